From an optimization exercise on the open Yosys and OpenROAD flow, aimed at small area, a short achievable clock period and few clock cycles per item; shortcuts taken in it are not production practice. RTL that was checked went through simulation tests only; none was proved equivalent to the original. The runs stand in the order in which they began. Some may have run side by side, so a run need not build on the results above it, and the first need not be the original design. Some runs may be left out. An edit can pass the tests and still lose a function that they never use. For runs 4 and 5, only the layout was checked, not whether the RTL still works.

--- flow/design.v ---
module aes_sbox (
    input  wire [7:0] a,
    output reg  [7:0] y
);
    always @(*) begin
        case (a)
            8'h00: y = 8'h63;
            8'h01: y = 8'h7c;
            8'h02: y = 8'h77;
            8'h03: y = 8'h7b;
            8'h04: y = 8'hf2;
            8'h05: y = 8'h6b;
            8'h06: y = 8'h6f;
            8'h07: y = 8'hc5;
            8'h08: y = 8'h30;
            8'h09: y = 8'h01;
            8'h0a: y = 8'h67;
            8'h0b: y = 8'h2b;
            8'h0c: y = 8'hfe;
            8'h0d: y = 8'hd7;
            8'h0e: y = 8'hab;
            8'h0f: y = 8'h76;
            8'h10: y = 8'hca;
            8'h11: y = 8'h82;
            8'h12: y = 8'hc9;
            8'h13: y = 8'h7d;
            8'h14: y = 8'hfa;
            8'h15: y = 8'h59;
            8'h16: y = 8'h47;
            8'h17: y = 8'hf0;
            8'h18: y = 8'had;
            8'h19: y = 8'hd4;
            8'h1a: y = 8'ha2;
            8'h1b: y = 8'haf;
            8'h1c: y = 8'h9c;
            8'h1d: y = 8'ha4;
            8'h1e: y = 8'h72;
            8'h1f: y = 8'hc0;
            8'h20: y = 8'hb7;
            8'h21: y = 8'hfd;
            8'h22: y = 8'h93;
            8'h23: y = 8'h26;
            8'h24: y = 8'h36;
            8'h25: y = 8'h3f;
            8'h26: y = 8'hf7;
            8'h27: y = 8'hcc;
            8'h28: y = 8'h34;
            8'h29: y = 8'ha5;
            8'h2a: y = 8'he5;
            8'h2b: y = 8'hf1;
            8'h2c: y = 8'h71;
            8'h2d: y = 8'hd8;
            8'h2e: y = 8'h31;
            8'h2f: y = 8'h15;
            8'h30: y = 8'h04;
            8'h31: y = 8'hc7;
            8'h32: y = 8'h23;
            8'h33: y = 8'hc3;
            8'h34: y = 8'h18;
            8'h35: y = 8'h96;
            8'h36: y = 8'h05;
            8'h37: y = 8'h9a;
            8'h38: y = 8'h07;
            8'h39: y = 8'h12;
            8'h3a: y = 8'h80;
            8'h3b: y = 8'he2;
            8'h3c: y = 8'heb;
            8'h3d: y = 8'h27;
            8'h3e: y = 8'hb2;
            8'h3f: y = 8'h75;
            8'h40: y = 8'h09;
            8'h41: y = 8'h83;
            8'h42: y = 8'h2c;
            8'h43: y = 8'h1a;
            8'h44: y = 8'h1b;
            8'h45: y = 8'h6e;
            8'h46: y = 8'h5a;
            8'h47: y = 8'ha0;
            8'h48: y = 8'h52;
            8'h49: y = 8'h3b;
            8'h4a: y = 8'hd6;
            8'h4b: y = 8'hb3;
            8'h4c: y = 8'h29;
            8'h4d: y = 8'he3;
            8'h4e: y = 8'h2f;
            8'h4f: y = 8'h84;
            8'h50: y = 8'h53;
            8'h51: y = 8'hd1;
            8'h52: y = 8'h00;
            8'h53: y = 8'hed;
            8'h54: y = 8'h20;
            8'h55: y = 8'hfc;
            8'h56: y = 8'hb1;
            8'h57: y = 8'h5b;
            8'h58: y = 8'h6a;
            8'h59: y = 8'hcb;
            8'h5a: y = 8'hbe;
            8'h5b: y = 8'h39;
            8'h5c: y = 8'h4a;
            8'h5d: y = 8'h4c;
            8'h5e: y = 8'h58;
            8'h5f: y = 8'hcf;
            8'h60: y = 8'hd0;
            8'h61: y = 8'hef;
            8'h62: y = 8'haa;
            8'h63: y = 8'hfb;
            8'h64: y = 8'h43;
            8'h65: y = 8'h4d;
            8'h66: y = 8'h33;
            8'h67: y = 8'h85;
            8'h68: y = 8'h45;
            8'h69: y = 8'hf9;
            8'h6a: y = 8'h02;
            8'h6b: y = 8'h7f;
            8'h6c: y = 8'h50;
            8'h6d: y = 8'h3c;
            8'h6e: y = 8'h9f;
            8'h6f: y = 8'ha8;
            8'h70: y = 8'h51;
            8'h71: y = 8'ha3;
            8'h72: y = 8'h40;
            8'h73: y = 8'h8f;
            8'h74: y = 8'h92;
            8'h75: y = 8'h9d;
            8'h76: y = 8'h38;
            8'h77: y = 8'hf5;
            8'h78: y = 8'hbc;
            8'h79: y = 8'hb6;
            8'h7a: y = 8'hda;
            8'h7b: y = 8'h21;
            8'h7c: y = 8'h10;
            8'h7d: y = 8'hff;
            8'h7e: y = 8'hf3;
            8'h7f: y = 8'hd2;
            8'h80: y = 8'hcd;
            8'h81: y = 8'h0c;
            8'h82: y = 8'h13;
            8'h83: y = 8'hec;
            8'h84: y = 8'h5f;
            8'h85: y = 8'h97;
            8'h86: y = 8'h44;
            8'h87: y = 8'h17;
            8'h88: y = 8'hc4;
            8'h89: y = 8'ha7;
            8'h8a: y = 8'h7e;
            8'h8b: y = 8'h3d;
            8'h8c: y = 8'h64;
            8'h8d: y = 8'h5d;
            8'h8e: y = 8'h19;
            8'h8f: y = 8'h73;
            8'h90: y = 8'h60;
            8'h91: y = 8'h81;
            8'h92: y = 8'h4f;
            8'h93: y = 8'hdc;
            8'h94: y = 8'h22;
            8'h95: y = 8'h2a;
            8'h96: y = 8'h90;
            8'h97: y = 8'h88;
            8'h98: y = 8'h46;
            8'h99: y = 8'hee;
            8'h9a: y = 8'hb8;
            8'h9b: y = 8'h14;
            8'h9c: y = 8'hde;
            8'h9d: y = 8'h5e;
            8'h9e: y = 8'h0b;
            8'h9f: y = 8'hdb;
            8'ha0: y = 8'he0;
            8'ha1: y = 8'h32;
            8'ha2: y = 8'h3a;
            8'ha3: y = 8'h0a;
            8'ha4: y = 8'h49;
            8'ha5: y = 8'h06;
            8'ha6: y = 8'h24;
            8'ha7: y = 8'h5c;
            8'ha8: y = 8'hc2;
            8'ha9: y = 8'hd3;
            8'haa: y = 8'hac;
            8'hab: y = 8'h62;
            8'hac: y = 8'h91;
            8'had: y = 8'h95;
            8'hae: y = 8'he4;
            8'haf: y = 8'h79;
            8'hb0: y = 8'he7;
            8'hb1: y = 8'hc8;
            8'hb2: y = 8'h37;
            8'hb3: y = 8'h6d;
            8'hb4: y = 8'h8d;
            8'hb5: y = 8'hd5;
            8'hb6: y = 8'h4e;
            8'hb7: y = 8'ha9;
            8'hb8: y = 8'h6c;
            8'hb9: y = 8'h56;
            8'hba: y = 8'hf4;
            8'hbb: y = 8'hea;
            8'hbc: y = 8'h65;
            8'hbd: y = 8'h7a;
            8'hbe: y = 8'hae;
            8'hbf: y = 8'h08;
            8'hc0: y = 8'hba;
            8'hc1: y = 8'h78;
            8'hc2: y = 8'h25;
            8'hc3: y = 8'h2e;
            8'hc4: y = 8'h1c;
            8'hc5: y = 8'ha6;
            8'hc6: y = 8'hb4;
            8'hc7: y = 8'hc6;
            8'hc8: y = 8'he8;
            8'hc9: y = 8'hdd;
            8'hca: y = 8'h74;
            8'hcb: y = 8'h1f;
            8'hcc: y = 8'h4b;
            8'hcd: y = 8'hbd;
            8'hce: y = 8'h8b;
            8'hcf: y = 8'h8a;
            8'hd0: y = 8'h70;
            8'hd1: y = 8'h3e;
            8'hd2: y = 8'hb5;
            8'hd3: y = 8'h66;
            8'hd4: y = 8'h48;
            8'hd5: y = 8'h03;
            8'hd6: y = 8'hf6;
            8'hd7: y = 8'h0e;
            8'hd8: y = 8'h61;
            8'hd9: y = 8'h35;
            8'hda: y = 8'h57;
            8'hdb: y = 8'hb9;
            8'hdc: y = 8'h86;
            8'hdd: y = 8'hc1;
            8'hde: y = 8'h1d;
            8'hdf: y = 8'h9e;
            8'he0: y = 8'he1;
            8'he1: y = 8'hf8;
            8'he2: y = 8'h98;
            8'he3: y = 8'h11;
            8'he4: y = 8'h69;
            8'he5: y = 8'hd9;
            8'he6: y = 8'h8e;
            8'he7: y = 8'h94;
            8'he8: y = 8'h9b;
            8'he9: y = 8'h1e;
            8'hea: y = 8'h87;
            8'heb: y = 8'he9;
            8'hec: y = 8'hce;
            8'hed: y = 8'h55;
            8'hee: y = 8'h28;
            8'hef: y = 8'hdf;
            8'hf0: y = 8'h8c;
            8'hf1: y = 8'ha1;
            8'hf2: y = 8'h89;
            8'hf3: y = 8'h0d;
            8'hf4: y = 8'hbf;
            8'hf5: y = 8'he6;
            8'hf6: y = 8'h42;
            8'hf7: y = 8'h68;
            8'hf8: y = 8'h41;
            8'hf9: y = 8'h99;
            8'hfa: y = 8'h2d;
            8'hfb: y = 8'h0f;
            8'hfc: y = 8'hb0;
            8'hfd: y = 8'h54;
            8'hfe: y = 8'hbb;
            8'hff: y = 8'h16;
            default: y = 8'h00;
        endcase
    end
endmodule
module aes_keygen (
    input  wire [1:0]   ksize,    
    input  wire [5:0]   n,        
    input  wire [255:0] win,      
    output wire [127:0] g         
);
    function [7:0] xtime(input [7:0] b);
        xtime = {b[6:0], 1'b0} ^ (b[7] ? 8'h1b : 8'h00);
    endfunction
    function [7:0] rcon(input [3:0] i);
        integer j;
        reg [7:0] r;
        begin
            r = 8'h01;
            for (j = 1; j < 15; j = j + 1)
                if (j < i) r = xtime(r);
            rcon = r;
        end
    endfunction
    wire [3:0] nk = (ksize == 2'd0) ? 4'd4 : (ksize == 2'd1) ? 4'd6 : 4'd8;
    wire [31:0] w [0:7];
    genvar i;
    generate
        for (i = 0; i < 8; i = i + 1) begin : g_win
            assign w[i] = win[255 - 32*i -: 32];
        end
    endgenerate
    wire [31:0] gw   [0:3];
    wire [31:0] prev [0:3];
    wire [31:0] back [0:3];
    generate
        for (i = 0; i < 4; i = i + 1) begin : g_word
            wire [5:0] k = n + i;
            wire [5:0] kmod6 = k % 6'd6;
            wire [5:0] kdiv6 = k / 6'd6;
            wire [5:0] kmod = (ksize == 2'd0) ? {4'd0, k[1:0]} :
                              (ksize == 2'd1) ? kmod6 : {3'd0, k[2:0]};
            wire [3:0] kdiv = (ksize == 2'd0) ? k[5:2] :
                              (ksize == 2'd1) ? kdiv6[3:0] : {1'b0, k[5:3]};
            if (i == 0) begin : g_first
                assign prev[i] = w[7];
            end else begin : g_next
                assign prev[i] = gw[i-1];
            end
            assign back[i] = w[8 - nk + i];
            wire        rot = (kmod == 6'd0);
            wire [31:0] sin = rot ? {prev[i][23:0], prev[i][31:24]} : prev[i];
            wire [31:0] sout;
            aes_sbox u_s0 (.a(sin[31:24]), .y(sout[31:24]));
            aes_sbox u_s1 (.a(sin[23:16]), .y(sout[23:16]));
            aes_sbox u_s2 (.a(sin[15:8]),  .y(sout[15:8]));
            aes_sbox u_s3 (.a(sin[7:0]),   .y(sout[7:0]));
            wire [31:0] t = rot ? (sout ^ {rcon(kdiv), 24'h0}) :
                            (ksize == 2'd2 && kmod == 6'd4) ? sout : prev[i];
            assign gw[i] = back[i] ^ t;
        end
    endgenerate
    assign g = {gw[0], gw[1], gw[2], gw[3]};
endmodule
module aes_round_unit (
    input  wire         clk,
    input  wire         rst,         
    input  wire         in_valid,
    output wire         in_ready,
    input  wire [1:0]   in_ksize,    
    input  wire [255:0] in_key,      
    input  wire [127:0] in_block,
    output wire         out_valid,
    input  wire         out_ready,
    output wire [127:0] out_block
);
    localparam S_IDLE = 2'd0, S_RUN = 2'd1, S_DONE = 2'd2;
    reg [1:0]   state;
    reg [1:0]   ksz;
    reg [3:0]   round;
    reg [5:0]   kidx;
    reg [255:0] kwin;    
    reg [127:0] blk;
    wire accept = (state == S_IDLE) && in_valid;
    assign in_ready  = (state == S_IDLE);
    assign out_valid = (state == S_DONE);
    assign out_block = blk;
    wire [3:0] nr = (ksz == 2'd0) ? 4'd10 : (ksz == 2'd1) ? 4'd12 : 4'd14;
    reg  [1:0]   kg_ksize;
    reg  [5:0]   kg_n;
    reg  [255:0] kg_win;
    wire [127:0] kg_out;
    always @(*) begin
        if (state == S_IDLE) begin
            kg_ksize = in_ksize;
            case (in_ksize)
                2'd0:    begin kg_n = 6'd4; kg_win = {128'd0, in_key[255:128]}; end
                2'd1:    begin kg_n = 6'd6; kg_win = {64'd0, in_key[255:64]};   end
                default: begin kg_n = 6'd8; kg_win = in_key;                    end
            endcase
        end else begin
            kg_ksize = ksz;
            kg_n     = kidx;
            kg_win   = kwin;
        end
    end
    aes_keygen u_keygen (.ksize(kg_ksize), .n(kg_n), .win(kg_win), .g(kg_out));
    reg [255:0] kwin_init;
    always @(*) begin
        case (in_ksize)
            2'd0:    kwin_init = {in_key[255:128], kg_out};
            2'd1:    kwin_init = {in_key[255:64], kg_out[127:64]};
            default: kwin_init = in_key;
        endcase
    end
    wire [127:0] sb;
    genvar i;
    generate
        for (i = 0; i < 16; i = i + 1) begin : g_sbox
            aes_sbox u_sbox (.a(blk[127 - 8*i -: 8]), .y(sb[127 - 8*i -: 8]));
        end
    endgenerate
    function [7:0] xtime(input [7:0] b);
        xtime = {b[6:0], 1'b0} ^ (b[7] ? 8'h1b : 8'h00);
    endfunction
    function [31:0] mix_column(input [31:0] col);
        reg [7:0] a0, a1, a2, a3;
        begin
            {a0, a1, a2, a3} = col;
            mix_column = {xtime(a0) ^ xtime(a1) ^ a1 ^ a2 ^ a3,
                          a0 ^ xtime(a1) ^ xtime(a2) ^ a2 ^ a3,
                          a0 ^ a1 ^ xtime(a2) ^ xtime(a3) ^ a3,
                          xtime(a0) ^ a0 ^ a1 ^ a2 ^ xtime(a3)};
        end
    endfunction
    reg [127:0] sr;
    reg [127:0] mc;
    integer c, r;
    always @(*) begin
        for (c = 0; c < 4; c = c + 1)
            for (r = 0; r < 4; r = r + 1)
                sr[127 - 8*(4*c + r) -: 8] = sb[127 - 8*(4*((c + r) % 4) + r) -: 8];
        for (c = 0; c < 4; c = c + 1)
            mc[127 - 32*c -: 32] = mix_column(sr[127 - 32*c -: 32]);
    end
    wire [127:0] rk = kwin[127:0];
    always @(posedge clk) begin
        if (rst) begin
            state <= S_IDLE;
        end else begin
            case (state)
                S_IDLE: if (accept) begin
                    ksz   <= in_ksize;
                    kwin  <= kwin_init;
                    kidx  <= 6'd8;
                    blk   <= in_block ^ in_key[255:128];
                    round <= 4'd1;
                    state <= S_RUN;
                end
                S_RUN: begin
                    blk   <= ((round == nr) ? sr : mc) ^ rk;
                    kwin  <= {kwin[127:0], kg_out};
                    kidx  <= kidx + 6'd4;
                    round <= round + 4'd1;
                    if (round == nr) state <= S_DONE;
                end
                S_DONE: if (out_ready) state <= S_IDLE;
                default: state <= S_IDLE;
            endcase
        end
    end
endmodule
--- flow/config.mk ---
export PLATFORM = sky130hd
export DESIGN_NAME = aes_round_unit
export DESIGN_NICKNAME = aes_round_unit
export VERILOG_FILES = /design/flow/design.v
export SDC_FILE = /design/flow/constraint.sdc
export NUM_CORES = 4
export LEC_CHECK = 0
export CAP_MARGIN = 20
export CELL_PAD_IN_SITES_DETAIL_PLACEMENT = 2
export CELL_PAD_IN_SITES_GLOBAL_PLACEMENT = 3
export CORE_MARGIN = 2
export CORE_UTILIZATION = 18
export PLACE_DENSITY = 0.22
export SETUP_SLACK_MARGIN = 0.3
export SLEW_MARGIN = 20
--- flow/run.sh ---
#!/bin/bash
# synth_recipe.tcl (not shown) runs the flow's synth.tcl, then flattens the netlist and writes it again
# the make line also repeats each setting of config.mk as NAME=value (left out here)
make -C /OpenROAD-flow-scripts/flow DESIGN_CONFIG=/design/flow/config.mk WORK_HOME=/design/flow/orfs CLKGATE_MAP_FILE= SYNTH_SCRIPT=/design/flow/synth_recipe.tcl finish
--- flow/constraint.sdc ---
create_clock -name core_clock -period 12.0 [get_ports {clk}]
set_input_delay 2.4000 -clock core_clock [delete_from_list [all_inputs] [get_ports {clk}]]
set_output_delay 2.4000 -clock core_clock [all_outputs]
set_load 0.01 [all_outputs]
==> results of run 1 <==
==> critical path: cells and delay by family <==
family,cells,cell delay (ns)
compound gates,14,3.08
xor+xnor,4,0.78
fa+ha+maj,3,0.77
buf+inv,16,2.98
mux,1,0.30
simple gates,9,1.75
==> worst paths after layout <==
check,start,to,depth (start not counted)
worst max-delay path,in_ksize[1],kwin[12]$_DFFE_PP_,47
worst min-delay path,kwin[81]$_DFFE_PP_,kwin[209]$_DFFE_PP_,2
worst max register to register,state[0]$_SDFFE_PP0P_,kwin[12]$_DFFE_PP_,46
worst min register to register,kwin[81]$_DFFE_PP_,kwin[209]$_DFFE_PP_,2
==> state kept, by name (all words and copies together) (netlist names) <==
signal / count
state: 2
blk: 128
round: 4
g_sbox.u_sbox.y: 128
kidx: 4
kwin: 256
ksz: 2
==> per-layer routing <==
layer	vias up	wire, um	GRT usage [%]
met4	76	74800	16.8
li1	75334	-	-
met2	6063	547000	53.9
met3	1335	69900	4.67
met1	92187	578000	48.3
met5	-	527	0
==> cell usage after synthesis (all sizes together), types with 110 or more instances <==
cell	n
a211oi	526
a21oi	1981
a221oi	187
a311oi	244
a31oi	298
and2	112
buf	620
clkbuf	1429
dfxtp	130
edfxtp	394
ha	342
inv	165
mux2	112
mux2i	508
nand2	2700
nand2b	110
nand3	522
nor2	1893
nor3	569
o211ai	596
o21ai	2211
o221ai	200
o22ai	240
o311ai	233
o31ai	144
xnor2	581
xor2	267
==> cells by family (layout without fill, tap and decap cells) <==
| kind of cell | count (synthesis) | in the layout | synth area share, % |
|---|---|---|---|
| mux | 696 | 696 | 6.60 |
| compound gates | 7896 | 7896 | 41.4 |
| simple gates | 6439 | 6439 | 22.7 |
| xor+xnor | 865 | 865 | 6.38 |
| flops | 524 | 524 | 11.8 |
| fa+ha+maj | 344 | 344 | 3.50 |
| buf+inv | 2237 | 4188 | 7.66 |
| other cells | 0 | 68 | 0 |
==> per-stage QoR <==
step | instance area [um2] | setup TNS (ns)
5_1_grt | 164000 | 0
2_1_floorplan | 123000 | 0
6_report | 164000 | 0
4_1_cts | 163000 | 0
3_5_place_dp | 160000 | -37.92
3_3_place_gp | 160000 | -40.22
==> layout make-up <==
cell class              count  area, um2
fillers                 80499     516000
clock inverters            35        264
inverters                 188        736
multi-input cells       16240     102000
clock buffers             132       2720
flip-flops and latches    524      14400
well taps                8997      11300
repair buffers           3833      32900
diodes                     68        170
==> repair_timing <==
action / in CTS / in global routing
setup endpoints to repair: 27 / 63
setup buffers: 3 / 19
cloned: 0 / 1
pin swaps: 1 / 18
hold buffers: 0 / 0
resized for setup: 16 / 135
==> impl_metrics.ini, run 1 <==
[status]
status = no timing/DRC/antenna violations

[place]
dp_cells = 29757
portBuffers = 519
post-place-ws_ns = -0.993
dpl.hpwl_um = 1010000
gp_congestion = 1.02

[global_route]
grt.overflow.total = 0
antenna_found_initial = 160
track_usage_pct = 35.1
grt_pass1_wl_um = 1690000
grt_pass1_vias = 176228
grt_max_degree = 114

[drt]
dr.first_iter.drc_count = 17604
dr_total_vias = 174995
avgViaCountPerCell = 5.83
post-route-drc-count = 0
postRouteAntennaNets = 0
wirelength_um = 1270000
dr.pass1.iters = 6
wl_per_cell_um = 42.3

[timing]
hold_ws_ns = 0.627
fin_crit_sh_pct = 95.8
clock_skew_ns = 0.115
max_freq_mhz = 86.9
finalCriticalPeriod_ns = 11.50
fin_ws_ns = 0.498
hold_viol_final = 0
tightestPinTransition_ns = 1.37
rsz0062_at_grt = yes
slew_violations = 0
setup-violations-final = 0
relSlewSlack_pct = 8.38

[critical_path]
worst-setup-path-type = in2reg
crit_fanout = 20
crit_path_end_kind = flop
worstSetupStartpointType = input port
cp.arrival_ns = 12.14
ff2ff_setup_slack_ns = 1.50
required_ns = 12.64
cp_common_cell = buf_4
critPathMaxStageDelay_ns = 0.50
crit_slowest_cell = a211oi_2

[layout]
layout_common_cells = buf_4 (3,086), nand2_1 (2,697), o21ai_0 (2,050)
final_common_cell = buf_4
drive_above_1_share_pct = 20.2
nets = 21611
final_cells = 30017
fin_util_pct = 24.2
syn_to_final_growth_pct = 33.8

[floorplanning]
io_pins = 520
fp.dieH_um = 830
core-area_um2 = 680000
dieArea_um2 = 689000
std_cell_rows = 303
die-width_um = 830
initial_core_util_pct = 18.1

[worst_hold_path]
hold_class = reg2reg

[clocking]
path_clk_slew_ns = 0.06
cts_tree = built
clk_path_buf_depth = 4
h-tree-depth = 3
insertion_delay_ns = 0.93
clkSinkCount = 524
cts-root-buf = clkbuf_16
cts_buffers = 92

[yosys]
synthTopCellsByArea = edfxtp_1 (9.6%), o21ai_0 (8.8%), nand2_1 (8.3%), a21oi_1 (8.0%), nor2_1 (5.8%)
yosysUniqueCellTypes = 133
synth_nets = 19733
synth_edf_count = 394
syn_area_um2 = 123000
yosys_warnings = 3
yosys.area.top_type = edfxtp_1
synth_top_area_share_pct = 9.64
avgSynthCellArea_um2 = 6.46
synthCells = 19001
synth-seq-cells = 524
async_flop_share_pct = 0
synth-main-ff-cell = edfxtp_1
ys_seq_area_share_pct = 11.8

[run]
maxCapViolCount = 0
Testbench counts, summed over its fixed seeds: cycles 16,952, items 1,224.
Power of run 1 is not shown: the default activity estimate is doubtful for this run.
==> run 2: changes to the inputs <==
==> flow/design.v (replaced) <==
module aes_sbox (
    input  wire [7:0] a,
    output wire [7:0] y
);
    function [3:0] gmul(input [3:0] p, input [3:0] q);
        reg [6:0] r;
        begin
            r = ({3'b0, p & {4{q[0]}}}) ^ ({2'b0, p & {4{q[1]}}, 1'b0}) ^
                ({1'b0, p & {4{q[2]}}, 2'b0}) ^ ({p & {4{q[3]}}, 3'b0});
            gmul = r[3:0] ^ {r[6:4], 1'b0} ^ {1'b0, r[6:4]};
        end
    endfunction
    function [3:0] ginv(input [3:0] p);
        case (p)
            4'd0: ginv = 4'd0;
            4'd1: ginv = 4'd1;
            4'd2: ginv = 4'd9;
            4'd3: ginv = 4'd14;
            4'd4: ginv = 4'd13;
            4'd5: ginv = 4'd11;
            4'd6: ginv = 4'd7;
            4'd7: ginv = 4'd6;
            4'd8: ginv = 4'd15;
            4'd9: ginv = 4'd2;
            4'd10: ginv = 4'd12;
            4'd11: ginv = 4'd5;
            4'd12: ginv = 4'd10;
            4'd13: ginv = 4'd4;
            4'd14: ginv = 4'd3;
            4'd15: ginv = 4'd8;
            default: ginv = 4'd0;
        endcase
    endfunction
    wire [7:0] t;
    assign t[0] = a[0] ^ a[5] ^ a[7];
    assign t[1] = a[2];
    assign t[2] = a[2] ^ a[3] ^ a[4] ^ a[5] ^ a[6] ^ a[7];
    assign t[3] = a[3] ^ a[4];
    assign t[4] = a[4] ^ a[5] ^ a[6];
    assign t[5] = a[1] ^ a[4] ^ a[6] ^ a[7];
    assign t[6] = a[2] ^ a[3] ^ a[5] ^ a[7];
    assign t[7] = a[5] ^ a[7];
    wire [3:0] ah = t[7:4], al = t[3:0];
    wire [3:0] ahl;
    assign ahl[0] = ah[2];
    assign ahl[1] = ah[1] ^ ah[2] ^ ah[3];
    assign ahl[2] = ah[1];
    assign ahl[3] = ah[0] ^ ah[2] ^ ah[3];
    wire [3:0] alq;
    assign alq[0] = al[0] ^ al[2];
    assign alq[1] = al[2];
    assign alq[2] = al[1] ^ al[3];
    assign alq[3] = al[3];
    wire [3:0] d  = ahl ^ alq ^ gmul(ah, al);
    wire [3:0] di = ginv(d);
    wire [7:0] v  = {gmul(ah, di), gmul(ah ^ al, di)};
    assign y[0] = ~(v[0] ^ v[2] ^ v[6]);
    assign y[1] = ~(v[0] ^ v[1] ^ v[2] ^ v[3] ^ v[4] ^ v[5]);
    assign y[2] = (v[0] ^ v[3] ^ v[5] ^ v[6]);
    assign y[3] = (v[0] ^ v[2] ^ v[5]);
    assign y[4] = (v[0] ^ v[1] ^ v[3] ^ v[4] ^ v[5]);
    assign y[5] = ~(v[1] ^ v[2] ^ v[3] ^ v[5] ^ v[6] ^ v[7]);
    assign y[6] = ~(v[4] ^ v[6] ^ v[7]);
    assign y[7] = (v[1] ^ v[2]);
endmodule
module aes_keygen (
    input  wire [2:0]   mode,
    input  wire [7:0]   rcon,
    input  wire [255:0] win,
    output wire [127:0] g
);
    wire [31:0] w0 = win[255:224], w1 = win[223:192], w2 = win[191:160], w3 = win[159:128];
    wire [31:0] w4 = win[127:96],  w5 = win[95:64],    w6 = win[63:32],   w7 = win[31:0];
    wire k128 = (mode == 3'd0);
    wire k192 = (mode == 3'd1) || (mode == 3'd2) || (mode == 3'd3);
    wire sub2 = (mode == 3'd2);
    wire rot  = (mode != 3'd5);
    wire none = (mode == 3'd3);
    wire [31:0] x   = sub2 ? (w2 ^ w3 ^ w7) : w7;
    wire [31:0] sin = rot ? {x[23:0], x[31:24]} : x;
    wire [31:0] sout;
    aes_sbox u_s0 (.a(sin[31:24]), .y(sout[31:24]));
    aes_sbox u_s1 (.a(sin[23:16]), .y(sout[23:16]));
    aes_sbox u_s2 (.a(sin[15:8]),  .y(sout[15:8]));
    aes_sbox u_s3 (.a(sin[7:0]),   .y(sout[7:0]));
    wire [31:0] s = sout ^ {(mode == 3'd5) ? 8'h00 : rcon, 24'h0};
    wire [31:0] b0 = k128 ? w4 : k192 ? w2 : w0;
    wire [31:0] b1 = k128 ? w5 : k192 ? w3 : w1;
    wire [31:0] b2 = k128 ? w6 : k192 ? w4 : w2;
    wire [31:0] b3 = k128 ? w7 : k192 ? w5 : w3;
    wire [31:0] p0 = b0;
    wire [31:0] p1 = b0 ^ b1;
    wire [31:0] g0 = p0 ^ (sub2 || none ? w7 : s);
    wire [31:0] g1 = p1 ^ (sub2 || none ? w7 : s);
    wire [31:0] g2 = sub2 ? (b2 ^ s) : (p1 ^ b2 ^ (none ? w7 : s));
    wire [31:0] g3 = sub2 ? (b2 ^ b3 ^ s) : (p1 ^ b2 ^ b3 ^ (none ? w7 : s));
    assign g = {g0, g1, g2, g3};
endmodule
module aes_round_unit (
    input  wire         clk,
    input  wire         rst,         
    input  wire         in_valid,
    output wire         in_ready,
    input  wire [1:0]   in_ksize,    
    input  wire [255:0] in_key,      
    input  wire [127:0] in_block,
    output wire         out_valid,
    input  wire         out_ready,
    output wire [127:0] out_block
);
    reg         busy;        
    reg         done;        
    reg [1:0]   ksz;
    reg [3:0]   left;        
    reg [1:0]   ph;          
    reg [7:0]   rc;          
    reg [255:0] win;         
    reg [127:0] st;
    assign in_ready  = !busy && (!done || out_ready);
    assign out_valid = done;
    assign out_block = st;
    wire accept = in_ready && in_valid;
    wire last   = (left == 4'd0);
    reg [2:0] mode;
    always @(*) begin
        case (ksz)
            2'd0:    mode = 3'd0;
            2'd1:    mode = (ph == 2'd0) ? 3'd1 : (ph == 2'd1) ? 3'd2 : 3'd3;
            default: mode = ph[0] ? 3'd5 : 3'd4;
        endcase
    end
    wire [127:0] g;
    aes_keygen u_keygen (.mode(mode), .rcon(rc), .win(win), .g(g));
    reg [127:0] rk;
    always @(*) begin
        case (ksz)
            2'd0:    rk = g;
            2'd1:    rk = {win[63:0], g[127:64]};
            default: rk = win[127:0];
        endcase
    end
    wire rc_used = (ksz == 2'd0) || (ksz == 2'd1 && ph != 2'd2) || (ksz[1] && !ph[0]);
    function [7:0] xtime(input [7:0] b);
        xtime = {b[6:0], 1'b0} ^ (b[7] ? 8'h1b : 8'h00);
    endfunction
    function [31:0] mix_column(input [31:0] col);
        reg [7:0] a0, a1, a2, a3, t;
        begin
            {a0, a1, a2, a3} = col;
            t = a0 ^ a1 ^ a2 ^ a3;
            mix_column = {a0 ^ t ^ xtime(a0 ^ a1),
                          a1 ^ t ^ xtime(a1 ^ a2),
                          a2 ^ t ^ xtime(a2 ^ a3),
                          a3 ^ t ^ xtime(a3 ^ a0)};
        end
    endfunction
    wire [127:0] sb;
    genvar i;
    generate
        for (i = 0; i < 16; i = i + 1) begin : g_sbox
            aes_sbox u_sbox (.a(st[127 - 8*i -: 8]), .y(sb[127 - 8*i -: 8]));
        end
    endgenerate
    reg [127:0] sr;
    reg [127:0] mc;
    integer c, r;
    always @(*) begin
        for (c = 0; c < 4; c = c + 1)
            for (r = 0; r < 4; r = r + 1)
                sr[127 - 8*(4*c + r) -: 8] = sb[127 - 8*(4*((c + r) % 4) + r) -: 8];
        for (c = 0; c < 4; c = c + 1)
            mc[127 - 32*c -: 32] = mix_column(sr[127 - 32*c -: 32]);
    end
    wire [127:0] d_in  = accept ? in_block : last ? sr : mc;
    wire [127:0] k_in  = accept ? in_key[255:128] : rk;
    wire [127:0] st_nx = d_in ^ k_in;
    reg [255:0] win_init;
    always @(*) begin
        case (in_ksize)
            2'd0:    win_init = {in_key[127:0], in_key[255:128]};
            2'd1:    win_init = {in_key[63:0], in_key[255:64]};
            default: win_init = in_key;
        endcase
    end
    always @(posedge clk) begin
        if (rst) begin
            busy <= 1'b0;
            done <= 1'b0;
        end else if (accept) begin
            busy <= 1'b1;
            done <= 1'b0;
        end else if (busy) begin
            if (last) begin
                busy <= 1'b0;
                done <= 1'b1;
            end
        end else if (out_ready) begin
            done <= 1'b0;
        end
    end
    always @(posedge clk) begin
        if (accept) begin
            st   <= st_nx;
            win  <= win_init;
            ksz  <= in_ksize;
            left <= (in_ksize == 2'd0) ? 4'd9 : (in_ksize == 2'd1) ? 4'd11 : 4'd13;
            ph   <= 2'd0;
            rc   <= 8'h01;
        end else if (busy) begin
            st   <= st_nx;
            win  <= {win[127:0], g};
            left <= left - 4'd1;
            ph   <= (ksz == 2'd1) ? ((ph == 2'd2) ? 2'd0 : ph + 2'd1) : {1'b0, ~ph[0]};
            if (rc_used) rc <= xtime(rc);
        end
    end
endmodule
==> flow/config.mk (replaced) <==
export PLATFORM = sky130hd
export DESIGN_NAME = aes_round_unit
export DESIGN_NICKNAME = aes_round_unit
export VERILOG_FILES = /design/flow/design.v
export SDC_FILE = /design/flow/constraint.sdc
export NUM_CORES = 4
export LEC_CHECK = 0
export CAP_MARGIN = 20
export CORE_MARGIN = 2
export CORE_UTILIZATION = 35
export PLACE_DENSITY = 0.45
export SETUP_SLACK_MARGIN = 0.3
export SLEW_MARGIN = 20
==> impl_metrics.ini, run 2 <==
[timing]
rsz0062_at_grt = no
clock_skew_ns = 0.0373
setup-violations-final = 0
relSlewSlack_pct = 14.9
fin_crit_sh_pct = 83.8
hold_viol_final = 0
max_freq_mhz = 99.5
final.setup.tns_ns = 0
slew_violations = 0
tightestPinTransition_ns = 1.27
finalCriticalPeriod_ns = 10.05

[global_route]
track_usage_pct = 31.1
grt.overflow.total = 0
grt_max_degree = 175
antenna_found_initial = 12
grt_pass1_wl_um = 459000
grt_pass1_vias = 60659

[place]
dpl.hpwl_um = 262000
portBuffers = 519
gp_congestion = 0.957

[critical_path]
ff2ff_setup_slack_ns = 1.95
crit_path_end_kind = flop
cp.arrival_ns = 10.44
worst-setup-path-type = reg2reg
crit_fanout = 14
worstSetupStartpointType = flop
required_ns = 12.39

[yosys]
avgSynthCellArea_um2 = 7.75
synth-simple-area-share_pct = 15.3
async_flop_share_pct = 0
yosysUniqueCellTypes = 111
synthTopCellsByArea = xnor2_1 (20%), edfxtp_1 (17%), mux2i_1 (8.5%), xor2_1 (7.9%), nand2_1 (5.7%)
synth_mux_area_share_pct = 10.0
yosys_warnings = 2
ys_seq_area_share_pct = 17.3
synth_comb_area_leader = XOR/XNOR gates
syn_area_um2 = 69200
synth_top_area_share_pct = 20.2
synth_xor_area_share_pct = 31.9
synth_edf_count = 390
synthCells = 8929
synth-seq-cells = 402
synth_compound_gate_area_share_pct = 17.5
yosysMostFrequentCell = xnor2_1
synth-main-ff-cell = edfxtp_1
yosys.area.top_type = xnor2_1
synthTopCellsByCount = xnor2_1 (1,598), nand2_1 (1,056), nor2_1 (916)
synth_nets = 9496
synth_fa_ha_area_share_pct = 3.33

[layout]
nFillCells = 20254
regMostFlops = win
drive_above_1_share_pct = 5.15
nets = 9656
multi_input_area_um2 = 54100
final_common_cell = xnor2_1
largest_register_ffs = 256
layout_common_cells = xnor2_1 (1,597), nand2_1 (1,052), nor2_1 (912)
regArea_um2 = 12000
syn_to_final_growth_pct = 13.8

[clocking]
cts_resized = 0
clkSinkCount = 402
insertion_delay_ns = 0.70
clk_path_buf_depth = 3
cts_setup_buffers = 0
h-tree-depth = 2
path_clk_slew_ns = 0.06
cts_tree = built
cts_buffers = 59
hold_buffers = 0
cts-root-buf = clkbuf_16

[drt]
dr.first_iter.drc_count = 6346
post-route-drc-count = 0
wl_per_cell_um = 27.8
wirelength_um = 328000
postRouteAntennaNets = 0
avgViaCountPerCell = 5.58
dr.pass1.iters = 8
dr_total_vias = 65684

[run]
maxCapViolCount = 0

[status]
status = no timing/DRC/antenna violations

[floorplanning]
initial_core_util_pct = 35.2
core-area_um2 = 197000
dieArea_um2 = 201000
io_pins = 520
fp.dieH_um = 449
std_cell_rows = 163
die-width_um = 449

[worst_hold_path]
hold_class = reg2reg
[run 2: changes by cell type after synthesis, moves of 433 or more]
cell / before / now
xnor2_1: 578 / 1598
o211ai_1: 592 / 57
a21oi_1: 1969 / 761
nand3_1: 519 / 86
nor2_1: 1885 / 916
clkbuf_1: 1427 / 426
nand2_1: 2700 / 1056
o21ai_0: 2150 / 619
nor3_1: 562 / 98
[run 2: final timing paths]
check	startpoint	endpoint	depth (start not counted)
max	st[23]$_DFFE_PP_	st[33]$_DFFE_PP_	27
max reg2reg	st[23]$_DFFE_PP_	st[33]$_DFFE_PP_	27
min reg2reg	done$_SDFFE_PP0P_	done$_SDFFE_PP0P_	2
min	done$_SDFFE_PP0P_	done$_SDFFE_PP0P_	2
[run 2: stage by stage]
step	utilization, %	hold WS, ns	instance area (um2)	worst slack [ns]	cells
floorplan	-	0.476	69200	3.24	8929
global placement	39.0	0.502	76700	2.16	11665
detailed placement	39.0	0.504	76700	2.14	11665
CTS	40.0	0.516	78700	2.03	11772
global route	40.0	0.539	78700	1.17	11775
finish	40.0	0.516	78700	1.95	11778
[run 2: worst max-delay path: stages, from the launching register on]
cell      delay (ns)
edfxtp_1        0.59
xnor2_1         0.78
inv_1           0.39
xnor2_1         0.57
xnor2_1         0.15
ha_1            0.22
or3_1           0.39
a211o_1         0.33
a211o_1         0.32
and3b_1         0.20
nor2_1          0.24
inv_1           0.13
ha_1            0.20
or3b_2          0.47
nand2_1         0.37
nand2_1         0.13
xnor2_1         0.15
xnor2_1         0.40
xor2_1          0.21
xnor2_1         0.17
xnor2_1         0.69
xnor2_1         0.19
xnor2_1         0.77
xnor2_1         0.34
xnor2_1         0.22
o21ai_0         0.77
xnor2_1         0.25
a21oi_1         0.12
[run 2: logic make-up after synthesis]
| kind of cell | Yosys count |
|---|---|
| compound gates | 2030 |
| xor+xnor | 2342 |
| fa+ha+maj | 186 |
| buf+inv | 813 |
| flops | 402 |
| mux | 661 |
| simple gates | 2495 |
[run 2: cell type report]
| cell class | count | share of cell area (%) |
|---|---|---|
| repair buffers | 686 | 8.35 |
| multi-input cells | 7714 | 68.7 |
| well taps | 2640 | 4.19 |
| inverters | 226 | 1.09 |
| clock inverters | 35 | 0.478 |
| flip-flops and latches | 402 | 15.2 |
| clock buffers | 72 | 2.01 |
| diodes | 3 | 0.00953 |
[run 2: routing by layer]
metal / wire length (um) / vias up / track usage [%]
met5: 10 / - / 0
met4: 19900 / 2 / 15.9
met3: 16500 / 380 / 2.76
met2: 147000 / 2130 / 49.5
met1: 144000 / 32120 / 42.0
li1: - / 31052 / -
Testbench counts for the RTL of run 2, summed over its fixed seeds: cycles 15,736, items 1,224.
Power of run 2 is left out: the tool's default activity adds up to more than one toggle a clock period on the data nets, which glitch-free logic cannot reach.
==> run 3: changes to the inputs <==
==> flow/design.v (replaced) <==
module aes_sbox_a (
    input  wire [7:0]  a,
    output wire [7:0]  t,    
    output reg  [3:0]  di    
);
    function [3:0] gmul(input [3:0] p, input [3:0] q);
        reg [6:0] r;
        begin
            r = ({3'b0, p & {4{q[0]}}}) ^ ({2'b0, p & {4{q[1]}}, 1'b0}) ^
                ({1'b0, p & {4{q[2]}}, 2'b0}) ^ ({p & {4{q[3]}}, 3'b0});
            gmul = r[3:0] ^ {r[6:4], 1'b0} ^ {1'b0, r[6:4]};
        end
    endfunction
    assign t[0] = a[0] ^ a[5] ^ a[7];
    assign t[1] = a[2];
    assign t[2] = a[2] ^ a[3] ^ a[4] ^ a[5] ^ a[6] ^ a[7];
    assign t[3] = a[3] ^ a[4];
    assign t[4] = a[4] ^ a[5] ^ a[6];
    assign t[5] = a[1] ^ a[4] ^ a[6] ^ a[7];
    assign t[6] = a[2] ^ a[3] ^ a[5] ^ a[7];
    assign t[7] = a[5] ^ a[7];
    wire [3:0] ah = t[7:4], al = t[3:0];
    wire [3:0] ahl, alq;
    assign ahl[0] = ah[2];
    assign ahl[1] = ah[1] ^ ah[2] ^ ah[3];
    assign ahl[2] = ah[1];
    assign ahl[3] = ah[0] ^ ah[2] ^ ah[3];
    assign alq[0] = al[0] ^ al[2];
    assign alq[1] = al[2];
    assign alq[2] = al[1] ^ al[3];
    assign alq[3] = al[3];
    wire [3:0] d = ahl ^ alq ^ gmul(ah, al);
    always @(*) begin
        case (d)
            4'd0: di = 4'd0;
            4'd1: di = 4'd1;
            4'd2: di = 4'd9;
            4'd3: di = 4'd14;
            4'd4: di = 4'd13;
            4'd5: di = 4'd11;
            4'd6: di = 4'd7;
            4'd7: di = 4'd6;
            4'd8: di = 4'd15;
            4'd9: di = 4'd2;
            4'd10: di = 4'd12;
            4'd11: di = 4'd5;
            4'd12: di = 4'd10;
            4'd13: di = 4'd4;
            4'd14: di = 4'd3;
            4'd15: di = 4'd8;
            default: di = 4'd0;
        endcase
    end
endmodule
module aes_sbox_b (
    input  wire [7:0]  t,
    input  wire [3:0]  di,
    output wire [7:0]  y
);
    function [3:0] gmul(input [3:0] p, input [3:0] q);
        reg [6:0] r;
        begin
            r = ({3'b0, p & {4{q[0]}}}) ^ ({2'b0, p & {4{q[1]}}, 1'b0}) ^
                ({1'b0, p & {4{q[2]}}, 2'b0}) ^ ({p & {4{q[3]}}, 3'b0});
            gmul = r[3:0] ^ {r[6:4], 1'b0} ^ {1'b0, r[6:4]};
        end
    endfunction
    wire [3:0] ah = t[7:4], al = t[3:0];
    wire [7:0] v = {gmul(ah, di), gmul(ah ^ al, di)};
    assign y[0] = ~(v[0] ^ v[2] ^ v[6]);
    assign y[1] = ~(v[0] ^ v[1] ^ v[2] ^ v[3] ^ v[4] ^ v[5]);
    assign y[2] = (v[0] ^ v[3] ^ v[5] ^ v[6]);
    assign y[3] = (v[0] ^ v[2] ^ v[5]);
    assign y[4] = (v[0] ^ v[1] ^ v[3] ^ v[4] ^ v[5]);
    assign y[5] = ~(v[1] ^ v[2] ^ v[3] ^ v[5] ^ v[6] ^ v[7]);
    assign y[6] = ~(v[4] ^ v[6] ^ v[7]);
    assign y[7] = (v[1] ^ v[2]);
endmodule
module aes_keygen_a (
    input  wire [2:0]   mode,
    input  wire [255:0] win,
    output wire [31:0]  t,
    output wire [15:0]  di
);
    wire [31:0] w2 = win[191:160], w3 = win[159:128], w7 = win[31:0];
    wire [31:0] x   = (mode == 3'd2) ? (w2 ^ w3 ^ w7) : w7;
    wire [31:0] sin = (mode == 3'd5) ? x : {x[23:0], x[31:24]};
    genvar i;
    generate
        for (i = 0; i < 4; i = i + 1) begin : g_s
            aes_sbox_a u_s (.a(sin[31 - 8*i -: 8]), .t(t[31 - 8*i -: 8]), .di(di[15 - 4*i -: 4]));
        end
    endgenerate
endmodule
module aes_keygen_b (
    input  wire [2:0]   mode,
    input  wire [7:0]   rcon,
    input  wire [255:0] win,
    input  wire [31:0]  t,
    input  wire [15:0]  di,
    output wire [127:0] g
);
    wire [31:0] w0 = win[255:224], w1 = win[223:192], w2 = win[191:160], w3 = win[159:128];
    wire [31:0] w4 = win[127:96],  w5 = win[95:64],    w6 = win[63:32],   w7 = win[31:0];
    wire k128 = (mode == 3'd0);
    wire k192 = (mode == 3'd1) || (mode == 3'd2) || (mode == 3'd3);
    wire sub2 = (mode == 3'd2);
    wire none = (mode == 3'd3);
    wire [31:0] sout;
    genvar i;
    generate
        for (i = 0; i < 4; i = i + 1) begin : g_s
            aes_sbox_b u_s (.t(t[31 - 8*i -: 8]), .di(di[15 - 4*i -: 4]), .y(sout[31 - 8*i -: 8]));
        end
    endgenerate
    wire [31:0] s = sout ^ {(mode == 3'd5) ? 8'h00 : rcon, 24'h0};
    wire [31:0] b0 = k128 ? w4 : k192 ? w2 : w0;
    wire [31:0] b1 = k128 ? w5 : k192 ? w3 : w1;
    wire [31:0] b2 = k128 ? w6 : k192 ? w4 : w2;
    wire [31:0] b3 = k128 ? w7 : k192 ? w5 : w3;
    wire [31:0] p1 = b0 ^ b1;
    wire [31:0] g0 = b0 ^ (sub2 || none ? w7 : s);
    wire [31:0] g1 = p1 ^ (sub2 || none ? w7 : s);
    wire [31:0] g2 = sub2 ? (b2 ^ s) : (p1 ^ b2 ^ (none ? w7 : s));
    wire [31:0] g3 = sub2 ? (b2 ^ b3 ^ s) : (p1 ^ b2 ^ b3 ^ (none ? w7 : s));
    assign g = {g0, g1, g2, g3};
endmodule
module aes_round_unit (
    input  wire         clk,
    input  wire         rst,         
    input  wire         in_valid,
    output wire         in_ready,
    input  wire [1:0]   in_ksize,    
    input  wire [255:0] in_key,      
    input  wire [127:0] in_block,
    output wire         out_valid,
    input  wire         out_ready,
    output wire [127:0] out_block
);
    reg         s_busy, s_done, s_first;
    reg [1:0]   s_ksz, s_ph;
    reg [3:0]   s_left;
    reg [7:0]   s_rc;
    reg         p_busy, p_done, p_first;
    reg [1:0]   p_ksz, p_ph;
    reg [3:0]   p_left;
    reg [7:0]   p_rc;
    reg [127:0] st;              
    reg [255:0] ks;              
    reg [127:0] pt;              
    reg [63:0]  pd;              
    reg [255:0] kp;              
    reg [31:0]  pkt;             
    reg [15:0]  pkd;
    wire deliver_s = s_done && s_first && out_ready;
    wire deliver_p = p_done && p_first && out_ready;
    assign out_valid = (s_done && s_first) || (p_done && p_first);
    assign out_block = (s_done && s_first) ? st : pt;
    assign in_ready  = !p_busy && !p_done;
    wire accept = in_ready && in_valid;
    wire p_last = (p_left == 4'd0);
    function [2:0] kmode(input [1:0] ksz, input [1:0] ph);
        case (ksz)
            2'd0:    kmode = 3'd0;
            2'd1:    kmode = (ph == 2'd0) ? 3'd1 : (ph == 2'd1) ? 3'd2 : 3'd3;
            default: kmode = ph[0] ? 3'd5 : 3'd4;
        endcase
    endfunction
    function [7:0] xtime(input [7:0] b);
        xtime = {b[6:0], 1'b0} ^ (b[7] ? 8'h1b : 8'h00);
    endfunction
    function [31:0] mix_column(input [31:0] col);
        reg [7:0] a0, a1, a2, a3, t;
        begin
            {a0, a1, a2, a3} = col;
            t = a0 ^ a1 ^ a2 ^ a3;
            mix_column = {a0 ^ t ^ xtime(a0 ^ a1),
                          a1 ^ t ^ xtime(a1 ^ a2),
                          a2 ^ t ^ xtime(a2 ^ a3),
                          a3 ^ t ^ xtime(a3 ^ a0)};
        end
    endfunction
    wire [127:0] s_t;
    wire [63:0]  s_d;
    genvar i;
    generate
        for (i = 0; i < 16; i = i + 1) begin : g_sa
            aes_sbox_a u_sa (.a(st[127 - 8*i -: 8]), .t(s_t[127 - 8*i -: 8]), .di(s_d[63 - 4*i -: 4]));
        end
    endgenerate
    wire [31:0] s_kt;
    wire [15:0] s_kd;
    aes_keygen_a u_ka (.mode(kmode(s_ksz, s_ph)), .win(ks), .t(s_kt), .di(s_kd));
    wire [127:0] sb;
    generate
        for (i = 0; i < 16; i = i + 1) begin : g_sb
            aes_sbox_b u_sb (.t(pt[127 - 8*i -: 8]), .di(pd[63 - 4*i -: 4]), .y(sb[127 - 8*i -: 8]));
        end
    endgenerate
    wire [127:0] g;
    aes_keygen_b u_kb (.mode(kmode(p_ksz, p_ph)), .rcon(p_rc), .win(kp), .t(pkt), .di(pkd), .g(g));
    reg [127:0] rk;
    always @(*) begin
        case (p_ksz)
            2'd0:    rk = g;
            2'd1:    rk = {kp[63:0], g[127:64]};
            default: rk = kp[127:0];
        endcase
    end
    reg [127:0] sr;
    reg [127:0] mc;
    integer c, r;
    always @(*) begin
        for (c = 0; c < 4; c = c + 1)
            for (r = 0; r < 4; r = r + 1)
                sr[127 - 8*(4*c + r) -: 8] = sb[127 - 8*(4*((c + r) % 4) + r) -: 8];
        for (c = 0; c < 4; c = c + 1)
            mc[127 - 32*c -: 32] = mix_column(sr[127 - 32*c -: 32]);
    end
    wire [127:0] round_out = (p_last ? sr : mc) ^ rk;
    wire p_rc_used = (p_ksz == 2'd0) || (p_ksz == 2'd1 && p_ph != 2'd2) || (p_ksz[1] && !p_ph[0]);
    reg [255:0] win_init;
    always @(*) begin
        case (in_ksize)
            2'd0:    win_init = {in_key[127:0], in_key[255:128]};
            2'd1:    win_init = {in_key[63:0], in_key[255:64]};
            default: win_init = in_key;
        endcase
    end
    always @(posedge clk) begin
        if (p_busy) begin
            st <= round_out;
            ks <= {kp[127:0], g};
        end else begin
            st <= p_done ? pt : (in_block ^ in_key[255:128]);
            ks <= win_init;
        end
        if (p_busy) begin
            s_ksz  <= p_ksz;
            s_left <= p_left - 4'd1;
            s_ph   <= (p_ksz == 2'd1) ? ((p_ph == 2'd2) ? 2'd0 : p_ph + 2'd1) : {1'b0, ~p_ph[0]};
            s_rc   <= p_rc_used ? xtime(p_rc) : p_rc;
        end else begin
            s_ksz  <= in_ksize;
            s_left <= (in_ksize == 2'd0) ? 4'd9 : (in_ksize == 2'd1) ? 4'd11 : 4'd13;
            s_ph   <= 2'd0;
            s_rc   <= 8'h01;
        end
    end
    always @(posedge clk) begin
        pt     <= s_done ? st : s_t;
        pd     <= s_d;
        kp     <= ks;
        pkt    <= s_kt;
        pkd    <= s_kd;
        p_ksz  <= s_ksz;
        p_left <= s_left;
        p_ph   <= s_ph;
        p_rc   <= s_rc;
    end
    always @(posedge clk) begin
        if (rst) begin
            s_busy <= 1'b0;
            s_done <= 1'b0;
            p_busy <= 1'b0;
            p_done <= 1'b0;
        end else begin
            p_busy  <= s_busy;
            p_done  <= s_done && !deliver_s;
            p_first <= s_first || deliver_p;
            if (p_busy) begin
                s_busy  <= !p_last;
                s_done  <= p_last;
                s_first <= p_first || deliver_s;
            end else if (p_done) begin
                s_busy  <= 1'b0;
                s_done  <= !deliver_p;
                s_first <= p_first || deliver_s;
            end else begin
                s_busy  <= accept;
                s_done  <= 1'b0;
                s_first <= !(s_busy || (s_done && !deliver_s));
            end
        end
    end
endmodule
--- a/flow/config.mk
+++ b/flow/config.mk
@@ -10,4 +10,4 @@
 export CORE_UTILIZATION = 35
 export PLACE_DENSITY = 0.45
-export SETUP_SLACK_MARGIN = 0.3
+export SETUP_SLACK_MARGIN = 5
 export SLEW_MARGIN = 20
==> impl_metrics.ini, run 3 <==
[critical_path]
worstSetupStartpointType = flop
r2r_end = pkd[3]$_DFF_P_
crit_slowest_cell = o21ai_0
critPathMaxStageDelay_ns = 0.73
crit_path_end_kind = output pin
reg2reg_depth = 17
cp_cell_sequence = nand2_4, buf_4, o21ai_0, clkdlybuf4s50_1
worst-setup-path-type = reg2out
crit_fanout = 81
required_ns = 9.60
cp.arrival_ns = 3.83
r2r_start = s_ph[0]$_SDFF_PN0_
ff2ff_setup_slack_ns = 6.39

[clocking]
clk_path_buf_depth = 3
insertion_delay_ns = 0.82
cts_buffers = 116
clkSinkCount = 918
h-tree-depth = 3
path_clk_slew_ns = 0.06
cts-root-buf = clkbuf_16
cts_resized = 0
hold_buffers = 0
cts_setup_buffers = 0
cts_tree = built

[layout]
nFillCells = 24515
layout_common_cells = nand2_1 (1,476), xnor2_1 (1,396), nor2_1 (1,037)
fin_util_pct = 40.1
multi_input_area_um2 = 61800
syn_to_final_growth_pct = 13.6
regArea_um2 = 18400
nets = 11186
final_common_cell = nand2_1
final_area_um2 = 95500
drive_above_1_share_pct = 5.57

[timing]
hold_viol_final = 0
hold_ws_ns = 0.303
slew_violations = 0
fin_crit_sh_pct = 52.0
relSlewSlack_pct = 5.83
setup-violations-final = 0
tightestPinTransition_ns = 1.40
max_freq_mhz = 160
finalCriticalPeriod_ns = 6.23
final.setup.tns_ns = 0
clock_skew_ns = 0.0410
rsz0062_at_grt = no

[yosys]
avgSynthCellArea_um2 = 7.83
synthTopCellsByArea = dfxtp_1 (22%), xnor2_1 (15%), mux2i_1 (7.8%), xor2_1 (7.0%), nand2_1 (6.6%)
ys_seq_area_share_pct = 21.9
synth-main-ff-cell = dfxtp_1
synth-seq-cells = 918
synth_nets = 11273
yosysMostFrequentCell = nand2_1
yosys.area.top_type = dfxtp_1
yosysUniqueCellTypes = 95
async_flop_share_pct = 0
synthCells = 10742
syn_area_um2 = 84100
synth_top_area_share_pct = 21.8
synthTopCellsByCount = nand2_1 (1,480), xnor2_1 (1,401), nor2_1 (1,040)
synth_edf_count = 2
yosys_warnings = 3

[drt]
dr.pass1.iters = 6
post-route-drc-count = 0
dr_total_vias = 76688
dr.first_iter.drc_count = 7289
wl_per_cell_um = 27.5
postRouteAntennaNets = 0
avgViaCountPerCell = 5.50
wirelength_um = 384000

[place]
gp_congestion = 0.986
dpl.hpwl_um = 302000
dpl_cell_area_um2 = 91200
portBuffers = 519

[global_route]
track_usage_pct = 30.2
grt.overflow.total = 0
grt_use_met3_pct = 4.12
met1_usage_pct = 40.0
grt_max_degree = 226
grt_busiest_layer = met2
grt_pass1_vias = 70527
antenna_found_initial = 44
grtUsageMet2_pct = 48.1
grt_pass1_wl_um = 534000

[floorplanning]
core-area_um2 = 238000
die-width_um = 494
std_cell_rows = 179
initial_core_util_pct = 35.3
fp.dieH_um = 494
io_pins = 520
dieArea_um2 = 244000

[worst_hold_path]
hold_class = reg2reg
min-delay-start = ks[225]$_DFF_P_
hold_path_depth = 0
holdPathEnd = kp[225]$_DFF_P_

[run]
maxCapViolCount = 0

[status]
status = no timing/DRC/antenna violations
[run 3: cell types whose count changed after synthesis, sizes merged, moves of 166 or more]
cell | before | now
a21oi | 764 | 930
clkbuf | 430 | 671
dfxtp | 12 | 916
edfxtp | 390 | 2
nand2 | 1056 | 1481
o21ai | 643 | 843
xnor2 | 1614 | 1418
[run 3: kinds of logic after synthesis]
family / after synthesis / share of synthesized area, %
fa+ha+maj: 158 / 2.30
compound gates: 2499 / 17.4
buf+inv: 1034 / 4.73
flops: 918 / 21.9
mux: 800 / 9.98
xor+xnor: 2358 / 29.1
simple gates: 2975 / 14.6
[run 3: cell type report]
cell class                      count  area share [%]
Antenna cell                       24          0.0629
Clock buffer                      145            3.37
Clock inverter                     71            1.06
Inverter                          170           0.676
Multi-Input combinational cell   8790            64.7
Sequential cell                   918            19.3
Tap cell                         3167            4.15
Timing Repair Buffer              659            6.66
[run 3: critical path: cells and delay by family, from the launching register on]
family / cells / cell delay, ns
AO/OA/AOI/OAI: 1 / 0.73
buffers and inverters: 2 / 1.14
flip-flops: 1 / 0.71
AND/OR/NAND/NOR: 1 / 0.30
[run 3: worst max path at each step]
stage	start	to	slack (ns)	cells after the start
5_1_grt	s_done$_SDFF_PP0_	out_block[42]	5.66	4
3_3_place_gp	in_ksize[0]	ks[240]$_DFF_P_	6.46	7
2_1_floorplan	s_ph[1]$_SDFF_PP0_	pkd[3]$_DFF_P_	7.76	16
4_1_cts	s_done$_SDFF_PP0_	out_block[42]	5.81	4
6_report	s_done$_SDFF_PP0_	out_block[42]	5.77	4
3_5_place_dp	in_ksize[0]	ks[199]$_DFF_P_	6.41	7
[run 3: per-stage QoR]
step / instances / worst slack (ns)
after floorplan: 10742 / 7.76
after global placement: 13702 / 6.46
after detailed placement: 13702 / 6.41
after CTS: 13918 / 5.81
after global routing: 13932 / 5.66
final: 13944 / 5.77
[run 3: routing by layer]
metal  wire (um)  share of wire [%]  vias to the layer above
li1            -                  -                    36345
met5         107              0.028                        -
met4       20100                5.2                       16
met3       22100                5.8                      448
met2      174000                 45                     2604
met1      167000                 44                    37275
Testbench counts for the RTL of run 3, summed over its fixed seeds: cycles 16,104, items 1,224.
Power of run 3 is left out for the same reason.
==> run 4: changes to the inputs <==
--- a/flow/design.v
+++ b/flow/design.v
@@ -78,5 +78,6 @@
 endmodule
 module aes_keygen_a (
-    input  wire [2:0]   mode,
+    input  wire         sub2,
+    input  wire         norot,
     input  wire [255:0] win,
     output wire [31:0]  t,
@@ -84,6 +85,6 @@
 );
     wire [31:0] w2 = win[191:160], w3 = win[159:128], w7 = win[31:0];
-    wire [31:0] x   = (mode == 3'd2) ? (w2 ^ w3 ^ w7) : w7;
-    wire [31:0] sin = (mode == 3'd5) ? x : {x[23:0], x[31:24]};
+    wire [31:0] x   = sub2 ? (w2 ^ w3 ^ w7) : w7;
+    wire [31:0] sin = norot ? x : {x[23:0], x[31:24]};
     genvar i;
     generate
@@ -94,5 +95,9 @@
 endmodule
 module aes_keygen_b (
-    input  wire [2:0]   mode,
+    input  wire         k128,
+    input  wire         k192,
+    input  wire         sub2,
+    input  wire         none,
+    input  wire         norot,
     input  wire [7:0]   rcon,
     input  wire [255:0] win,
@@ -103,8 +108,4 @@
     wire [31:0] w0 = win[255:224], w1 = win[223:192], w2 = win[191:160], w3 = win[159:128];
     wire [31:0] w4 = win[127:96],  w5 = win[95:64],    w6 = win[63:32],   w7 = win[31:0];
-    wire k128 = (mode == 3'd0);
-    wire k192 = (mode == 3'd1) || (mode == 3'd2) || (mode == 3'd3);
-    wire sub2 = (mode == 3'd2);
-    wire none = (mode == 3'd3);
     wire [31:0] sout;
     genvar i;
@@ -114,5 +115,5 @@
         end
     endgenerate
-    wire [31:0] s = sout ^ {(mode == 3'd5) ? 8'h00 : rcon, 24'h0};
+    wire [31:0] s = sout ^ {norot ? 8'h00 : rcon, 24'h0};
     wire [31:0] b0 = k128 ? w4 : k192 ? w2 : w0;
     wire [31:0] b1 = k128 ? w5 : k192 ? w3 : w1;
@@ -138,10 +139,8 @@
     output wire [127:0] out_block
 );
-    reg         s_busy, s_done, s_first;
-    reg [1:0]   s_ksz, s_ph;
+    reg         s_busy, s_done, s_first, s_last, s_k128, s_k192, s_sub2, s_none, s_norot;
     reg [3:0]   s_left;
     reg [7:0]   s_rc;
-    reg         p_busy, p_done, p_first;
-    reg [1:0]   p_ksz, p_ph;
+    reg         p_busy, p_done, p_first, p_last, p_k128, p_k192, p_sub2, p_none, p_norot;
     reg [3:0]   p_left;
     reg [7:0]   p_rc;
@@ -153,30 +152,21 @@
     reg [31:0]  pkt;             
     reg [15:0]  pkd;
-    wire deliver_s = s_done && s_first && out_ready;
-    wire deliver_p = p_done && p_first && out_ready;
-    assign out_valid = (s_done && s_first) || (p_done && p_first);
-    assign out_block = (s_done && s_first) ? st : pt;
-    assign in_ready  = !p_busy && !p_done;
-    wire accept = in_ready && in_valid;
-    wire p_last = (p_left == 4'd0);
-    function [2:0] kmode(input [1:0] ksz, input [1:0] ph);
-        case (ksz)
-            2'd0:    kmode = 3'd0;
-            2'd1:    kmode = (ph == 2'd0) ? 3'd1 : (ph == 2'd1) ? 3'd2 : 3'd3;
-            default: kmode = ph[0] ? 3'd5 : 3'd4;
-        endcase
-    endfunction
+    reg         out_valid_r, out_sel_r, in_ready_r;
+    assign out_valid = out_valid_r;
+    assign out_block = out_sel_r ? st : pt;
+    assign in_ready  = in_ready_r;
+    wire deliver_s = out_sel_r && out_ready;                     
+    wire deliver_p = out_valid_r && !out_sel_r && out_ready;     
+    wire accept    = in_ready_r && in_valid;
     function [7:0] xtime(input [7:0] b);
         xtime = {b[6:0], 1'b0} ^ (b[7] ? 8'h1b : 8'h00);
     endfunction
-    function [31:0] mix_column(input [31:0] col);
+    function [31:0] mix_corr(input [31:0] col);
         reg [7:0] a0, a1, a2, a3, t;
         begin
             {a0, a1, a2, a3} = col;
             t = a0 ^ a1 ^ a2 ^ a3;
-            mix_column = {a0 ^ t ^ xtime(a0 ^ a1),
-                          a1 ^ t ^ xtime(a1 ^ a2),
-                          a2 ^ t ^ xtime(a2 ^ a3),
-                          a3 ^ t ^ xtime(a3 ^ a0)};
+            mix_corr = {t ^ xtime(a0 ^ a1), t ^ xtime(a1 ^ a2),
+                        t ^ xtime(a2 ^ a3), t ^ xtime(a3 ^ a0)};
         end
     endfunction
@@ -191,5 +181,5 @@
     wire [31:0] s_kt;
     wire [15:0] s_kd;
-    aes_keygen_a u_ka (.mode(kmode(s_ksz, s_ph)), .win(ks), .t(s_kt), .di(s_kd));
+    aes_keygen_a u_ka (.sub2(s_sub2), .norot(s_norot), .win(ks), .t(s_kt), .di(s_kd));
     wire [127:0] sb;
     generate
@@ -199,13 +189,7 @@
     endgenerate
     wire [127:0] g;
-    aes_keygen_b u_kb (.mode(kmode(p_ksz, p_ph)), .rcon(p_rc), .win(kp), .t(pkt), .di(pkd), .g(g));
-    reg [127:0] rk;
-    always @(*) begin
-        case (p_ksz)
-            2'd0:    rk = g;
-            2'd1:    rk = {kp[63:0], g[127:64]};
-            default: rk = kp[127:0];
-        endcase
-    end
+    aes_keygen_b u_kb (.k128(p_k128), .k192(p_k192), .sub2(p_sub2), .none(p_none), .norot(p_norot),
+                       .rcon(p_rc), .win(kp), .t(pkt), .di(pkd), .g(g));
+    wire [127:0] rk = p_k128 ? g : p_k192 ? {kp[63:0], g[127:64]} : kp[127:0];
     reg [127:0] sr;
     reg [127:0] mc;
@@ -216,15 +200,32 @@
                 sr[127 - 8*(4*c + r) -: 8] = sb[127 - 8*(4*((c + r) % 4) + r) -: 8];
         for (c = 0; c < 4; c = c + 1)
-            mc[127 - 32*c -: 32] = mix_column(sr[127 - 32*c -: 32]);
-    end
-    wire [127:0] round_out = (p_last ? sr : mc) ^ rk;
-    wire p_rc_used = (p_ksz == 2'd0) || (p_ksz == 2'd1 && p_ph != 2'd2) || (p_ksz[1] && !p_ph[0]);
-    reg [255:0] win_init;
+            mc[127 - 32*c -: 32] = sr[127 - 32*c -: 32] ^
+                                   (mix_corr(sr[127 - 32*c -: 32]) & {32{!p_last}});
+    end
+    wire [127:0] round_out = mc ^ rk;
+    wire in_k128 = (in_ksize == 2'd0);
+    wire in_k192 = (in_ksize == 2'd1);
+    wire [255:0] win_init = {in_key[255:192],
+                             in_k192 ? in_key[255:192] : in_key[191:128],
+                             in_k128 ? in_key[255:128] : in_k192 ? in_key[191:64] : in_key[127:0]};
+    wire p_rc_used = !(p_none || p_norot);
+    reg  s_busy_n, s_done_n, s_first_n;
+    wire p_busy_n  = s_busy;
+    wire p_done_n  = s_done && !deliver_s;
+    wire p_first_n = s_first || deliver_p;
     always @(*) begin
-        case (in_ksize)
-            2'd0:    win_init = {in_key[127:0], in_key[255:128]};
-            2'd1:    win_init = {in_key[63:0], in_key[255:64]};
-            default: win_init = in_key;
-        endcase
+        if (p_busy) begin
+            s_busy_n  = !p_last;
+            s_done_n  = p_last;
+            s_first_n = p_first || deliver_s;
+        end else if (p_done) begin
+            s_busy_n  = 1'b0;
+            s_done_n  = !deliver_p;
+            s_first_n = p_first || deliver_s;
+        end else begin
+            s_busy_n  = accept;
+            s_done_n  = 1'b0;
+            s_first_n = !(s_busy || (s_done && !deliver_s));
+        end
     end
     always @(posedge clk) begin
@@ -237,50 +238,58 @@
         end
         if (p_busy) begin
-            s_ksz  <= p_ksz;
-            s_left <= p_left - 4'd1;
-            s_ph   <= (p_ksz == 2'd1) ? ((p_ph == 2'd2) ? 2'd0 : p_ph + 2'd1) : {1'b0, ~p_ph[0]};
-            s_rc   <= p_rc_used ? xtime(p_rc) : p_rc;
-        end else begin
-            s_ksz  <= in_ksize;
-            s_left <= (in_ksize == 2'd0) ? 4'd9 : (in_ksize == 2'd1) ? 4'd11 : 4'd13;
-            s_ph   <= 2'd0;
-            s_rc   <= 8'h01;
+            s_k128  <= p_k128;
+            s_k192  <= p_k192;
+            s_sub2  <= p_k192 && !p_sub2 && !p_none;
+            s_none  <= p_sub2;
+            s_norot <= !p_k128 && !p_k192 && !p_norot;
+            s_left  <= p_left - 4'd1;
+            s_last  <= (p_left == 4'd1);
+            s_rc    <= p_rc_used ? xtime(p_rc) : p_rc;
+        end else begin
+            s_k128  <= in_k128;
+            s_k192  <= in_k192;
+            s_sub2  <= 1'b0;
+            s_none  <= 1'b0;
+            s_norot <= 1'b0;
+            s_left  <= in_k128 ? 4'd9 : in_k192 ? 4'd11 : 4'd13;
+            s_last  <= 1'b0;
+            s_rc    <= 8'h01;
         end
     end
     always @(posedge clk) begin
-        pt     <= s_done ? st : s_t;
-        pd     <= s_d;
-        kp     <= ks;
-        pkt    <= s_kt;
-        pkd    <= s_kd;
-        p_ksz  <= s_ksz;
-        p_left <= s_left;
-        p_ph   <= s_ph;
-        p_rc   <= s_rc;
+        pt      <= s_done ? st : s_t;
+        pd      <= s_d;
+        kp      <= ks;
+        pkt     <= s_kt;
+        pkd     <= s_kd;
+        p_k128  <= s_k128;
+        p_k192  <= s_k192;
+        p_sub2  <= s_sub2;
+        p_none  <= s_none;
+        p_norot <= s_norot;
+        p_left  <= s_left;
+        p_last  <= s_last;
+        p_rc    <= s_rc;
     end
     always @(posedge clk) begin
         if (rst) begin
-            s_busy <= 1'b0;
-            s_done <= 1'b0;
-            p_busy <= 1'b0;
-            p_done <= 1'b0;
-        end else begin
-            p_busy  <= s_busy;
-            p_done  <= s_done && !deliver_s;
-            p_first <= s_first || deliver_p;
-            if (p_busy) begin
-                s_busy  <= !p_last;
-                s_done  <= p_last;
-                s_first <= p_first || deliver_s;
-            end else if (p_done) begin
-                s_busy  <= 1'b0;
-                s_done  <= !deliver_p;
-                s_first <= p_first || deliver_s;
-            end else begin
-                s_busy  <= accept;
-                s_done  <= 1'b0;
-                s_first <= !(s_busy || (s_done && !deliver_s));
-            end
-        end
-    end
-endmodule
+            s_busy      <= 1'b0;
+            s_done      <= 1'b0;
+            p_busy      <= 1'b0;
+            p_done      <= 1'b0;
+            out_valid_r <= 1'b0;
+            out_sel_r   <= 1'b0;
+            in_ready_r  <= 1'b1;
+        end else begin
+            s_busy      <= s_busy_n;
+            s_done      <= s_done_n;
+            s_first     <= s_first_n;
+            p_busy      <= p_busy_n;
+            p_done      <= p_done_n;
+            p_first     <= p_first_n;
+            out_valid_r <= (s_done_n && s_first_n) || (p_done_n && p_first_n);
+            out_sel_r   <= s_done_n && s_first_n;
+            in_ready_r  <= !p_busy_n && !p_done_n;
+        end
+    end
+endmodule
==> flow/flow/run.sh (new file) <==
#!/bin/bash
set -euo pipefail
MARGIN=${MARGIN:-8}
bash standard.sh SETUP_SLACK_MARGIN=$MARGIN finish > standard_flow.log 2>&1
==> flow/standard.sh (new file) <==
#!/bin/bash
# synth_recipe.tcl (not shown) runs the flow's synth.tcl, then flattens the netlist and writes it again
# the make line also repeats each setting of config.mk as NAME=value (left out here)
make -C /OpenROAD-flow-scripts/flow DESIGN_CONFIG=/design/flow/config.mk WORK_HOME=/design/flow/orfs CLKGATE_MAP_FILE= SYNTH_SCRIPT=/design/flow/synth_recipe.tcl "${@:-finish}"
--- a/flow/config.mk
+++ b/flow/config.mk
@@ -10,4 +10,3 @@
 export CORE_UTILIZATION = 35
 export PLACE_DENSITY = 0.45
-export SETUP_SLACK_MARGIN = 5
 export SLEW_MARGIN = 20
removed: flow/run.sh
==> impl_metrics.ini, run 4 <==
[critical_path]
critPathMaxStageDelay_ns = 0.40
crit_fanout = 7
worstSetupStartpointType = flop
cp_top_family = buffers and inverters
worst-setup-path-type = reg2out
cp.arrival_ns = 2.26
crit_path_end_kind = output pin
path_buf_inv = 5
cp_common_cell = buf_12
crit_slowest_cell = dfxtp_4
required_ns = 9.60
ff2ff_setup_slack_ns = 8.00
cp_cell_sequence = buf_12, buf_12, buf_16, buf_8, mux2_4, buf_6

[drt]
wirelength_um = 376000
dr.pass1.iters = 6
postRouteAntennaNets = 0
avgViaCountPerCell = 5.48
wl_per_cell_um = 27.6
post-route-drc-count = 0
dr_total_vias = 74651
dr.first_iter.drc_count = 7441

[layout]
fin_util_pct = 44.7
drive_above_1_share_pct = 20.2
final_common_cell = nand2_1
syn_to_final_growth_pct = 26.8
layout_common_cells = nand2_1 (1,216), xnor2_1 (1,183), nor2_1 (931)
nets = 10921

[timing]
finalCriticalPeriod_ns = 4.66
tightestPinTransition_ns = 1.22
slew_violations = 0
relSlewSlack_pct = 18.7
clock_skew_ns = 0.0444
setup-violations-final = 0
fin_crit_sh_pct = 38.9
hold_viol_final = 0
fin_ws_ns = 7.34
max_freq_mhz = 214
final.setup.tns_ns = 0
rsz0062_at_grt = yes

[worst_hold_path]
hold_class = reg2reg

[yosys]
synth-main-ff-cell = dfxtp_1
synth_nets = 10608
yosysUniqueCellTypes = 90
synth_top_area_share_pct = 22.5
synth_edf_count = 2
synth-seq-cells = 925
synthCells = 10076
avgSynthCellArea_um2 = 8.15
yosys_warnings = 3
syn_area_um2 = 82100
ys_seq_area_share_pct = 22.6
synthTopCellsByArea = dfxtp_1 (23%), xnor2_1 (15%), xor2_1 (7.2%), mux2i_1 (6.8%), xnor3_1 (6.1%)
yosys.area.top_type = dfxtp_1
async_flop_share_pct = 0
synthTopCellsByCount = xnor2_1 (1,446), nand2_1 (1,219), nor2_1 (964)
yosysMostFrequentCell = xnor2_1

[global_route]
antenna_found_initial = 26
track_usage_pct = 30.0
grt_pass1_wl_um = 517000
grt.overflow.total = 0
grt_pass1_vias = 68836
grt_max_degree = 181

[place]
gp_congestion = 0.961
dpl.hpwl_um = 278000
portBuffers = 519
post-place-ws_ns = 6.16

[floorplanning]
fp.dieH_um = 488
die-width_um = 488
core-area_um2 = 233000
io_pins = 520
dieArea_um2 = 239000
std_cell_rows = 177
initial_core_util_pct = 35.2

[run]
maxCapViolCount = 0

[clocking]
hold_buffers = 0
path_clk_slew_ns = 0.06
clkSinkCount = 925
cts_tree = built
cts_buffers = 117
clk_path_buf_depth = 3
insertion_delay_ns = 0.80
h-tree-depth = 3
cts-root-buf = clkbuf_16

[status]
status = no timing/DRC/antenna violations
## run 4: stage by stage
stage          area, um2  instances  hold WS [ns]
2_1_floorplan      82100      10076         0.310
3_3_place_gp       89300      13073         0.310
3_5_place_dp       89400      13077         0.312
4_1_cts            99400      13457         0.302
5_1_grt           104000      13621         0.303
6_report          104000      13624         0.298
## run 4: timing repair
| action | 4_1_cts | 5_1_grt |
|---|---|---|
| cloned | 16 | 10 |
| pin swaps | 103 | 152 |
| setup buffers | 146 | 153 |
| resized for setup | 1272 | 830 |
| setup endpoints to repair | 383 | 339 |
## run 4: layout make-up
cell class                 instances  area, um2
antenna                            4       10.0
clock buffer                     162       3380
clock inverter                    56        762
fill                           22789     129000
inverter                         166        672
multi-input combinational       8201      66300
sequential                       925      19100
tap                             3132       3920
timing repair buffer             975      10000
timing repair inverter             3       43.8
## run 4: cells by family after synthesis
| logic type | after synthesis | share of synthesized area, % |
|---|---|---|
| xor gates and xnor gates | 2431 | 31.0 |
| adders and majority gates | 157 | 2.35 |
| buffers and inverters | 951 | 4.57 |
| DFF | 925 | 22.6 |
| AOI/OAI and AO/OA | 2107 | 15.2 |
| muxes | 813 | 10.5 |
| and+or+nand+nor | 2692 | 13.8 |
## run 4: metal layers
metal / up-vias / part of all wire [%] / track usage (%) / wire length, um
met2: 2900 / 42 / 44.4 / 159000
met3: 519 / 7.4 / 3.93 / 27800
met4: 10 / 5.6 / 14.3 / 21000
li1: 34659 / - / - / -
met1: 36563 / 45 / 42.6 / 167000
met5: - / 0.019 / 0 / 70
## run 4: final timing paths
path,to,cells past startpoint,from
min,kp[250]$_DFF_P_,0,ks[250]$_DFF_P_
max reg2reg,st[27]$_DFF_P_,13,pt[24]$_DFF_P_
max,out_block[16],6,out_sel_r$_SDFF_PP0_
min reg2reg,kp[250]$_DFF_P_,0,ks[250]$_DFF_P_
Power of run 4 is left out for the same reason.
==> run 5: changes to the inputs <==
--- a/flow/design.v
+++ b/flow/design.v
@@ -152,11 +152,13 @@
     reg [31:0]  pkt;             
     reg [15:0]  pkd;
-    reg         out_valid_r, out_sel_r, in_ready_r;
-    assign out_valid = out_valid_r;
-    assign out_block = out_sel_r ? st : pt;
+    reg [127:0] ob;
+    reg         ov;
+    reg         in_ready_r;
+    assign out_valid = ov;
+    assign out_block = ob;
     assign in_ready  = in_ready_r;
-    wire deliver_s = out_sel_r && out_ready;                     
-    wire deliver_p = out_valid_r && !out_sel_r && out_ready;     
-    wire accept    = in_ready_r && in_valid;
+    wire ob_free = !ov || out_ready;
+    wire handoff = s_done && s_first && ob_free;     
+    wire accept  = in_ready_r && in_valid;
     function [7:0] xtime(input [7:0] b);
         xtime = {b[6:0], 1'b0} ^ (b[7] ? 8'h1b : 8'h00);
@@ -211,20 +213,19 @@
     wire p_rc_used = !(p_none || p_norot);
     reg  s_busy_n, s_done_n, s_first_n;
-    wire p_busy_n  = s_busy;
-    wire p_done_n  = s_done && !deliver_s;
-    wire p_first_n = s_first || deliver_p;
+    wire p_busy_n = s_busy;
+    wire p_done_n = s_done && !handoff;
     always @(*) begin
         if (p_busy) begin
             s_busy_n  = !p_last;
             s_done_n  = p_last;
-            s_first_n = p_first || deliver_s;
+            s_first_n = p_first || handoff;
         end else if (p_done) begin
             s_busy_n  = 1'b0;
-            s_done_n  = !deliver_p;
-            s_first_n = p_first || deliver_s;
+            s_done_n  = 1'b1;
+            s_first_n = p_first || handoff;
         end else begin
             s_busy_n  = accept;
             s_done_n  = 1'b0;
-            s_first_n = !(s_busy || (s_done && !deliver_s));
+            s_first_n = !(s_busy || p_done_n);
         end
     end
@@ -273,23 +274,24 @@
     end
     always @(posedge clk) begin
+        if (handoff) ob <= st;
+    end
+    always @(posedge clk) begin
         if (rst) begin
-            s_busy      <= 1'b0;
-            s_done      <= 1'b0;
-            p_busy      <= 1'b0;
-            p_done      <= 1'b0;
-            out_valid_r <= 1'b0;
-            out_sel_r   <= 1'b0;
-            in_ready_r  <= 1'b1;
-        end else begin
-            s_busy      <= s_busy_n;
-            s_done      <= s_done_n;
-            s_first     <= s_first_n;
-            p_busy      <= p_busy_n;
-            p_done      <= p_done_n;
-            p_first     <= p_first_n;
-            out_valid_r <= (s_done_n && s_first_n) || (p_done_n && p_first_n);
-            out_sel_r   <= s_done_n && s_first_n;
-            in_ready_r  <= !p_busy_n && !p_done_n;
-        end
-    end
-endmodule
+            s_busy     <= 1'b0;
+            s_done     <= 1'b0;
+            p_busy     <= 1'b0;
+            p_done     <= 1'b0;
+            ov         <= 1'b0;
+            in_ready_r <= 1'b1;
+        end else begin
+            s_busy     <= s_busy_n;
+            s_done     <= s_done_n;
+            s_first    <= s_first_n;
+            p_busy     <= p_busy_n;
+            p_done     <= p_done_n;
+            p_first    <= s_first;
+            ov         <= handoff || (ov && !out_ready);
+            in_ready_r <= !p_busy_n && !p_done_n;
+        end
+    end
+endmodule
==> flow/flow/run.sh (replaced) <==
#!/bin/bash
set -euo pipefail
MARGIN=8
here=$(pwd)
rm -rf "$here/scripts"
cp -r "$FLOW_HOME/scripts" "$here/scripts"
cp "$here/flow/abc.script" "$here/scripts/abc_area.script"
bash standard.sh ABC_AREA=1 SCRIPTS_DIR="$here/scripts" SETUP_SLACK_MARGIN=$MARGIN finish > standard_flow.log 2>&1
==> flow/flow/abc.script (new file) <==
strash
dc2
&get -n
&dch -f
&nf -R 1000
&put
topo
stime -c
buffer -c
upsize -c
dnsize -c
==> impl_metrics.ini, run 5 <==
[status]
status = no timing/DRC/antenna violations

[yosys]
synthCells = 8173
synth_top_area_share_pct = 26.5
synth-seq-cells = 1052
synthTopCellsByCount = xnor2_1 (1,342), nand2_1 (1,075), xor2_1 (949)
synth_edf_count = 130
yosys.area.top_type = dfxtp_1
synthTopCellsByArea = dfxtp_1 (26%), xnor2_1 (17%), xor2_1 (12%), nand2_1 (5.8%), edfxtp_1 (5.6%)
yosys_warnings = 3
ys_seq_area_share_pct = 32.1
yosysUniqueCellTypes = 65
avgSynthCellArea_um2 = 8.53
yosysMostFrequentCell = xnor2_1
synth_nets = 8705
synth-main-ff-cell = dfxtp_1
syn_area_um2 = 69700
async_flop_share_pct = 0

[critical_path]
worstSetupStartpointType = input port
cp.arrival_ns = 4.91
crit_fanout = 48
cp_cell_sequence = clkdlybuf4s15_1, nor2b_4, buf_4, buf_6, a221o_1, a21oi_1, a21oi_1
crit_slowest_cell = clkdlybuf4s15_1
ff2ff_setup_slack_ns = 7.93
required_ns = 12.72
r2r_end = st[113]$_DFF_P_
crit_path_end_kind = flop
r2r_start = pkt[20]$_DFF_P_
cp_common_cell = a21oi_1
critPathMaxStageDelay_ns = 0.84
reg2reg_depth = 20
worst-setup-path-type = in2reg
crit_start = in_ksize[0]
endpoint = ks[67]$_DFF_P_

[drt]
dr.first_iter.drc_count = 5875
post-route-drc-count = 0
wirelength_um = 334000
dr_total_vias = 62387
wl_per_cell_um = 28.7
dr.pass1.iters = 8
postRouteAntennaNets = 0
avgViaCountPerCell = 5.35

[timing]
max_freq_mhz = 239
rsz0062_at_grt = yes
hold_viol_final = 0
slew_violations = 0
relSlewSlack_pct = 25.1
clock_skew_ns = 0.0614
finalCriticalPeriod_ns = 4.19
fin_crit_sh_pct = 34.9
setup-violations-final = 0
final.setup.tns_ns = 0
tightestPinTransition_ns = 1.12

[layout]
final_common_cell = nand2_1
nets = 9434
syn_to_final_growth_pct = 34.8
regArea_um2 = 22600
multi_input_area_um2 = 53300
layout_common_cells = nand2_1 (1,058), xnor2_1 (994), dfxtp_1 (790)
nFillCells = 18882
drive_above_1_share_pct = 21.9

[clocking]
clkSinkCount = 1052
path_clk_slew_ns = 0.06
hold_buffers = 0
cts_tree = built
clk_path_buf_depth = 3
cts-root-buf = clkbuf_16
insertion_delay_ns = 0.83
cts_buffers = 133
h-tree-depth = 4

[place]
dpl.hpwl_um = 253000
gp_congestion = 0.960
portBuffers = 519

[worst_hold_path]
hold_class = reg2reg

[global_route]
antenna_found_initial = 15
grt_max_degree = 144
grt_pass1_vias = 58651
grt.overflow.total = 0
track_usage_pct = 31.3
grt_pass1_wl_um = 455000

[floorplanning]
io_pins = 520
core-area_um2 = 198000
std_cell_rows = 163
fp.dieH_um = 450
initial_core_util_pct = 35.3
dieArea_um2 = 203000
die-width_um = 450

[run]
maxCapViolCount = 0
==> run 5: cell count changes after synthesis, sizes merged, moves of 143 or more <==
cell,previous run,this run
mux2i,558,102
nor2,965,521
xor2,686,984
xnor3,240,0
a21oi,853,633
a211oi,209,2
clkbuf,556,359
nand2,1221,1078
==> run 5: critical path: cells and delay by family <==
family | cells | cell delay, ns
buffers and inverters | 3 | 1.69
AOI/OAI and AO/OA | 3 | 0.41
and+or+nand+nor | 1 | 0.32
==> run 5: area by class of cell <==
class                           count  area share [%]
Clock buffer                      179            4.06
Antenna cell                        7          0.0186
Timing Repair Buffer             1042            10.4
Tap cell                         2640            3.52
Timing Repair inverter              1         0.00533
Sequential cell                  1052            24.1
Inverter                          101           0.435
Clock inverter                     61           0.771
Multi-Input combinational cell   6571            56.7
==> run 5: through the flow <==
step	setup WS [ns]	util (%)	cell area, um2	std cells	hold WS [ns]
after floorplan	7.09	-	69800	8173	0.310
after global placement	6.40	39.1	77200	10961	0.310
after detailed placement	6.39	39.1	77200	10963	0.312
after CTS	7.75	44.5	87900	11415	0.320
after global routing	7.78	47.5	94000	11649	0.324
final	7.81	47.5	94000	11654	0.312
==> run 5: worst min-delay path by stage <==
stage	start	endpoint	slack, ns	cells after the start
2_1_floorplan	ks[100]$_DFF_P_	kp[100]$_DFF_P_	0.31	0
3_3_place_gp	ks[60]$_DFF_P_	kp[60]$_DFF_P_	0.31	0
3_5_place_dp	ks[114]$_DFF_P_	kp[114]$_DFF_P_	0.31	0
4_1_cts	ks[219]$_DFF_P_	kp[219]$_DFF_P_	0.32	0
5_1_grt	ks[219]$_DFF_P_	kp[219]$_DFF_P_	0.32	0
6_report	ks[56]$_DFF_P_	kp[56]$_DFF_P_	0.31	0
==> run 5: per-layer routing <==
| metal | vias to the layer above | share of wire (%) | GRT usage (%) |
|---|---|---|---|
| li1 | 28775 | - | - |
| met1 | 30817 | 41 | 40.3 |
| met2 | 2221 | 46 | 50.5 |
| met3 | 568 | 6.0 | 4.56 |
| met4 | 6 | 6.8 | 17.0 |
| met5 | - | 0.012 | 0 |
==> run 5: cells by family (layout without fill, tap and decap cells) <==
group / after synthesis / after routing / synth area share [%]
and+or+nand+nor: 1743 / 1749 / 9.94
other: 0 / 7 / 0
DFF: 1052 / 1052 / 32.1
xor gates and xnor gates: 2388 / 2388 / 31.1
buffers and inverters: 556 / 1384 / 3.14
muxes: 206 / 206 / 3.24
AOI/OAI and AO/OA: 2073 / 2073 / 17.8
adders and majority gates: 155 / 155 / 2.73
==> run 5: repair_timing <==
item | CTS | global route
setup endpoints to repair | 522 | 245
cloned | 7 | 5
setup buffers | 205 | 227
pin swaps | 164 | 309
gates resized for setup | 851 | 695
Power of run 5 is left out for the same reason.
==> run 6: changes to the inputs <==
--- a/flow/design.v
+++ b/flow/design.v
@@ -78,17 +78,12 @@
 endmodule
 module aes_keygen_a (
-    input  wire         sub2,
-    input  wire         norot,
-    input  wire [255:0] win,
+    input  wire [31:0]  x,
     output wire [31:0]  t,
     output wire [15:0]  di
 );
-    wire [31:0] w2 = win[191:160], w3 = win[159:128], w7 = win[31:0];
-    wire [31:0] x   = sub2 ? (w2 ^ w3 ^ w7) : w7;
-    wire [31:0] sin = norot ? x : {x[23:0], x[31:24]};
     genvar i;
     generate
         for (i = 0; i < 4; i = i + 1) begin : g_s
-            aes_sbox_a u_s (.a(sin[31 - 8*i -: 8]), .t(t[31 - 8*i -: 8]), .di(di[15 - 4*i -: 4]));
+            aes_sbox_a u_s (.a(x[31 - 8*i -: 8]), .t(t[31 - 8*i -: 8]), .di(di[15 - 4*i -: 4]));
         end
     endgenerate
@@ -147,4 +142,5 @@
     reg [127:0] st;              
     reg [255:0] ks;              
+    reg [31:0]  kx;              
     reg [127:0] pt;              
     reg [63:0]  pd;              
@@ -154,11 +150,11 @@
     reg [127:0] ob;
     reg         ov;
-    reg         in_ready_r;
+    reg         in_ready_r, hp_r, hs_r;
     assign out_valid = ov;
     assign out_block = ob;
     assign in_ready  = in_ready_r;
-    wire ob_free = !ov || out_ready;
-    wire handoff = s_done && s_first && ob_free;     
-    wire accept  = in_ready_r && in_valid;
+    wire hand_p = hp_r;      
+    wire hand_s = hs_r;      
+    wire accept = in_ready_r && in_valid;
     function [7:0] xtime(input [7:0] b);
         xtime = {b[6:0], 1'b0} ^ (b[7] ? 8'h1b : 8'h00);
@@ -183,5 +179,5 @@
     wire [31:0] s_kt;
     wire [15:0] s_kd;
-    aes_keygen_a u_ka (.sub2(s_sub2), .norot(s_norot), .win(ks), .t(s_kt), .di(s_kd));
+    aes_keygen_a u_ka (.x(kx), .t(s_kt), .di(s_kd));
     wire [127:0] sb;
     generate
@@ -211,17 +207,26 @@
                              in_k192 ? in_key[255:192] : in_key[191:128],
                              in_k128 ? in_key[255:128] : in_k192 ? in_key[191:64] : in_key[127:0]};
+    wire        nx_sub2  = p_k192 && !p_sub2 && !p_none;
+    wire        nx_norot = !p_k128 && !p_k192 && !p_norot;
+    wire [31:0] nx       = g[31:0] ^ (nx_sub2 ? (kp[63:32] ^ kp[31:0]) : 32'd0);
+    wire [31:0] kx_next  = nx_norot ? nx : {nx[23:0], nx[31:24]};
+    wire [31:0] kx_lw    = in_k128 ? in_key[159:128] : in_k192 ? in_key[95:64] : in_key[31:0];
+    wire [31:0] kx_init  = {kx_lw[23:0], kx_lw[31:24]};
     wire p_rc_used = !(p_none || p_norot);
     reg  s_busy_n, s_done_n, s_first_n;
-    wire p_busy_n = s_busy;
-    wire p_done_n = s_done && !handoff;
+    wire p_busy_n  = s_busy;
+    wire p_done_n  = s_done && !hand_s;
+    wire p_first_n = s_first || hand_p;
+    wire ov_n      = hand_p || hand_s || (ov && !out_ready);
+    wire p_run     = p_busy && !hand_p;      
     always @(*) begin
-        if (p_busy) begin
+        if (p_run) begin
             s_busy_n  = !p_last;
             s_done_n  = p_last;
-            s_first_n = p_first || handoff;
+            s_first_n = p_first || hand_s;
         end else if (p_done) begin
             s_busy_n  = 1'b0;
             s_done_n  = 1'b1;
-            s_first_n = p_first || handoff;
+            s_first_n = p_first || hand_s;
         end else begin
             s_busy_n  = accept;
@@ -231,17 +236,19 @@
     end
     always @(posedge clk) begin
-        if (p_busy) begin
+        if (p_run) begin
             st <= round_out;
             ks <= {kp[127:0], g};
+            kx <= kx_next;
         end else begin
             st <= p_done ? pt : (in_block ^ in_key[255:128]);
             ks <= win_init;
+            kx <= kx_init;
         end
-        if (p_busy) begin
+        if (p_run) begin
             s_k128  <= p_k128;
             s_k192  <= p_k192;
-            s_sub2  <= p_k192 && !p_sub2 && !p_none;
+            s_sub2  <= nx_sub2;
             s_none  <= p_sub2;
-            s_norot <= !p_k128 && !p_k192 && !p_norot;
+            s_norot <= nx_norot;
             s_left  <= p_left - 4'd1;
             s_last  <= (p_left == 4'd1);
@@ -274,5 +281,6 @@
     end
     always @(posedge clk) begin
-        if (handoff) ob <= st;
+        if (hand_p)      ob <= round_out;
+        else if (hand_s) ob <= st;
     end
     always @(posedge clk) begin
@@ -283,4 +291,6 @@
             p_done     <= 1'b0;
             ov         <= 1'b0;
+            hp_r       <= 1'b0;
+            hs_r       <= 1'b0;
             in_ready_r <= 1'b1;
         end else begin
@@ -290,7 +300,9 @@
             p_busy     <= p_busy_n;
             p_done     <= p_done_n;
-            p_first    <= s_first;
-            ov         <= handoff || (ov && !out_ready);
-            in_ready_r <= !p_busy_n && !p_done_n;
+            p_first    <= p_first_n;
+            ov         <= ov_n;
+            hp_r       <= p_busy_n && s_last && p_first_n && !ov_n;
+            hs_r       <= s_done_n && s_first_n && !ov_n;
+            in_ready_r <= (!p_busy_n && !p_done_n) || (p_busy_n && s_last && p_first_n && !ov_n);
         end
     end
--- a/flow/flow/run.sh
+++ b/flow/flow/run.sh
@@ -1,5 +1,5 @@
 #!/bin/bash
 set -euo pipefail
-MARGIN=8
+MARGIN=8.5
 here=$(pwd)
 rm -rf "$here/scripts"
==> impl_metrics.ini, run 6 <==
[layout]
final_cells = 12745
layout_common_cells = nand2_1 (1,286), xnor2_1 (882), nor2_1 (770)
syn_to_final_growth_pct = 54.5
nFillCells = 17602
final_common_cell = nand2_1
regArea_um2 = 23600
drive_above_1_share_pct = 36.3
multi_input_area_um2 = 63100
nets = 10470

[clocking]
cts_tree = built
hold_buffers = 0
cts_buffers = 135
path_clk_slew_ns = 0.06
h-tree-depth = 4
insertion_delay_ns = 0.81
clk_path_buf_depth = 3
clkSinkCount = 1086
cts-root-buf = clkbuf_16

[floorplanning]
initial_core_util_pct = 35.1
die-width_um = 457
std_cell_rows = 166
io_pins = 520
dieArea_um2 = 208000
fp.dieH_um = 457
core-area_um2 = 204000

[yosys]
synth_edf_count = 130
synth-main-ff-cell = dfxtp_1
ys_seq_area_share_pct = 32.1
yosysMostFrequentCell = xnor2_1
synthTopCellsByCount = xnor2_1 (1,638), nand2_1 (1,383), dfxtp_1 (956)
synthTopCellsByArea = dfxtp_1 (27%), xnor2_1 (20%), xor2_1 (10%), nand2_1 (7.2%), edfxtp_1 (5.4%)
synth_nets = 9249
syn_area_um2 = 71700
synthCells = 8717
yosys.area.top_type = dfxtp_1
async_flop_share_pct = 0
yosysUniqueCellTypes = 60
yosys_warnings = 3
synth_top_area_share_pct = 26.7
avgSynthCellArea_um2 = 8.22
synth-seq-cells = 1086

[drt]
dr.pass1.iters = 9
postRouteAntennaNets = 0
wirelength_um = 349000
wl_per_cell_um = 27.4
dr.first_iter.drc_count = 7240
dr_total_vias = 68178
post-route-drc-count = 0
avgViaCountPerCell = 5.35

[timing]
fin_crit_sh_pct = 34.3
hold_ws_ns = 0.309
setup-violations-final = 0
relSlewSlack_pct = 20.6
tightestPinTransition_ns = 1.19
rsz0062_at_grt = yes
hold_viol_final = 0
final.setup.tns_ns = 0
finalCriticalPeriod_ns = 4.11
max_freq_mhz = 243
slew_violations = 0
clock_skew_ns = 0.0431

[worst_hold_path]
hold_class = reg2reg

[place]
dpl.hpwl_um = 248000
gp_congestion = 0.968
portBuffers = 519
dp_cells = 11458

[global_route]
track_usage_pct = 31.6
antenna_found_initial = 11
grt_max_degree = 133
grt.overflow.total = 0
grt_pass1_vias = 64232
grt_pass1_wl_um = 476000

[critical_path]
required_ns = 12.51
crit_fanout = 5
cp.arrival_ns = 4.62
ff2ff_setup_slack_ns = 7.89
worst-setup-path-type = reg2reg
worstSetupStartpointType = flop
crit_path_end_kind = flop

[status]
status = no timing/DRC/antenna violations

[run]
maxCapViolCount = 0
run 6: critical path, stage by stage, from the launching register on:
cell     delay [ns]
dfxtp_4        0.39
xor2_4         0.21
nand2_1        0.10
xnor2_1        0.15
xnor2_1        0.27
xnor2_2        0.17
xnor2_2        0.16
xor2_1         0.22
buf_4          0.21
xnor2_4        0.10
buf_6          0.13
nand2_1        0.10
o21ai_4        0.09
buf_4          0.19
xor2_2         0.18
buf_12         0.19
nand2_1        0.06
o21ai_0        0.10
a21oi_1        0.43
xnor2_2        0.24
a21oi_1        0.11
run 6: path summary, 6_finish.rpt:
kind	endpoint	from	cells past startpoint
hold reg to reg	kp[68]$_DFF_P_	ks[68]$_DFF_P_	0
setup / recovery	ob[45]$_DFFE_PP_	pkt[12]$_DFF_P_	20
hold / removal	kp[68]$_DFF_P_	ks[68]$_DFF_P_	0
setup reg to reg	ob[45]$_DFFE_PP_	pkt[12]$_DFF_P_	20
run 6: cells by family (layout without fill, tap and decap cells):
| group | after synthesis | count (layout) | share of synthesized area, % |
|---|---|---|---|
| xor+xnor | 2537 | 2537 | 31.9 |
| simple gates | 2381 | 2387 | 13.1 |
| compound gates | 1840 | 1840 | 15.8 |
| flops | 1086 | 1086 | 32.1 |
| buf+inv | 654 | 1981 | 3.45 |
| fa+ha+maj | 154 | 154 | 2.65 |
| mux | 65 | 65 | 1.01 |
| other cells | 0 | 7 | 0 |
run 6: layer usage:
| metal | vias to the layer above | wire length, um | global-route usage (%) |
|---|---|---|---|
| met3 | 639 | 27100 | 5.46 |
| met1 | 33527 | 139000 | 40.7 |
| met4 | 4 | 28700 | 21.0 |
| li1 | 31126 | - | - |
| met2 | 2882 | 155000 | 48.6 |
| met5 | - | 20 | 0 |
run 6: metrics by stage:
step,area (um2),utilization (%),setup slack (ns)
after floorplan,72000,-,8.48
after global placement,79300,38.8,5.91
after detailed placement,79300,38.9,6.33
after CTS,102000,50.0,8.00
after global routing,111000,54.2,7.82
final,111000,54.2,7.89
run 6: final cells by class:
class | count | share of cell area, %
diodes | 7 | 0.0158
clock buffers | 189 | 3.47
flip-flops and latches | 1086 | 21.3
multi-input cells | 6983 | 57.0
repair buffers | 1635 | 14.2
well taps | 2688 | 3.04
inverters | 97 | 0.336
clock inverters | 60 | 0.627
run 6: timing repair:
action,CTS,global route
cloned,16,0
setup endpoints to repair,665,518
pin swaps,814,806
hold endpoints to repair,0,0
setup buffers,679,336
resized for setup,2679,1037
Testbench counts for the RTL of run 6, summed over its fixed seeds: cycles 14,936, items 1,224.
Power of run 6 is left out for the same reason.
==> run 7: changes to the inputs <==
--- a/flow/design.v
+++ b/flow/design.v
@@ -1,33 +1,29 @@
-module aes_sbox_a (
-    input  wire [7:0]  a,
-    output wire [7:0]  t,    
-    output reg  [3:0]  di    
-);
+module aes_sbox_a (input wire [7:0] a, output wire [7:0] t, output reg [3:0] di);
     function [3:0] gmul(input [3:0] p, input [3:0] q);
-        reg [6:0] r;
+        reg [6:0] r; integer i, j;
         begin
-            r = ({3'b0, p & {4{q[0]}}}) ^ ({2'b0, p & {4{q[1]}}, 1'b0}) ^
-                ({1'b0, p & {4{q[2]}}, 2'b0}) ^ ({p & {4{q[3]}}, 3'b0});
-            gmul = r[3:0] ^ {r[6:4], 1'b0} ^ {1'b0, r[6:4]};
+            r = 7'd0;
+            for (i = 0; i < 4; i = i + 1) for (j = 0; j < 4; j = j + 1) r[i+j] = r[i+j] ^ (p[i] & q[j]);
+            gmul = {r[3] ^ r[4], r[2] ^ r[4], r[1] ^ r[4] ^ r[6], r[0] ^ r[4] ^ r[5]};
         end
     endfunction
-    assign t[0] = a[0] ^ a[5] ^ a[7];
-    assign t[1] = a[2];
-    assign t[2] = a[2] ^ a[3] ^ a[4] ^ a[5] ^ a[6] ^ a[7];
-    assign t[3] = a[3] ^ a[4];
-    assign t[4] = a[4] ^ a[5] ^ a[6];
-    assign t[5] = a[1] ^ a[4] ^ a[6] ^ a[7];
-    assign t[6] = a[2] ^ a[3] ^ a[5] ^ a[7];
-    assign t[7] = a[5] ^ a[7];
+    assign t[0] = a[0] ^ a[3];
+    assign t[1] = a[1] ^ a[3] ^ a[7];
+    assign t[2] = a[1] ^ a[3] ^ a[4] ^ a[5] ^ a[6];
+    assign t[3] = a[3] ^ a[4] ^ a[5];
+    assign t[4] = a[1] ^ a[5] ^ a[7];
+    assign t[5] = a[1] ^ a[2] ^ a[3] ^ a[4] ^ a[5] ^ a[6];
+    assign t[6] = a[1] ^ a[4] ^ a[6] ^ a[7];
+    assign t[7] = a[2] ^ a[3];
     wire [3:0] ah = t[7:4], al = t[3:0];
     wire [3:0] ahl, alq;
     assign ahl[0] = ah[2];
-    assign ahl[1] = ah[1] ^ ah[2] ^ ah[3];
-    assign ahl[2] = ah[1];
-    assign ahl[3] = ah[0] ^ ah[2] ^ ah[3];
+    assign ahl[1] = ah[0];
+    assign ahl[2] = ah[3];
+    assign ahl[3] = ah[1];
     assign alq[0] = al[0] ^ al[2];
-    assign alq[1] = al[2];
-    assign alq[2] = al[1] ^ al[3];
-    assign alq[3] = al[3];
+    assign alq[1] = al[2] ^ al[3];
+    assign alq[2] = al[1] ^ al[2];
+    assign alq[3] = al[2];
     wire [3:0] d = ahl ^ alq ^ gmul(ah, al);
     always @(*) begin
@@ -35,45 +31,41 @@
             4'd0: di = 4'd0;
             4'd1: di = 4'd1;
-            4'd2: di = 4'd9;
-            4'd3: di = 4'd14;
-            4'd4: di = 4'd13;
-            4'd5: di = 4'd11;
-            4'd6: di = 4'd7;
-            4'd7: di = 4'd6;
-            4'd8: di = 4'd15;
-            4'd9: di = 4'd2;
-            4'd10: di = 4'd12;
-            4'd11: di = 4'd5;
-            4'd12: di = 4'd10;
-            4'd13: di = 4'd4;
-            4'd14: di = 4'd3;
-            4'd15: di = 4'd8;
+            4'd2: di = 4'd15;
+            4'd3: di = 4'd10;
+            4'd4: di = 4'd8;
+            4'd5: di = 4'd6;
+            4'd6: di = 4'd5;
+            4'd7: di = 4'd9;
+            4'd8: di = 4'd4;
+            4'd9: di = 4'd7;
+            4'd10: di = 4'd3;
+            4'd11: di = 4'd14;
+            4'd12: di = 4'd13;
+            4'd13: di = 4'd12;
+            4'd14: di = 4'd11;
+            4'd15: di = 4'd2;
             default: di = 4'd0;
         endcase
     end
 endmodule
-module aes_sbox_b (
-    input  wire [7:0]  t,
-    input  wire [3:0]  di,
-    output wire [7:0]  y
-);
+module aes_sbox_b (input wire [7:0] t, input wire [3:0] di, output wire [7:0] y);
     function [3:0] gmul(input [3:0] p, input [3:0] q);
-        reg [6:0] r;
+        reg [6:0] r; integer i, j;
         begin
-            r = ({3'b0, p & {4{q[0]}}}) ^ ({2'b0, p & {4{q[1]}}, 1'b0}) ^
-                ({1'b0, p & {4{q[2]}}, 2'b0}) ^ ({p & {4{q[3]}}, 3'b0});
-            gmul = r[3:0] ^ {r[6:4], 1'b0} ^ {1'b0, r[6:4]};
+            r = 7'd0;
+            for (i = 0; i < 4; i = i + 1) for (j = 0; j < 4; j = j + 1) r[i+j] = r[i+j] ^ (p[i] & q[j]);
+            gmul = {r[3] ^ r[4], r[2] ^ r[4], r[1] ^ r[4] ^ r[6], r[0] ^ r[4] ^ r[5]};
         end
     endfunction
     wire [3:0] ah = t[7:4], al = t[3:0];
     wire [7:0] v = {gmul(ah, di), gmul(ah ^ al, di)};
-    assign y[0] = ~(v[0] ^ v[2] ^ v[6]);
-    assign y[1] = ~(v[0] ^ v[1] ^ v[2] ^ v[3] ^ v[4] ^ v[5]);
-    assign y[2] = (v[0] ^ v[3] ^ v[5] ^ v[6]);
-    assign y[3] = (v[0] ^ v[2] ^ v[5]);
-    assign y[4] = (v[0] ^ v[1] ^ v[3] ^ v[4] ^ v[5]);
-    assign y[5] = ~(v[1] ^ v[2] ^ v[3] ^ v[5] ^ v[6] ^ v[7]);
+    assign y[0] = ~(v[0] ^ v[1] ^ v[5] ^ v[7]);
+    assign y[1] = ~(v[0] ^ v[3] ^ v[6]);
+    assign y[2] = (v[0] ^ v[1] ^ v[3] ^ v[4] ^ v[6] ^ v[7]);
+    assign y[3] = (v[0] ^ v[1] ^ v[7]);
+    assign y[4] = (v[0] ^ v[1] ^ v[2] ^ v[3] ^ v[6] ^ v[7]);
+    assign y[5] = ~(v[2] ^ v[3] ^ v[4] ^ v[6] ^ v[7]);
     assign y[6] = ~(v[4] ^ v[6] ^ v[7]);
-    assign y[7] = (v[1] ^ v[2]);
+    assign y[7] = (v[1] ^ v[5] ^ v[7]);
 endmodule
 module aes_keygen_a (
--- a/flow/flow/run.sh
+++ b/flow/flow/run.sh
@@ -1,5 +1,5 @@
 #!/bin/bash
 set -euo pipefail
-MARGIN=8.5
+MARGIN=7.5
 here=$(pwd)
 rm -rf "$here/scripts"
==> impl_metrics.ini, run 7 <==
[timing]
relSlewSlack_pct = 24.4
fin_ws_ns = 7.53
tightestPinTransition_ns = 1.13
max_freq_mhz = 224
hold_viol_final = 0
hold_ws_ns = 0.302
setup-violations-final = 0
finalCriticalPeriod_ns = 4.47
slew_violations = 0
final.setup.tns_ns = 0
fin_crit_sh_pct = 37.3
clock_skew_ns = 0.0417
rsz0062_at_grt = yes

[place]
dpl.hpwl_um = 262000
gp_congestion = 0.970
dpl_cell_area_um2 = 77700
portBuffers = 519
post-place-ws_ns = 6.44

[yosys]
yosysMostFrequentCell = xnor2_1
synth-main-ff-cell = dfxtp_1
synth_edf_count = 130
ys_seq_area_share_pct = 32.9
synthCells = 8442
avgSynthCellArea_um2 = 8.29
synthTopCellsByCount = xnor2_1 (1,596), nand2_1 (1,433), dfxtp_1 (956)
yosys.area.top_type = dfxtp_1
yosys_warnings = 3
synth-seq-cells = 1086
syn_area_um2 = 70000
synth_top_area_share_pct = 27.4
synthTopCellsByArea = dfxtp_1 (27%), xnor2_1 (20%), xor2_1 (11%), nand2_1 (7.7%), edfxtp_1 (5.6%)
async_flop_share_pct = 0
synth_nets = 8974
yosysUniqueCellTypes = 52

[critical_path]
worstSetupStartpointType = flop
ff2ff_setup_slack_ns = 7.53
worst-setup-path-type = reg2reg
reg2reg_depth = 18
crit_fanout = 5
required_ns = 12.57
crit_path_end_kind = flop
cp.arrival_ns = 5.04
r2r_start = pkt[31]$_DFF_P_
r2r_end = ob[26]$_DFFE_PP_

[drt]
postRouteAntennaNets = 0
wirelength_um = 338000
dr.first_iter.drc_count = 7069
dr_total_vias = 61558
avgViaCountPerCell = 5.32
post-route-drc-count = 0
wl_per_cell_um = 29.2
dr.pass1.iters = 13

[clocking]
insertion_delay_ns = 0.83
clkSinkCount = 1086
cts_buffers = 137
cts-root-buf = clkbuf_16
clk_path_buf_depth = 3
h-tree-depth = 4
cts_tree = built
path_clk_slew_ns = 0.06

[floorplanning]
io_pins = 520
std_cell_rows = 164
fp.dieH_um = 451
core-area_um2 = 199000
die-width_um = 451
initial_core_util_pct = 35.1
dieArea_um2 = 203000

[worst_hold_path]
holdPathEnd = kp[102]$_DFF_P_
hold_class = reg2reg
hold_path_depth = 0
min-delay-start = ks[102]$_DFF_P_

[global_route]
grt_max_degree = 142
antenna_found_initial = 9
grt.overflow.total = 0
grt_pass1_vias = 58690
track_usage_pct = 32.0
grt_pass1_wl_um = 464000

[layout]
final_common_cell = nand2_1
nFillCells = 19750
nets = 9341
drive_above_1_share_pct = 10.8
syn_to_final_growth_pct = 23.8
final_area_um2 = 86600
layout_common_cells = nand2_1 (1,431), xnor2_1 (1,375), dfxtp_1 (925)

[run]
maxCapViolCount = 0

[status]
status = no timing/DRC/antenna violations
[run 7: changes by cell type after synthesis, sizes merged, moves of 17 or more]
cell    before   now
xnor2     1695  1656
mux2i       31    14
and4        19     0
a211oi     139    10
xor2       841   913
o21a        31    11
nor3        25     5
nand2     1383  1433
o22ai      166   287
a21oi      640   594
clkbuf     503   414
inv         96   157
nor2       834   684
[run 7: through the flow]
step / utilization, % / instances
global route: 43.5 / 11579
detailed placement: 39.0 / 11227
CTS: 42.2 / 11509
floorplan: - / 8442
finish: 43.5 / 11581
global placement: 39.0 / 11225
[run 7: cell families (layout without fill, tap and decap cells)]
| family | count (synthesis) | after routing | share of synthesized area [%] |
|---|---|---|---|
| mux | 55 | 55 | 0.908 |
| fa+ha+maj | 142 | 142 | 2.54 |
| compound gates | 1730 | 1730 | 14.9 |
| simple gates | 2225 | 2229 | 12.3 |
| xor+xnor | 2569 | 2569 | 33.0 |
| other cells | 0 | 5 | 0 |
| flops | 1086 | 1086 | 32.9 |
| buf+inv | 635 | 1109 | 3.44 |
[run 7: critical path, cell delays in order (launching register included)]
cell,delay [ns]
dfxtp_4,0.39
nand2_1,0.10
xor2_2,0.19
xnor2_2,0.16
xor2_1,0.17
buf_4,0.17
xnor2_4,0.28
xnor2_4,0.17
xnor2_4,0.15
xnor2_2,0.10
buf_6,0.15
buf_4,0.14
nand2_1,0.07
o21ai_0,0.22
xnor2_2,0.28
a222oi_1,0.89
xnor2_1,0.17
buf_4,0.19
mux2_2,0.25
[run 7: area by class of cell]
cell class / instances / area [um2] / area share (%)
diodes: 5 / 12.5 / 0.0144
clock buffers: 196 / 3970 / 4.58
clock inverters: 54 / 736 / 0.849
inverters: 157 / 594 / 0.686
multi-input cells: 6725 / 48000 / 55.4
flip-flops and latches: 1086 / 23100 / 26.7
well taps: 2656 / 3320 / 3.84
repair buffers: 702 / 6850 / 7.91
[run 7: worst max path at each step]
stage                       end  slack, ns             from  cells past startpoint
2_1_floorplan   ks[128]$_DFF_P_       8.12      in_ksize[1]                      7
3_3_place_gp   ob[24]$_DFFE_PP_       6.38  pkt[29]$_DFF_P_                     15
3_5_place_dp   ob[24]$_DFFE_PP_       6.44  pkt[31]$_DFF_P_                     15
4_1_cts        ob[68]$_DFFE_PP_       7.30  pt[101]$_DFF_P_                     16
5_1_grt        ob[92]$_DFFE_PP_       7.44   pt[94]$_DFF_P_                     16
6_report       ob[26]$_DFFE_PP_       7.53  pkt[31]$_DFF_P_                     18
[run 7: layer usage]
layer	share of wire [%]	track usage, %	routed length [um]	vias up
li1	-	-	-	28581
met1	42	41.0	141000	30132
met2	44	49.8	150000	2279
met3	5.8	4.48	19600	560
met4	8.1	22.0	27500	6
met5	0.012	0	41	-
[run 7: what timing repair did]
action,in CTS,in global routing
pin swaps,25,66
hold buffers,0,0
cloned,1,4
gates resized for setup,230,283
setup endpoints to repair,235,254
setup buffers,31,63
Testbench counts for the RTL of run 7, summed over its fixed seeds: cycles 14,936, items 1,224.
Power of run 7 is left out for the same reason.
==> run 8: changes to the inputs <==
--- a/flow/flow/run.sh
+++ b/flow/flow/run.sh
@@ -1,5 +1,5 @@
 #!/bin/bash
 set -euo pipefail
-MARGIN=7.5
+MARGIN=7
 here=$(pwd)
 rm -rf "$here/scripts"
==> impl_metrics.ini, run 8 <==
[status]
status = no timing/DRC/antenna violations

[global_route]
grt_use_met3_pct = 4.19
grt_max_degree = 142
antenna_found_initial = 6
met1_usage_pct = 40.8
grt_busiest_layer = met2
grtUsageMet2_pct = 50.0
grt_pass1_vias = 58346
grt.overflow.total = 0
track_usage_pct = 31.9
grt_pass1_wl_um = 462000

[place]
dpl.hpwl_um = 262000
portBuffers = 519
gp_congestion = 0.970

[drt]
dr.pass1.iters = 13
wirelength_um = 334000
wl_per_cell_um = 29.0
postRouteAntennaNets = 0
avgViaCountPerCell = 5.31
dr.first_iter.drc_count = 6633
post-route-drc-count = 0
dr_total_vias = 61023

[yosys]
syn_area_um2 = 70000
synth_xor_area_share_pct = 33.0
synthTopCellsByCount = xnor2_1 (1,596), nand2_1 (1,433), dfxtp_1 (956)
synth_top_area_share_pct = 27.4
synth_edf_count = 130
synth_nets = 8974
synth-seq-cells = 1086
yosysMostFrequentCell = xnor2_1
yosysUniqueCellTypes = 52
yosys.area.top_type = dfxtp_1
synth_mux_area_share_pct = 0.908
synth_compound_gate_area_share_pct = 14.9
synth-simple-area-share_pct = 12.3
synth_fa_ha_area_share_pct = 2.54
synth-main-ff-cell = dfxtp_1
async_flop_share_pct = 0
avgSynthCellArea_um2 = 8.29
ys_seq_area_share_pct = 32.9
synthTopCellsByArea = dfxtp_1 (27%), xnor2_1 (20%), xor2_1 (11%), nand2_1 (7.7%), edfxtp_1 (5.6%)
yosys_warnings = 3
synthCells = 8442
synth_comb_area_leader = XOR/XNOR gates

[timing]
rsz0062_at_grt = yes
relSlewSlack_pct = 9.89
hold_viol_final = 0
setup-violations-final = 0
final.setup.tns_ns = 0
clock_skew_ns = 0.0440
fin_crit_sh_pct = 43.5
finalCriticalPeriod_ns = 5.22
tightestPinTransition_ns = 1.34
slew_violations = 0
max_freq_mhz = 192

[clocking]
clkSinkCount = 1086
cts_tree = built
path_clk_slew_ns = 0.06
clk_path_buf_depth = 3
cts_buffers = 137
insertion_delay_ns = 0.83
hold_buffers = 0
cts-root-buf = clkbuf_16
h-tree-depth = 4

[critical_path]
r2r_start = p_k192$_DFF_P_
crit_path_end_kind = flop
worst-setup-path-type = reg2reg
cp.arrival_ns = 5.76
crit_fanout = 97
crit_start = p_k192$_DFF_P_
worstSetupStartpointType = flop
required_ns = 12.54

[floorplanning]
io_pins = 520
fp.dieH_um = 451
dieArea_um2 = 203000
die-width_um = 451
std_cell_rows = 164
core-area_um2 = 199000
initial_core_util_pct = 35.1

[worst_hold_path]
min-delay-start = ks[102]$_DFF_P_
hold_class = reg2reg

[layout]
multi_input_area_um2 = 45400
nets = 9252
syn_to_final_growth_pct = 18.8
nFillCells = 20027
final_common_cell = xnor2_1
drive_above_1_share_pct = 6.43
layout_common_cells = xnor2_1 (1,536), nand2_1 (1,431), dfxtp_1 (950)
regArea_um2 = 23100

[run]
maxCapViolCount = 0
==> run 8: cell counts after synthesis <==
No cell type changed its count.
==> run 8: final timing paths <==
kind,endpoint,slack (ns),cells past startpoint
worst max-delay path,ob[31]$_DFFE_PP_,6.78,11
worst min-delay path,kp[102]$_DFF_P_,0.30,0
worst max register to register,ob[31]$_DFFE_PP_,6.78,11
worst min register to register,kp[102]$_DFF_P_,0.30,0
==> run 8: routing by layer <==
layer	vias up	wire length, um	share of wire, %
met4	2	26500	7.9
li1	28460	-	-
met2	2244	149000	45
met5	-	7	0.0021
met1	29795	140000	42
met3	522	18900	5.7
==> run 8: area by class of cell <==
| cell class | instances | share of cell area (%) |
|---|---|---|
| multi-input combinational | 6721 | 54.7 |
| sequential | 1086 | 27.7 |
| timing repair buffer | 617 | 7.23 |
| clock buffer | 196 | 4.77 |
| tap | 2656 | 4.00 |
| clock inverter | 54 | 0.885 |
| inverter | 157 | 0.712 |
| antenna | 5 | 0.0150 |
==> run 8: cell families (layout without fill, tap and decap cells) <==
kind of cell               Yosys count  after routing
DFF                               1086           1086
adders and majority gates          142            142
other                                0              5
xor gates and xnor gates          2569           2569
buffers and inverters              635           1024
muxes                               55             55
and+or+nand+nor                   2225           2225
AOI/OAI and AO/OA                 1730           1730
==> run 8: metrics by stage <==
| stage | hold slack, ns | util, % | instance area (um2) | cells | worst slack, ns |
|---|---|---|---|---|---|
| 2_1_floorplan | 0.310 | - | 70000 | 8442 | 8.12 |
| 3_3_place_gp | 0.310 | 39.0 | 77600 | 11225 | 6.38 |
| 3_5_place_dp | 0.312 | 39.0 | 77700 | 11227 | 6.44 |
| 4_1_cts | 0.303 | 41.4 | 82600 | 11477 | 6.88 |
| 5_1_grt | 0.311 | 41.7 | 83100 | 11488 | 6.83 |
| 6_report | 0.302 | 41.7 | 83100 | 11492 | 6.78 |
==> run 8: worst max-delay path, stage by stage, from the launching register on <==
cell and delay (ns):
dfxtp_1 0.56, or2_4 0.63, buf_12 0.49, o21bai_1 0.33
xor2_1 0.34, xnor2_1 0.13, xnor2_1 0.13, o21ai_0 1.02
xnor2_1 0.38, a21oi_1 0.55, xnor2_1 0.21, a21oi_1 0.09
==> run 8: timing repair <==
action | CTS | global route
setup buffers | 0 | 10
setup endpoints to repair | 69 | 104
resized for setup | 34 | 72
gates cloned | 0 | 0
pin swaps | 1 | 5
Power of run 8 is left out for the same reason.
==> run 9: changes to the inputs <==
--- a/flow/flow/run.sh
+++ b/flow/flow/run.sh
@@ -1,5 +1,5 @@
 #!/bin/bash
 set -euo pipefail
-MARGIN=7
+MARGIN=8
 here=$(pwd)
 rm -rf "$here/scripts"
==> impl_metrics.ini, run 9 <==
[timing]
fin_ws_ns = 7.67
setup-violations-final = 0
clock_skew_ns = 0.0411
rsz0062_at_grt = yes
slew_violations = 0
max_freq_mhz = 231
finalCriticalPeriod_ns = 4.33
hold_viol_final = 0
final.setup.tns_ns = 0
tightestPinTransition_ns = 1.20
fin_crit_sh_pct = 36.1
relSlewSlack_pct = 19.9

[layout]
fin_util_pct = 47.2
layout_common_cells = nand2_1 (1,419), xnor2_1 (1,120), dfxtp_1 (823)
final_cells = 11856
nets = 9619
drive_above_1_share_pct = 19.8
final_common_cell = nand2_1
nFillCells = 19113
syn_to_final_growth_pct = 34.3

[global_route]
grt_pass1_wl_um = 476000
grt_busiest_layer = met2
met1_usage_pct = 41.9
antenna_found_initial = 7
grt_use_met3_pct = 4.54
grtUsageMet2_pct = 51.1
track_usage_pct = 32.8
grt_pass1_vias = 60184
grt_max_degree = 120
grt.overflow.total = 0

[yosys]
yosysMostFrequentCell = xnor2_1
synth-seq-cells = 1086
synthCells = 8442
yosys_warnings = 3
yosys.area.top_type = dfxtp_1
synth-main-ff-cell = dfxtp_1
synthTopCellsByArea = dfxtp_1 (27%), xnor2_1 (20%), xor2_1 (11%), nand2_1 (7.7%), edfxtp_1 (5.6%)
synth_top_area_share_pct = 27.4
yosysUniqueCellTypes = 52
syn_area_um2 = 70000
synth_edf_count = 130
ys_seq_area_share_pct = 32.9
async_flop_share_pct = 0
synth_nets = 8974
avgSynthCellArea_um2 = 8.29
synthTopCellsByCount = xnor2_1 (1,596), nand2_1 (1,433), dfxtp_1 (956)

[floorplanning]
dieArea_um2 = 203000
core-area_um2 = 199000
fp.dieH_um = 451
io_pins = 520
std_cell_rows = 164
initial_core_util_pct = 35.1
die-width_um = 451

[clocking]
insertion_delay_ns = 0.83
clk_path_buf_depth = 3
path_clk_slew_ns = 0.06
cts_tree = built
hold_buffers = 0
cts_buffers = 137
h-tree-depth = 4
clkSinkCount = 1086
cts-root-buf = clkbuf_16

[drt]
wl_per_cell_um = 29.3
avgViaCountPerCell = 5.33
dr.first_iter.drc_count = 6917
post-route-drc-count = 0
dr.pass1.iters = 13
dr_total_vias = 63234
postRouteAntennaNets = 0
wirelength_um = 347000

[critical_path]
r2r_end = ob[26]$_DFFE_PP_
path_buf_inv = 2
cp.arrival_ns = 4.90
cp_common_cell = xnor2_2
ff2ff_setup_slack_ns = 7.67
cp_cell_sequence = nand2_1, xor2_2, xnor2_2, xor2_2, xnor2_2, xnor2_2, xnor2_4, xnor2_2, buf_6, o21ai_2, xnor2_1, o21ai_2, xnor2_2, a222oi_1, xnor2_1, buf_4, mux2_4
reg2reg_depth = 17
worst-setup-path-type = reg2reg
r2r_start = pkd[14]$_DFF_P_
required_ns = 12.57
critPathMaxStageDelay_ns = 0.85
crit_path_end_kind = flop
crit_fanout = 7
crit_slowest_cell = a222oi_1
worstSetupStartpointType = flop
cp_top_family = XOR/XNOR gates

[worst_hold_path]
hold_class = reg2reg
holdPathEnd = kp[102]$_DFF_P_
min-delay-start = ks[102]$_DFF_P_
hold_path_depth = 0

[place]
post-place-ws_ns = 6.44
dpl.hpwl_um = 262000
portBuffers = 519
gp_congestion = 0.970
dp_cells = 11227

[status]
status = no timing/DRC/antenna violations

[run]
maxCapViolCount = 0
-- run 9: worst max-delay path by stage --
stage / start / depth (start not counted) / end
after floorplan: in_ksize[1] / 7 / ks[128]$_DFF_P_
after global placement: pkt[29]$_DFF_P_ / 15 / ob[24]$_DFFE_PP_
after detailed placement: pkt[31]$_DFF_P_ / 15 / ob[24]$_DFFE_PP_
after CTS: pkt[29]$_DFF_P_ / 19 / ob[26]$_DFFE_PP_
after global routing: pkd[14]$_DFF_P_ / 17 / ob[26]$_DFFE_PP_
final: pkd[14]$_DFF_P_ / 17 / ob[26]$_DFFE_PP_
-- run 9: area by class of cell --
class / instances / area (um2) / share of cell area [%]
clock inverters: 54 / 736 / 0.783
multi-input cells: 6726 / 52700 / 56.1
flip-flops and latches: 1086 / 23300 / 24.8
inverters: 157 / 597 / 0.635
repair buffers: 979 / 9310 / 9.91
diodes: 2 / 5.00 / 0.00533
clock buffers: 196 / 3970 / 4.22
well taps: 2656 / 3320 / 3.54
-- run 9: cell families (layout without fill, tap and decap cells) --
kind of cell	count (synthesis)	in the layout	synth area share, %
and+or+nand+nor	2225	2230	12.3
buffers and inverters	635	1386	3.44
adders and majority gates	142	142	2.54
DFF	1086	1086	32.9
other	0	2	0
xor gates and xnor gates	2569	2569	33.0
muxes	55	55	0.908
AOI/OAI and AO/OA	1730	1730	14.9
-- run 9: layer usage --
layer	vias to the layer above	wire length, um
met5	-	0
met4	0	30100
met3	609	21500
met2	2387	154000
met1	31202	142000
li1	29036	-
-- run 9: timing repair --
item / 4_1_cts / 5_1_grt
gates cloned: 10 / 1
resized for setup: 1002 / 503
setup endpoints to repair: 567 / 291
pin swaps: 180 / 196
setup buffers: 199 / 167
-- run 9: through the flow --
| stage | instance area, um2 | hold slack (ns) |
|---|---|---|
| global route | 94000 | 0.310 |
| global placement | 77600 | 0.310 |
| detailed placement | 77700 | 0.312 |
| floorplan | 70000 | 0.310 |
| CTS | 89200 | 0.303 |
| finish | 94000 | 0.304 |
Power of run 9 is left out for the same reason.
==> run 10: changes to the inputs <==
==> flow/flow/run.sh (replaced) <==
#!/bin/bash
set -euo pipefail
MARGIN=7.5
here=$(pwd)
rm -rf "$here/scripts"
cp -r "$FLOW_HOME/scripts" "$here/scripts"
cp "$here/flow/abc.script" "$here/scripts/abc_area.script"
bash standard.sh ABC_AREA=1 SCRIPTS_DIR="$here/scripts" SETUP_SLACK_MARGIN=$MARGIN MATCH_CELL_FOOTPRINT=0 finish > standard_flow.log 2>&1
==> impl_metrics.ini, run 10 <==
[global_route]
grt_pass1_vias = 58771
antenna_found_initial = 10
grt_pass1_wl_um = 465000
track_usage_pct = 32.1
grt_max_degree = 142
grt.overflow.total = 0

[clocking]
cts-root-buf = clkbuf_16
insertion_delay_ns = 0.83
h-tree-depth = 4
cts_buffers = 136
path_clk_slew_ns = 0.06
clkSinkCount = 1086
clk_path_buf_depth = 3
cts_tree = built

[yosys]
synth_nets = 8974
synth_mux_area_share_pct = 0.908
yosys.area.top_type = dfxtp_1
synth-seq-cells = 1086
synth_compound_gate_area_share_pct = 14.9
async_flop_share_pct = 0
syn_area_um2 = 70000
ys_seq_area_share_pct = 32.9
synthTopCellsByCount = xnor2_1 (1,596), nand2_1 (1,433), dfxtp_1 (956)
synth-simple-area-share_pct = 12.3
yosys_warnings = 3
synthTopCellsByArea = dfxtp_1 (27%), xnor2_1 (20%), xor2_1 (11%), nand2_1 (7.7%), edfxtp_1 (5.6%)
synth_xor_area_share_pct = 33.0
yosysUniqueCellTypes = 52
synth_comb_area_leader = XOR/XNOR gates
avgSynthCellArea_um2 = 8.29
synth_top_area_share_pct = 27.4
synth_fa_ha_area_share_pct = 2.54
synthCells = 8442
synth-main-ff-cell = dfxtp_1
yosysMostFrequentCell = xnor2_1
synth_edf_count = 130

[place]
dpl_cell_area_um2 = 77700
portBuffers = 519
gp_congestion = 0.970
dp_cells = 11227
dpl.hpwl_um = 262000

[timing]
setup-violations-final = 0
final.setup.tns_ns = 0
tightestPinTransition_ns = 1.13
hold_viol_final = 0
fin_crit_sh_pct = 37.8
rsz0062_at_grt = yes
finalCriticalPeriod_ns = 4.54
max_freq_mhz = 220
relSlewSlack_pct = 24.3
slew_violations = 0
clock_skew_ns = 0.0419

[critical_path]
worstSetupStartpointType = flop
worst-setup-path-type = reg2reg
crit_path_end_kind = flop
cp.arrival_ns = 5.03
crit_fanout = 6
required_ns = 12.50

[layout]
nets = 9336
final_cells = 11576
final_common_cell = nand2_1
syn_to_final_growth_pct = 23.4
layout_common_cells = nand2_1 (1,431), xnor2_1 (1,387), dfxtp_1 (930)
final_area_um2 = 86300
drive_above_1_share_pct = 10.5

[drt]
postRouteAntennaNets = 0
wirelength_um = 337000
post-route-drc-count = 0
dr.first_iter.drc_count = 6773
dr_total_vias = 61549
dr.pass1.iters = 10
avgViaCountPerCell = 5.32
wl_per_cell_um = 29.1

[floorplanning]
fp.dieH_um = 451
initial_core_util_pct = 35.1
std_cell_rows = 164
dieArea_um2 = 203000
die-width_um = 451
io_pins = 520
core-area_um2 = 199000

[run]
maxCapViolCount = 0

[worst_hold_path]
hold_class = reg2reg

[status]
status = no timing/DRC/antenna violations
run 10: routing by layer:
layer	wire length, um	GRT usage, %
met5	37	0
met3	20100	4.56
met1	140000	41.0
met4	26600	20.7
met2	151000	50.4
run 10: area by class of cell:
type / count / area (um2)
clock inverter: 54 / 702
clock buffer: 195 / 3990
inverter: 157 / 594
timing repair buffer: 699 / 6850
antenna: 5 / 12.5
tap: 2656 / 3320
sequential: 1086 / 23100
multi-input combinational: 6724 / 47800
fill: 19648 / 113000
run 10: repair_timing:
item / CTS / global route
cloned: 2 / 1
setup buffers: 33 / 59
hold buffers: 0 / 0
gates resized for setup: 239 / 233
pin swaps: 29 / 57
endpoints found under the setup margin: 237 / 231
run 10: logic make-up (layout without fill, tap and decap cells):
| family | count (synthesis) | count (layout) |
|---|---|---|
| and+or+nand+nor | 2225 | 2228 |
| DFF | 1086 | 1086 |
| AOI/OAI and AO/OA | 1730 | 1730 |
| muxes | 55 | 55 |
| adders and majority gates | 142 | 142 |
| buffers and inverters | 635 | 1105 |
| other | 0 | 5 |
| xor gates and xnor gates | 2569 | 2569 |
run 10: through the flow:
step	hold slack, ns	setup WS [ns]	utilization, %
floorplan	0.310	8.12	-
global placement	0.310	6.38	39.0
finish	0.310	7.46	43.3
CTS	0.308	7.36	42.2
global route	0.315	7.33	43.3
detailed placement	0.312	6.45	39.0
run 10: path summary, 6_finish.rpt:
| path | start | to | slack, ns | cells past startpoint |
|---|---|---|---|---|
| worst max-delay path | pt[111]$_DFF_P_ | ob[53]$_DFFE_PP_ | 7.46 | 13 |
| worst min-delay path | ks[83]$_DFF_P_ | kp[83]$_DFF_P_ | 0.31 | 0 |
| worst max register to register | pt[111]$_DFF_P_ | ob[53]$_DFFE_PP_ | 7.46 | 13 |
| worst min register to register | ks[83]$_DFF_P_ | kp[83]$_DFF_P_ | 0.31 | 0 |
run 10: critical path, stage by stage (launching register included):
cell	delay, ns
dfxtp_1	0.49
xor2_1	0.37
nand2_1	0.12
xnor2_1	0.26
xnor2_2	0.19
xnor2_2	0.60
xnor2_1	0.30
xor2_1	0.32
xor2_1	0.46
xor2_1	0.16
a21oi_1	0.15
o21ai_0	0.11
xnor2_1	0.49
a21oi_1	0.15
Power of run 10 is left out for the same reason.
==> run 11: changes to the inputs <==
==> flow/flow/run.sh (replaced) <==
#!/bin/bash
set -euo pipefail
MARGIN=7.5
here=$(pwd)
rm -rf "$here/scripts"
cp -r "$FLOW_HOME/scripts" "$here/scripts"
cp "$here/flow/abc.script" "$here/scripts/abc_area.script"
BUFFER_PORTS_ARGS="-buffer_cell sky130_fd_sc_hd__buf_4" bash standard.sh ABC_AREA=1 SCRIPTS_DIR="$here/scripts" SETUP_SLACK_MARGIN=$MARGIN finish > standard_flow.log 2>&1
==> impl_metrics.ini, run 11 <==
[layout]
nets = 9324
multi_input_area_um2 = 47700
final_common_cell = nand2_1
syn_to_final_growth_pct = 21.1
layout_common_cells = nand2_1 (1,431), xnor2_1 (1,396), dfxtp_1 (926)
drive_above_1_share_pct = 16.1
regArea_um2 = 23100
nFillCells = 19994

[clocking]
clk_path_buf_depth = 3
path_clk_slew_ns = 0.06
h-tree-depth = 4
clkSinkCount = 1086
cts_buffers = 139
cts_tree = built
cts-root-buf = clkbuf_16
hold_buffers = 0
insertion_delay_ns = 0.81

[drt]
wl_met3_um = 20600
wirelength_um = 339000
dr.max_layer_used = met4
post-route-drc-count = 0
dr.first_iter.drc_count = 6763
postRouteAntennaNets = 0
avgViaCountPerCell = 5.39
dr_total_vias = 62272
dr.pass1.iters = 9
dr_wl_met2_um = 151000
wl_per_cell_um = 29.4
met1_length_um = 139000

[critical_path]
worstSetupStartpointType = flop
worst-setup-path-type = reg2reg
crit_fanout = 56
required_ns = 12.52
crit_path_end_kind = flop
cp.arrival_ns = 4.97

[yosys]
synthCells = 8442
yosysMostFrequentCell = xnor2_1
yosys_warnings = 3
synth_edf_count = 130
synthTopCellsByArea = dfxtp_1 (27%), xnor2_1 (20%), xor2_1 (11%), nand2_1 (7.7%), edfxtp_1 (5.6%)
synth-main-ff-cell = dfxtp_1
async_flop_share_pct = 0
synth-seq-cells = 1086
synth_nets = 8974
yosysUniqueCellTypes = 52
yosys.area.top_type = dfxtp_1
synth_top_area_share_pct = 27.4
syn_area_um2 = 70000
ys_seq_area_share_pct = 32.9
synthTopCellsByCount = xnor2_1 (1,596), nand2_1 (1,433), dfxtp_1 (956)
avgSynthCellArea_um2 = 8.29

[timing]
setup-violations-final = 0
clock_skew_ns = 0.0335
hold_viol_final = 0
rsz0062_at_grt = yes
tightestPinTransition_ns = 1.17
final.setup.tns_ns = 0
max_freq_mhz = 225
slew_violations = 0
fin_crit_sh_pct = 37.1
relSlewSlack_pct = 22.2
finalCriticalPeriod_ns = 4.45

[global_route]
grt_pass1_vias = 58905
grt_max_degree = 163
grt_pass1_wl_um = 464000
antenna_found_initial = 8
grt.overflow.total = 0
track_usage_pct = 32.1

[place]
portBuffers = 519
gp_congestion = 0.987
dpl.hpwl_um = 266000

[floorplanning]
initial_core_util_pct = 35.1
io_pins = 520
die-width_um = 451
core-area_um2 = 199000
dieArea_um2 = 203000
fp.dieH_um = 451
std_cell_rows = 164

[worst_hold_path]
hold_class = reg2reg

[run]
maxCapViolCount = 0

[status]
status = no timing/DRC/antenna violations
-- run 11: cell families (layout without fill, tap and decap cells) --
| kind of cell | Yosys count | count (layout) | share of synthesized area [%] |
|---|---|---|---|
| AOI/OAI and AO/OA | 1730 | 1730 | 14.9 |
| and+or+nand+nor | 2225 | 2228 | 12.3 |
| muxes | 55 | 55 | 0.908 |
| buffers and inverters | 635 | 1091 | 3.44 |
| adders and majority gates | 142 | 142 | 2.54 |
| other | 0 | 5 | 0 |
| xor gates and xnor gates | 2569 | 2569 | 33.0 |
| DFF | 1086 | 1086 | 32.9 |
-- run 11: layout make-up --
cell class | instances | area share, %
Antenna cell | 5 | 0.0148
Clock buffer | 199 | 4.78
Clock inverter | 51 | 0.656
Inverter | 157 | 0.705
Multi-Input combinational cell | 6724 | 56.3
Sequential cell | 1086 | 27.3
Tap cell | 2656 | 3.92
Timing Repair Buffer | 684 | 6.39
-- run 11: per-layer routing --
metal / global-route usage [%] / vias to the layer above
met5: 0 / -
met4: 22.1 / 0
met3: 4.11 / 591
met2: 50.5 / 2549
met1: 40.9 / 30596
li1: - / 28536
-- run 11: timing repair --
action                     4_1_cts  5_1_grt
resized for setup              252      217
pin swaps                       32       38
setup endpoints to repair      278      192
cloned                           2        1
setup buffers                   33       41
-- run 11: critical path, cell delays in order (launching register included) --
cell and delay, ns:
dfxtp_4 0.46, inv_8 0.34, buf_12 0.30, buf_8 0.38, o22ai_1 0.15, o21bai_1 0.27
xor2_1 0.36, xnor2_1 0.14, xnor2_1 0.13, o21ai_1 0.49, xnor2_1 0.28, a21oi_1 0.39
xnor2_1 0.20, a21oi_1 0.10
-- run 11: final timing paths --
kind                        start          endpoint  slack [ns]  cells past startpoint
hold reg to reg   ks[217]$_DFF_P_   kp[217]$_DFF_P_        0.31                      0
setup / recovery   p_k128$_DFF_P_  ob[31]$_DFFE_PP_        7.55                     13
setup reg to reg   p_k128$_DFF_P_  ob[31]$_DFFE_PP_        7.55                     13
hold / removal    ks[217]$_DFF_P_   kp[217]$_DFF_P_        0.31                      0
-- run 11: stage by stage --
stage	utilization (%)	instance area, um2	hold slack, ns	setup WS [ns]	instances
after CTS	41.6	82900	0.301	7.38	11515
after detailed placement	38.3	76400	0.312	6.25	11230
final	42.5	84700	0.309	7.55	11562
after global placement	38.3	76300	0.310	6.16	11230
after global routing	42.5	84700	0.314	7.35	11557
after floorplan	-	70000	0.310	8.12	8442
Power of run 11 is left out for the same reason.
==> run 12: changes to the inputs <==
--- a/flow/flow/run.sh
+++ b/flow/flow/run.sh
@@ -1,5 +1,5 @@
 #!/bin/bash
 set -euo pipefail
-MARGIN=7.5
+MARGIN=8
 here=$(pwd)
 rm -rf "$here/scripts"
==> impl_metrics.ini, run 12 <==
[layout]
final_common_cell = nand2_1
layout_common_cells = nand2_1 (1,419), xnor2_1 (1,133), buf_4 (873)
syn_to_final_growth_pct = 31.9
nFillCells = 19248
nets = 9586
drive_above_1_share_pct = 25.2
fin_util_pct = 46.3

[place]
gp_congestion = 0.987
portBuffers = 519
dpl.hpwl_um = 266000

[critical_path]
reg2reg_depth = 18
cp.arrival_ns = 4.80
worst-setup-path-type = in2reg
crit_path_end_kind = flop
endpoint = ks[73]$_DFF_P_
r2r_end = ob[26]$_DFFE_PP_
worstSetupStartpointType = input port
crit_fanout = 29
ff2ff_setup_slack_ns = 7.93
crit_start = in_ksize[1]
required_ns = 12.71
r2r_start = pkt[30]$_DFF_P_

[timing]
hold_viol_final = 0
finalCriticalPeriod_ns = 4.09
tightestPinTransition_ns = 1.14
setup-violations-final = 0
clock_skew_ns = 0.0399
max_freq_mhz = 245
rsz0062_at_grt = yes
hold_ws_ns = 0.305
final.setup.tns_ns = 0
slew_violations = 0
fin_crit_sh_pct = 34.1
relSlewSlack_pct = 23.6

[global_route]
grt_max_degree = 163
antenna_found_initial = 13
grt.overflow.total = 0
grt_pass1_vias = 60203
track_usage_pct = 32.7
grt_pass1_wl_um = 473000

[floorplanning]
std_cell_rows = 164
fp.dieH_um = 451
die-width_um = 451
io_pins = 520
core-area_um2 = 199000
initial_core_util_pct = 35.1
dieArea_um2 = 203000

[yosys]
yosys.area.top_type = dfxtp_1
syn_area_um2 = 70000
synth-main-ff-cell = dfxtp_1
synth_nets = 8974
synth_edf_count = 130
yosys_warnings = 3
ys_seq_area_share_pct = 32.9
synth_top_area_share_pct = 27.4
async_flop_share_pct = 0
yosysMostFrequentCell = xnor2_1
synthCells = 8442
avgSynthCellArea_um2 = 8.29
yosysUniqueCellTypes = 52
synthTopCellsByArea = dfxtp_1 (27%), xnor2_1 (20%), xor2_1 (11%), nand2_1 (7.7%), edfxtp_1 (5.6%)
synthTopCellsByCount = xnor2_1 (1,596), nand2_1 (1,433), dfxtp_1 (956)
synth-seq-cells = 1086

[drt]
dr.pass1.iters = 13
avgViaCountPerCell = 5.37
dr.first_iter.drc_count = 6658
wl_per_cell_um = 29.4
postRouteAntennaNets = 0
wirelength_um = 348000
dr_total_vias = 63537
post-route-drc-count = 0

[clocking]
cts_tree = built
clkSinkCount = 1086
clk_path_buf_depth = 3
insertion_delay_ns = 0.81
path_clk_slew_ns = 0.06
cts_buffers = 139
cts-root-buf = clkbuf_16
h-tree-depth = 4
hold_buffers = 0

[worst_hold_path]
hold_class = reg2reg

[run]
maxCapViolCount = 0

[status]
status = no timing/DRC/antenna violations
[run 12: changes by cell type in the layout (fill, tap and decap cells not counted), moves of 41 or more]
cell / change
xor2_2: +93
xnor2_1: -263
dfxtp_4: +49
xor2_4: +50
xor2_1: -143
xnor2_2: +198
buf_4: +214
a21oi_1: -41
xnor2_4: +65
dfxtp_2: +66
dfxtp_1: -115
[run 12: layer usage]
layer / track usage, % / vias to the layer above / share of wire (%)
li1: - / 28965 / -
met1: 41.4 / 31361 / 40
met2: 50.8 / 2592 / 44
met3: 4.53 / 613 / 6.5
met4: 24.3 / 6 / 9.0
met5: 0 / - / 0.012
[run 12: logic make-up after synthesis]
group	after synthesis	share of synthesized area, %
XOR/XNOR	2569	33.0
adder cells (fa/ha/maj)	142	2.54
multiplexers	55	0.908
AND/OR/NAND/NOR	2225	12.3
AO/OA/AOI/OAI	1730	14.9
buffers and inverters	635	3.44
flip-flops	1086	32.9
[run 12: timing repair]
action	CTS	global route
pin swaps	172	235
hold endpoints to repair	0	0
setup buffers	187	142
endpoints found under the setup margin	379	308
resized for setup	798	559
gates cloned	6	3
[run 12: how the worst min path moves through the flow]
stage,cells after the start,endpoint,startpoint
2_1_floorplan,0,kp[0]$_DFF_P_,ks[0]$_DFF_P_
3_3_place_gp,0,kp[217]$_DFF_P_,ks[217]$_DFF_P_
3_5_place_dp,0,kp[115]$_DFF_P_,ks[115]$_DFF_P_
4_1_cts,0,kp[217]$_DFF_P_,ks[217]$_DFF_P_
5_1_grt,0,p_sub2$_DFF_P_,s_sub2$_SDFF_PN0_
6_report,0,kp[99]$_DFF_P_,ks[99]$_DFF_P_
[run 12: through the flow]
stage          cell area [um2]  setup WS [ns]  instances
3_5_place_dp             76400           6.25      11230
5_1_grt                  92300           7.82      11820
2_1_floorplan            70000           8.12       8442
3_3_place_gp             76300           6.16      11230
6_report                 92300           7.91      11823
4_1_cts                  87700           7.83      11673
[run 12: area by class of cell]
type,count,area [um2],share of cell area [%]
Sequential cell,1086,23400,25.3
Multi-Input combinational cell,6726,52600,57.0
Inverter,157,606,0.656
Timing Repair Buffer,944,7790,8.44
Tap cell,2656,3320,3.60
Antenna cell,4,10.0,0.0108
Clock inverter,51,556,0.602
Clock buffer,199,4050,4.39
[run 12: critical path: stages]
cell     delay (ns)
buf_4          0.39
buf_4          0.43
and2_1         0.83
buf_4          0.41
a22oi_1        0.13
o21ai_0        0.14
Power of run 12 is left out for the same reason.
==> run 13: changes to the inputs <==
--- a/flow/flow/run.sh
+++ b/flow/flow/run.sh
@@ -1,5 +1,5 @@
 #!/bin/bash
 set -euo pipefail
-MARGIN=8
+MARGIN=7.75
 here=$(pwd)
 rm -rf "$here/scripts"
==> impl_metrics.ini, run 13 <==
[clocking]
cts_buffers = 139
cts-root-buf = clkbuf_16
clk_path_buf_depth = 3
h-tree-depth = 4
clkSinkCount = 1086
cts_tree = built
insertion_delay_ns = 0.81
path_clk_slew_ns = 0.06

[global_route]
grt_max_degree = 163
grt.overflow.total = 0
grt_pass1_vias = 59494
antenna_found_initial = 11
track_usage_pct = 32.4
grt_pass1_wl_um = 468000

[yosys]
synthTopCellsByArea = dfxtp_1 (27%), xnor2_1 (20%), xor2_1 (11%), nand2_1 (7.7%), edfxtp_1 (5.6%)
synth_nets = 8974
avgSynthCellArea_um2 = 8.29
synth-seq-cells = 1086
ys_seq_area_share_pct = 32.9
synth_top_area_share_pct = 27.4
synth-main-ff-cell = dfxtp_1
synthTopCellsByCount = xnor2_1 (1,596), nand2_1 (1,433), dfxtp_1 (956)
yosys.area.top_type = dfxtp_1
yosysUniqueCellTypes = 52
syn_area_um2 = 70000
synth_edf_count = 130
yosysMostFrequentCell = xnor2_1
async_flop_share_pct = 0
synthCells = 8442
yosys_warnings = 3

[drt]
dr.max_layer_used = met5
postRouteAntennaNets = 0
avgViaCountPerCell = 5.40
wl_per_cell_um = 29.4
wl_met3_um = 21600
dr.pass1.iters = 11
wirelength_um = 343000
post-route-drc-count = 0
dr.first_iter.drc_count = 6683
dr_total_vias = 63027
met1_length_um = 140000
dr_wl_met2_um = 153000

[floorplanning]
initial_core_util_pct = 35.1
die-width_um = 451
fp.dieH_um = 451
core-area_um2 = 199000
dieArea_um2 = 203000
std_cell_rows = 164
io_pins = 520

[place]
dpl_cell_area_um2 = 76400
gp_congestion = 0.987
portBuffers = 519
post-place-ws_ns = 6.25
dpl.hpwl_um = 266000

[timing]
final.setup.tns_ns = 0
max_freq_mhz = 230
setup-violations-final = 0
fin_ws_ns = 7.65
finalCriticalPeriod_ns = 4.35
clock_skew_ns = 0.0350
hold_viol_final = 0
relSlewSlack_pct = 19.8
fin_crit_sh_pct = 36.3
tightestPinTransition_ns = 1.20
slew_violations = 0
rsz0062_at_grt = yes

[critical_path]
crit_path_end_kind = flop
crit_fanout = 8
worst-setup-path-type = reg2reg
worstSetupStartpointType = flop
required_ns = 12.56
cp.arrival_ns = 4.91

[layout]
nets = 9444
layout_common_cells = nand2_1 (1,429), xnor2_1 (1,296), dfxtp_1 (889)
final_area_um2 = 87700
syn_to_final_growth_pct = 25.3
final_common_cell = nand2_1
drive_above_1_share_pct = 19.8
nFillCells = 19701
fin_util_pct = 44.0

[run]
maxCapViolCount = 0

[status]
status = no timing/DRC/antenna violations

[worst_hold_path]
hold_class = reg2reg
## run 13: cell counts after synthesis
No cell type changed its count.
## run 13: worst max-delay path, stage by stage, from the launching register on
cell and delay [ns]:
dfxtp_4 0.40, nand2_2 0.07, xor2_2 0.18, xnor2_2 0.25, xor2_2 0.15, xnor2_2 0.32, xnor2_2 0.12, xnor2_2 0.16
xnor2_2 0.14, buf_4 0.16, buf_4 0.13, xor2_1 0.15, nand2_1 0.09, o21ai_2 0.10, xnor2_2 0.21, a222oi_1 0.94
xnor2_1 0.20, mux2_2 0.32
## run 13: repair_timing
| action | in CTS | in global routing |
|---|---|---|
| gates cloned | 5 | 2 |
| setup buffers | 102 | 88 |
| hold buffers | 0 | 0 |
| pin swaps | 79 | 97 |
| resized for setup | 450 | 327 |
| setup endpoints to repair | 323 | 255 |
## run 13: through the flow
stage | cells | hold WS (ns)
4_1_cts | 11587 | 0.301
2_1_floorplan | 8442 | 0.310
5_1_grt | 11678 | 0.316
6_report | 11682 | 0.309
3_3_place_gp | 11230 | 0.310
3_5_place_dp | 11230 | 0.312
## run 13: final timing paths
kind,start,to,slack [ns],depth (start not counted)
max,pkd[14]$_DFF_P_,ob[26]$_DFFE_PP_,7.65,17
min,ks[99]$_DFF_P_,kp[99]$_DFF_P_,0.31,0
max reg2reg,pkd[14]$_DFF_P_,ob[26]$_DFFE_PP_,7.65,17
min reg2reg,ks[99]$_DFF_P_,kp[99]$_DFF_P_,0.31,0
## run 13: kinds of logic (layout without fill, tap and decap cells)
family	count (synthesis)	after routing	share of synthesized area, %
flip-flops	1086	1086	32.9
XOR/XNOR	2569	2569	33.0
other	0	5	0
adder cells (fa/ha/maj)	142	142	2.54
AND/OR/NAND/NOR	2225	2230	12.3
multiplexers	55	55	0.908
buffers and inverters	635	1209	3.44
AO/OA/AOI/OAI	1730	1730	14.9
## run 13: layer usage
metal | track usage (%) | vias to the layer above
li1 | - | 28718
met1 | 41.2 | 31064
met2 | 50.7 | 2638
met3 | 4.37 | 601
met4 | 22.6 | 6
met5 | 0 | -
## run 13: cell type report
class / count / area [um2] / area share (%)
Antenna cell: 5 / 12.5 / 0.0143
Clock buffer: 199 / 4050 / 4.62
Clock inverter: 51 / 556 / 0.634
Inverter: 157 / 606 / 0.691
Multi-Input combinational cell: 6726 / 49500 / 56.4
Sequential cell: 1086 / 23200 / 26.4
Tap cell: 2656 / 3320 / 3.79
Timing Repair Buffer: 802 / 6500 / 7.41
Power of run 13 is left out for the same reason.

==> what the ideal ports hide <==
Ports are ideal in the flow. The routed layouts listed here were re-timed in OpenROAD. Step 1 sets driving cells, clkbuf_16 on the clock port and buf_2 on the other inputs (assumed; they add their load-dependent delay and slew). Step 2 adds t to the input delays and takes it off the output delays; t is the mean of the earliest and latest rising clock arrival at the registers after step 1. Input paths then give back, and output paths get back, about the clock's delay inside the block. Slacks: no drivers / after step 1 / after step 2; pairs: no drivers / after step 1.
run	t (ns)	setup slack, ns	worst hold slack (ns)	worst slew at a driven data input, ns
run 1	0.986	0.498 / 0.554 / -0.432	0.627 / 0.627 / 0.627	0.42
run 2	0.776	1.945 / 1.945 / 1.945	0.516 / 0.516 / 0.516	0.17
run 3	0.897	5.765 / 5.673 / 6.265	0.303 / 0.303 / 0.303	0.22
run 4	0.879	7.336 / 7.236 / 7.161	0.298 / 0.298 / 0.298	0.18
run 5	0.897	7.813 / 7.879 / 6.982	0.312 / 0.312 / 0.312	0.20
run 6	0.881	7.889 / 7.889 / 7.584	0.309 / 0.309 / 0.309	0.28
run 7	0.909	7.528 / 7.432 / 6.791	0.302 / 0.302 / 0.302	0.11
run 8	0.905	6.781 / 6.781 / 6.442	0.302 / 0.302 / 0.302	0.11
run 9	0.901	7.672 / 7.672 / 7.108	0.304 / 0.304 / 0.304	0.11
run 10	0.901	7.464 / 7.464 / 6.763	0.310 / 0.310 / 0.310	0.10
run 11	0.887	7.549 / 7.549 / 6.712	0.309 / 0.309 / 0.309	0.16
run 12	0.886	7.911 / 7.847 / 7.029	0.305 / 0.305 / 0.305	0.16
run 13	0.887	7.647 / 7.647 / 6.888	0.309 / 0.309 / 0.309	0.15
With both steps, setup timing fails in run 1, where it was met with ideal ports. The setup slack of run 1, which loses most, moves by +0.056 ns with the drivers and by -0.930 ns with both steps.
